From an optimization exercise on the open Yosys and OpenROAD flow, aimed at small area; shortcuts taken in it are not production practice.
Only simulation tests tie the RTL to the original design; equivalence was not proved.
Order is by start time. A run may have started before the one above it ended, and the first run may already hold edits.
Not every run is shown, and edits may drop behaviour that the tests do not exercise.
Power is estimated from default activity; no workload was simulated.

File: flow/config.mk
export PLATFORM = sky130hd
export DESIGN_NAME = ox_decim
export DESIGN_NICKNAME = ox_decim
export VERILOG_FILES = /design/flow/design.v
export SDC_FILE = /design/flow/constraint.sdc
export NUM_CORES = 4
export LEC_CHECK = 0
export CAP_MARGIN = 20
export CORE_MARGIN = 2
export CORE_UTILIZATION = 40
export SLEW_MARGIN = 20
File: flow/constraint.sdc
create_clock -name core_clock -period 25.0 [get_ports {clk}]
set_input_delay 5.0000 -clock core_clock [delete_from_list [all_inputs] [get_ports {clk}]]
set_output_delay 5.0000 -clock core_clock [all_outputs]
set_load 0.01 [all_outputs]
File: flow/design.v
module ox_decim_hb (
    input  wire               clk,
    input  wire               clear,      
    input  wire               in_valid,   
    input  wire signed [31:0] in_data,
    input  wire [191:0]       coefs,      
    output reg                out_valid,
    output reg  signed [31:0] out_data
);
    localparam NTAPS = 23;
    localparam CTR   = 11;
    reg signed [31:0] hist [0:NTAPS-1];
    reg               phase;       
    reg               busy;
    reg        [2:0]  step;
    reg signed [67:0] acc;
    integer k;
    wire [2:0]          q     = step - 3'd1;
    wire signed [31:0]  tap_a = hist[CTR - 1 - 2*q];
    wire signed [31:0]  tap_b = hist[CTR + 1 + 2*q];
    wire signed [32:0]  pair  = tap_a + tap_b;
    wire signed [31:0]  coef  = coefs[32*q +: 32];
    wire signed [64:0]  prod  = pair * coef;
    wire signed [36:0]  quo   = acc[67:31];
    wire                rup   = acc[30] & ((|acc[29:0]) | quo[0]);
    wire signed [36:0]  rnd   = quo + {36'd0, rup};
    wire signed [31:0]  sat   = (rnd > 37'sh7FFFFFFF)  ? 32'sh7FFFFFFF :
                                (rnd < -37'sh80000000) ? 32'sh80000000 :
                                rnd[31:0];
    always @(posedge clk) begin
        out_valid <= 1'b0;
        if (clear) begin
            for (k = 0; k < NTAPS; k = k + 1)
                hist[k] <= 32'sd0;
            phase <= 1'b0;
            busy  <= 1'b0;
            step  <= 3'd0;
            acc   <= 68'sd0;
        end else begin
            if (in_valid) begin
                hist[0] <= in_data;
                for (k = 1; k < NTAPS; k = k + 1)
                    hist[k] <= hist[k-1];
                phase <= ~phase;
                if (phase) begin
                    busy <= 1'b1;
                    step <= 3'd0;
                end
            end else if (busy) begin
                if (step == 3'd0) begin
                    acc  <= {{6{hist[CTR][31]}}, hist[CTR], 30'd0};
                    step <= 3'd1;
                end else if (step <= 3'd6) begin
                    acc  <= acc + {{3{prod[64]}}, prod};
                    step <= step + 3'd1;
                end else begin
                    out_valid <= 1'b1;
                    out_data  <= sat;
                    busy      <= 1'b0;
                    step      <= 3'd0;
                end
            end
        end
    end
endmodule
module ox_decim (
    input  wire        clk,
    input  wire        rst,           
    input  wire        start,         
    input  wire        stop,          
    input  wire        bit_valid,     
    input  wire        bit_in,        
    input  wire        coef_we,       
    input  wire [3:0]  coef_addr,     
    input  wire [31:0] coef_data,     
    output wire        out_valid,
    output wire [31:0] out_data,
    output reg         out_settled,
    output reg         running,
    output reg         coef_err
);
    localparam [4:0] K_SETTLE = 5'd18;
    reg [191:0] coef1;
    reg [191:0] coef2;
    always @(posedge clk) begin
        coef_err <= 1'b0;
        if (rst) begin
            coef_err <= 1'b0;
        end else if (coef_we) begin
            if (running) begin
                coef_err <= 1'b1;
            end else if (coef_addr[2:0] <= 3'd5) begin
                if (coef_addr[3])
                    coef2[32*coef_addr[2:0] +: 32] <= coef_data;
                else
                    coef1[32*coef_addr[2:0] +: 32] <= coef_data;
            end
        end
    end
    wire clear  = rst | start | stop;
    wire accept = running & bit_valid & ~clear;
    always @(posedge clk) begin
        if (rst)
            running <= 1'b0;
        else if (start)
            running <= 1'b1;
        else if (stop)
            running <= 1'b0;
    end
    reg  signed [31:0] integ [0:4];
    reg  signed [31:0] comb  [0:4];
    reg         [5:0]  bitcnt;
    reg                s0_valid;
    reg  signed [31:0] s0_data;
    wire signed [31:0] x  = bit_in ? 32'sd1 : -32'sd1;
    wire signed [31:0] i1 = integ[0] + x;
    wire signed [31:0] i2 = integ[1] + i1;
    wire signed [31:0] i3 = integ[2] + i2;
    wire signed [31:0] i4 = integ[3] + i3;
    wire signed [31:0] i5 = integ[4] + i4;
    wire signed [31:0] d1 = i5 - comb[0];
    wire signed [31:0] d2 = d1 - comb[1];
    wire signed [31:0] d3 = d2 - comb[2];
    wire signed [31:0] d4 = d3 - comb[3];
    wire signed [31:0] d5 = d4 - comb[4];
    integer k;
    always @(posedge clk) begin
        s0_valid <= 1'b0;
        if (clear) begin
            for (k = 0; k < 5; k = k + 1) begin
                integ[k] <= 32'sd0;
                comb[k]  <= 32'sd0;
            end
            bitcnt <= 6'd0;
        end else if (accept) begin
            integ[0] <= i1;
            integ[1] <= i2;
            integ[2] <= i3;
            integ[3] <= i4;
            integ[4] <= i5;
            bitcnt   <= bitcnt + 6'd1;
            if (bitcnt == 6'd63) begin
                comb[0] <= i5;
                comb[1] <= d1;
                comb[2] <= d2;
                comb[3] <= d3;
                comb[4] <= d4;
                s0_valid <= 1'b1;
                s0_data  <= (d5 == 32'sh40000000) ? 32'sh7FFFFFFF : (d5 <<< 1);
            end
        end
    end
    wire               s1_valid;
    wire signed [31:0] s1_data;
    wire               s2_valid;
    wire signed [31:0] s2_data;
    ox_decim_hb u_hb1 (
        .clk(clk), .clear(clear),
        .in_valid(s0_valid), .in_data(s0_data), .coefs(coef1),
        .out_valid(s1_valid), .out_data(s1_data)
    );
    ox_decim_hb u_hb2 (
        .clk(clk), .clear(clear),
        .in_valid(s1_valid), .in_data(s1_data), .coefs(coef2),
        .out_valid(s2_valid), .out_data(s2_data)
    );
    assign out_valid = s2_valid;
    assign out_data  = s2_data;
    reg [4:0] nsamp;
    always @(posedge clk) begin
        if (clear)
            nsamp <= 5'd1;
        else if (s2_valid && nsamp != K_SETTLE)
            nsamp <= nsamp + 5'd1;
    end
    always @(*) out_settled = (nsamp == K_SETTLE);
endmodule
File: flow/run.sh
#!/bin/bash
# synth_recipe.tcl (not shown) runs the flow's synth.tcl, then flattens the netlist and writes it again
# the make line also repeats each setting of config.mk as NAME=value (left out here)
make -C /OpenROAD-flow-scripts/flow DESIGN_CONFIG=/design/flow/config.mk WORK_HOME=/design/flow/orfs CLKGATE_MAP_FILE= SYNTH_SCRIPT=/design/flow/synth_recipe.tcl finish
==> results by group, run 1 <==
Worst setup path
  – Type of destination of the critical path: register
  – Required time of the critical path: 25.74 ns
  – Critical path's largest stage delay: 0.92 ns
  – Crit Path Category: reg -> reg
  – Critical path data arrival time: 22.11 ns
  – Crit-path slowest cell: ha_1
  – Critical Path Fanout Max: 64
  – Critical Path Start Type: register

Global routing
  – First-pass GRT wire length: 903.6 mm
  – Global-route usage over all layers: 22.95%
  – Pin count of the biggest net entering global routing: 225
  – GRT overflow: 0
  – Vias in the first global route: 151.0k
  – Initial antenna violation count: 17

Drt
  – Residual DRC count: 0
  – Vias per cell: 5.491
  – Pre-antenna DRT Iters: 9
  – Drt total wl: 581.7 mm
  – Via count: 151.7k
  – Initial DRC Count: 12.52k
  – Antenna Nets Post-Route: 0
  – WL/cell: 21.05 µm

Die
  – Core Rows: 257
  – DIE HEIGHT: 705.5 µm
  – Starting Density: 40.16%
  – Die ar.: 497700 µm²
  – Io pins: 79
  – Core ar.: 490100 µm²
  – Die Width: 705.5 µm

Power and ir drop
  – Clk pwr share: 32.9%
  – Pwr dens: 59.54 nW/µm²
  – VDD IR max: 0.1936 mV
  – Gate power share: 34.4%
  – Flop pwr share: 32.6%
  – Switching part of the total: 34.69%
  – Net Sw Power: 4.437 mW
  – P_leak: 79.36 nW
  – Int Pwr: 8.353 mW

STA
  – Min Clock Period, post-route: 21.37 ns
  – Final setup margin: 3.634 ns
  – Fin crit share: 85.46%
  – Final setup viols: 0
  – Max-slew violation count: 0
  – Skew final: 0.1234 ns
  – Max_slew headroom: 19.72%
  – F_max: 46.80 MHz
  – Final hold vios: 0
  – Setup TNS: 0 ns
  – Min Hold Slack: 0.3929 ns
  – Pin slew with the least headroom to its limit: 1.195 ns
  – RSZ-0062 raised after global routing: false

Logic synthesis
  – Main synth FF type: dfxtp_1
  – Synthesis-stage register bit count: 2434
  – Seq/Total Area, Yosys: 27.20%
  – Synth warn: 5
  – Mapped Nets: 24.66k
  – Post-Syn Instances: 21.47k
  – Yosys cell types: 91
  – Synthesized area per cell: 9.168 µm²
  – Number of flops mapped to enable cells by yosys: 480
  – Async SR Flop Fraction: 0%
  – Synth Cell Area: 196800 µm²

Layout
  – Commonest non-fill, non-tap cell in the layout: nand2_1
  – Commonest cells after routing, fill and taps aside: 2762 x nand2_1, 2534 x inv_1, 2445 x nor2_1
  – Area grow syn2layout: 9.145%
  – Final nets: 24.13k
  – FILL cells: 47.58k
  – Share of post-route cells with drive strength above 1: 5.175%

Place
  – Final Wtd Congestion: 0.9159
  – Port-buffer cells: 78
  – Dpl ws: 3.014 ns
  – HPWL Detailed: 409.5 mm

Min path
  – Worst hold path type: reg -> reg

Clock network
  – Clk slew on worst S/H paths: 0.06 ns
  – Worst-Skew Late Latency: 0.98 ns
  – Root Driver: clkbuf_16
  – # resized after CTS: 0
  – Hold-fix buffers, CTS: 0
  – Post-CTS Setup Inserts: 0
  – CTS buffer count: 279
  – Sink Count: 2434
  – H-tree levels: 5
  – Clock Tree Buf Depth: 4
  – CTS tree: built

Flow run
  – Number of max-cap violations: 0

Status
  – Status: timing/DRC/antenna clean
[synthesized netlist by cell type (36+ instances only)]
cell         n  area share (%)
a21o_1     279             1.1
a21boi_0    36            0.14
mux4_2      64            0.73
nor2b_1    128            0.41
inv_1     2538             4.8
a41oi_1    109            0.49
xor2_1     228             1.0
a22oi_1    362             1.4
xnor2_1    496             2.2
a211oi_1   126            0.48
buf_1       83            0.16
o31ai_1     87            0.33
nor2_1    2450             4.7
a31oi_1     59            0.19
o21ai_0    599             1.5
fa_1      2238              23
nor3_1     110            0.28
o21a_1      83            0.32
nand3_1    144            0.37
nand2_1   2773             5.3
a21oi_1    954             2.4
nand2b_1   156            0.50
and3_1     131            0.42
clkbuf_1  1112             2.1
a22o_1     355             1.6
edfxtp_1   480             7.3
mux2i_1   1545             7.9
dfxtp_1   1954              20
a221oi_1   106            0.47
o21bai_1   106            0.40
o211ai_1    44            0.17
a222oi_1    73            0.37
and2_1     183            0.58
nand4_1     65            0.21
ha_1       906             5.8
[critical path, delay by kind of cell (launching register included)]
| family | cells | cell delay, ns |
|---|---|---|
| compound gates | 30 | 8.37 |
| flops | 1 | 0.86 |
| mux | 1 | 0.23 |
| buf+inv | 13 | 3.11 |
| fa+ha+maj | 13 | 6.47 |
| simple gates | 10 | 1.78 |
| xor+xnor | 2 | 0.27 |
[cell type report]
type,instances,area (µm²),area share [%]
inverter,2538,9532,4.437
tap,6475,8102,3.771
clock buffer,378,7807,3.635
timing repair buffer,392,3351,1.560
antenna,1,2.502,0.001165
multi-input combinational,15300,130900,60.94
sequential,2434,53550,24.93
clock inverter,120,1564,0.7281
[power groups by stage]
stage / sequential [mW] / clock (mW) / combinational [mW]
floorplan: 4.26 / 0 / 3.33
global placement: 4.26 / 0 / 4.28
detailed placement: 4.26 / 0 / 4.36
CTS: 4.17 / 4.30 / 4.33
global route: 4.17 / 4.45 / 4.89
finish: 4.17 / 4.21 / 4.40
[metrics by stage]
stage / cells / utilization [%] / power (mW) / area [µm²]
final: 27640 / 43.84 / 12.79 / 214800
after global routing: 27640 / 43.84 / 13.51 / 214800
after CTS: 27630 / 43.80 / 12.81 / 214700
after detailed placement: 27130 / 41.89 / 8.616 / 205300
after global placement: 27130 / 41.89 / 8.540 / 205300
after floorplan: 21470 / - / 7.588 / 196800
[path summary, 6_finish.rpt]
path	start	to	slack, ns	depth (start not counted)
worst min-delay path	u_hb2.hist[19][25]	u_hb2.hist[20][25]	0.39	2
worst min register to register	u_hb2.hist[19][25]	u_hb2.hist[20][25]	0.39	2
worst max register to register	u_hb1.step[0]	u_hb1.acc[66]	3.63	69
worst max-delay path	u_hb1.step[0]	u_hb1.acc[66]	3.63	69
[sequential cells by signal, indices dropped and copies added, names as in the netlist, 3 cells and up]
name and flops:
coef1 192, u_hb1.acc 68, u_hb2.out_data 32, integ 160
coef2 192, s0_data 32, u_hb2.hist 736, u_hb2.step 3
u_hb2.acc 68, u_hb1.hist 736, u_hb1.step 3, bitcnt 6
comb 160, nsamp 5, u_hb1.out_data 32
[layer usage]
layer | vias to the layer above | global-route usage (%) | share of wire, %
met5 | - | 0 | 0.012
met4 | 10 | 8.539 | 4.2
met3 | 1142 | 3.117 | 6.9
met2 | 5261 | 37.33 | 46
met1 | 75610 | 31.16 | 43
li1 | 69710 | - | -
[cells by family (layout without fill, tap and decap cells)]
group                    after synthesis  in the layout  share of synthesized area [%]
AO/OA/AOI/OAI                       3520           3520                          11.99
other                                  0              1                              0
flip-flops                          2434           2434                          27.20
AND/OR/NAND/NOR                     6294           6294                          13.27
buffers and inverters               3737           3428                          7.134
multiplexers                        1610           1610                          8.596
XOR/XNOR                             730            730                          3.284
adder cells (fa/ha/maj)             3144           3144                          28.52
==> run 2: changes to the inputs <==
==> flow/design.v (replaced) <==
module ox_decim_rca #(parameter W = 31) (
    input  wire [W-1:0] a,
    input  wire [W-1:0] b,
    output wire [W-1:0] s
);
    wire [W:0] c;
    assign c[0] = 1'b0;
    genvar i;
    generate
        for (i = 0; i < W; i = i + 1) begin : g
            assign s[i]   = a[i] ^ b[i] ^ c[i];
            assign c[i+1] = (a[i] & b[i]) | (a[i] & c[i]) | (b[i] & c[i]);
        end
    endgenerate
endmodule
module ox_decim_csa #(parameter W = 36) (
    input  wire [W-1:0] x,
    input  wire [W-1:0] y,
    input  wire [W-1:0] z,
    output wire [W-1:0] s,
    output wire [W-1:0] c
);
    assign s = x ^ y ^ z;
    wire [W-1:0] m = (x & y) | (x & z) | (y & z);
    assign c = {m[W-2:0], 1'b0};
endmodule
module ox_decim (
    input  wire        clk,
    input  wire        rst,           
    input  wire        start,         
    input  wire        stop,          
    input  wire        bit_valid,     
    input  wire        bit_in,        
    input  wire        coef_we,       
    input  wire [3:0]  coef_addr,     
    input  wire [31:0] coef_data,     
    output reg         out_valid,
    output wire [31:0] out_data,
    output wire        out_settled,
    output reg         running,
    output reg         coef_err
);
    localparam [4:0] K_SETTLE = 5'd18;
    reg [191:0] coef1;
    reg [191:0] coef2;
    always @(posedge clk) begin
        coef_err <= 1'b0;
        if (rst) begin
            coef_err <= 1'b0;
        end else if (coef_we) begin
            if (running) begin
                coef_err <= 1'b1;
            end else if (coef_addr[2:0] <= 3'd5) begin
                if (coef_addr[3])
                    coef2[32*coef_addr[2:0] +: 32] <= coef_data;
                else
                    coef1[32*coef_addr[2:0] +: 32] <= coef_data;
            end
        end
    end
    wire clear  = rst | start | stop;
    wire accept = running & bit_valid & ~clear;
    always @(posedge clk) begin
        if (rst)
            running <= 1'b0;
        else if (start)
            running <= 1'b1;
        else if (stop)
            running <= 1'b0;
    end
    reg  [4:0] ph;
    wire       ph0  = (ph == 5'd0);
    wire       ph31 = (ph == 5'd31);
    always @(posedge clk)
        ph <= rst ? 5'd0 : ph + 5'd1;
    reg  [30:0] I1, I2, I3, I4, D;
    reg  [5:0]  bitcnt;
    wire        blk_end = accept & (bitcnt == 6'd63);
    wire [30:0] x1 = {{30{accept & ~bit_in}}, accept};
    wire [30:0] n1, n2, n3, n4, nD;
    ox_decim_rca #(31) u_a1 (.a(I1), .b(x1),               .s(n1));
    ox_decim_rca #(31) u_a2 (.a(I2), .b(n1 & {31{accept}}), .s(n2));
    ox_decim_rca #(31) u_a3 (.a(I3), .b(n2 & {31{accept}}), .s(n3));
    ox_decim_rca #(31) u_a4 (.a(I4), .b(n3 & {31{accept}}), .s(n4));
    ox_decim_rca #(31) u_a5 (.a(D),  .b(n4 & {31{accept}}), .s(nD));
    always @(posedge clk) begin
        I1 <= clear ? 31'd0 : n1;
        I2 <= clear ? 31'd0 : n2;
        I3 <= clear ? 31'd0 : n3;
        I4 <= clear ? 31'd0 : n4;
        D  <= (clear | blk_end) ? 31'd0 : nD;
        if (clear)
            bitcnt <= 6'd0;
        else if (accept)
            bitcnt <= bitcnt + 6'd1;
    end
    reg  [8:0] run1;
    wire [8:0] run1_n = bit_in ? ((run1 == 9'd316) ? run1 : run1 + 9'd1) : 9'd0;
    always @(posedge clk) begin
        if (clear)
            run1 <= 9'd0;
        else if (accept)
            run1 <= run1_n;
    end
    reg  [30:0] snap;
    reg         satp;
    reg         pend;
    reg         comb_act;
    wire        comb_start = ~clear & ph31 & (pend | blk_end);
    always @(posedge clk) begin
        if (blk_end) begin
            snap <= nD;
            satp <= (run1_n == 9'd316);
        end else if (comb_act & ~ph0) begin
            snap <= {1'b0, snap[30:1]};
        end
        if (clear) begin
            pend     <= 1'b0;
            comb_act <= 1'b0;
        end else begin
            pend     <= (pend | blk_end) & ~comb_start;
            comb_act <= comb_start | (comb_act & ~ph31);
        end
    end
    reg  [31:0] C1, C2, C3, C4;
    reg         comb_valid;            
    reg  [3:0]  brw;
    wire        x0  = ~ph0 & snap[0];
    wire        c1o = C1[0] & comb_valid;
    wire        c2o = C2[0] & comb_valid;
    wire        c3o = C3[0] & comb_valid;
    wire        c4o = C4[0] & comb_valid;
    wire        d2  = x0 ^ c1o ^ brw[0];
    wire        d3  = d2 ^ c2o ^ brw[1];
    wire        d4  = d3 ^ c3o ^ brw[2];
    wire        d5  = d4 ^ c4o ^ brw[3];
    wire        bo2 = (~x0 & c1o) | (~x0 & brw[0]) | (c1o & brw[0]);
    wire        bo3 = (~d2 & c2o) | (~d2 & brw[1]) | (c2o & brw[1]);
    wire        bo4 = (~d3 & c3o) | (~d3 & brw[2]) | (c3o & brw[2]);
    wire        bo5 = (~d4 & c4o) | (~d4 & brw[3]) | (c4o & brw[3]);
    wire        s0b = satp ? ~ph31 : d5;    
    always @(posedge clk) begin
        C1  <= {comb_act ? x0 : C1[0], C1[31:1]};
        C2  <= {comb_act ? d2 : C2[0], C2[31:1]};
        C3  <= {comb_act ? d3 : C3[0], C3[31:1]};
        C4  <= {comb_act ? d4 : C4[0], C4[31:1]};
        brw <= (comb_act & ~ph31) ? {bo5, bo4, bo3, bo2} : 4'd0;
        if (clear)
            comb_valid <= 1'b0;
        else if (comb_act & ph31)
            comb_valid <= 1'b1;
    end
    reg        s0_odd_n;    
    reg        s0_even;     
    reg  [3:0] nE1;         
    reg  [2:0] nO1;
    reg        s1_odd_n;    
    reg  [4:0] nE2;         
    reg  [2:0] nO2;
    reg        mbusy;
    reg  [6:0] mseq;
    wire       mac1 = mbusy & (mseq <= 7'd32);
    wire       so   = mbusy & (mseq >= 7'd33) & (mseq <= 7'd64);
    wire       mac2 = mbusy & (mseq >= 7'd65);
    wire       st2  = mac2;
    wire       macon = mac1 | mac2;
    wire       b0m  = mbusy & ((mseq == 7'd0)  | (mseq == 7'd65));
    wire       b31m = mbusy & ((mseq == 7'd31) | (mseq == 7'd96));
    wire       b32m = mbusy & ((mseq == 7'd32) | (mseq == 7'd97));
    wire       stk  = macon & ~b31m & ~b32m;     
    wire       so0  = mbusy & (mseq == 7'd33);
    wire       so31 = mbusy & (mseq == 7'd64);
    wire       s1_even = ~s1_odd_n;
    always @(posedge clk) begin
        if (clear) begin
            mbusy <= 1'b0;
            mseq  <= 7'd0;
        end else if (comb_start & ~s0_odd_n) begin
            mbusy <= 1'b1;
            mseq  <= 7'd0;
        end else if (mbusy) begin
            mseq <= mseq + 7'd1;
            if ((so31 & ~s1_even) | (mseq == 7'd97))
                mbusy <= 1'b0;
        end
    end
    always @(posedge clk) begin
        if (clear) begin
            s0_odd_n <= 1'b1;
            s0_even  <= 1'b0;
            nE1      <= 4'd0;
            nO1      <= 3'd0;
            s1_odd_n <= 1'b1;
            nE2      <= 5'd0;
            nO2      <= 3'd0;
        end else begin
            if (comb_start) begin
                s0_even  <= ~s0_odd_n;
                s0_odd_n <= ~s0_odd_n;
            end
            if (comb_act & ph31) begin
                if (s0_even) begin
                    if (nE1 != 4'd11) nE1 <= nE1 + 4'd1;
                end else begin
                    if (nO1 != 3'd6) nO1 <= nO1 + 3'd1;
                end
            end
            if (so31) begin
                s1_odd_n <= ~s1_odd_n;
                if (s1_even) begin
                    if (nE2 != K_SETTLE) nE2 <= nE2 + 5'd1;
                end else begin
                    if (nO2 != 3'd6) nO2 <= nO2 + 3'd1;
                end
            end
        end
    end
    reg  [32*11-1:0] E1;
    reg  [32*6-1:0]  O1;
    wire shE1 = comb_act & s0_even;
    wire shO1 = comb_act & ~s0_even;
    integer k;
    always @(posedge clk) begin
        for (k = 0; k < 11; k = k + 1)
            E1[32*k +: 32] <= {shE1 ? ((k == 0) ? s0b : E1[32*(k-1)]) : E1[32*k],
                               E1[32*k+1 +: 31]};
        for (k = 0; k < 6; k = k + 1)
            O1[32*k +: 32] <= {shO1 ? ((k == 0) ? s0b : O1[32*(k-1)]) : O1[32*k],
                               O1[32*k+1 +: 31]};
    end
    reg  [32*12-1:0] E2;
    reg  [32*6-1:0]  O2;
    wire so_bit;
    wire shE2 = so & s1_even;
    wire shO2 = so & ~s1_even;
    always @(posedge clk) begin
        for (k = 0; k < 12; k = k + 1)
            E2[32*k +: 32] <= {shE2 ? ((k == 0) ? so_bit : E2[32*(k-1)]) : E2[32*k],
                               E2[32*k+1 +: 31]};
        for (k = 0; k < 6; k = k + 1)
            O2[32*k +: 32] <= {shO2 ? ((k == 0) ? so_bit : O2[32*(k-1)]) : O2[32*k],
                               O2[32*k+1 +: 31]};
    end
    wire [10:0] e1v;
    wire [11:0] e2v;
    genvar g;
    generate
        for (g = 0; g < 11; g = g + 1) begin : gv1
            assign e1v[g] = E1[32*g] & (nE1 > g);
        end
        for (g = 0; g < 12; g = g + 1) begin : gv2
            assign e2v[g] = E2[32*g] & (nE2 > g);
        end
    endgenerate
    wire [5:0] px1 = {s0b, e1v[0], e1v[1], e1v[2], e1v[3], e1v[4]};
    wire [5:0] py1 = {e1v[10], e1v[9], e1v[8], e1v[7], e1v[6], e1v[5]};
    wire [5:0] px2 = {e2v[0], e2v[1], e2v[2], e2v[3], e2v[4], e2v[5]};
    wire [5:0] py2 = {e2v[11], e2v[10], e2v[9], e2v[8], e2v[7], e2v[6]};
    wire       uc  = st2 ? (O2[32*5] & (nO2 == 3'd6)) : (O1[32*5] & (nO1 == 3'd6));
    wire [5:0] px = (st2 ? px2 : px1) ^ {6{b31m}};
    wire [5:0] py = (st2 ? py2 : py1) ^ {6{b31m}};
    reg  [5:0] pc;
    wire [5:0] psum = px ^ py ^ pc;
    wire [5:0] pcy  = (px & py) | (px & pc) | (py & pc);
    wire [5:0] dq   = {6{macon}} & (b32m ? ~pc : psum);
    wire [5:0] dq1  = dq & {6{~st2}};
    wire [5:0] dq2  = dq & {6{st2}};
    always @(posedge clk)
        pc <= (macon & ~b32m & ~clear) ? pcy : 6'd0;
    wire [35:0] G [0:5];
    generate
        for (g = 0; g < 6; g = g + 1) begin : gg
            wire [31:0] t = ({32{dq1[g]}} & coef1[32*g +: 32]) |
                            ({32{dq2[g]}} & coef2[32*g +: 32]);
            assign G[g] = {4'd0, ~t[31], t[30:0]};
        end
    endgenerate
    wire        cbit = macon & ~b32m & (uc ^ b31m);
    wire [5:0]  ctop = 6'd52 - {5'd0, b31m} + {5'd0, cbit};
    wire [35:0] V7   = {ctop, 30'd0};
    reg  [34:0] acc;
    reg         h0, h1;
    reg         sticky;
    reg         ovf_r, sign_r;
    wire [35:0] A = b0m ? 36'h040000000 : ({acc[34], acc} ^ {36{b32m}});
    wire [35:0] s1, c1, s2, c2, s3, c3, s4, c4, s5, c5, s6, c6, X;
    ox_decim_csa #(36) u_c1 (.x(A),  .y(G[0]), .z(G[1]), .s(s1), .c(c1));
    ox_decim_csa #(36) u_c2 (.x(G[2]), .y(G[3]), .z(G[4]), .s(s2), .c(c2));
    ox_decim_csa #(36) u_c3 (.x(s1), .y(c1), .z(s2), .s(s3), .c(c3));
    ox_decim_csa #(36) u_c4 (.x(c2), .y(G[5]), .z(V7), .s(s4), .c(c4));
    ox_decim_csa #(36) u_c5 (.x(s3), .y(c3), .z(s4), .s(s5), .c(c5));
    ox_decim_csa #(36) u_c6 (.x(s5), .y(c5), .z(c4), .s(s6), .c(c6));
    ox_decim_rca #(36) u_cp (.a(s6), .b(c6), .s(X));
    wire [34:0] acc_n = X[35:1] ^ {35{b32m}};
    wire        e     = X[0] ^ b32m;
    always @(posedge clk) begin
        acc <= acc_n;
        h1  <= e;
        h0  <= h1;
        if (stk)
            sticky <= (sticky & ~b0m) | e;
        if (b32m) begin
            sign_r <= acc_n[34];
            ovf_r  <= ~((&acc_n[34:29]) | ~(|acc_n[34:29]));
        end
    end
    wire r0     = h0 & sticky;
    wire so_raw = so0 ? r0 : h0;
    assign so_bit = ovf_r ? (so31 ? sign_r : ~sign_r) : so_raw;
    always @(posedge clk)
        out_valid <= ~clear & mbusy & (mseq == 7'd97);
    assign out_data    = ovf_r ? {sign_r, {31{~sign_r}}} : {acc[29:0], h1, r0};
    assign out_settled = (nE2 == K_SETTLE);
endmodule
==> run 2 against run 1 <==
Net effect:
- maximum frequency shrank 6.1%
- area after synthesis shrank 67%
- non-clock buffer count shrank 268
- cell area shrank 66%
- register-to-register slack lost 1.4 ns
- worst hold slack lost 0.10 ns
- via count shrank 78%
- largest power group is now sequential cells
==> results by group, run 2 <==
Status
  – Status: timing/DRC/antenna clean

Drt
  – Residual DRC count: 0 (unchanged)
  – WL/cell: 17.80 µm (-15%)
  – Initial DRC Count: 2634 (-79%)
  – Antenna Nets Post-Route: 0 (unchanged)
  – Vias per cell: 4.856 (-12%)
  – Drt total wl: 124.9 mm (-79%)
  – Pre-antenna DRT Iters: 6 (-3)
  – Via count: 34.10k (-78%)

Power and ir drop
  – Gate power share: 6.5% (-28 points)
  – VDD IR max: 0.05827 mV (-70%)
  – Int Pwr: 5.020 mW (-40%)
  – P_leak: 26.79 nW (-66%)
  – Clk pwr share: 43.2% (+10 points)
  – Net Sw Power: 1.437 mW (-68%)
  – Total power: 6.458 mW (-50%)
  – Switching part of the total: 22.26% (-12 points)
  – Pwr dens: 88.18 nW/µm² (+48%)
  – Flop pwr share: 50.3% (+18 points)

Logic synthesis
  – Post-Syn Instances: 4756 (-78%)
  – Synth Cell Area: 64110 µm² (-67%)
  – Synthesis-stage register bit count: 1921 (-21%)
  – Simple-gate share of the synthesized area: 6.673% (-6.6 points)
  – Yosys cell types: 64 (-30%)
  – Most common cell in the netlist: dfxtp_1
  – Post-synthesis compound-gate area fraction: 8.355% (-3.6 points)
  – Post-synth top area cell: dfxtp_1
  – Yosys top cell area share: 46.90% (+24 points)
  – Mux contribution to synthesized area: 1.202% (-7.4 points)
  – Seq/Total Area, Yosys: 66.53% (+39 points)
  – Main synth FF type: dfxtp_1
  – Adder-Cell Fraction of Synth Area: 12.25% (-16 points)
  – Synthesized area per cell: 13.48 µm² (+47%)
  – Number of flops mapped to enable cells by yosys: 419 (-13%)
  – Post-synthesis xor/xnor area fraction: 1.274% (-2.0 points)
  – Largest family of logic cells by synthesized area: adder cells
  – Async SR Flop Fraction: 0% (unchanged)
  – Top cells by area, synth: dfxtp_1 47%, edfxtp_1 20%, fa_1 11%, a22o_1 3.7%, nor2_1 2.2%
  – Synth warn: 1 (-4)
  – Mapped Nets: 5218 (-79%)
  – Commonest cells post-synth: 1502 x dfxtp_1, 419 x edfxtp_1, 370 x nor2_1

Global routing
  – Met2 Resource Use GR: 23.88% (-13 points)
  – Global routing met3 resource utilization: 3.391% (+0.27 points)
  – Grt met1 use: 21.90% (-9.3 points)
  – GRT overflow: 0 (unchanged)
  – Global-route usage over all layers: 15.58% (-7.4 points)
  – Vias in the first global route: 34.40k (-77%)
  – Grt peak-use layer: met2
  – First-pass GRT wire length: 198.3 mm (-78%)
  – Pin count of the biggest net entering global routing: 148 (-34%)
  – Initial antenna violation count: 6 (-11)

Layout
  – Max reg flops: 384
  – Reg area: 42650 µm² (-20%)
  – Commonest non-fill, non-tap cell in the layout: dfxtp_1
  – Area grow syn2layout: 14.24%
  – FILL cells: 13.87k (-71%)
  – Final nets: 5259 (-78%)
  – Commonest cells after routing, fill and taps aside: 1502 x dfxtp_1, 419 x edfxtp_1, 366 x nor2_1
  – Biggest regs: E2: 384 flops, E1: 352 flops
  – Share of post-route cells with drive strength above 1: 9.080% (+3.9 points)
  – Multi-input combinational cell area: 19290 µm² (-85%)
  – Top reg by flops: E2

Place
  – Final Wtd Congestion: 0.7893 (-14%)
  – HPWL Detailed: 72.65 mm (-82%)
  – Port-buffer cells: 78 (unchanged)
  – Dpl ws: 1.551 ns (-1.463 ns)

STA
  – Final setup margin: 2.238 ns (-1.396 ns)
  – Skew final: 0.03982 ns (-0.08361 ns)
  – Fin crit share: 91.05% (+5.6 points)
  – F_max: 43.93 MHz (-6.1%)
  – Max_slew headroom: 24.07% (+4.4 points)
  – RSZ-0062 raised after global routing: false
  – Setup TNS: 0 ns (unchanged)
  – Final setup viols: 0 (unchanged)
  – Min Clock Period, post-route: 22.76 ns (+1.396 ns)
  – Final hold vios: 0 (unchanged)
  – Pin slew with the least headroom to its limit: 1.127 ns (-0.06804 ns)
  – Max-slew violation count: 0 (unchanged)

Clock network
  – Sink Count: 1921 (-21%)
  – CTS tree: built
  – Root Driver: clkbuf_16
  – Worst-Skew Late Latency: 0.81 ns (-0.17 ns)
  – Hold-fix buffers, CTS: 0 (unchanged)
  – Clk slew on worst S/H paths: 0.06 ns (about the same)
  – Clock Tree Buf Depth: 3 (-1)
  – H-tree levels: 4 (-1)
  – # resized after CTS: 0 (unchanged)
  – Post-CTS Setup Inserts: 0 (unchanged)
  – CTS buffer count: 185 (-34%)

Worst setup path
  – Crit Path Category: reg -> reg
  – Critical Path Start Type: register
  – Required time of the critical path: 25.52 ns (-0.22 ns)
  – Type of destination of the critical path: register
  – Crit-path slowest cell: a21oi_4
  – Cell mode on critical path: fa_1
  – Critical path data arrival time: 23.28 ns (+1.17 ns)
  – Critical Path Fanout Max: 19 (-70%)
  – Critical path's largest stage delay: 0.76 ns (-0.16 ns)

Die
  – DIE HEIGHT: 404.3 µm (-43%)
  – Io pins: 79 (unchanged)
  – Die ar.: 163500 µm² (-67%)
  – Die Width: 404.3 µm (-43%)
  – Starting Density: 40.38% (+0.22 points)
  – Core Rows: 146 (-43%)
  – Core ar.: 158700 µm² (-68%)

Min path
  – Worst hold path type: reg -> reg

Flow run
  – Number of max-cap violations: 0 (unchanged)
-- run 2: changes by cell type after synthesis, sizes merged, moves of 230 or more --
cell | previous run | this run
nand2 | 2773 | 247
inv | 2538 | 347
nor2 | 2450 | 370
fa | 2238 | 348
mux2i | 1545 | 5
clkbuf | 1112 | 219
a21oi | 955 | 67
ha | 906 | 71
o21ai | 604 | 133
dfxtp | 1954 | 1502
xnor2 | 498 | 68
a21o | 279 | 2
a22oi | 362 | 132
-- run 2: area by class of cell --
type,count,area share (%)
clock inverters,76,1.225
well taps,2072,3.540
repair buffers,124,1.633
multi-input cells,2218,26.34
diodes,4,0.01367
clock buffers,259,7.228
flip-flops and latches,1921,58.24
inverters,347,1.778
-- run 2: power by group through the flow --
stage	Clock, mW	Combinational (mW)	Sequential [mW]
6_report	2.79	0.418	3.25
5_1_grt	2.99	0.469	3.25
4_1_cts	2.87	0.423	3.25
3_5_place_dp	0	0.418	3.32
3_3_place_gp	0	0.409	3.32
2_1_floorplan	0	0.284	3.31
-- run 2: kinds of logic (layout without fill, tap and decap cells) --
group,after synthesis,in the layout
other,0,4
muxes,69,69
AOI/OAI and AO/OA,711,711
buffers and inverters,617,806
adders and majority gates,419,419
and+or+nand+nor,929,929
xor gates and xnor gates,90,90
DFF,1921,1921
-- run 2: worst max-delay path: cells and delay by family, from the launching register on --
kind	cells	cell delay (ns)
adder cells (fa/ha/maj)	42	18.94
AND/OR/NAND/NOR	4	1.34
AO/OA/AOI/OAI	3	1.09
flip-flops	1	0.33
multiplexers	1	0.33
buffers and inverters	4	0.25
XOR/XNOR	1	0.16
-- run 2: worst paths after layout --
path                                end  slack (ns)  cells past startpoint  startpoint
worst max register to register    ovf_r        2.24                     55       ph[0]
worst min-delay path            E1[326]        0.29                      0     E1[327]
worst min register to register  E1[326]        0.29                      0     E1[327]
worst max-delay path              ovf_r        2.24                     55       ph[0]
-- run 2: per-stage QoR --
step,util [%],instance area (µm²),hold WS [ns],instances
floorplan,-,64110,0.3096,4756
detailed placement,42.21,67010,0.3121,6681
global placement,42.20,67000,0.3095,6680
CTS,46.11,73200,0.2864,7016
global route,46.13,73230,0.2981,7019
finish,46.13,73240,0.2883,7021
-- run 2: routing by layer --
metal	share of wire, %	wire length [µm]
met2	45	55650
met4	2.6	3306
met1	46	57660
met5	0.010	13
met3	6.7	8310
==> run 3: changes to the inputs <==
--- a/flow/config.mk
+++ b/flow/config.mk
@@ -6,6 +6,9 @@
 export NUM_CORES = 4
 export LEC_CHECK = 0
+export ABC_AREA = 1
 export CAP_MARGIN = 20
 export CORE_MARGIN = 2
-export CORE_UTILIZATION = 40
+export CORE_UTILIZATION = 60
+export CTS_BUF_LIST = sky130_fd_sc_hd__clkbuf_4
+export CTS_CLUSTER_SIZE = 16
 export SLEW_MARGIN = 20
==> run 3 against run 2 <==
Net effect:
- area after synthesis shrank 0.26%
- sequential power is essentially flat
- sequential share of layout area grew 1.2 points
- worst hold slack lost 0.048 ns
- register-to-register slack gained 0.64 ns
- die area shrank 33%
- clock skew grew 0.085 ns
- maximum frequency grew 2.9%
- worst setup slack gained 0.64 ns
- clock power shrank 14%
- wire length is essentially flat
==> results by group, run 3 <==
Clock network
  – Clk slew on worst S/H paths: 0.07 ns (about the same)
  – # resized after CTS: 0 (unchanged)
  – H-tree levels: 5 (+1)
  – Root Driver: clkbuf_4
  – Hold-fix buffers, CTS: 0 (unchanged)
  – Clock Tree Buf Depth: 4 (+1)
  – Worst-Skew Late Latency: 1.22 ns (+0.41 ns)
  – CTS buffer count: 457 (+150%)
  – Post-CTS Setup Inserts: 0 (unchanged)
  – CTS tree: built
  – Sink Count: 1921 (unchanged)

STA
  – Skew final: 0.1243 ns (+0.08451 ns)
  – Pin slew with the least headroom to its limit: 1.106 ns (-0.02091 ns)
  – Final setup viols: 0 (unchanged)
  – Fin crit share: 88.50% (-2.5 points)
  – Final setup margin: 2.875 ns (+0.6366 ns)
  – Setup TNS: 0 ns (unchanged)
  – F_max: 45.20 MHz (+2.9%)
  – Max_slew headroom: 26.08% (+2.0 points)
  – Min Hold Slack: 0.2401 ns (-0.04822 ns)
  – RSZ-0062 raised after global routing: false
  – Min Clock Period, post-route: 22.13 ns (-0.6366 ns)
  – Final hold vios: 0 (unchanged)
  – Max-slew violation count: 0 (unchanged)

Worst setup path
  – Type of destination of the critical path: register
  – Crit Path Category: reg -> reg
  – Critical Path Fanout Max: 24 (+5)
  – Critical path's largest stage delay: 0.53 ns (-0.23 ns)
  – Internal reg-to-reg setup slack: 2.87 ns (+0.64 ns)
  – Critical path data arrival time: 23.07 ns (-0.21 ns)
  – RR Startpoint: ph[1]
  – Reg2Reg Depth: 61 (+11%)
  – Crit-path slowest cell: fa_1
  – Required time of the critical path: 25.95 ns (+0.43 ns)
  – Critical Path Start Type: register
  – Cell mode on critical path: fa_1
  – FF-to-FF End: ovf_r

Logic synthesis
  – Commonest cells post-synth: 1502 x dfxtp_1, 905 x inv_1, 419 x edfxtp_1
  – Post-synth top area cell: dfxtp_1
  – Number of flops mapped to enable cells by yosys: 419 (unchanged)
  – Synthesis-stage register bit count: 1921 (unchanged)
  – Yosys top cell area share: 47.03% (+0.12 points)
  – Main synth FF type: dfxtp_1
  – Post-Syn Instances: 5228 (+9.9%)
  – Most common cell in the netlist: dfxtp_1
  – Async SR Flop Fraction: 0% (unchanged)
  – Yosys cell types: 50 (-22%)
  – Top cells by area, synth: dfxtp_1 47%, edfxtp_1 20%, fa_1 11%, inv_1 5.3%, o22ai_1 3.4%
  – Mapped Nets: 5690 (+9.0%)
  – Synth warn: 1 (unchanged)
  – Seq/Total Area, Yosys: 66.70% (+0.17 points)
  – Synthesized area per cell: 12.23 µm² (-9.3%)
  – Synth Cell Area: 63940 µm² (-0.26%)

Die
  – Io pins: 79 (unchanged)
  – Core Rows: 119 (-18%)
  – Starting Density: 60.57% (+20 points)
  – DIE HEIGHT: 330.4 µm (-18%)
  – Die ar.: 109200 µm² (-33%)
  – Die Width: 330.4 µm (-18%)
  – Core ar.: 105600 µm² (-34%)

Global routing
  – First-pass GRT wire length: 201.6 mm (+1.7%)
  – Initial antenna violation count: 5 (-1)
  – Vias in the first global route: 37.93k (+10%)
  – GRT overflow: 0 (unchanged)
  – Pin count of the biggest net entering global routing: 79 (-47%)
  – Global-route usage over all layers: 23.79% (+8.2 points)

Layout
  – Commonest non-fill, non-tap cell in the layout: dfxtp_1
  – Commonest cells after routing, fill and taps aside: 1502 x dfxtp_1, 905 x inv_1, 678 x clkbuf_4
  – Biggest regs: E2: 384 flops, E1: 352 flops
  – FILL cells: 8065 (-42%)
  – Post-layout util: 67.99% (+22 points)
  – Post-route cell area: 71780 µm² (-2.0%)
  – Top reg by flops: E2
  – Area grow syn2layout: 12.26%
  – Non-filler cells, final: 7372 (+5.0%)
  – Share of post-route cells with drive strength above 1: 15.33% (+6.2 points)
  – Final nets: 6102 (+16%)
  – Max reg flops: 384 (unchanged)

Drt
  – WL/cell: 16.95 µm (-4.7%)
  – Vias per cell: 5.016 (+3.3%)
  – Pre-antenna DRT Iters: 7 (+1)
  – Antenna Nets Post-Route: 0 (unchanged)
  – Drt total wl: 125.0 mm (about the same)
  – Via count: 36.98k (+8.4%)
  – Initial DRC Count: 2449 (-7.0%)
  – Residual DRC count: 0 (unchanged)

Min path
  – Worst Hold Depth: 0 (unchanged)
  – Hold EP: E2[145]
  – Worst Min Path Start: E2[146]
  – Worst hold path type: reg -> reg

Power and ir drop
  – Pwr dens: 84.75 nW/µm² (-3.9%)
  – VDD IR max: 0.08164 mV (+40%)
  – Total power: 6.083 mW (-5.8%)
  – P_leak: 28.57 nW (+6.6%)

Place
  – HPWL Detailed: 76.32 mm (+5.1%)
  – Final Wtd Congestion: 0.8547 (+8.3%)
  – Placed cell count: 6572 (-1.6%)
  – Placement Cell Area: 66090 µm² (-1.4%)
  – Port-buffer cells: 78 (unchanged)
  – Dpl ws: 2.490 ns (+0.9387 ns)

Flow run
  – Number of max-cap violations: 0 (unchanged)

Status
  – Status: timing/DRC/antenna clean
## run 3: logic make-up after synthesis
group | count (synthesis) | share of synthesized area [%]
and+or+nand+nor | 938 | 6.287
DFF | 1921 | 66.70
AOI/OAI and AO/OA | 778 | 6.955
adders and majority gates | 419 | 12.28
xor gates and xnor gates | 59 | 0.8199
muxes | 14 | 0.2466
buffers and inverters | 1099 | 6.702
## run 3: cell type report
cell class | instances | area, µm² | area share [%]
sequential | 1921 | 42650 | 59.42
multi-input combinational | 2208 | 17050 | 23.76
clock buffer | 678 | 5090 | 7.091
inverter | 919 | 3450 | 4.806
tap | 1391 | 1740 | 2.425
timing repair buffer | 133 | 1194 | 1.663
clock inverter | 117 | 590.6 | 0.8228
antenna | 5 | 12.51 | 0.01743
## run 3: worst max-delay path by stage
stage,start,end,cells past startpoint
6_report,ph[1],ovf_r,61
5_1_grt,ph[1],ovf_r,63
4_1_cts,ph[1],ovf_r,61
3_5_place_dp,rst,snap[30],48
3_3_place_gp,rst,snap[30],48
2_1_floorplan,bit_in,snap[30],46
## run 3: power breakdown
group | switching [mW] | internal [mW]
clock | 1.14 | 1.27
combinational | 0.261 | 0.175
sequential | 0.0183 | 3.22
## run 3: critical path, delay by kind of cell, from the launching register on
family	cells	cell delay [ns]
compound gates	5	0.90
xor+xnor	2	0.41
fa+ha+maj	40	18.26
buf+inv	6	0.72
flops	1	0.35
simple gates	8	1.21
## run 3: layer usage
metal | part of all wire, % | track usage (%)
met2 | 44 | 35.72
met3 | 7.1 | 5.007
met1 | 46 | 34.08
met5 | 0 | 0
met4 | 2.7 | 9.522
==> run 4: changes to the inputs <==
--- a/flow/config.mk
+++ b/flow/config.mk
@@ -6,9 +6,8 @@
 export NUM_CORES = 4
 export LEC_CHECK = 0
-export ABC_AREA = 1
 export CAP_MARGIN = 20
 export CORE_MARGIN = 2
 export CORE_UTILIZATION = 60
-export CTS_BUF_LIST = sky130_fd_sc_hd__clkbuf_4
-export CTS_CLUSTER_SIZE = 16
+export CTS_BUF_LIST = sky130_fd_sc_hd__clkbuf_8
+export CTS_CLUSTER_SIZE = 30
 export SLEW_MARGIN = 20
==> run 4 against run 3 <==
Net effect:
- largest cell class unchanged
- cell count shrank 11%
- cell area increased by 0.46%
- synthesized cell count is 9.0% lower
- via count is 6.1% lower
- non-clock buffer count decreased by 6
- critical path type unchanged
- critical path depth down 6
- worst setup slack worse by 0.35 ns
- clock skew decreased by 0.027 ns
- worst hold slack improved by 0.021 ns
- clock power grew 6%
- die area up 0.26%
- area after synthesis rose by 0.26%
- largest power group unchanged
==> results by group, run 4 <==
Status
  – Status: timing/DRC/antenna clean

STA
  – Min Hold Slack: 0.2606 ns (+0.02054 ns)
  – Fin crit share: 89.90% (+1.4 points)
  – RSZ-0062 raised after global routing: false
  – Max-slew violation count: 0 (unchanged)
  – Setup TNS: 0 ns (unchanged)
  – F_max: 44.49 MHz (-1.6%)
  – Skew final: 0.09743 ns (-0.02690 ns)
  – Max_slew headroom: 25.47% (-0.61 points)
  – Pin slew with the least headroom to its limit: 1.118 ns (+0.01182 ns)
  – Final setup viols: 0 (unchanged)
  – Min Clock Period, post-route: 22.48 ns (+0.3507 ns)
  – Final hold vios: 0 (unchanged)

Clock network
  – Sink Count: 1921 (unchanged)
  – CTS tree: built
  – # resized after CTS: 0 (unchanged)
  – Worst-Skew Late Latency: 0.95 ns (-0.27 ns)
  – H-tree levels: 5 (unchanged)
  – Hold-fix buffers, CTS: 0 (unchanged)
  – Root Driver: clkbuf_8
  – Clock Tree Buf Depth: 4 (unchanged)
  – Clk slew on worst S/H paths: 0.07 ns (about the same)
  – Post-CTS Setup Inserts: 0 (unchanged)
  – CTS buffer count: 307 (-33%)

Drt
  – Antenna Nets Post-Route: 0 (unchanged)
  – Pre-antenna DRT Iters: 5 (-2)
  – Initial DRC Count: 2442 (-0.29%)
  – Drt total wl: 123.2 mm (-1.4%)
  – Vias per cell: 5.318 (+6.0%)
  – Via count: 34.73k (-6.1%)
  – WL/cell: 18.87 µm (+11%)
  – Residual DRC count: 0 (unchanged)

Layout
  – FILL cells: 7791 (-3.4%)
  – Final nets: 5384 (-12%)
  – Commonest non-fill, non-tap cell in the layout: dfxtp_1
  – Biggest regs: E2: 384 flops, E1: 352 flops
  – Post-layout util: 68.31% (+0.31 points)
  – Area grow syn2layout: 12.48%
  – Max reg flops: 384 (unchanged)
  – Commonest cells after routing, fill and taps aside: 1502 x dfxtp_1, 434 x inv_1, 419 x edfxtp_1
  – Share of post-route cells with drive strength above 1: 11.33% (-4.0 points)
  – Top reg by flops: E2

Logic synthesis
  – Commonest cells post-synth: 1502 x dfxtp_1, 419 x edfxtp_1, 370 x nor2_1
  – Number of flops mapped to enable cells by yosys: 419 (unchanged)
  – Synth warn: 1 (unchanged)
  – Seq/Total Area, Yosys: 66.53% (-0.17 points)
  – Yosys top cell area share: 46.90% (-0.12 points)
  – Synthesis-stage register bit count: 1921 (unchanged)
  – Mapped Nets: 5218 (-8.3%)
  – Main synth FF type: dfxtp_1
  – Most common cell in the netlist: dfxtp_1
  – Post-synth top area cell: dfxtp_1
  – Synthesized area per cell: 13.48 µm² (+10%)
  – Top cells by area, synth: dfxtp_1 47%, edfxtp_1 20%, fa_1 11%, a22o_1 3.7%, nor2_1 2.2%
  – Async SR Flop Fraction: 0% (unchanged)
  – Synth Cell Area: 64110 µm² (+0.26%)
  – Post-Syn Instances: 4756 (-9.0%)
  – Yosys cell types: 64 (+28%)

Global routing
  – Global-route usage over all layers: 23.16% (-0.63 points)
  – First-pass GRT wire length: 195.8 mm (-2.9%)
  – Vias in the first global route: 34.93k (-7.9%)
  – Initial antenna violation count: 10 (+5)
  – GRT overflow: 0 (unchanged)
  – Pin count of the biggest net entering global routing: 155 (+96%)

Place
  – Final Wtd Congestion: 0.8258 (-3.4%)
  – HPWL Detailed: 72.99 mm (-4.4%)
  – Port-buffer cells: 78 (unchanged)

Worst setup path
  – Critical path's largest stage delay: 0.63 ns (+0.10 ns)
  – Crit Path Category: reg -> reg
  – Type of destination of the critical path: register
  – Critical Path Start Type: register
  – Required time of the critical path: 25.63 ns (-0.32 ns)
  – Cell mode on critical path: fa_1
  – Crit-path slowest cell: or4b_2
  – Critical Path Fanout Max: 16 (-33%)
  – Critical path data arrival time: 23.10 ns (+0.03 ns)
  – Reg2Reg Depth: 55 (-9.8%)

Min path
  – Worst Hold Depth: 0 (unchanged)
  – Worst hold path type: reg -> reg

Power and ir drop
  – Pwr dens: 86.40 nW/µm² (+1.9%)
  – Total power: 6.230 mW (+2.4%)
  – VDD IR max: 0.05812 mV (-29%)
  – P_leak: 27.15 nW (-5.0%)

Die
  – Io pins: 79 (unchanged)
  – Core ar.: 105600 µm² (unchanged)
  – Starting Density: 60.73% (+0.16 points)
  – Die Width: 330.9 µm (+0.13%)
  – Core Rows: 119 (unchanged)
  – Die ar.: 109500 µm² (+0.26%)
  – DIE HEIGHT: 330.9 µm (+0.13%)

Flow run
  – Number of max-cap violations: 0 (unchanged)
-- run 4: cell count changes after synthesis, moves of 91 or more --
cell	before	now
or3_1	0	91
a22oi_1	0	132
inv_1	905	347
nand2_1	394	247
o22ai_1	345	2
o21ai_0	292	130
a22o_1	0	274
clkbuf_1	105	218
-- run 4: cells by family (layout without fill, tap and decap cells) --
kind of cell / Yosys count / in the layout / share of synthesized area, %
flops: 1921 / 1921 / 66.53
mux: 69 / 69 / 1.202
fa+ha+maj: 419 / 419 / 12.25
compound gates: 711 / 711 / 8.355
other cells: 0 / 1 / 0
buf+inv: 617 / 999 / 3.712
xor+xnor: 90 / 90 / 1.274
simple gates: 929 / 929 / 6.673
-- run 4: worst paths after layout --
check             endpoint  slack [ns]    start
setup reg to reg     ovf_r        2.52    ph[0]
setup / recovery     ovf_r        2.52    ph[0]
hold reg to reg    O1[166]        0.26  O1[167]
hold / removal     O1[166]        0.26  O1[167]
-- run 4: where the power goes --
part | switching [mW] | internal, mW | total (mW)
logic | 0.238 | 0.178 | 0.417
registers | 0.0330 | 3.22 | 3.25
clock network | 1.15 | 1.41 | 2.56
total | 1.42 | 4.81 | 6.23
-- run 4: final cells by class --
cell class	instances	area, µm²	share of cell area (%)
diodes	1	2.502	0.003470
clock buffers	366	5037	6.986
clock inverters	159	930.9	1.291
inverters	347	1303	1.806
multi-input cells	2218	19280	26.74
flip-flops and latches	1921	42650	59.15
well taps	1391	1740	2.414
repair buffers	127	1161	1.610
-- run 4: metal layers --
layer | vias up | share of wire [%] | global-route usage, %
met2 | 1055 | 44 | 34.20
met1 | 17060 | 46 | 33.65
met4 | 14 | 3.1 | 9.296
li1 | 16330 | - | -
met3 | 266 | 6.5 | 4.857
met5 | - | 0.071 | 0
-- run 4: through the flow --
stage	cells	setup WS (ns)	cell area [µm²]
floorplan	4756	0.2056	64110
global placement	6004	1.709	66140
detailed placement	6004	1.561	66140
CTS	6529	2.343	72100
global route	6530	1.661	72110
finish	6530	2.524	72110
-- run 4: worst max-delay path: cells and delay by family (launching register included) --
kind / cells / cell delay, ns
xor gates and xnor gates: 1 / 0.17
muxes: 1 / 0.36
AOI/OAI and AO/OA: 3 / 0.97
and+or+nand+nor: 4 / 1.20
DFF: 1 / 0.33
buffers and inverters: 4 / 0.24
adders and majority gates: 42 / 18.85
==> run 5: changes to the inputs <==
--- a/flow/design.v
+++ b/flow/design.v
@@ -74,20 +74,20 @@
     always @(posedge clk)
         ph <= rst ? 5'd0 : ph + 5'd1;
-    reg  [30:0] I1, I2, I3, I4, D;
+    reg  [29:0] I1, I2, I3, I4, D;
     reg  [5:0]  bitcnt;
     wire        blk_end = accept & (bitcnt == 6'd63);
-    wire [30:0] x1 = {{30{accept & ~bit_in}}, accept};
-    wire [30:0] n1, n2, n3, n4, nD;
-    ox_decim_rca #(31) u_a1 (.a(I1), .b(x1),               .s(n1));
-    ox_decim_rca #(31) u_a2 (.a(I2), .b(n1 & {31{accept}}), .s(n2));
-    ox_decim_rca #(31) u_a3 (.a(I3), .b(n2 & {31{accept}}), .s(n3));
-    ox_decim_rca #(31) u_a4 (.a(I4), .b(n3 & {31{accept}}), .s(n4));
-    ox_decim_rca #(31) u_a5 (.a(D),  .b(n4 & {31{accept}}), .s(nD));
-    always @(posedge clk) begin
-        I1 <= clear ? 31'd0 : n1;
-        I2 <= clear ? 31'd0 : n2;
-        I3 <= clear ? 31'd0 : n3;
-        I4 <= clear ? 31'd0 : n4;
-        D  <= (clear | blk_end) ? 31'd0 : nD;
+    wire [29:0] x1 = {29'd0, accept & bit_in};
+    wire [29:0] n1, n2, n3, n4, nD;
+    ox_decim_rca #(30) u_a1 (.a(I1), .b(x1),               .s(n1));
+    ox_decim_rca #(30) u_a2 (.a(I2), .b(n1 & {30{accept}}), .s(n2));
+    ox_decim_rca #(30) u_a3 (.a(I3), .b(n2 & {30{accept}}), .s(n3));
+    ox_decim_rca #(30) u_a4 (.a(I4), .b(n3 & {30{accept}}), .s(n4));
+    ox_decim_rca #(30) u_a5 (.a(D),  .b(n4 & {30{accept}}), .s(nD));
+    always @(posedge clk) begin
+        I1 <= clear ? 30'd0 : n1;
+        I2 <= clear ? 30'd0 : n2;
+        I3 <= clear ? 30'd0 : n3;
+        I4 <= clear ? 30'd0 : n4;
+        D  <= (clear | blk_end) ? 30'd0 : nD;
         if (clear)
             bitcnt <= 6'd0;
@@ -103,32 +103,42 @@
             run1 <= run1_n;
     end
-    reg  [30:0] snap;
+    reg  [29:0] snap;
     reg         satp;
     reg         pend;
     reg         comb_act;
-    wire        comb_start = ~clear & ph31 & (pend | blk_end);
+    reg         hb1_act;
+    wire        ph30 = (ph == 5'd30);
+    wire [4:0]  cb   = ph + 5'd1;
+    wire        cb01 = ph31 | ph0;            
+    wire        comb_start = ~clear & ph30 & (pend | blk_end);
     always @(posedge clk) begin
         if (blk_end) begin
             snap <= nD;
             satp <= (run1_n == 9'd316);
-        end else if (comb_act & ~ph0) begin
-            snap <= {1'b0, snap[30:1]};
         end
         if (clear) begin
             pend     <= 1'b0;
             comb_act <= 1'b0;
+            hb1_act  <= 1'b0;
         end else begin
             pend     <= (pend | blk_end) & ~comb_start;
-            comb_act <= comb_start | (comb_act & ~ph31);
+            comb_act <= comb_start | (comb_act & ~ph30);
+            hb1_act  <= comb_act;
         end
     end
+    localparam [31:0] K1 = 32'h00e8ae80;
+    localparam [31:0] K2 = 32'he2477000;
+    localparam [31:0] K3 = 32'h9a0e0000;
+    localparam [31:0] K4 = 32'h04000000;
     reg  [31:0] C1, C2, C3, C4;
     reg         comb_valid;            
     reg  [3:0]  brw;
-    wire        x0  = ~ph0 & snap[0];
-    wire        c1o = C1[0] & comb_valid;
-    wire        c2o = C2[0] & comb_valid;
-    wire        c3o = C3[0] & comb_valid;
-    wire        c4o = C4[0] & comb_valid;
+    reg         s0b;
+    wire [4:0]  sidx = cb - 5'd2;
+    wire        x0  = ~cb01 & snap[sidx];
+    wire        c1o = comb_valid ? C1[0] : K1[cb];
+    wire        c2o = comb_valid ? C2[0] : K2[cb];
+    wire        c3o = comb_valid ? C3[0] : K3[cb];
+    wire        c4o = comb_valid ? C4[0] : K4[cb];
     wire        d2  = x0 ^ c1o ^ brw[0];
     wire        d3  = d2 ^ c2o ^ brw[1];
@@ -139,5 +149,4 @@
     wire        bo4 = (~d3 & c3o) | (~d3 & brw[2]) | (c3o & brw[2]);
     wire        bo5 = (~d4 & c4o) | (~d4 & brw[3]) | (c4o & brw[3]);
-    wire        s0b = satp ? ~ph31 : d5;    
     always @(posedge clk) begin
         C1  <= {comb_act ? x0 : C1[0], C1[31:1]};
@@ -145,8 +154,9 @@
         C3  <= {comb_act ? d3 : C3[0], C3[31:1]};
         C4  <= {comb_act ? d4 : C4[0], C4[31:1]};
-        brw <= (comb_act & ~ph31) ? {bo5, bo4, bo3, bo2} : 4'd0;
+        brw <= (comb_act & ~ph30) ? {bo5, bo4, bo3, bo2} : 4'd0;
+        s0b <= satp ? ~ph30 : (d5 ^ ph30);
         if (clear)
             comb_valid <= 1'b0;
-        else if (comb_act & ph31)
+        else if (comb_act & ph30)
             comb_valid <= 1'b1;
     end
@@ -176,5 +186,5 @@
             mbusy <= 1'b0;
             mseq  <= 7'd0;
-        end else if (comb_start & ~s0_odd_n) begin
+        end else if (comb_act & ph31 & s0_even) begin
             mbusy <= 1'b1;
             mseq  <= 7'd0;
@@ -199,5 +209,5 @@
                 s0_odd_n <= ~s0_odd_n;
             end
-            if (comb_act & ph31) begin
+            if (hb1_act & ph31) begin
                 if (s0_even) begin
                     if (nE1 != 4'd11) nE1 <= nE1 + 4'd1;
@@ -218,6 +228,6 @@
     reg  [32*11-1:0] E1;
     reg  [32*6-1:0]  O1;
-    wire shE1 = comb_act & s0_even;
-    wire shO1 = comb_act & ~s0_even;
+    wire shE1 = hb1_act & s0_even;
+    wire shO1 = hb1_act & ~s0_even;
     integer k;
     always @(posedge clk) begin
@@ -292,6 +302,6 @@
     ox_decim_csa #(36) u_c6 (.x(s5), .y(c5), .z(c4), .s(s6), .c(c6));
     ox_decim_rca #(36) u_cp (.a(s6), .b(c6), .s(X));
-    wire [34:0] acc_n = X[35:1] ^ {35{b32m}};
-    wire        e     = X[0] ^ b32m;
+    wire [34:0] acc_n = X[35:1];
+    wire        e     = X[0];
     always @(posedge clk) begin
         acc <= acc_n;
@@ -301,14 +311,14 @@
             sticky <= (sticky & ~b0m) | e;
         if (b32m) begin
-            sign_r <= acc_n[34];
+            sign_r <= ~acc_n[34];
             ovf_r  <= ~((&acc_n[34:29]) | ~(|acc_n[34:29]));
         end
     end
     wire r0     = h0 & sticky;
-    wire so_raw = so0 ? r0 : h0;
+    wire so_raw = so0 ? r0 : ~h0;
     assign so_bit = ovf_r ? (so31 ? sign_r : ~sign_r) : so_raw;
     always @(posedge clk)
         out_valid <= ~clear & mbusy & (mseq == 7'd97);
-    assign out_data    = ovf_r ? {sign_r, {31{~sign_r}}} : {acc[29:0], h1, r0};
+    assign out_data    = ovf_r ? {sign_r, {31{~sign_r}}} : {~acc[29:0], ~h1, r0};
     assign out_settled = (nE2 == K_SETTLE);
 endmodule
--- a/flow/config.mk
+++ b/flow/config.mk
@@ -6,8 +6,10 @@
 export NUM_CORES = 4
 export LEC_CHECK = 0
+export ABC_AREA = 1
 export CAP_MARGIN = 20
 export CORE_MARGIN = 2
 export CORE_UTILIZATION = 60
-export CTS_BUF_LIST = sky130_fd_sc_hd__clkbuf_8
-export CTS_CLUSTER_SIZE = 30
+export CTS_BUF_LIST = sky130_fd_sc_hd__clkbuf_16
+export CTS_CLUSTER_DIAMETER = 100
+export CTS_CLUSTER_SIZE = 24
 export SLEW_MARGIN = 20
==> run 5 against run 4 <==
Net effect:
- first-iteration DRC count grew 2.2%
- combinational power shrank about 10%
- clock power shrank 38%
- cell area shrank 5.9%
- total power shrank 16%
- via count shrank 2.3%
- area after synthesis shrank 1.6%
- critical path depth shrank 7
- wire length shrank 4.8%
- die area shrank 1.6%
==> results by group, run 5 <==
Status
  – Status: timing/DRC/antenna clean

Power and ir drop
  – Clk pwr share: 30.6% (-11 points)
  – P_leak: 26.58 nW (-2.1%)
  – Pwr dens: 77.02 nW/µm² (-11%)
  – Flop pwr share: 62.2% (+10 points)
  – Int Pwr: 4.028 mW (-16%)
  – Net Sw Power: 1.196 mW (-16%)
  – Gate power share: 7.2% (+0.5 points)
  – Switching part of the total: 22.89% (+0.054 points)
  – VDD IR max: 0.08205 mV (+41%)

Layout
  – Final nets: 5674 (+5.4%)
  – Biggest regs: E2: 384 flops, E1: 352 flops
  – Share of post-route cells with drive strength above 1: 4.899% (-6.4 points)
  – Area grow syn2layout: 7.570%
  – Max reg flops: 384 (unchanged)
  – Commonest non-fill, non-tap cell in the layout: dfxtp_1
  – Top reg by flops: E2
  – Post-route cell area: 67830 µm² (-5.9%)
  – Commonest cells after routing, fill and taps aside: 1499 x dfxtp_1, 909 x inv_1, 436 x o21ai_0

Logic synthesis
  – Seq/Total Area, Yosys: 67.50% (+0.97 points)
  – Synthesis-stage register bit count: 1917 (-0.21%)
  – Number of flops mapped to enable cells by yosys: 418 (-0.24%)
  – Main synth FF type: dfxtp_1
  – Synth warn: 1 (unchanged)
  – Synthesized area per cell: 12.21 µm² (-9.4%)
  – Commonest cells post-synth: 1499 x dfxtp_1, 886 x inv_1, 436 x o21ai_0
  – Mapped Nets: 5628 (+7.9%)
  – Post-Syn Instances: 5165 (+8.6%)
  – Top cells by area, synth: dfxtp_1 48%, edfxtp_1 20%, fa_1 10%, inv_1 5.3%, o21ai_0 3.5%
  – Most common cell in the netlist: dfxtp_1
  – Post-synth top area cell: dfxtp_1
  – Synth Cell Area: 63060 µm² (-1.6%)
  – Async SR Flop Fraction: 0% (unchanged)
  – Yosys top cell area share: 47.59% (+0.69 points)
  – Yosys cell types: 50 (-22%)

Min path
  – Worst hold path type: reg -> reg
  – Worst Min Path Start: E1[311]
  – Hold EP: E1[310]
  – Worst Hold Depth: 0 (unchanged)

Die
  – Die ar.: 107700 µm² (-1.6%)
  – Core ar.: 103900 µm² (-1.5%)
  – Io pins: 79 (unchanged)
  – Core Rows: 118 (-0.84%)
  – Die Width: 328.2 µm (-0.81%)
  – Starting Density: 60.67% (-0.063 points)
  – DIE HEIGHT: 328.2 µm (-0.81%)

Clock network
  – Sink Count: 1917 (-0.21%)
  – Root Driver: clkbuf_16
  – Post-CTS Setup Inserts: 0 (unchanged)
  – H-tree levels: 3 (-2)
  – Clock Tree Buf Depth: 3 (-1)
  – Hold-fix buffers, CTS: 0 (unchanged)
  – CTS buffer count: 90 (-71%)
  – Clk slew on worst S/H paths: 0.10 ns (+0.03 ns)
  – Worst-Skew Late Latency: 0.76 ns (-0.19 ns)
  – # resized after CTS: 0 (unchanged)
  – CTS tree: built

Worst setup path
  – Crit-path slowest cell: clkdlybuf4s50_1
  – CP Buf/Inv Count: 7 (+3)
  – RR Startpoint: mseq[0]
  – Crit Path Category: in -> reg
  – Critical path data arrival time: 22.06 ns (-1.04 ns)
  – Internal reg-to-reg setup slack: 3.92 ns (+1.40 ns)
  – Type of destination of the critical path: register
  – FF-to-FF End: ovf_r
  – Crit path max-delay family: adder cells
  – Critical Path Start Type: primary input
  – Reg2Reg Depth: 62 (+13%)
  – Critical path's largest stage delay: 0.63 ns (about the same)
  – Critical Path Fanout Max: 92 (+76)
  – Cell mode on critical path: fa_1
  – Required time of the critical path: 25.46 ns (-0.17 ns)

STA
  – Final hold vios: 0 (unchanged)
  – Fin crit share: 86.38% (-3.5 points)
  – Min Clock Period, post-route: 21.60 ns (-0.8805 ns)
  – Setup TNS: 0 ns (unchanged)
  – Skew final: 0.07314 ns (-0.02429 ns)
  – F_max: 46.31 MHz (+4.1%)
  – Final setup viols: 0 (unchanged)
  – Max_slew headroom: 28.57% (+3.1 points)
  – Pin slew with the least headroom to its limit: 1.068 ns (-0.05032 ns)
  – RSZ-0062 raised after global routing: false
  – Max-slew violation count: 0 (unchanged)

Place
  – Final Wtd Congestion: 0.8511 (+3.1%)
  – HPWL Detailed: 73.21 mm (+0.29%)
  – Port-buffer cells: 78 (unchanged)
  – Placement Cell Area: 65270 µm² (-1.3%)

Flow run
  – Number of max-cap violations: 0 (unchanged)

Drt
  – Initial DRC Count: 2496 (+2.2%)
  – Antenna Nets Post-Route: 0 (unchanged)
  – Highest Signal Layer: met4
  – Met3 wire len: 7.448 mm (-7.4%)
  – Via count: 33.93k (-2.3%)
  – WL met1: 53.56 mm (-5.8%)
  – Drt total wl: 117.3 mm (-4.8%)
  – Pre-antenna DRT Iters: 6 (+1)
  – Residual DRC count: 0 (unchanged)
  – Met2 Routed Length: 52.11 mm (-4.3%)
  – Vias per cell: 5.120 (-3.7%)
  – WL/cell: 17.70 µm (-6.2%)

Global routing
  – GRT overflow: 0 (unchanged)
  – Pin count of the biggest net entering global routing: 93 (-40%)
  – Initial antenna violation count: 1 (-9)
  – Vias in the first global route: 33.75k (-3.4%)
  – First-pass GRT wire length: 186.9 mm (-4.5%)
  – Global-route usage over all layers: 22.38% (-0.79 points)
run 5: worst reg2reg max path: cells and delay by family, from the launching register on:
family / cells / cell delay, ns
adder cells (fa/ha/maj): 39 / 16.87
buffers and inverters: 9 / 1.56
AND/OR/NAND/NOR: 7 / 0.88
AO/OA/AOI/OAI: 5 / 0.59
XOR/XNOR: 2 / 0.50
flip-flops: 1 / 0.44
run 5: cell type report:
| cell class | instances | area (µm²) |
|---|---|---|
| fillers | 7985 | 36110 |
| clock buffers | 91 | 2277 |
| flip-flops and latches | 1917 | 42560 |
| diodes | 1 | 2.502 |
| well taps | 1380 | 1727 |
| clock inverters | 36 | 249.0 |
| repair buffers | 122 | 1131 |
| inverters | 895 | 3359 |
| multi-input cells | 2185 | 16520 |
run 5: worst max path at each step:
stage	start	to	slack, ns	cells past startpoint
finish	rst	snap[29]	3.40	48
global route	rst	snap[29]	2.52	48
CTS	rst	snap[29]	3.21	48
detailed placement	rst	snap[29]	2.44	48
global placement	rst	snap[29]	2.50	48
floorplan	start	snap[29]	4.14	50
run 5: power groups by stage:
stage          registers [mW]  clock network (mW)  logic [mW]
6_report                 3.25                1.60       0.375
5_1_grt                  3.26                1.75       0.423
4_1_cts                  3.25                1.65       0.376
3_5_place_dp             3.32                   0       0.374
3_3_place_gp             3.32                   0       0.366
2_1_floorplan            3.30                   0       0.252
run 5: kinds of logic (layout without fill, tap and decap cells):
logic type	after synthesis	after routing	synth area share (%)
buffers and inverters	1063	1144	6.469
adder cells (fa/ha/maj)	420	420	12.08
AO/OA/AOI/OAI	850	850	7.598
multiplexers	10	10	0.1786
other	0	1	0
AND/OR/NAND/NOR	875	875	5.756
flip-flops	1917	1917	67.50
XOR/XNOR	30	30	0.4167
run 5: layer usage:
metal / track usage [%] / vias to the layer above
li1: - / 16480
met1: 32.33 / 16270
met2: 34.55 / 990
met3: 3.623 / 196
met4: 7.951 / 0
met5: 0 / -
run 5: metrics by stage:
stage               util [%]  instances  setup slack, ns  hold WS, ns  total power [mW]
finish                 65.26       6627            3.405       0.2704             5.224
global route           65.26       6626            2.519       0.3065             5.426
CTS                    65.23       6625            3.206       0.2816             5.276
detailed placement     62.80       6498            2.437       0.3121             3.696
global placement       62.80       6498            2.497       0.3097             3.687
floorplan                  -       5165            4.144       0.3096             3.554
==> run 6: changes to the inputs <==
--- a/flow/config.mk
+++ b/flow/config.mk
@@ -12,4 +12,4 @@
 export CTS_BUF_LIST = sky130_fd_sc_hd__clkbuf_16
 export CTS_CLUSTER_DIAMETER = 100
-export CTS_CLUSTER_SIZE = 24
+export CTS_CLUSTER_SIZE = 30
 export SLEW_MARGIN = 20
==> run 6 against run 5 <==
Net effect:
- still clean on timing, DRC and antenna
- worst setup slack better by 0.025 ns
- cell area is 0.50% lower
- total power is 2.2% lower
- critical endpoint unchanged
- largest cell class unchanged
==> results by group, run 6 <==
Status
  – Status: timing/DRC/antenna clean

Drt
  – Antenna Nets Post-Route: 0 (unchanged)
  – WL/cell: 17.60 µm (-0.54%)
  – Residual DRC count: 0 (unchanged)
  – Initial DRC Count: 2567 (+2.8%)
  – Drt total wl: 116.3 mm (-0.83%)
  – Via count: 33.77k (-0.49%)
  – Pre-antenna DRT Iters: 5 (-1)
  – Vias per cell: 5.110 (-0.20%)

Die
  – Core Rows: 118 (unchanged)
  – Starting Density: 60.67% (unchanged)
  – Io pins: 79 (unchanged)
  – Die ar.: 107700 µm² (unchanged)
  – Die Width: 328.2 µm (unchanged)
  – DIE HEIGHT: 328.2 µm (unchanged)
  – Core ar.: 103900 µm² (unchanged)

Power and ir drop
  – Gate power share: 7.3% (about the same)
  – Pwr dens: 75.67 nW/µm² (-1.7%)
  – Flop pwr share: 63.7% (+1.5 points)
  – Net Sw Power: 1.174 mW (-1.8%)
  – P_leak: 26.38 nW (-0.75%)
  – VDD IR max: 0.07000 mV (-15%)
  – Int Pwr: 3.933 mW (-2.4%)
  – Switching part of the total: 23.00% (+0.11 points)
  – Clk pwr share: 29.0% (-1.6 points)

Logic synthesis
  – Most common cell in the netlist: dfxtp_1
  – Synth warn: 1 (unchanged)
  – Yosys top cell area share: 47.59% (unchanged)
  – Main synth FF type: dfxtp_1
  – Yosys cell types: 50 (unchanged)
  – Synthesized area per cell: 12.21 µm² (unchanged)
  – Synthesis-stage register bit count: 1917 (unchanged)
  – Async SR Flop Fraction: 0% (unchanged)
  – Seq/Total Area, Yosys: 67.50% (unchanged)
  – Commonest cells post-synth: 1499 x dfxtp_1, 886 x inv_1, 436 x o21ai_0
  – Mapped Nets: 5628 (unchanged)
  – Post-synth top area cell: dfxtp_1
  – Post-Syn Instances: 5165 (unchanged)
  – Top cells by area, synth: dfxtp_1 48%, edfxtp_1 20%, fa_1 10%, inv_1 5.3%, o21ai_0 3.5%
  – Number of flops mapped to enable cells by yosys: 418 (unchanged)
  – Synth Cell Area: 63060 µm² (unchanged)

Place
  – Final Wtd Congestion: 0.8511 (unchanged)
  – Port-buffer cells: 78 (unchanged)
  – HPWL Detailed: 73.21 mm (unchanged)
  – Placed cell count: 6498 (unchanged)

Global routing
  – Global-route usage over all layers: 22.17% (-0.20 points)
  – First-pass GRT wire length: 185.7 mm (-0.68%)
  – Pin count of the biggest net entering global routing: 93 (unchanged)
  – GRT overflow: 0 (unchanged)
  – Vias in the first global route: 33.45k (-0.88%)
  – Initial antenna violation count: 1 (unchanged)

Worst setup path
  – Type of destination of the critical path: register
  – Crit Path Category: in -> reg
  – Critical Path Start Type: primary input
  – FF-to-FF End: ovf_r
  – RR Startpoint: mseq[0]
  – Reg2Reg Depth: 62 (unchanged)
  – Critical path's largest stage delay: 0.63 ns (about the same)
  – Critical Path Fanout Max: 92 (unchanged)
  – Cell mode on critical path: fa_1
  – Required time of the critical path: 25.47 ns (about the same)
  – Internal reg-to-reg setup slack: 3.90 ns (-0.02 ns)
  – Critical path data arrival time: 22.04 ns (-0.02 ns)
  – Crit-path slowest cell: clkdlybuf4s50_1

STA
  – Max_slew headroom: 29.74% (+1.2 points)
  – Pin slew with the least headroom to its limit: 1.050 ns (-0.01738 ns)
  – F_max: 46.36 MHz (+0.11%)
  – RSZ-0062 raised after global routing: false
  – Skew final: 0.03749 ns (-0.03565 ns)
  – Max-slew violation count: 0 (unchanged)
  – Min Clock Period, post-route: 21.57 ns (-0.02471 ns)
  – Final hold vios: 0 (unchanged)
  – Setup TNS: 0 ns (unchanged)
  – Fin crit share: 86.28% (-0.099 points)
  – Final setup viols: 0 (unchanged)

Clock network
  – Post-CTS Setup Inserts: 0 (unchanged)
  – Worst-Skew Late Latency: 0.70 ns (-0.06 ns)
  – # resized after CTS: 0 (unchanged)
  – Sink Count: 1917 (unchanged)
  – Root Driver: clkbuf_16
  – Hold-fix buffers, CTS: 0 (unchanged)
  – Clock Tree Buf Depth: 3 (unchanged)
  – CTS tree: built
  – Clk slew on worst S/H paths: 0.11 ns (about the same)
  – H-tree levels: 3 (unchanged)
  – CTS buffer count: 75 (-17%)

Layout
  – Area grow syn2layout: 7.030%
  – # diodes: 0 (-1)
  – Post-layout util: 64.93% (-0.33 points)
  – Biggest regs: E2: 384 flops, E1: 352 flops
  – Final nets: 5659 (-0.26%)
  – Commonest non-fill, non-tap cell in the layout: dfxtp_1
  – Commonest cells after routing, fill and taps aside: 1499 x dfxtp_1, 902 x inv_1, 436 x o21ai_0
  – Top reg by flops: E2
  – Max reg flops: 384 (unchanged)
  – Non-filler cells, final: 6608 (-0.29%)
  – Share of post-route cells with drive strength above 1: 4.686% (-0.21 points)

Min path
  – Worst Hold Depth: 0 (unchanged)
  – Worst hold path type: reg -> reg
  – Worst Min Path Start: O1[83]
  – Hold EP: O1[82]

Flow run
  – Number of max-cap violations: 0 (unchanged)
run 6: layout make-up:
cell class / count / area, µm²
clock buffers: 76 / 1902
fillers: 8038 / 36450
repair buffers: 122 / 1131
clock inverters: 33 / 286.5
multi-input cells: 2185 / 16520
flip-flops and latches: 1917 / 42560
well taps: 1380 / 1727
inverters: 895 / 3359
run 6: power groups by stage:
stage / Clock [mW] / Sequential (mW) / Combinational (mW)
floorplan: 0 / 3.30 / 0.252
global placement: 0 / 3.32 / 0.366
detailed placement: 0 / 3.32 / 0.374
CTS: 1.53 / 3.25 / 0.376
global route: 1.63 / 3.26 / 0.423
finish: 1.48 / 3.25 / 0.375
run 6: worst max-delay path by stage:
stage	start	to	slack, ns	cells past startpoint
after floorplan	start	snap[29]	4.14	50
after global placement	rst	snap[29]	2.50	48
after detailed placement	rst	snap[29]	2.44	48
after CTS	rst	snap[29]	3.20	48
after global routing	rst	snap[29]	2.52	48
final	rst	snap[29]	3.43	48
run 6: logic make-up (layout without fill, tap and decap cells):
kind of cell,Yosys count,after routing,share of synthesized area [%]
AND/OR/NAND/NOR,875,875,5.756
AO/OA/AOI/OAI,850,850,7.598
buffers and inverters,1063,1126,6.469
multiplexers,10,10,0.1786
flip-flops,1917,1917,67.50
adder cells (fa/ha/maj),420,420,12.08
XOR/XNOR,30,30,0.4167
run 6: metal layers:
| layer | vias up | wire length [µm] | track usage (%) | part of all wire, % |
|---|---|---|---|---|
| met3 | 173 | 7748 | 3.696 | 6.7 |
| met4 | 0 | 3645 | 7.078 | 3.1 |
| met1 | 16180 | 53390 | 32.21 | 46 |
| met5 | - | 0 | 0 | 0 |
| li1 | 16440 | - | - | - |
| met2 | 973 | 51520 | 34.34 | 44 |
run 6: worst max-delay path: cells and delay by family:
family / cells / cell delay (ns)
and+or+nand+nor: 8 / 1.35
adders and majority gates: 32 / 13.52
buffers and inverters: 7 / 1.90
xor gates and xnor gates: 1 / 0.20
run 6: metrics by stage:
stage                     worst slack, ns  hold WS (ns)  cell area, µm²  total power, mW
after floorplan                     4.144        0.3096           63060            3.554
after global placement              2.497        0.3097           65270            3.687
after detailed placement            2.437        0.3121           65270            3.696
after CTS                           3.203        0.3099           67460            5.156
after global routing                2.517        0.3145           67490            5.310
final                               3.430        0.3056           67490            5.107
==> run 7: changes to the inputs <==
==> flow/flow/run.sh (new file) <==
#!/bin/bash
# Layout: the standard flow (standard.sh), with two changes to how it is
# made: the clock tree is built from clkbuf_16 leaf clusters without dummy
# balancing loads, and the port buffers are the smallest buffer cell.
set -euo pipefail
export CTS_ARGS="-sink_clustering_enable -repair_clock_nets -dont_use_dummy_load -buf_list sky130_fd_sc_hd__clkbuf_16 -sink_clustering_size 24 -sink_clustering_max_diameter 100"
export BUFFER_PORTS_ARGS="-buffer_cell sky130_fd_sc_hd__buf_1"
bash standard.sh > standard.log 2>&1
==> flow/standard.sh (new file) <==
#!/bin/bash
# synth_recipe.tcl (not shown) runs the flow's synth.tcl, then flattens the netlist and writes it again
# the make line also repeats each setting of config.mk as NAME=value (left out here)
make -C /OpenROAD-flow-scripts/flow DESIGN_CONFIG=/design/flow/config.mk WORK_HOME=/design/flow/orfs CLKGATE_MAP_FILE= SYNTH_SCRIPT=/design/flow/synth_recipe.tcl "${@:-finish}"
==> flow/config.mk (replaced) <==
export PLATFORM = sky130hd
export DESIGN_NAME = ox_decim
export DESIGN_NICKNAME = ox_decim
export VERILOG_FILES = /design/flow/design.v
export SDC_FILE = /design/flow/constraint.sdc
export NUM_CORES = 4
export LEC_CHECK = 0
export CAP_MARGIN = 20
export CORE_MARGIN = 2
export CORE_UTILIZATION = 60
export SLEW_MARGIN = 20
removed: flow/run.sh
==> run 7 against run 6 <==
Net effect:
- first-iteration DRC count shrank 3.2%
- cell count shrank 6.6%
- clock skew grew 0.028 ns
- worst hold slack lost 0.015 ns
- sequential power is essentially flat
- total power shrank 0.21%
- critical path type is now reg -> reg
- still clean on timing, DRC and antenna
- clock power grew 3%
==> results by group, run 7 <==
Status
  – Status: timing/DRC/antenna clean

Min path
  – Worst Hold Depth: 0 (unchanged)
  – Hold EP: E2[202]
  – Worst hold path type: reg -> reg
  – Worst Min Path Start: E2[203]

Logic synthesis
  – Main synth FF type: dfxtp_1
  – Yosys cell types: 71 (+42%)
  – Number of flops mapped to enable cells by yosys: 418 (unchanged)
  – Synthesis-stage register bit count: 1917 (unchanged)
  – Async SR Flop Fraction: 0% (unchanged)
  – Post-synth top area cell: dfxtp_1
  – Synth Cell Area: 63390 µm² (+0.53%)
  – Synth warn: 1 (unchanged)
  – Most common cell in the netlist: dfxtp_1
  – Commonest cells post-synth: 1499 x dfxtp_1, 471 x nand2_1, 418 x edfxtp_1
  – Seq/Total Area, Yosys: 67.14% (-0.36 points)
  – Synthesized area per cell: 13.20 µm² (+8.1%)
  – Top cells by area, synth: dfxtp_1 47%, edfxtp_1 20%, fa_1 9.9%, nand2_1 2.8%, a32o_1 2.1%
  – Yosys top cell area share: 47.34% (-0.25 points)
  – Post-Syn Instances: 4803 (-7.0%)
  – Mapped Nets: 5266 (-6.4%)

Worst setup path
  – Critical Path Start Type: register
  – Type of destination of the critical path: register
  – Critical path's largest stage delay: 0.71 ns (+0.08 ns)
  – Crit Path Category: reg -> reg
  – RR Startpoint: mbusy
  – Cell mode on critical path: fa_1
  – FF-to-FF End: ovf_r
  – Required time of the critical path: 25.41 ns (-0.06 ns)
  – Reg2Reg Depth: 54 (-13%)
  – Critical path data arrival time: 21.39 ns (-0.65 ns)
  – Crit-path slowest cell: dfxtp_1
  – Critical Path Fanout Max: 56 (-39%)
  – Internal reg-to-reg setup slack: 4.03 ns (+0.13 ns)

Drt
  – Pre-antenna DRT Iters: 5 (unchanged)
  – Antenna Nets Post-Route: 0 (unchanged)
  – Initial DRC Count: 2484 (-3.2%)
  – Vias per cell: 5.427 (+6.2%)
  – WL/cell: 19.15 µm (+8.8%)
  – Residual DRC count: 0 (unchanged)
  – Drt total wl: 118.1 mm (+1.6%)
  – Via count: 33.48k (-0.84%)

STA
  – Max-slew violation count: 0 (unchanged)
  – Final hold vios: 0 (unchanged)
  – Min Clock Period, post-route: 20.97 ns (-0.5975 ns)
  – Max_slew headroom: 29.48% (-0.25 points)
  – RSZ-0062 raised after global routing: false
  – Final setup viols: 0 (unchanged)
  – Pin slew with the least headroom to its limit: 1.058 ns (+0.007487 ns)
  – Fin crit share: 83.89% (-2.4 points)
  – F_max: 47.68 MHz (+2.8%)
  – Skew final: 0.06525 ns (+0.02776 ns)
  – Setup TNS: 0 ns (unchanged)

Clock network
  – CTS buffer count: 90 (+20%)
  – # resized after CTS: 0 (unchanged)
  – Sink Count: 1917 (unchanged)
  – Clk slew on worst S/H paths: 0.10 ns (about the same)
  – CTS tree: built
  – Hold-fix buffers, CTS: 0 (unchanged)
  – Worst-Skew Late Latency: 0.70 ns (about the same)
  – Post-CTS Setup Inserts: 0 (unchanged)
  – Root Driver: clkbuf_16
  – H-tree levels: 3 (unchanged)
  – Clock Tree Buf Depth: 3 (unchanged)

Die
  – Die ar.: 108300 µm² (+0.53%)
  – Starting Density: 60.39% (-0.27 points)
  – DIE HEIGHT: 329.0 µm (+0.26%)
  – Die Width: 329.0 µm (+0.26%)
  – Io pins: 79 (unchanged)
  – Core ar.: 105000 µm² (+0.99%)
  – Core Rows: 119 (+0.85%)

Power and ir drop
  – P_leak: 25.20 nW (-4.5%)
  – Clk pwr share: 29.8% (+0.8 points)
  – Flop pwr share: 63.6% (about the same)
  – Switching part of the total: 21.98% (-1.0 points)
  – Pwr dens: 75.79 nW/µm² (+0.16%)
  – VDD IR max: 0.07698 mV (+10%)
  – Gate power share: 6.6% (-0.7 points)
  – Int Pwr: 3.976 mW (+1.1%)
  – Net Sw Power: 1.120 mW (-4.6%)

Global routing
  – First-pass GRT wire length: 188.9 mm (+1.7%)
  – Global-route usage over all layers: 22.36% (+0.19 points)
  – Vias in the first global route: 33.35k (-0.31%)
  – Pin count of the biggest net entering global routing: 149 (+60%)
  – GRT overflow: 0 (unchanged)
  – Initial antenna violation count: 3 (+2)

Layout
  – Area grow syn2layout: 6.069%
  – Top reg by flops: E2
  – Final nets: 5241 (-7.4%)
  – Max reg flops: 384 (unchanged)
  – Share of post-route cells with drive strength above 1: 4.627% (-0.059 points)
  – Commonest non-fill, non-tap cell in the layout: dfxtp_1
  – Non-filler cells, final: 6169 (-6.6%)
  – Biggest regs: E2: 384 flops, E1: 352 flops
  – Commonest cells after routing, fill and taps aside: 1499 x dfxtp_1, 463 x nand2_1, 418 x edfxtp_1

Place
  – Port-buffer cells: 78 (unchanged)
  – Final Wtd Congestion: 0.8006 (-5.9%)
  – Placed cell count: 6076 (-6.5%)
  – HPWL Detailed: 71.69 mm (-2.1%)

Flow run
  – Number of max-cap violations: 0 (unchanged)
[run 7: changes by cell type after synthesis, moves of 77 or more]
cell	delta
a22oi_1	+130
inv_1	-615
and2_1	+77
nand2_1	+90
a32o_1	+133
o22ai_1	-278
clkbuf_1	+86
o21ai_0	-206
[run 7: cell type report]
| type | count | area [µm²] |
|---|---|---|
| repair buffers | 122 | 668.1 |
| fillers | 8083 | 37730 |
| clock buffers | 90 | 2252 |
| well taps | 1391 | 1740 |
| diodes | 2 | 5.005 |
| multi-input cells | 2375 | 18990 |
| inverters | 272 | 1021 |
| flip-flops and latches | 1917 | 42560 |
[run 7: per-stage QoR]
stage                     total power, mW  cell area (µm²)  hold WS (ns)  setup WS [ns]  util [%]
after global placement              3.640            64950        0.3096          3.372     61.88
after CTS                           5.154            67210        0.2886          3.871     64.03
after floorplan                     3.544            63390        0.3096          4.026         -
final                               5.096            67240        0.2903          4.027     64.06
after detailed placement            3.648            64950        0.3121          3.189     61.88
after global routing                5.307            67230        0.2906          3.068     64.05
[run 7: cell families after synthesis]
| group | share of synthesized area [%] |
|---|---|
| xor gates and xnor gates | 0.7816 |
| and+or+nand+nor | 8.177 |
| AOI/OAI and AO/OA | 7.719 |
| muxes | 1.015 |
| DFF | 67.14 |
| buffers and inverters | 3.148 |
| adders and majority gates | 12.02 |
[run 7: worst max-delay path by stage]
stage	startpoint	endpoint	slack, ns	depth (start not counted)
floorplan	rst	snap[29]	4.03	44
global placement	rst	snap[29]	3.37	44
detailed placement	rst	snap[29]	3.19	44
CTS	mbusy	ovf_r	3.87	54
global route	mseq[1]	ovf_r	3.07	60
finish	mbusy	ovf_r	4.03	54
[run 7: power groups by stage]
stage,combinational [mW],clock [mW],sequential [mW]
final,0.336,1.52,3.24
after global routing,0.384,1.68,3.25
after CTS,0.340,1.58,3.24
after detailed placement,0.338,0,3.31
after global placement,0.331,0,3.31
after floorplan,0.238,0,3.31
[run 7: per-layer routing]
metal	routed length (µm)	part of all wire (%)	track usage, %
met4	2806	2.4	5.579
met1	54390	46	31.97
met2	54830	46	36.34
met5	30	0.025	0
met3	6078	5.1	3.125
[run 7: worst max-delay path: cells and delay by family (launching register included)]
kind	cells	cell delay, ns
flip-flops	1	0.71
buffers and inverters	6	0.93
adder cells (fa/ha/maj)	38	16.64
AND/OR/NAND/NOR	3	0.78
AO/OA/AOI/OAI	5	1.23
XOR/XNOR	2	0.38
==> run 8: changes to the inputs <==
--- a/flow/config.mk
+++ b/flow/config.mk
@@ -6,4 +6,5 @@
 export NUM_CORES = 4
 export LEC_CHECK = 0
+export ABC_AREA = 1
 export CAP_MARGIN = 20
 export CORE_MARGIN = 2
==> run 8 against run 7 <==
Net effect:
- first-iteration DRC count up 1.6%
- synthesized cell count up 7.5%
- cell count up 6.8%
- still clean on timing, DRC and antenna
- sequential power about the same
- clock power about the same
- cell area down 0.29%
- via count up 0.88%
- critical path depth down 6
- combinational power up 7.4%
- maximum frequency down 2.7%
==> results by group, run 8 <==
Status
  – Status: timing/DRC/antenna clean

Worst setup path
  – Reg2Reg Depth: 62 (+15%)
  – Type of destination of the critical path: register
  – Internal reg-to-reg setup slack: 3.72 ns (-0.31 ns)
  – Cell mode on critical path: fa_1
  – Critical Path Fanout Max: 92 (+64%)
  – Crit-path slowest cell: buf_4
  – FF-to-FF End: ovf_r
  – Critical Path Start Type: primary input
  – Critical path data arrival time: 22.00 ns (+0.61 ns)
  – Critical path's largest stage delay: 0.62 ns (-0.09 ns)
  – Required time of the critical path: 25.45 ns (+0.04 ns)
  – Crit Path Category: in -> reg
  – RR Startpoint: mseq[0]

STA
  – Pin slew with the least headroom to its limit: 1.138 ns (+0.08066 ns)
  – Max_slew headroom: 24.11% (-5.4 points)
  – Setup TNS: 0 ns (unchanged)
  – Skew final: 0.04480 ns (-0.02045 ns)
  – RSZ-0062 raised after global routing: false
  – Min Clock Period, post-route: 21.55 ns (+0.5808 ns)
  – Final hold vios: 0 (unchanged)
  – Max-slew violation count: 0 (unchanged)
  – Fin crit share: 86.21% (+2.3 points)
  – Final setup viols: 0 (unchanged)
  – F_max: 46.40 MHz (-2.7%)

Global routing
  – Global-route usage over all layers: 22.26% (-0.099 points)
  – Global routing met3 resource utilization: 3.351% (+0.23 points)
  – Grt peak-use layer: met2
  – Grt met1 use: 31.53% (-0.43 points)
  – Initial antenna violation count: 4 (+1)
  – GRT overflow: 0 (unchanged)
  – First-pass GRT wire length: 185.9 mm (-1.6%)
  – Met2 Resource Use GR: 35.61% (-0.74 points)
  – Vias in the first global route: 33.57k (+0.68%)
  – Pin count of the biggest net entering global routing: 131 (-12%)

Layout
  – Area grow syn2layout: 6.322%
  – FILL cells: 8144 (+0.75%)
  – Commonest non-fill, non-tap cell in the layout: dfxtp_1
  – Reg area: 42560 µm² (unchanged)
  – Final nets: 5672 (+8.2%)
  – Top reg by flops: E2
  – Biggest regs: E2: 384 flops, E1: 352 flops
  – Max reg flops: 384 (unchanged)
  – Multi-input combinational cell area: 16520 µm² (-13%)
  – Commonest cells after routing, fill and taps aside: 1499 x dfxtp_1, 883 x inv_1, 436 x o21ai_0
  – Share of post-route cells with drive strength above 1: 4.686% (+0.059 points)

Die
  – Die ar.: 107700 µm² (-0.53%)
  – Die Width: 328.2 µm (-0.26%)
  – Core Rows: 118 (-0.84%)
  – DIE HEIGHT: 328.2 µm (-0.26%)
  – Io pins: 79 (unchanged)
  – Starting Density: 60.67% (+0.27 points)
  – Core ar.: 103900 µm² (-0.98%)

Place
  – Port-buffer cells: 78 (unchanged)
  – HPWL Detailed: 74.29 mm (+3.6%)
  – Final Wtd Congestion: 0.8348 (+4.3%)

Logic synthesis
  – Synth warn: 1 (unchanged)
  – Synthesized area per cell: 12.21 µm² (-7.5%)
  – Number of flops mapped to enable cells by yosys: 418 (unchanged)
  – Post-Syn Instances: 5165 (+7.5%)
  – Yosys top cell area share: 47.59% (+0.25 points)
  – Async SR Flop Fraction: 0% (unchanged)
  – Seq/Total Area, Yosys: 67.50% (+0.36 points)
  – Most common cell in the netlist: dfxtp_1
  – Top cells by area, synth: dfxtp_1 48%, edfxtp_1 20%, fa_1 10%, inv_1 5.3%, o21ai_0 3.5%
  – Yosys cell types: 50 (-30%)
  – Post-synth top area cell: dfxtp_1
  – Synthesis-stage register bit count: 1917 (unchanged)
  – Mapped Nets: 5628 (+6.9%)
  – Main synth FF type: dfxtp_1
  – Synth Cell Area: 63060 µm² (-0.53%)
  – Commonest cells post-synth: 1499 x dfxtp_1, 886 x inv_1, 436 x o21ai_0

Drt
  – Antenna Nets Post-Route: 0 (unchanged)
  – Via count: 33.78k (+0.88%)
  – Residual DRC count: 0 (unchanged)
  – Initial DRC Count: 2523 (+1.6%)
  – WL/cell: 17.75 µm (-7.3%)
  – Drt total wl: 116.9 mm (-1.0%)
  – Pre-antenna DRT Iters: 6 (+1)
  – Vias per cell: 5.127 (-5.5%)

Power and ir drop
  – Total power: 5.132 mW (+0.70%)
  – VDD IR max: 0.08151 mV (+5.9%)
  – Pwr dens: 76.55 nW/µm² (+1.0%)
  – P_leak: 26.13 nW (+3.7%)

Clock network
  – Sink Count: 1917 (unchanged)
  – Clk slew on worst S/H paths: 0.09 ns (about the same)
  – CTS buffer count: 90 (unchanged)
  – H-tree levels: 3 (unchanged)
  – CTS tree: built
  – Root Driver: clkbuf_16
  – Post-CTS Setup Inserts: 0 (unchanged)
  – Hold-fix buffers, CTS: 0 (unchanged)
  – Worst-Skew Late Latency: 0.68 ns (-0.02 ns)
  – Clock Tree Buf Depth: 3 (unchanged)
  – # resized after CTS: 0 (unchanged)

Min path
  – Hold EP: C1[22]
  – Worst Hold Depth: 0 (unchanged)
  – Worst hold path type: reg -> reg
  – Worst Min Path Start: C1[23]

Flow run
  – Number of max-cap violations: 0 (unchanged)
-- run 8: power by group --
part           total [mW]  switching, mW  internal, mW
Combinational       0.361          0.226         0.135
Clock                1.52          0.880         0.644
Sequential           3.25         0.0396          3.21
-- run 8: layout make-up --
class,instances,area share [%]
multi-input cells,2185,24.64
flip-flops and latches,1917,63.48
diodes,1,0.003733
well taps,1380,2.575
repair buffers,120,0.9257
inverters,895,5.011
clock buffers,90,3.359
-- run 8: logic make-up (layout without fill, tap and decap cells) --
group	Yosys count	in the layout	share of synthesized area (%)
AO/OA/AOI/OAI	850	850	7.598
flip-flops	1917	1917	67.50
buffers and inverters	1063	1105	6.469
multiplexers	10	10	0.1786
AND/OR/NAND/NOR	875	875	5.756
other	0	1	0
adder cells (fa/ha/maj)	420	420	12.08
XOR/XNOR	30	30	0.4167
-- run 8: worst max-delay path: cells and delay by family --
| family | cells | cell delay [ns] |
|---|---|---|
| buf+inv | 7 | 1.82 |
| xor+xnor | 1 | 0.21 |
| simple gates | 8 | 1.32 |
| fa+ha+maj | 32 | 13.56 |
-- run 8: worst max-delay path by stage --
stage               slack [ns]  cells past startpoint        to   from
finish                    3.45                     48  snap[29]    rst
global route              2.63                     48  snap[29]    rst
CTS                       3.28                     48  snap[29]    rst
detailed placement        2.52                     48  snap[29]    rst
global placement          2.69                     48  snap[29]    rst
floorplan                 4.14                     50  snap[29]  start
-- run 8: metrics by stage --
step	setup WS (ns)	cells	utilization (%)	cell area [µm²]	hold WS, ns
floorplan	4.144	5165	-	63060	0.3096
finish	3.446	6588	64.50	67040	0.2713
global route	2.630	6587	64.50	67040	0.2754
CTS	3.277	6587	64.50	67040	0.2713
detailed placement	2.520	6497	62.33	64790	0.3121
global placement	2.687	6497	62.33	64790	0.3096
-- run 8: metal layers --
metal | share of wire (%) | vias up
met5 | 0 | -
met4 | 3.1 | 0
met3 | 5.9 | 183
met2 | 45 | 892
met1 | 46 | 16250
li1 | - | 16450
==> run 9: changes to the inputs <==
==> flow/flow/run.sh (replaced) <==
#!/bin/bash
# Layout: the standard flow (standard.sh), with two changes to how it is
# made: the clock tree is built from clkbuf_16 leaf clusters without dummy
# balancing loads, and the port buffers are the smallest buffer cell.
set -euo pipefail
export CTS_ARGS="-sink_clustering_enable -repair_clock_nets -dont_use_dummy_load -buf_list sky130_fd_sc_hd__clkbuf_16 -sink_clustering_size 28 -sink_clustering_max_diameter 80"
export BUFFER_PORTS_ARGS="-buffer_cell sky130_fd_sc_hd__buf_1"
bash standard.sh > standard.log 2>&1
==> run 9 against run 8 <==
Net effect:
- core utilization is 0.19 points lower
- via count is 0.13% lower
- clock skew is 0.0067 ns higher
- combinational power hardly changed
- still clean
- worst setup slack better by 0.025 ns
- largest cell class unchanged
==> results by group, run 9 <==
Status
  – Status: timing/DRC/antenna clean

Logic synthesis
  – Post-synthesis xor/xnor area fraction: 0.4167% (unchanged)
  – Commonest cells post-synth: 1499 x dfxtp_1, 886 x inv_1, 436 x o21ai_0
  – Seq/Total Area, Yosys: 67.50% (unchanged)
  – Number of flops mapped to enable cells by yosys: 418 (unchanged)
  – Top cells by area, synth: dfxtp_1 48%, edfxtp_1 20%, fa_1 10%, inv_1 5.3%, o21ai_0 3.5%
  – Post-synth top area cell: dfxtp_1
  – Yosys top cell area share: 47.59% (unchanged)
  – Post-Syn Instances: 5165 (unchanged)
  – Adder-Cell Fraction of Synth Area: 12.08% (unchanged)
  – Largest family of logic cells by synthesized area: adder cells
  – Yosys cell types: 50 (unchanged)
  – Synthesis-stage register bit count: 1917 (unchanged)
  – Async SR Flop Fraction: 0% (unchanged)
  – Mapped Nets: 5628 (unchanged)
  – Mux contribution to synthesized area: 0.1786% (unchanged)
  – Synth warn: 1 (unchanged)
  – Main synth FF type: dfxtp_1
  – Synthesized area per cell: 12.21 µm² (unchanged)
  – Most common cell in the netlist: dfxtp_1
  – Simple-gate share of the synthesized area: 5.756% (unchanged)
  – Synth Cell Area: 63060 µm² (unchanged)
  – Post-synthesis compound-gate area fraction: 7.598% (unchanged)

Flow run
  – Number of max-cap violations: 0 (unchanged)

Place
  – Final Wtd Congestion: 0.8348 (unchanged)
  – Placed cell count: 6497 (unchanged)
  – Port-buffer cells: 78 (unchanged)
  – HPWL Detailed: 74.29 mm (unchanged)

Clock network
  – Clk slew on worst S/H paths: 0.10 ns (about the same)
  – Root Driver: clkbuf_16
  – # resized after CTS: 0 (unchanged)
  – CTS buffer count: 82 (-8.9%)
  – Post-CTS Setup Inserts: 0 (unchanged)
  – CTS tree: built
  – Worst-Skew Late Latency: 0.68 ns (about the same)
  – Clock Tree Buf Depth: 3 (unchanged)
  – Hold-fix buffers, CTS: 0 (unchanged)
  – H-tree levels: 3 (unchanged)
  – Sink Count: 1917 (unchanged)

Power and ir drop
  – Net Sw Power: 1.130 mW (-1.3%)
  – Int Pwr: 3.933 mW (-1.3%)
  – Clk pwr share: 28.8% (-0.9 points)
  – VDD IR max: 0.08311 mV (+2.0%)
  – Switching part of the total: 22.32% (about the same)
  – Pwr dens: 75.76 nW/µm² (-1.0%)
  – Flop pwr share: 64.1% (+0.8 points)
  – Total power: 5.064 mW (-1.3%)
  – Gate power share: 7.1% (about the same)
  – P_leak: 26.03 nW (-0.38%)

STA
  – Final hold vios: 0 (unchanged)
  – Fin crit share: 86.11% (-0.10 points)
  – Min Hold Slack: 0.2936 ns (+0.02226 ns)
  – Setup TNS: 0 ns (unchanged)
  – Skew final: 0.05148 ns (+0.006683 ns)
  – Max-slew violation count: 0 (unchanged)
  – RSZ-0062 raised after global routing: false
  – Final setup viols: 0 (unchanged)
  – Max_slew headroom: 24.30% (+0.20 points)
  – Pin slew with the least headroom to its limit: 1.135 ns (-0.002958 ns)
  – F_max: 46.45 MHz (+0.12%)
  – Min Clock Period, post-route: 21.53 ns (-0.02509 ns)

Layout
  – Top reg by flops: E2
  – Post-layout util: 64.31% (-0.19 points)
  – Commonest non-fill, non-tap cell in the layout: dfxtp_1
  – Commonest cells after routing, fill and taps aside: 1499 x dfxtp_1, 883 x inv_1, 436 x o21ai_0
  – Max reg flops: 384 (unchanged)
  – FILL cells: 8139 (-0.061%)
  – Multi-input combinational cell area: 16520 µm² (unchanged)
  – Reg area: 42560 µm² (unchanged)
  – Area grow syn2layout: 6.004%
  – Share of post-route cells with drive strength above 1: 4.539% (-0.15 points)
  – Final nets: 5664 (-0.14%)
  – Non-filler cells, final: 6580 (-0.12%)
  – Biggest regs: E2: 384 flops, E1: 352 flops

Die
  – Core Rows: 118 (unchanged)
  – Die ar.: 107700 µm² (unchanged)
  – Die Width: 328.2 µm (unchanged)
  – Starting Density: 60.67% (unchanged)
  – DIE HEIGHT: 328.2 µm (unchanged)
  – Core ar.: 103900 µm² (unchanged)
  – Io pins: 79 (unchanged)

Worst setup path
  – Critical Path Start Type: primary input
  – Required time of the critical path: 25.43 ns (-0.02 ns)
  – Crit Path Category: in -> reg
  – CP Buf/Inv Count: 7 (unchanged)
  – Crit path max-delay family: adder cells
  – CP Launch Point: rst
  – Critical path data arrival time: 21.96 ns (-0.04 ns)
  – Crit-path slowest cell: buf_4
  – Critical Path Fanout Max: 92 (unchanged)
  – RR Startpoint: mseq[0]
  – Cell mode on critical path: fa_1
  – Type of destination of the critical path: register
  – Critical path's largest stage delay: 0.61 ns (about the same)

Drt
  – Pre-antenna DRT Iters: 6 (unchanged)
  – Via count: 33.74k (-0.13%)
  – Residual DRC count: 0 (unchanged)
  – Drt total wl: 116.6 mm (-0.26%)
  – WL/cell: 17.73 µm (-0.14%)
  – Initial DRC Count: 2592 (+2.7%)
  – Antenna Nets Post-Route: 0 (unchanged)
  – Vias per cell: 5.127 (about the same)

Global routing
  – Global-route usage over all layers: 22.16% (-0.10 points)
  – Initial antenna violation count: 4 (unchanged)
  – Pin count of the biggest net entering global routing: 131 (unchanged)
  – First-pass GRT wire length: 185.1 mm (-0.43%)
  – GRT overflow: 0 (unchanged)
  – Vias in the first global route: 33.47k (-0.32%)

Min path
  – Worst hold path type: reg -> reg
  – Worst Min Path Start: E1[311]
[run 9: cell counts after synthesis]
No cell type changed its count.
[run 9: final cells by class]
cell class,count,share of cell area [%]
diodes,1,0.003744
repair buffers,120,0.9285
inverters,895,5.026
well taps,1380,2.583
multi-input cells,2185,24.71
clock buffers,82,3.070
flip-flops and latches,1917,63.67
[run 9: logic make-up (layout without fill, tap and decap cells)]
family,after synthesis,after routing
buffers and inverters,1063,1097
AND/OR/NAND/NOR,875,875
AO/OA/AOI/OAI,850,850
XOR/XNOR,30,30
other,0,1
flip-flops,1917,1917
multiplexers,10,10
adder cells (fa/ha/maj),420,420
[run 9: power groups by stage]
stage / sequential [mW] / clock, mW / combinational (mW)
after floorplan: 3.30 / 0 / 0.252
after global placement: 3.32 / 0 / 0.351
after detailed placement: 3.32 / 0 / 0.360
after CTS: 3.25 / 1.51 / 0.362
after global routing: 3.25 / 1.60 / 0.409
final: 3.25 / 1.46 / 0.360
[run 9: path summary, 6_finish.rpt]
| check | end | slack [ns] | cells after the start |
|---|---|---|---|
| worst max-delay path | snap[29] | 3.47 | 48 |
| worst min-delay path | E1[310] | 0.29 | 0 |
| worst max register to register | ovf_r | 3.77 | 62 |
| worst min register to register | E1[310] | 0.29 | 0 |
[run 9: metal layers]
metal | share of wire, % | global-route usage [%]
met1 | 45 | 31.48
met2 | 45 | 35.48
met3 | 6.3 | 3.104
met4 | 3.2 | 7.207
met5 | 0.012 | 0
[run 9: per-stage QoR]
stage | cell area, µm² | setup WS, ns
after floorplan | 63060 | 4.144
after global placement | 64790 | 2.687
after detailed placement | 64790 | 2.520
after CTS | 66840 | 3.283
after global routing | 66840 | 2.601
final | 66840 | 3.471
==> run 10: changes to the inputs <==
--- a/flow/design.v
+++ b/flow/design.v
@@ -95,11 +95,32 @@
             bitcnt <= bitcnt + 6'd1;
     end
-    reg  [8:0] run1;
-    wire [8:0] run1_n = bit_in ? ((run1 == 9'd316) ? run1 : run1 + 9'd1) : 9'd0;
+    reg        zc;         
+    reg        zt;         
+    reg  [2:0] nfree;      
+    reg        tfree;      
+    wire       zc_n = zc | ~bit_in;
+    wire       zt_n = zt | (~bit_in & (bitcnt[5:2] != 4'd0));
+    wire       sat_n = ~zc_n & ((nfree == 3'd4) | ((nfree == 3'd3) & tfree));
     always @(posedge clk) begin
-        if (clear)
-            run1 <= 9'd0;
-        else if (accept)
-            run1 <= run1_n;
+        if (clear) begin
+            zc    <= 1'b0;
+            zt    <= 1'b0;
+            nfree <= 3'd0;
+            tfree <= 1'b0;
+        end else if (accept) begin
+            if (blk_end) begin
+                zc <= 1'b0;
+                zt <= 1'b0;
+                if (zc_n) begin
+                    nfree <= 3'd0;
+                    tfree <= ~zt_n;
+                end else if (nfree != 3'd4) begin
+                    nfree <= nfree + 3'd1;
+                end
+            end else begin
+                zc <= zc_n;
+                zt <= zt_n;
+            end
+        end
     end
     reg  [29:0] snap;
@@ -115,5 +136,5 @@
         if (blk_end) begin
             snap <= nD;
-            satp <= (run1_n == 9'd316);
+            satp <= sat_n;
         end
         if (clear) begin
@@ -162,10 +183,8 @@
     end
     reg        s0_odd_n;    
-    reg        s0_even;     
     reg  [3:0] nE1;         
-    reg  [2:0] nO1;
     reg        s1_odd_n;    
     reg  [4:0] nE2;         
-    reg  [2:0] nO2;
+    wire       s0_even = s0_odd_n;
     reg        mbusy;
     reg  [6:0] mseq;
@@ -198,29 +217,16 @@
         if (clear) begin
             s0_odd_n <= 1'b1;
-            s0_even  <= 1'b0;
             nE1      <= 4'd0;
-            nO1      <= 3'd0;
             s1_odd_n <= 1'b1;
             nE2      <= 5'd0;
-            nO2      <= 3'd0;
         end else begin
-            if (comb_start) begin
-                s0_even  <= ~s0_odd_n;
+            if (comb_start)
                 s0_odd_n <= ~s0_odd_n;
-            end
-            if (hb1_act & ph31) begin
-                if (s0_even) begin
-                    if (nE1 != 4'd11) nE1 <= nE1 + 4'd1;
-                end else begin
-                    if (nO1 != 3'd6) nO1 <= nO1 + 3'd1;
-                end
-            end
+            if (hb1_act & ph31 & s0_even & (nE1 != 4'd11))
+                nE1 <= nE1 + 4'd1;
             if (so31) begin
                 s1_odd_n <= ~s1_odd_n;
-                if (s1_even) begin
-                    if (nE2 != K_SETTLE) nE2 <= nE2 + 5'd1;
-                end else begin
-                    if (nO2 != 3'd6) nO2 <= nO2 + 3'd1;
-                end
+                if (s1_even & (nE2 != K_SETTLE))
+                    nE2 <= nE2 + 5'd1;
             end
         end
@@ -267,5 +273,5 @@
     wire [5:0] px2 = {e2v[0], e2v[1], e2v[2], e2v[3], e2v[4], e2v[5]};
     wire [5:0] py2 = {e2v[11], e2v[10], e2v[9], e2v[8], e2v[7], e2v[6]};
-    wire       uc  = st2 ? (O2[32*5] & (nO2 == 3'd6)) : (O1[32*5] & (nO1 == 3'd6));
+    wire       uc  = st2 ? (O2[32*5] & (nE2 >= 5'd6)) : (O1[32*5] & (nE1 >= 4'd5));
     wire [5:0] px = (st2 ? px2 : px1) ^ {6{b31m}};
     wire [5:0] py = (st2 ? py2 : py1) ^ {6{b31m}};
==> flow/flow/run.sh (replaced) <==
#!/bin/bash
# Layout: the standard flow (standard.sh), with two changes to how it is
# made: the clock tree is built from clkbuf_16 leaf clusters without dummy
# balancing loads, and the port buffers are the smallest buffer cell.
set -euo pipefail
export CTS_ARGS="-sink_clustering_enable -repair_clock_nets -dont_use_dummy_load -buf_list sky130_fd_sc_hd__clkbuf_16 -sink_clustering_size 24 -sink_clustering_max_diameter 100"
export BUFFER_PORTS_ARGS="-buffer_cell sky130_fd_sc_hd__buf_1"
bash standard.sh > standard.log 2>&1
--- a/flow/config.mk
+++ b/flow/config.mk
@@ -6,5 +6,4 @@
 export NUM_CORES = 4
 export LEC_CHECK = 0
-export ABC_AREA = 1
 export CAP_MARGIN = 20
 export CORE_MARGIN = 2
==> run 10 against run 9 <==
Net effect:
- largest power group unchanged
- combinational power about the same
- clock skew increased by 0.011 ns
- largest cell class unchanged
- total power increased by 0.90%
- worst hold slack got worse by 0.0096 ns
- highest routed layer unchanged
- sequential cell count decreased by 10
- still clean on timing, DRC and antenna
- core utilization decreased by 0.24 points
- first-iteration DRC count decreased by 15%
- area after synthesis decreased by 1.3%
- synthesized cell count decreased by 13%
==> results by group, run 10 <==
Die
  – DIE HEIGHT: 326.0 µm (-0.65%)
  – Io pins: 79 (unchanged)
  – Core Rows: 118 (unchanged)
  – Starting Density: 60.30% (-0.37 points)
  – Die Width: 326.0 µm (-0.65%)
  – Die ar.: 106300 µm² (-1.3%)
  – Core ar.: 103200 µm² (-0.71%)

Clock network
  – Root Driver: clkbuf_16
  – H-tree levels: 3 (unchanged)
  – CTS tree: built
  – # resized after CTS: 0 (unchanged)
  – Clk slew on worst S/H paths: 0.09 ns (about the same)
  – Sink Count: 1907 (-0.52%)
  – Post-CTS Setup Inserts: 0 (unchanged)
  – Hold-fix buffers, CTS: 0 (unchanged)
  – CTS buffer count: 89 (+8.5%)
  – Clock Tree Buf Depth: 3 (unchanged)
  – Worst-Skew Late Latency: 0.70 ns (+0.02 ns)

Worst setup path
  – CP Buf/Inv Count: 2 (-5)
  – Reg2Reg Depth: 59 (-4.8%)
  – Critical path's largest stage delay: 0.84 ns (+0.23 ns)
  – Required time of the critical path: 25.42 ns (about the same)
  – Critical Path Fanout Max: 33 (-64%)
  – FF-to-FF End: ovf_r
  – Worst setup path endpoint: snap[29]
  – Type of destination of the critical path: register
  – Crit path max-delay family: adder cells
  – Critical path depth: 45 (-6.3%)
  – Critical path data arrival time: 22.29 ns (+0.33 ns)
  – Crit Path Category: in -> reg
  – Cell mode on critical path: fa_1
  – Critical Path Start Type: primary input
  – Internal reg-to-reg setup slack: 3.48 ns (-0.29 ns)
  – CP Launch Point: rst
  – RR Startpoint: mseq[1]
  – Crit-path slowest cell: nor2_2

STA
  – Skew final: 0.06222 ns (+0.01074 ns)
  – Max_slew headroom: 23.93% (-0.37 points)
  – Min Clock Period, post-route: 21.87 ns (+0.3447 ns)
  – Final hold vios: 0 (unchanged)
  – F_max: 45.72 MHz (-1.6%)
  – Max-slew violation count: 0 (unchanged)
  – Pin slew with the least headroom to its limit: 1.141 ns (+0.005604 ns)
  – Final setup viols: 0 (unchanged)
  – Setup TNS: 0 ns (unchanged)
  – RSZ-0062 raised after global routing: false
  – Fin crit share: 87.49% (+1.4 points)

Status
  – Status: timing/DRC/antenna clean

Layout
  – Commonest non-fill, non-tap cell in the layout: dfxtp_1
  – Biggest regs: E2: 384 flops, E1: 352 flops
  – # diodes: 0 (-1)
  – Top reg by flops: E2
  – Post-route cell area: 66120 µm² (-1.1%)
  – Max reg flops: 384 (unchanged)
  – Share of post-route cells with drive strength above 1: 5.006% (+0.47 points)
  – Commonest cells after routing, fill and taps aside: 1489 x dfxtp_1, 418 x edfxtp_1, 393 x nand2_1
  – Final nets: 4974 (-12%)
  – Area grow syn2layout: 6.253%

Logic synthesis
  – Top cells by area, synth: dfxtp_1 48%, edfxtp_1 20%, fa_1 10%, nand2_1 2.4%, a22o_1 2.1%
  – Number of flops mapped to enable cells by yosys: 418 (unchanged)
  – Post-Syn Instances: 4502 (-13%)
  – Yosys top cell area share: 47.90% (+0.31 points)
  – Mapped Nets: 4959 (-12%)
  – Synthesized area per cell: 13.82 µm² (+13%)
  – Synth Cell Area: 62230 µm² (-1.3%)
  – Synthesis-stage register bit count: 1907 (-0.52%)
  – Seq/Total Area, Yosys: 68.08% (+0.58 points)
  – Yosys cell types: 66 (+32%)
  – Most common cell in the netlist: dfxtp_1
  – Main synth FF type: dfxtp_1
  – Commonest cells post-synth: 1489 x dfxtp_1, 418 x edfxtp_1, 401 x nand2_1
  – Async SR Flop Fraction: 0% (unchanged)
  – Post-synth top area cell: dfxtp_1
  – Synth warn: 1 (unchanged)

Place
  – Placement Cell Area: 63890 µm² (-1.4%)
  – Port-buffer cells: 78 (unchanged)
  – Final Wtd Congestion: 0.8223 (-1.5%)
  – HPWL Detailed: 71.57 mm (-3.7%)

Drt
  – Via count: 31.83k (-5.6%)
  – Residual DRC count: 0 (unchanged)
  – WL/cell: 19.74 µm (+11%)
  – Vias per cell: 5.400 (+5.3%)
  – Initial DRC Count: 2193 (-15%)
  – Pre-antenna DRT Iters: 5 (-1)
  – Drt total wl: 116.4 mm (-0.24%)
  – Antenna Nets Post-Route: 0 (unchanged)

Global routing
  – GRT overflow: 0 (unchanged)
  – First-pass GRT wire length: 184.2 mm (-0.47%)
  – Initial antenna violation count: 5 (+1)
  – Global-route usage over all layers: 22.40% (+0.24 points)
  – Vias in the first global route: 31.57k (-5.7%)
  – Pin count of the biggest net entering global routing: 162 (+24%)

Power and ir drop
  – P_leak: 25.26 nW (-2.9%)
  – VDD IR max: 0.07151 mV (-14%)
  – Pwr dens: 77.28 nW/µm² (+2.0%)

Flow run
  – Number of max-cap violations: 0 (unchanged)

Min path
  – Worst hold path type: reg -> reg
  – Worst Hold Depth: 0 (unchanged)
run 10: cell types whose count changed after synthesis, sizes merged, moves of 37 or more:
cell and delta:
a22o +141, a22oi +77, a32o +107, and2 +78, clkbuf +44, inv -615, nand2b +37, nor2 -151
o21ai -231, o22ai -277, or2 -60, or3 +61, xnor2 +51
run 10: worst min path at each step:
stage	slack [ns]	start	endpoint
floorplan	0.31	C1[1]	C1[0]
CTS	0.26	E2[63]	E2[62]
global placement	0.31	E1[129]	E1[128]
finish	0.28	E2[63]	E2[62]
detailed placement	0.31	E1[12]	E1[11]
global route	0.27	E2[63]	E2[62]
run 10: kinds of logic after synthesis:
kind of cell / after synthesis / synth area share (%)
AO/OA/AOI/OAI: 645 / 7.436
buffers and inverters: 483 / 3.074
AND/OR/NAND/NOR: 905 / 6.776
multiplexers: 63 / 1.295
XOR/XNOR: 85 / 1.219
adder cells (fa/ha/maj): 414 / 12.12
flip-flops: 1907 / 68.08
run 10: per-stage QoR:
step / setup slack, ns / hold WS, ns / util, % / std cells / total power [mW]
final: 3.127 / 0.2840 / 64.07 / 5895 / 5.110
after global routing: 2.398 / 0.2659 / 64.07 / 5895 / 5.317
after CTS: 2.981 / 0.2649 / 64.07 / 5895 / 5.165
after floorplan: 3.522 / 0.3096 / - / 4502 / 3.550
after global placement: 2.368 / 0.3100 / 61.91 / 5806 / 3.660
after detailed placement: 2.263 / 0.3121 / 61.91 / 5806 / 3.668
run 10: layout make-up:
class	count	area, µm²
Fill cell	7829	37080
Multi-Input combinational cell	2112	18070
Sequential cell	1907	42360
Clock buffer	89	2227
Tap cell	1380	1727
Timing Repair Buffer	129	688.2
Inverter	278	1044
run 10: layer usage:
metal | part of all wire (%) | track usage [%] | vias up
met5 | 0.023 | 0 | -
met4 | 2.3 | 5.400 | 4
met3 | 6.9 | 4.171 | 163
met2 | 43 | 33.37 | 949
met1 | 47 | 34.18 | 15680
li1 | - | - | 15040
run 10: power by group:
group	switching [mW]	internal [mW]
registers	0.0379	3.19
clock network	0.880	0.637
logic	0.220	0.142
==> run 11: changes to the inputs <==
--- a/flow/design.v
+++ b/flow/design.v
@@ -14,14 +14,447 @@
     endgenerate
 endmodule
-module ox_decim_csa #(parameter W = 36) (
-    input  wire [W-1:0] x,
-    input  wire [W-1:0] y,
-    input  wire [W-1:0] z,
-    output wire [W-1:0] s,
-    output wire [W-1:0] c
+module ox_decim_mac_add (
+    input  wire [35:0] a,
+    input  wire [31:0] g0,
+    input  wire [31:0] g1,
+    input  wire [31:0] g2,
+    input  wire [31:0] g3,
+    input  wire [31:0] g4,
+    input  wire [31:0] g5,
+    input  wire [2:0]  v,
+    output wire [35:0] x
 );
-    assign s = x ^ y ^ z;
-    wire [W-1:0] m = (x & y) | (x & z) | (y & z);
-    assign c = {m[W-2:0], 1'b0};
+    wire t1, t2, t3, t4, t5, t6, t7, t8, t9, t10, t11, t12, t13, t14, t15, t16;
+    wire t17, t18, t19, t20, t21, t22, t23, t24, t25, t26, t27, t28, t29, t30, t31, t32;
+    wire t33, t34, t35, t36, t37, t38, t39, t40, t41, t42, t43, t44, t45, t46, t47, t48;
+    wire t49, t50, t51, t52, t53, t54, t55, t56, t57, t58, t59, t60, t61, t62, t63, t64;
+    wire t65, t66, t67, t68, t69, t70, t71, t72, t73, t74, t75, t76, t77, t78, t79, t80;
+    wire t81, t82, t83, t84, t85, t86, t87, t88, t89, t90, t91, t92, t93, t94, t95, t96;
+    wire t97, t98, t99, t100, t101, t102, t103, t104, t105, t106, t107, t108, t109, t110, t111, t112;
+    wire t113, t114, t115, t116, t117, t118, t119, t120, t121, t122, t123, t124, t125, t126, t127, t128;
+    wire t129, t130, t131, t132, t133, t134, t135, t136, t137, t138, t139, t140, t141, t142, t143, t144;
+    wire t145, t146, t147, t148, t149, t150, t151, t152, t153, t154, t155, t156, t157, t158, t159, t160;
+    wire t161, t162, t163, t164, t165, t166, t167, t168, t169, t170, t171, t172, t173, t174, t175, t176;
+    wire t177, t178, t179, t180, t181, t182, t183, t184, t185, t186, t187, t188, t189, t190, t191, t192;
+    wire t193, t194, t195, t196, t197, t198, t199, t200, t201, t202, t203, t204, t205, t206, t207, t208;
+    wire t209, t210, t211, t212, t213, t214, t215, t216, t217, t218, t219, t220, t221, t222, t223, t224;
+    wire t225, t226, t227, t228, t229, t230, t231, t232, t233, t234, t235, t236, t237, t238, t239, t240;
+    wire t241, t242, t243, t244, t245, t246, t247, t248, t249, t250, t251, t252, t253, t254, t255, t256;
+    wire t257, t258, t259, t260, t261, t262, t263, t264, t265, t266, t267, t268, t269, t270, t271, t272;
+    wire t273, t274, t275, t276, t277, t278, t279, t280, t281, t282, t283, t284, t285, t286, t287, t288;
+    wire t289, t290, t291, t292, t293, t294, t295, t296, t297, t298, t299, t300, t301, t302, t303, t304;
+    wire t305, t306, t307, t308, t309, t310, t311, t312, t313, t314, t315, t316, t317, t318, t319, t320;
+    wire t321, t322, t323, t324, t325, t326, t327, t328, t329, t330, t331, t332, t333, t334, t335, t336;
+    wire t337, t338, t339, t340, t341, t342, t343, t344, t345, t346, t347, t348, t349, t350, t351, t352;
+    wire t353, t354, t355, t356, t357, t358, t359, t360, t361, t362, t363, t364, t365, t366, t367, t368;
+    wire t369, t370, t371, t372, t373, t374, t375, t376, t377, t378, t379, t380, t381, t382, t383, t384;
+    wire t385, t386, t387, t388, t389, t390, t391, t392, t393, t394, t395, t396, t397, t398, t399, t400;
+    wire t401, t402, t403, t404, t405;
+    assign t1 = a[0] ^ g0[0];
+    assign t2 = a[0] & g0[0];
+    assign t3 = a[1] ^ g0[1] ^ g1[1];
+    assign t4 = (a[1] & g0[1]) | (a[1] & g1[1]) | (g0[1] & g1[1]);
+    assign t5 = a[2] ^ g0[2] ^ g1[2];
+    assign t6 = (a[2] & g0[2]) | (a[2] & g1[2]) | (g0[2] & g1[2]);
+    assign t7 = a[3] ^ g0[3] ^ g1[3];
+    assign t8 = (a[3] & g0[3]) | (a[3] & g1[3]) | (g0[3] & g1[3]);
+    assign t9 = a[4] ^ g0[4] ^ g1[4];
+    assign t10 = (a[4] & g0[4]) | (a[4] & g1[4]) | (g0[4] & g1[4]);
+    assign t11 = a[5] ^ g0[5] ^ g1[5];
+    assign t12 = (a[5] & g0[5]) | (a[5] & g1[5]) | (g0[5] & g1[5]);
+    assign t13 = a[6] ^ g0[6] ^ g1[6];
+    assign t14 = (a[6] & g0[6]) | (a[6] & g1[6]) | (g0[6] & g1[6]);
+    assign t15 = a[7] ^ g0[7] ^ g1[7];
+    assign t16 = (a[7] & g0[7]) | (a[7] & g1[7]) | (g0[7] & g1[7]);
+    assign t17 = a[8] ^ g0[8] ^ g1[8];
+    assign t18 = (a[8] & g0[8]) | (a[8] & g1[8]) | (g0[8] & g1[8]);
+    assign t19 = a[9] ^ g0[9] ^ g1[9];
+    assign t20 = (a[9] & g0[9]) | (a[9] & g1[9]) | (g0[9] & g1[9]);
+    assign t21 = a[10] ^ g0[10] ^ g1[10];
+    assign t22 = (a[10] & g0[10]) | (a[10] & g1[10]) | (g0[10] & g1[10]);
+    assign t23 = a[11] ^ g0[11] ^ g1[11];
+    assign t24 = (a[11] & g0[11]) | (a[11] & g1[11]) | (g0[11] & g1[11]);
+    assign t25 = a[12] ^ g0[12] ^ g1[12];
+    assign t26 = (a[12] & g0[12]) | (a[12] & g1[12]) | (g0[12] & g1[12]);
+    assign t27 = a[13] ^ g0[13] ^ g1[13];
+    assign t28 = (a[13] & g0[13]) | (a[13] & g1[13]) | (g0[13] & g1[13]);
+    assign t29 = a[14] ^ g0[14] ^ g1[14];
+    assign t30 = (a[14] & g0[14]) | (a[14] & g1[14]) | (g0[14] & g1[14]);
+    assign t31 = a[15] ^ g0[15] ^ g1[15];
+    assign t32 = (a[15] & g0[15]) | (a[15] & g1[15]) | (g0[15] & g1[15]);
+    assign t33 = a[16] ^ g0[16] ^ g1[16];
+    assign t34 = (a[16] & g0[16]) | (a[16] & g1[16]) | (g0[16] & g1[16]);
+    assign t35 = a[17] ^ g0[17] ^ g1[17];
+    assign t36 = (a[17] & g0[17]) | (a[17] & g1[17]) | (g0[17] & g1[17]);
+    assign t37 = a[18] ^ g0[18] ^ g1[18];
+    assign t38 = (a[18] & g0[18]) | (a[18] & g1[18]) | (g0[18] & g1[18]);
+    assign t39 = a[19] ^ g0[19] ^ g1[19];
+    assign t40 = (a[19] & g0[19]) | (a[19] & g1[19]) | (g0[19] & g1[19]);
+    assign t41 = a[20] ^ g0[20] ^ g1[20];
+    assign t42 = (a[20] & g0[20]) | (a[20] & g1[20]) | (g0[20] & g1[20]);
+    assign t43 = a[21] ^ g0[21] ^ g1[21];
+    assign t44 = (a[21] & g0[21]) | (a[21] & g1[21]) | (g0[21] & g1[21]);
+    assign t45 = a[22] ^ g0[22] ^ g1[22];
+    assign t46 = (a[22] & g0[22]) | (a[22] & g1[22]) | (g0[22] & g1[22]);
+    assign t47 = a[23] ^ g0[23] ^ g1[23];
+    assign t48 = (a[23] & g0[23]) | (a[23] & g1[23]) | (g0[23] & g1[23]);
+    assign t49 = a[24] ^ g0[24] ^ g1[24];
+    assign t50 = (a[24] & g0[24]) | (a[24] & g1[24]) | (g0[24] & g1[24]);
+    assign t51 = a[25] ^ g0[25] ^ g1[25];
+    assign t52 = (a[25] & g0[25]) | (a[25] & g1[25]) | (g0[25] & g1[25]);
+    assign t53 = a[26] ^ g0[26] ^ g1[26];
+    assign t54 = (a[26] & g0[26]) | (a[26] & g1[26]) | (g0[26] & g1[26]);
+    assign t55 = a[27] ^ g0[27] ^ g1[27];
+    assign t56 = (a[27] & g0[27]) | (a[27] & g1[27]) | (g0[27] & g1[27]);
+    assign t57 = a[28] ^ g0[28] ^ g1[28];
+    assign t58 = (a[28] & g0[28]) | (a[28] & g1[28]) | (g0[28] & g1[28]);
+    assign t59 = a[29] ^ g0[29] ^ g1[29];
+    assign t60 = (a[29] & g0[29]) | (a[29] & g1[29]) | (g0[29] & g1[29]);
+    assign t61 = a[30] ^ g0[30] ^ g1[30];
+    assign t62 = (a[30] & g0[30]) | (a[30] & g1[30]) | (g0[30] & g1[30]);
+    assign t63 = g2[30] ^ g3[30];
+    assign t64 = g2[30] & g3[30];
+    assign t65 = a[31] ^ g0[31] ^ g1[31];
+    assign t66 = (a[31] & g0[31]) | (a[31] & g1[31]) | (g0[31] & g1[31]);
+    assign t67 = g2[31] ^ g3[31] ^ g4[31];
+    assign t68 = (g2[31] & g3[31]) | (g2[31] & g4[31]) | (g3[31] & g4[31]);
+    assign t69 = g1[0] ^ g2[0] ^ g3[0];
+    assign t70 = (g1[0] & g2[0]) | (g1[0] & g3[0]) | (g2[0] & g3[0]);
+    assign t71 = g2[1] ^ g3[1] ^ g4[1];
+    assign t72 = (g2[1] & g3[1]) | (g2[1] & g4[1]) | (g3[1] & g4[1]);
+    assign t73 = g5[1] ^ t2;
+    assign t74 = g5[1] & t2;
+    assign t75 = g2[2] ^ g3[2] ^ g4[2];
+    assign t76 = (g2[2] & g3[2]) | (g2[2] & g4[2]) | (g3[2] & g4[2]);
+    assign t77 = g5[2] ^ t4 ^ t5;
+    assign t78 = (g5[2] & t4) | (g5[2] & t5) | (t4 & t5);
+    assign t79 = g2[3] ^ g3[3] ^ g4[3];
+    assign t80 = (g2[3] & g3[3]) | (g2[3] & g4[3]) | (g3[3] & g4[3]);
+    assign t81 = g5[3] ^ t6 ^ t7;
+    assign t82 = (g5[3] & t6) | (g5[3] & t7) | (t6 & t7);
+    assign t83 = g2[4] ^ g3[4] ^ g4[4];
+    assign t84 = (g2[4] & g3[4]) | (g2[4] & g4[4]) | (g3[4] & g4[4]);
+    assign t85 = g5[4] ^ t8 ^ t9;
+    assign t86 = (g5[4] & t8) | (g5[4] & t9) | (t8 & t9);
+    assign t87 = g2[5] ^ g3[5] ^ g4[5];
+    assign t88 = (g2[5] & g3[5]) | (g2[5] & g4[5]) | (g3[5] & g4[5]);
+    assign t89 = g5[5] ^ t10 ^ t11;
+    assign t90 = (g5[5] & t10) | (g5[5] & t11) | (t10 & t11);
+    assign t91 = g2[6] ^ g3[6] ^ g4[6];
+    assign t92 = (g2[6] & g3[6]) | (g2[6] & g4[6]) | (g3[6] & g4[6]);
+    assign t93 = g5[6] ^ t12 ^ t13;
+    assign t94 = (g5[6] & t12) | (g5[6] & t13) | (t12 & t13);
+    assign t95 = g2[7] ^ g3[7] ^ g4[7];
+    assign t96 = (g2[7] & g3[7]) | (g2[7] & g4[7]) | (g3[7] & g4[7]);
+    assign t97 = g5[7] ^ t14 ^ t15;
+    assign t98 = (g5[7] & t14) | (g5[7] & t15) | (t14 & t15);
+    assign t99 = g2[8] ^ g3[8] ^ g4[8];
+    assign t100 = (g2[8] & g3[8]) | (g2[8] & g4[8]) | (g3[8] & g4[8]);
+    assign t101 = g5[8] ^ t16 ^ t17;
+    assign t102 = (g5[8] & t16) | (g5[8] & t17) | (t16 & t17);
+    assign t103 = g2[9] ^ g3[9] ^ g4[9];
+    assign t104 = (g2[9] & g3[9]) | (g2[9] & g4[9]) | (g3[9] & g4[9]);
+    assign t105 = g5[9] ^ t18 ^ t19;
+    assign t106 = (g5[9] & t18) | (g5[9] & t19) | (t18 & t19);
+    assign t107 = g2[10] ^ g3[10] ^ g4[10];
+    assign t108 = (g2[10] & g3[10]) | (g2[10] & g4[10]) | (g3[10] & g4[10]);
+    assign t109 = g5[10] ^ t20 ^ t21;
+    assign t110 = (g5[10] & t20) | (g5[10] & t21) | (t20 & t21);
+    assign t111 = g2[11] ^ g3[11] ^ g4[11];
+    assign t112 = (g2[11] & g3[11]) | (g2[11] & g4[11]) | (g3[11] & g4[11]);
+    assign t113 = g5[11] ^ t22 ^ t23;
+    assign t114 = (g5[11] & t22) | (g5[11] & t23) | (t22 & t23);
+    assign t115 = g2[12] ^ g3[12] ^ g4[12];
+    assign t116 = (g2[12] & g3[12]) | (g2[12] & g4[12]) | (g3[12] & g4[12]);
+    assign t117 = g5[12] ^ t24 ^ t25;
+    assign t118 = (g5[12] & t24) | (g5[12] & t25) | (t24 & t25);
+    assign t119 = g2[13] ^ g3[13] ^ g4[13];
+    assign t120 = (g2[13] & g3[13]) | (g2[13] & g4[13]) | (g3[13] & g4[13]);
+    assign t121 = g5[13] ^ t26 ^ t27;
+    assign t122 = (g5[13] & t26) | (g5[13] & t27) | (t26 & t27);
+    assign t123 = g2[14] ^ g3[14] ^ g4[14];
+    assign t124 = (g2[14] & g3[14]) | (g2[14] & g4[14]) | (g3[14] & g4[14]);
+    assign t125 = g5[14] ^ t28 ^ t29;
+    assign t126 = (g5[14] & t28) | (g5[14] & t29) | (t28 & t29);
+    assign t127 = g2[15] ^ g3[15] ^ g4[15];
+    assign t128 = (g2[15] & g3[15]) | (g2[15] & g4[15]) | (g3[15] & g4[15]);
+    assign t129 = g5[15] ^ t30 ^ t31;
+    assign t130 = (g5[15] & t30) | (g5[15] & t31) | (t30 & t31);
+    assign t131 = g2[16] ^ g3[16] ^ g4[16];
+    assign t132 = (g2[16] & g3[16]) | (g2[16] & g4[16]) | (g3[16] & g4[16]);
+    assign t133 = g5[16] ^ t32 ^ t33;
+    assign t134 = (g5[16] & t32) | (g5[16] & t33) | (t32 & t33);
+    assign t135 = g2[17] ^ g3[17] ^ g4[17];
+    assign t136 = (g2[17] & g3[17]) | (g2[17] & g4[17]) | (g3[17] & g4[17]);
+    assign t137 = g5[17] ^ t34 ^ t35;
+    assign t138 = (g5[17] & t34) | (g5[17] & t35) | (t34 & t35);
+    assign t139 = g2[18] ^ g3[18] ^ g4[18];
+    assign t140 = (g2[18] & g3[18]) | (g2[18] & g4[18]) | (g3[18] & g4[18]);
+    assign t141 = g5[18] ^ t36 ^ t37;
+    assign t142 = (g5[18] & t36) | (g5[18] & t37) | (t36 & t37);
+    assign t143 = g2[19] ^ g3[19] ^ g4[19];
+    assign t144 = (g2[19] & g3[19]) | (g2[19] & g4[19]) | (g3[19] & g4[19]);
+    assign t145 = g5[19] ^ t38 ^ t39;
+    assign t146 = (g5[19] & t38) | (g5[19] & t39) | (t38 & t39);
+    assign t147 = g2[20] ^ g3[20] ^ g4[20];
+    assign t148 = (g2[20] & g3[20]) | (g2[20] & g4[20]) | (g3[20] & g4[20]);
+    assign t149 = g5[20] ^ t40 ^ t41;
+    assign t150 = (g5[20] & t40) | (g5[20] & t41) | (t40 & t41);
+    assign t151 = g2[21] ^ g3[21] ^ g4[21];
+    assign t152 = (g2[21] & g3[21]) | (g2[21] & g4[21]) | (g3[21] & g4[21]);
+    assign t153 = g5[21] ^ t42 ^ t43;
+    assign t154 = (g5[21] & t42) | (g5[21] & t43) | (t42 & t43);
+    assign t155 = g2[22] ^ g3[22] ^ g4[22];
+    assign t156 = (g2[22] & g3[22]) | (g2[22] & g4[22]) | (g3[22] & g4[22]);
+    assign t157 = g5[22] ^ t44 ^ t45;
+    assign t158 = (g5[22] & t44) | (g5[22] & t45) | (t44 & t45);
+    assign t159 = g2[23] ^ g3[23] ^ g4[23];
+    assign t160 = (g2[23] & g3[23]) | (g2[23] & g4[23]) | (g3[23] & g4[23]);
+    assign t161 = g5[23] ^ t46 ^ t47;
+    assign t162 = (g5[23] & t46) | (g5[23] & t47) | (t46 & t47);
+    assign t163 = g2[24] ^ g3[24] ^ g4[24];
+    assign t164 = (g2[24] & g3[24]) | (g2[24] & g4[24]) | (g3[24] & g4[24]);
+    assign t165 = g5[24] ^ t48 ^ t49;
+    assign t166 = (g5[24] & t48) | (g5[24] & t49) | (t48 & t49);
+    assign t167 = g2[25] ^ g3[25] ^ g4[25];
+    assign t168 = (g2[25] & g3[25]) | (g2[25] & g4[25]) | (g3[25] & g4[25]);
+    assign t169 = g5[25] ^ t50 ^ t51;
+    assign t170 = (g5[25] & t50) | (g5[25] & t51) | (t50 & t51);
+    assign t171 = g2[26] ^ g3[26] ^ g4[26];
+    assign t172 = (g2[26] & g3[26]) | (g2[26] & g4[26]) | (g3[26] & g4[26]);
+    assign t173 = g5[26] ^ t52 ^ t53;
+    assign t174 = (g5[26] & t52) | (g5[26] & t53) | (t52 & t53);
+    assign t175 = g2[27] ^ g3[27] ^ g4[27];
+    assign t176 = (g2[27] & g3[27]) | (g2[27] & g4[27]) | (g3[27] & g4[27]);
+    assign t177 = g5[27] ^ t54 ^ t55;
+    assign t178 = (g5[27] & t54) | (g5[27] & t55) | (t54 & t55);
+    assign t179 = g2[28] ^ g3[28] ^ g4[28];
+    assign t180 = (g2[28] & g3[28]) | (g2[28] & g4[28]) | (g3[28] & g4[28]);
+    assign t181 = g5[28] ^ t56 ^ t57;
+    assign t182 = (g5[28] & t56) | (g5[28] & t57) | (t56 & t57);
+    assign t183 = g2[29] ^ g3[29] ^ g4[29];
+    assign t184 = (g2[29] & g3[29]) | (g2[29] & g4[29]) | (g3[29] & g4[29]);
+    assign t185 = g5[29] ^ t58 ^ t59;
+    assign t186 = (g5[29] & t58) | (g5[29] & t59) | (t58 & t59);
+    assign t187 = g4[30] ^ g5[30] ^ v[0];
+    assign t188 = (g4[30] & g5[30]) | (g4[30] & v[0]) | (g5[30] & v[0]);
+    assign t189 = t60 ^ t61 ^ t63;
+    assign t190 = (t60 & t61) | (t60 & t63) | (t61 & t63);
+    assign t191 = g5[31] ^ v[1] ^ t62;
+    assign t192 = (g5[31] & v[1]) | (g5[31] & t62) | (v[1] & t62);
+    assign t193 = t64 ^ t65 ^ t67;
+    assign t194 = (t64 & t65) | (t64 & t67) | (t65 & t67);
+    assign t195 = a[32] ^ v[2] ^ t66;
+    assign t196 = (a[32] & v[2]) | (a[32] & t66) | (v[2] & t66);
+    assign t197 = g4[0] ^ g5[0];
+    assign t198 = g4[0] & g5[0];
+    assign t199 = t3 ^ t70 ^ t71;
+    assign t200 = (t3 & t70) | (t3 & t71) | (t70 & t71);
+    assign t201 = t72 ^ t74 ^ t75;
+    assign t202 = (t72 & t74) | (t72 & t75) | (t74 & t75);
+    assign t203 = t76 ^ t78 ^ t79;
+    assign t204 = (t76 & t78) | (t76 & t79) | (t78 & t79);
+    assign t205 = t80 ^ t82 ^ t83;
+    assign t206 = (t80 & t82) | (t80 & t83) | (t82 & t83);
+    assign t207 = t84 ^ t86 ^ t87;
+    assign t208 = (t84 & t86) | (t84 & t87) | (t86 & t87);
+    assign t209 = t88 ^ t90 ^ t91;
+    assign t210 = (t88 & t90) | (t88 & t91) | (t90 & t91);
+    assign t211 = t92 ^ t94 ^ t95;
+    assign t212 = (t92 & t94) | (t92 & t95) | (t94 & t95);
+    assign t213 = t96 ^ t98 ^ t99;
+    assign t214 = (t96 & t98) | (t96 & t99) | (t98 & t99);
+    assign t215 = t100 ^ t102 ^ t103;
+    assign t216 = (t100 & t102) | (t100 & t103) | (t102 & t103);
+    assign t217 = t104 ^ t106 ^ t107;
+    assign t218 = (t104 & t106) | (t104 & t107) | (t106 & t107);
+    assign t219 = t108 ^ t110 ^ t111;
+    assign t220 = (t108 & t110) | (t108 & t111) | (t110 & t111);
+    assign t221 = t112 ^ t114 ^ t115;
+    assign t222 = (t112 & t114) | (t112 & t115) | (t114 & t115);
+    assign t223 = t116 ^ t118 ^ t119;
+    assign t224 = (t116 & t118) | (t116 & t119) | (t118 & t119);
+    assign t225 = t120 ^ t122 ^ t123;
+    assign t226 = (t120 & t122) | (t120 & t123) | (t122 & t123);
+    assign t227 = t124 ^ t126 ^ t127;
+    assign t228 = (t124 & t126) | (t124 & t127) | (t126 & t127);
+    assign t229 = t128 ^ t130 ^ t131;
+    assign t230 = (t128 & t130) | (t128 & t131) | (t130 & t131);
+    assign t231 = t132 ^ t134 ^ t135;
+    assign t232 = (t132 & t134) | (t132 & t135) | (t134 & t135);
+    assign t233 = t136 ^ t138 ^ t139;
+    assign t234 = (t136 & t138) | (t136 & t139) | (t138 & t139);
+    assign t235 = t140 ^ t142 ^ t143;
+    assign t236 = (t140 & t142) | (t140 & t143) | (t142 & t143);
+    assign t237 = t144 ^ t146 ^ t147;
+    assign t238 = (t144 & t146) | (t144 & t147) | (t146 & t147);
+    assign t239 = t148 ^ t150 ^ t151;
+    assign t240 = (t148 & t150) | (t148 & t151) | (t150 & t151);
+    assign t241 = t152 ^ t154 ^ t155;
+    assign t242 = (t152 & t154) | (t152 & t155) | (t154 & t155);
+    assign t243 = t156 ^ t158 ^ t159;
+    assign t244 = (t156 & t158) | (t156 & t159) | (t158 & t159);
+    assign t245 = t160 ^ t162 ^ t163;
+    assign t246 = (t160 & t162) | (t160 & t163) | (t162 & t163);
+    assign t247 = t164 ^ t166 ^ t167;
+    assign t248 = (t164 & t166) | (t164 & t167) | (t166 & t167);
+    assign t249 = t168 ^ t170 ^ t171;
+    assign t250 = (t168 & t170) | (t168 & t171) | (t170 & t171);
+    assign t251 = t172 ^ t174 ^ t175;
+    assign t252 = (t172 & t174) | (t172 & t175) | (t174 & t175);
+    assign t253 = t176 ^ t178 ^ t179;
+    assign t254 = (t176 & t178) | (t176 & t179) | (t178 & t179);
+    assign t255 = t180 ^ t182 ^ t183;
+    assign t256 = (t180 & t182) | (t180 & t183) | (t182 & t183);
+    assign t257 = t184 ^ t186 ^ t187;
+    assign t258 = (t184 & t186) | (t184 & t187) | (t186 & t187);
+    assign t259 = t188 ^ t190 ^ t191;
+    assign t260 = (t188 & t190) | (t188 & t191) | (t190 & t191);
+    assign t261 = t68 ^ t192 ^ t194;
+    assign t262 = (t68 & t192) | (t68 & t194) | (t192 & t194);
+    assign t263 = t1 ^ t69;
+    assign t264 = t1 & t69;
+    assign t265 = t73 ^ t198 ^ t199;
+    assign t266 = (t73 & t198) | (t73 & t199) | (t198 & t199);
+    assign t267 = t77 ^ t200 ^ t201;
+    assign t268 = (t77 & t200) | (t77 & t201) | (t200 & t201);
+    assign t269 = t81 ^ t202 ^ t203;
+    assign t270 = (t81 & t202) | (t81 & t203) | (t202 & t203);
+    assign t271 = t85 ^ t204 ^ t205;
+    assign t272 = (t85 & t204) | (t85 & t205) | (t204 & t205);
+    assign t273 = t89 ^ t206 ^ t207;
+    assign t274 = (t89 & t206) | (t89 & t207) | (t206 & t207);
+    assign t275 = t93 ^ t208 ^ t209;
+    assign t276 = (t93 & t208) | (t93 & t209) | (t208 & t209);
+    assign t277 = t97 ^ t210 ^ t211;
+    assign t278 = (t97 & t210) | (t97 & t211) | (t210 & t211);
+    assign t279 = t101 ^ t212 ^ t213;
+    assign t280 = (t101 & t212) | (t101 & t213) | (t212 & t213);
+    assign t281 = t105 ^ t214 ^ t215;
+    assign t282 = (t105 & t214) | (t105 & t215) | (t214 & t215);
+    assign t283 = t109 ^ t216 ^ t217;
+    assign t284 = (t109 & t216) | (t109 & t217) | (t216 & t217);
+    assign t285 = t113 ^ t218 ^ t219;
+    assign t286 = (t113 & t218) | (t113 & t219) | (t218 & t219);
+    assign t287 = t117 ^ t220 ^ t221;
+    assign t288 = (t117 & t220) | (t117 & t221) | (t220 & t221);
+    assign t289 = t121 ^ t222 ^ t223;
+    assign t290 = (t121 & t222) | (t121 & t223) | (t222 & t223);
+    assign t291 = t125 ^ t224 ^ t225;
+    assign t292 = (t125 & t224) | (t125 & t225) | (t224 & t225);
+    assign t293 = t129 ^ t226 ^ t227;
+    assign t294 = (t129 & t226) | (t129 & t227) | (t226 & t227);
+    assign t295 = t133 ^ t228 ^ t229;
+    assign t296 = (t133 & t228) | (t133 & t229) | (t228 & t229);
+    assign t297 = t137 ^ t230 ^ t231;
+    assign t298 = (t137 & t230) | (t137 & t231) | (t230 & t231);
+    assign t299 = t141 ^ t232 ^ t233;
+    assign t300 = (t141 & t232) | (t141 & t233) | (t232 & t233);
+    assign t301 = t145 ^ t234 ^ t235;
+    assign t302 = (t145 & t234) | (t145 & t235) | (t234 & t235);
+    assign t303 = t149 ^ t236 ^ t237;
+    assign t304 = (t149 & t236) | (t149 & t237) | (t236 & t237);
+    assign t305 = t153 ^ t238 ^ t239;
+    assign t306 = (t153 & t238) | (t153 & t239) | (t238 & t239);
+    assign t307 = t157 ^ t240 ^ t241;
+    assign t308 = (t157 & t240) | (t157 & t241) | (t240 & t241);
+    assign t309 = t161 ^ t242 ^ t243;
+    assign t310 = (t161 & t242) | (t161 & t243) | (t242 & t243);
+    assign t311 = t165 ^ t244 ^ t245;
+    assign t312 = (t165 & t244) | (t165 & t245) | (t244 & t245);
+    assign t313 = t169 ^ t246 ^ t247;
+    assign t314 = (t169 & t246) | (t169 & t247) | (t246 & t247);
+    assign t315 = t173 ^ t248 ^ t249;
+    assign t316 = (t173 & t248) | (t173 & t249) | (t248 & t249);
+    assign t317 = t177 ^ t250 ^ t251;
+    assign t318 = (t177 & t250) | (t177 & t251) | (t250 & t251);
+    assign t319 = t181 ^ t252 ^ t253;
+    assign t320 = (t181 & t252) | (t181 & t253) | (t252 & t253);
+    assign t321 = t185 ^ t254 ^ t255;
+    assign t322 = (t185 & t254) | (t185 & t255) | (t254 & t255);
+    assign t323 = t189 ^ t256 ^ t257;
+    assign t324 = (t189 & t256) | (t189 & t257) | (t256 & t257);
+    assign t325 = t193 ^ t258 ^ t259;
+    assign t326 = (t193 & t258) | (t193 & t259) | (t258 & t259);
+    assign t327 = t195 ^ t260 ^ t261;
+    assign t328 = (t195 & t260) | (t195 & t261) | (t260 & t261);
+    assign t329 = a[33] ^ t196 ^ t262;
+    assign t330 = (a[33] & t196) | (a[33] & t262) | (t196 & t262);
+    assign t331 = a[34] ^ 1'b1;
+    assign t332 = a[34] & 1'b1;
+    assign t333 = a[35] ^ 1'b1;
+    assign t334 = a[35] & 1'b1;
+    assign t335 = t197 ^ t263;
+    assign t336 = t197 & t263;
+    assign t337 = t264 ^ t265 ^ t336;
+    assign t338 = (t264 & t265) | (t264 & t336) | (t265 & t336);
+    assign t339 = t266 ^ t267 ^ t338;
+    assign t340 = (t266 & t267) | (t266 & t338) | (t267 & t338);
+    assign t341 = t268 ^ t269 ^ t340;
+    assign t342 = (t268 & t269) | (t268 & t340) | (t269 & t340);
+    assign t343 = t270 ^ t271 ^ t342;
+    assign t344 = (t270 & t271) | (t270 & t342) | (t271 & t342);
+    assign t345 = t272 ^ t273 ^ t344;
+    assign t346 = (t272 & t273) | (t272 & t344) | (t273 & t344);
+    assign t347 = t274 ^ t275 ^ t346;
+    assign t348 = (t274 & t275) | (t274 & t346) | (t275 & t346);
+    assign t349 = t276 ^ t277 ^ t348;
+    assign t350 = (t276 & t277) | (t276 & t348) | (t277 & t348);
+    assign t351 = t278 ^ t279 ^ t350;
+    assign t352 = (t278 & t279) | (t278 & t350) | (t279 & t350);
+    assign t353 = t280 ^ t281 ^ t352;
+    assign t354 = (t280 & t281) | (t280 & t352) | (t281 & t352);
+    assign t355 = t282 ^ t283 ^ t354;
+    assign t356 = (t282 & t283) | (t282 & t354) | (t283 & t354);
+    assign t357 = t284 ^ t285 ^ t356;
+    assign t358 = (t284 & t285) | (t284 & t356) | (t285 & t356);
+    assign t359 = t286 ^ t287 ^ t358;
+    assign t360 = (t286 & t287) | (t286 & t358) | (t287 & t358);
+    assign t361 = t288 ^ t289 ^ t360;
+    assign t362 = (t288 & t289) | (t288 & t360) | (t289 & t360);
+    assign t363 = t290 ^ t291 ^ t362;
+    assign t364 = (t290 & t291) | (t290 & t362) | (t291 & t362);
+    assign t365 = t292 ^ t293 ^ t364;
+    assign t366 = (t292 & t293) | (t292 & t364) | (t293 & t364);
+    assign t367 = t294 ^ t295 ^ t366;
+    assign t368 = (t294 & t295) | (t294 & t366) | (t295 & t366);
+    assign t369 = t296 ^ t297 ^ t368;
+    assign t370 = (t296 & t297) | (t296 & t368) | (t297 & t368);
+    assign t371 = t298 ^ t299 ^ t370;
+    assign t372 = (t298 & t299) | (t298 & t370) | (t299 & t370);
+    assign t373 = t300 ^ t301 ^ t372;
+    assign t374 = (t300 & t301) | (t300 & t372) | (t301 & t372);
+    assign t375 = t302 ^ t303 ^ t374;
+    assign t376 = (t302 & t303) | (t302 & t374) | (t303 & t374);
+    assign t377 = t304 ^ t305 ^ t376;
+    assign t378 = (t304 & t305) | (t304 & t376) | (t305 & t376);
+    assign t379 = t306 ^ t307 ^ t378;
+    assign t380 = (t306 & t307) | (t306 & t378) | (t307 & t378);
+    assign t381 = t308 ^ t309 ^ t380;
+    assign t382 = (t308 & t309) | (t308 & t380) | (t309 & t380);
+    assign t383 = t310 ^ t311 ^ t382;
+    assign t384 = (t310 & t311) | (t310 & t382) | (t311 & t382);
+    assign t385 = t312 ^ t313 ^ t384;
+    assign t386 = (t312 & t313) | (t312 & t384) | (t313 & t384);
+    assign t387 = t314 ^ t315 ^ t386;
+    assign t388 = (t314 & t315) | (t314 & t386) | (t315 & t386);
+    assign t389 = t316 ^ t317 ^ t388;
+    assign t390 = (t316 & t317) | (t316 & t388) | (t317 & t388);
+    assign t391 = t318 ^ t319 ^ t390;
+    assign t392 = (t318 & t319) | (t318 & t390) | (t319 & t390);
+    assign t393 = t320 ^ t321 ^ t392;
+    assign t394 = (t320 & t321) | (t320 & t392) | (t321 & t392);
+    assign t395 = t322 ^ t323 ^ t394;
+    assign t396 = (t322 & t323) | (t322 & t394) | (t323 & t394);
+    assign t397 = t324 ^ t325 ^ t396;
+    assign t398 = (t324 & t325) | (t324 & t396) | (t325 & t396);
+    assign t399 = t326 ^ t327 ^ t398;
+    assign t400 = (t326 & t327) | (t326 & t398) | (t327 & t398);
+    assign t401 = t328 ^ t329 ^ t400;
+    assign t402 = (t328 & t329) | (t328 & t400) | (t329 & t400);
+    assign t403 = t330 ^ t331 ^ t402;
+    assign t404 = (t330 & t331) | (t330 & t402) | (t331 & t402);
+    assign t405 = t332 ^ t333 ^ t404;
+    assign x = {t405, t403, t401, t399, t397, t395, t393, t391, t389, t387, t385, t383, t381, t379, t377, t375, t373, t371, t369, t367, t365, t363, t361, t359, t357, t355, t353, t351, t349, t347, t345, t343, t341, t339, t337, t335};
 endmodule
 module ox_decim (
@@ -294,5 +727,4 @@
     wire        cbit = macon & ~b32m & (uc ^ b31m);
     wire [5:0]  ctop = 6'd52 - {5'd0, b31m} + {5'd0, cbit};
-    wire [35:0] V7   = {ctop, 30'd0};
     reg  [34:0] acc;
     reg         h0, h1;
@@ -300,12 +732,10 @@
     reg         ovf_r, sign_r;
     wire [35:0] A = b0m ? 36'h040000000 : ({acc[34], acc} ^ {36{b32m}});
-    wire [35:0] s1, c1, s2, c2, s3, c3, s4, c4, s5, c5, s6, c6, X;
-    ox_decim_csa #(36) u_c1 (.x(A),  .y(G[0]), .z(G[1]), .s(s1), .c(c1));
-    ox_decim_csa #(36) u_c2 (.x(G[2]), .y(G[3]), .z(G[4]), .s(s2), .c(c2));
-    ox_decim_csa #(36) u_c3 (.x(s1), .y(c1), .z(s2), .s(s3), .c(c3));
-    ox_decim_csa #(36) u_c4 (.x(c2), .y(G[5]), .z(V7), .s(s4), .c(c4));
-    ox_decim_csa #(36) u_c5 (.x(s3), .y(c3), .z(s4), .s(s5), .c(c5));
-    ox_decim_csa #(36) u_c6 (.x(s5), .y(c5), .z(c4), .s(s6), .c(c6));
-    ox_decim_rca #(36) u_cp (.a(s6), .b(c6), .s(X));
+    wire [35:0] X;
+    ox_decim_mac_add u_add (
+        .a(A), .g0(G[0][31:0]), .g1(G[1][31:0]), .g2(G[2][31:0]),
+        .g3(G[3][31:0]), .g4(G[4][31:0]), .g5(G[5][31:0]),
+        .v(ctop[2:0]), .x(X)
+    );
     wire [34:0] acc_n = X[35:1];
     wire        e     = X[0];
==> run 11 against run 10 <==
Net effect:
- global-route usage grew 0.48 points
- worst hold slack got worse by 0.010 ns
- still clean on timing, DRC and antenna
- highest routed layer unchanged
- first-iteration DRC count increased by 14%
- cell area is 0.35% lower
- area after synthesis fell by 0.35%
==> results by group, run 11 <==
Drt
  – Residual DRC count: 0 (unchanged)
  – Pre-antenna DRT Iters: 6 (+1)
  – Antenna Nets Post-Route: 0 (unchanged)
  – Initial DRC Count: 2507 (+14%)
  – Drt total wl: 119.2 mm (+2.5%)
  – WL/cell: 20.66 µm (+4.7%)
  – Vias per cell: 5.469 (+1.3%)
  – Via count: 31.56k (-0.86%)

Place
  – Placement Cell Area: 63590 µm² (-0.46%)
  – Final Wtd Congestion: 0.8759 (+6.5%)
  – Port-buffer cells: 78 (unchanged)
  – Placed cell count: 5676 (-2.2%)
  – HPWL Detailed: 75.73 mm (+5.8%)

Worst setup path
  – Internal reg-to-reg setup slack: 4.10 ns (+0.62 ns)
  – RR Startpoint: mseq[1]
  – Critical Path Start Type: register
  – Crit Path Category: reg -> reg
  – Cell mode on critical path: fa_1
  – Required time of the critical path: 25.38 ns (-0.04 ns)
  – Crit-path slowest cell: a31o_2
  – Type of destination of the critical path: register
  – Crit path max-delay family: adder cells
  – Critical path's largest stage delay: 0.69 ns (-0.15 ns)
  – Critical Path Fanout Max: 32 (-3.0%)
  – FF-to-FF End: ovf_r
  – Critical path data arrival time: 21.28 ns (-1.01 ns)
  – CP Buf/Inv Count: 8 (+6)
  – Reg2Reg Depth: 57 (-3.4%)

Clock network
  – Sink Count: 1907 (unchanged)
  – CTS tree: built
  – CTS buffer count: 90 (+1.1%)
  – Clock Tree Buf Depth: 3 (unchanged)
  – Post-CTS Setup Inserts: 0 (unchanged)
  – H-tree levels: 3 (unchanged)
  – Clk slew on worst S/H paths: 0.10 ns (about the same)
  – # resized after CTS: 0 (unchanged)
  – Worst-Skew Late Latency: 0.70 ns (about the same)
  – Hold-fix buffers, CTS: 0 (unchanged)
  – Root Driver: clkbuf_16

STA
  – Max_slew headroom: 19.60% (-4.3 points)
  – Max-slew violation count: 0 (unchanged)
  – Min Clock Period, post-route: 20.90 ns (-0.9742 ns)
  – Skew final: 0.08321 ns (+0.02099 ns)
  – Fin crit share: 83.60% (-3.9 points)
  – Final hold vios: 0 (unchanged)
  – Pin slew with the least headroom to its limit: 1.205 ns (+0.06432 ns)
  – RSZ-0062 raised after global routing: false
  – Final setup viols: 0 (unchanged)
  – F_max: 47.85 MHz (+4.7%)
  – Setup TNS: 0 ns (unchanged)

Die
  – Die ar.: 105900 µm² (-0.35%)
  – Core Rows: 117 (-0.85%)
  – Die Width: 325.5 µm (-0.17%)
  – Core ar.: 102200 µm² (-0.99%)
  – Starting Density: 60.68% (+0.39 points)
  – DIE HEIGHT: 325.5 µm (-0.17%)
  – Io pins: 79 (unchanged)

Layout
  – Top reg by flops: E2
  – Reg area: 42360 µm² (unchanged)
  – Commonest cells after routing, fill and taps aside: 1489 x dfxtp_1, 418 x edfxtp_1, 334 x inv_1
  – Share of post-route cells with drive strength above 1: 6.001% (+1.0 points)
  – Commonest non-fill, non-tap cell in the layout: dfxtp_1
  – Biggest regs: E2: 384 flops, E1: 352 flops
  – FILL cells: 7710 (-1.5%)
  – Area grow syn2layout: 6.255% (about the same)
  – Final nets: 4827 (-3.0%)
  – Non-filler cells, final: 5771 (-2.1%)
  – Max reg flops: 384 (unchanged)
  – Post-route cell area: 65880 µm² (-0.35%)
  – Multi-input combinational cell area: 17540 µm² (-2.9%)

Logic synthesis
  – Mux contribution to synthesized area: 1.219% (-0.076 points)
  – Largest family of logic cells by synthesized area: adder cells
  – Yosys top cell area share: 48.07% (+0.17 points)
  – Adder-Cell Fraction of Synth Area: 11.55% (-0.57 points)
  – Post-synthesis xor/xnor area fraction: 0.6720% (-0.55 points)
  – Most common cell in the netlist: dfxtp_1
  – Synth warn: 1 (unchanged)
  – Yosys cell types: 69 (+4.5%)
  – Commonest cells post-synth: 1489 x dfxtp_1, 418 x edfxtp_1, 335 x inv_1
  – Async SR Flop Fraction: 0% (unchanged)
  – Synthesis-stage register bit count: 1907 (unchanged)
  – Post-synthesis compound-gate area fraction: 8.830% (+1.4 points)
  – Synth Cell Area: 62010 µm² (-0.35%)
  – Post-Syn Instances: 4414 (-2.0%)
  – Mapped Nets: 4840 (-2.4%)
  – Top cells by area, synth: dfxtp_1 48%, edfxtp_1 20%, fa_1 10%, a22o_1 3.5%, inv_1 2.0%
  – Main synth FF type: dfxtp_1
  – Simple-gate share of the synthesized area: 5.801% (-0.97 points)
  – Number of flops mapped to enable cells by yosys: 418 (unchanged)
  – Post-synth top area cell: dfxtp_1
  – Synthesized area per cell: 14.05 µm² (+1.6%)
  – Seq/Total Area, Yosys: 68.32% (+0.24 points)

Power and ir drop
  – VDD IR max: 0.06971 mV (-2.5%)
  – Pwr dens: 77.44 nW/µm² (+0.21%)
  – P_leak: 25.37 nW (+0.42%)

Status
  – Status: timing/DRC/antenna clean

Min path
  – Hold EP: E1[157]
  – Worst Hold Depth: 0 (unchanged)
  – Worst hold path type: reg -> reg
  – Worst Min Path Start: E1[158]

Global routing
  – First-pass GRT wire length: 186.3 mm (+1.1%)
  – Pin count of the biggest net entering global routing: 82 (-49%)
  – Global-route usage over all layers: 22.88% (+0.48 points)
  – Initial antenna violation count: 8 (+3)
  – GRT overflow: 0 (unchanged)
  – Vias in the first global route: 31.22k (-1.1%)

Flow run
  – Number of max-cap violations: 0 (unchanged)
[run 11: cell count changes in the layout (fill, tap and decap cells not counted), sizes merged, moves of 7 or more]
cell	previous run	this run
o21ai	219	122
and3	13	37
inv	278	334
and2	78	52
a32o	108	100
a22o	147	248
ha	99	67
nand2	402	254
xnor2	58	32
xor2	26	13
a22oi	79	130
buf	129	136
[run 11: routing by layer]
layer | up-vias | GRT usage [%] | part of all wire [%]
met3 | 195 | 4.061 | 6.1
met4 | 2 | 7.574 | 3.2
met5 | - | 0 | 0.014
li1 | 14810 | - | -
met1 | 15650 | 32.78 | 46
met2 | 909 | 35.63 | 45
[run 11: how the worst max path moves through the flow]
stage / start / slack, ns / depth (start not counted) / endpoint
6_report: mseq[1] / 4.10 / 57 / ovf_r
5_1_grt: mseq[1] / 3.12 / 57 / ovf_r
4_1_cts: mseq[1] / 3.95 / 57 / ovf_r
3_5_place_dp: rst / 3.25 / 45 / snap[29]
3_3_place_gp: rst / 3.31 / 45 / snap[29]
2_1_floorplan: rst / 3.59 / 47 / snap[29]
[run 11: layout make-up]
cell class	instances	share of cell area [%]
sequential	1907	64.30
multi-input combinational	1931	26.63
clock buffer	90	3.418
timing repair buffer	136	1.136
antenna	4	0.01519
inverter	335	1.909
tap	1368	2.598
[run 11: where the power goes]
part | internal [mW] | switching [mW] | leakage, nW | total (mW)
clock | 0.643 | 0.876 | 1.11 | 1.52
sequential | 3.19 | 0.0518 | 15.9 | 3.24
combinational | 0.121 | 0.218 | 8.38 | 0.339
total | 3.96 | 1.15 | 25.4 | 5.10
[run 11: metrics by stage]
| step | total power, mW | hold WS [ns] | utilization (%) | worst slack (ns) |
|---|---|---|---|---|
| 2_1_floorplan | 3.530 | 0.3096 | - | 3.588 |
| 4_1_cts | 5.155 | 0.2719 | 64.44 | 3.947 |
| 6_report | 5.102 | 0.2738 | 64.48 | 4.101 |
| 3_3_place_gp | 3.646 | 0.3096 | 62.24 | 3.311 |
| 5_1_grt | 5.306 | 0.2841 | 64.47 | 3.122 |
| 3_5_place_dp | 3.654 | 0.3121 | 62.24 | 3.246 |
[run 11: kinds of logic (layout without fill, tap and decap cells)]
kind of cell	Yosys count	after routing
flops	1907	1907
simple gates	748	748
compound gates	693	693
buf+inv	576	561
fa+ha+maj	383	383
mux	61	61
xor+xnor	46	46
other cells	0	4
[run 11: worst register-to-register path, delay by kind of cell (launching register included)]
kind / cells / cell delay, ns
adder cells (fa/ha/maj): 39 / 16.76
AO/OA/AOI/OAI: 5 / 1.50
buffers and inverters: 8 / 0.81
AND/OR/NAND/NOR: 3 / 0.68
flip-flops: 1 / 0.40
multiplexers: 1 / 0.32
XOR/XNOR: 1 / 0.17
==> run 12: changes to the inputs <==
--- a/flow/design.v
+++ b/flow/design.v
@@ -475,21 +475,23 @@
 );
     localparam [4:0] K_SETTLE = 5'd18;
-    reg [191:0] coef1;
-    reg [191:0] coef2;
-    always @(posedge clk) begin
-        coef_err <= 1'b0;
-        if (rst) begin
-            coef_err <= 1'b0;
-        end else if (coef_we) begin
-            if (running) begin
-                coef_err <= 1'b1;
-            end else if (coef_addr[2:0] <= 3'd5) begin
-                if (coef_addr[3])
-                    coef2[32*coef_addr[2:0] +: 32] <= coef_data;
-                else
-                    coef1[32*coef_addr[2:0] +: 32] <= coef_data;
+    wire [191:0] coef1;
+    wire [191:0] coef2;
+    wire coef_wr = ~rst & coef_we & ~running;
+    always @(posedge clk)
+        coef_err <= ~rst & coef_we & running;
+    genvar w;
+    generate
+        for (w = 0; w < 6; w = w + 1) begin : gw
+            reg [31:0] a1, a2;      
+            always @(posedge clk) begin
+                if (coef_wr & (coef_addr == w))
+                    a1 <= coef_data;
+                if (coef_wr & (coef_addr == 8 + w))
+                    a2 <= coef_data;
             end
+            assign coef1[32*w +: 32] = a1;
+            assign coef2[32*w +: 32] = a2;
         end
-    end
+    endgenerate
     wire clear  = rst | start | stop;
     wire accept = running & bit_valid & ~clear;
==> run 12 against run 11 <==
Net effect:
- largest power group unchanged
- sequential cell count did not move
- wire length is 19% lower
- maximum frequency grew 4.3%
- combinational power shrank 26%
- sequential power decreased by 1%
- via count decreased by 15%
- cell area fell by 5.6%
==> results by group, run 12 <==
Layout
  – Post-route cell area: 62160 µm² (-5.6%)
  – Top reg by flops: E2
  – Max reg flops: 384 (unchanged)
  – Area grow syn2layout: 6.772%
  – Commonest cells after routing, fill and taps aside: 1489 x dfxtp_1, 418 x edfxtp_1, 321 x inv_1
  – Non-filler cells, final: 5265 (-8.8%)
  – Share of post-route cells with drive strength above 1: 4.892% (-1.1 points)
  – Commonest non-fill, non-tap cell in the layout: dfxtp_1
  – Final nets: 4409 (-8.7%)
  – Biggest regs: E2: 384 flops, E1: 352 flops

STA
  – Min Hold Slack: 0.3106 ns (+0.03681 ns)
  – RSZ-0062 raised after global routing: false
  – Skew final: 0.06662 ns (-0.01660 ns)
  – F_max: 49.89 MHz (+4.3%)
  – Max-slew violation count: 0 (unchanged)
  – Final setup viols: 0 (unchanged)
  – Pin slew with the least headroom to its limit: 1.275 ns (+0.06972 ns)
  – Max_slew headroom: 14.99% (-4.6 points)
  – Fin crit share: 80.18% (-3.4 points)
  – Final hold vios: 0 (unchanged)
  – Min Clock Period, post-route: 20.04 ns (-0.8543 ns)
  – Setup TNS: 0 ns (unchanged)

Logic synthesis
  – Yosys top cell area share: 51.20% (+3.1 points)
  – Top cells by area, synth: dfxtp_1 51%, edfxtp_1 22%, fa_1 11%, inv_1 2.1%, a22o_1 1.8%
  – Synthesized area per cell: 14.83 µm² (+5.5%)
  – Yosys cell types: 59 (-14%)
  – Async SR Flop Fraction: 0% (unchanged)
  – Mapped Nets: 4348 (-10%)
  – Synth Cell Area: 58220 µm² (-6.1%)
  – Seq/Total Area, Yosys: 72.76% (+4.4 points)
  – Number of flops mapped to enable cells by yosys: 418 (unchanged)
  – Commonest cells post-synth: 1489 x dfxtp_1, 418 x edfxtp_1, 321 x inv_1
  – Synth warn: 1 (unchanged)
  – Most common cell in the netlist: dfxtp_1
  – Post-Syn Instances: 3927 (-11%)
  – Post-synth top area cell: dfxtp_1
  – Main synth FF type: dfxtp_1
  – Synthesis-stage register bit count: 1907 (unchanged)

Die
  – Core Rows: 114 (-2.6%)
  – DIE HEIGHT: 315.5 µm (-3.1%)
  – Die Width: 315.5 µm (-3.1%)
  – Io pins: 79 (unchanged)
  – Die ar.: 99540 µm² (-6.0%)
  – Core ar.: 96420 µm² (-5.6%)
  – Starting Density: 60.38% (-0.30 points)

Clock network
  – H-tree levels: 3 (unchanged)
  – Worst-Skew Late Latency: 0.69 ns (about the same)
  – Post-CTS Setup Inserts: 0 (unchanged)
  – Clock Tree Buf Depth: 3 (unchanged)
  – Hold-fix buffers, CTS: 0 (unchanged)
  – Root Driver: clkbuf_16
  – Sink Count: 1907 (unchanged)
  – CTS buffer count: 89 (-1.1%)
  – Clk slew on worst S/H paths: 0.09 ns (about the same)
  – CTS tree: built
  – # resized after CTS: 0 (unchanged)

Place
  – Placement Cell Area: 59920 µm² (-5.8%)
  – Placed cell count: 5173 (-8.9%)
  – Final Wtd Congestion: 0.8048 (-8.1%)
  – HPWL Detailed: 56.40 mm (-26%)
  – Port-buffer cells: 78 (unchanged)

Drt
  – Vias per cell: 5.113 (-6.5%)
  – Via count: 26.92k (-15%)
  – Pre-antenna DRT Iters: 5 (-1)
  – Residual DRC count: 0 (unchanged)
  – Initial DRC Count: 1491 (-41%)
  – Antenna Nets Post-Route: 0 (unchanged)
  – WL/cell: 18.25 µm (-12%)
  – Drt total wl: 96.08 mm (-19%)

Worst setup path
  – Type of destination of the critical path: register
  – Crit Path Category: reg -> reg
  – Cell mode on critical path: fa_1
  – Crit-path slowest cell: or4b_4
  – Critical Path Start Type: register
  – Critical path's largest stage delay: 0.53 ns (-0.16 ns)
  – Required time of the critical path: 25.41 ns (+0.03 ns)
  – Critical Path Fanout Max: 32 (unchanged)
  – Critical path data arrival time: 20.46 ns (-0.82 ns)

Global routing
  – Pin count of the biggest net entering global routing: 193 (+140%)
  – First-pass GRT wire length: 153.2 mm (-18%)
  – Vias in the first global route: 27.82k (-11%)
  – Initial antenna violation count: 8 (unchanged)
  – Global-route usage over all layers: 19.87% (-3.0 points)
  – GRT overflow: 0 (unchanged)

Power and ir drop
  – Pwr dens: 79.62 nW/µm² (+2.8%)
  – VDD IR max: 0.05323 mV (-24%)
  – P_leak: 23.42 nW (-7.7%)

Min path
  – Worst hold path type: reg -> reg

Flow run
  – Number of max-cap violations: 0 (unchanged)

Status
  – Status: timing/DRC/antenna clean
[run 12: changes by cell type in the layout (fill, tap and decap cells not counted), sizes merged, moves of 28 or more]
cell / before / now
a32o: 100 / 0
o21ai: 122 / 68
a22o: 248 / 119
nor2: 189 / 250
nor2b: 32 / 4
a22oi: 130 / 75
[run 12: power breakdown]
group | total (mW) | leakage, nW | internal [mW] | switching (mW)
clock | 1.49 | 1.10 | 0.637 | 0.858
combinational | 0.251 | 6.48 | 0.0931 | 0.158
sequential | 3.20 | 15.8 | 3.18 | 0.0263
total | 4.95 | 23.4 | 3.91 | 1.04
[run 12: final cells by class]
class                      instances  area [µm²]
multi-input combinational       1557       14190
inverter                         321        1205
clock buffer                      89        2227
sequential                      1907       42360
tap                             1276        1597
antenna                            3       7.507
timing repair buffer             112       573.1
fill                            7116       34260
[run 12: worst paths after layout]
check                             start     end  slack (ns)  cells after the start
worst max-delay path            mseq[0]   ovf_r        4.96                     56
worst min-delay path             O1[62]  O1[61]        0.31                      0
worst max register to register  mseq[0]   ovf_r        4.96                     56
worst min register to register   O1[62]  O1[61]        0.31                      0
[run 12: worst max-delay path: cells and delay by family, from the launching register on]
kind / cells / cell delay [ns]
AND/OR/NAND/NOR: 4 / 1.14
AO/OA/AOI/OAI: 4 / 0.87
XOR/XNOR: 1 / 0.23
flip-flops: 1 / 0.46
adder cells (fa/ha/maj): 39 / 15.98
buffers and inverters: 8 / 1.11
[run 12: logic make-up (layout without fill, tap and decap cells)]
| kind of cell | count (synthesis) | count (layout) | synth area share, % |
|---|---|---|---|
| and+or+nand+nor | 712 | 712 | 5.629 |
| AOI/OAI and AO/OA | 362 | 362 | 4.397 |
| DFF | 1907 | 1907 | 72.76 |
| adders and majority gates | 378 | 378 | 12.20 |
| other | 0 | 3 | 0 |
| xor gates and xnor gates | 45 | 45 | 0.7006 |
| muxes | 60 | 60 | 1.216 |
| buffers and inverters | 463 | 522 | 3.099 |
[run 12: stage by stage]
step	utilization (%)	total power [mW]	worst slack [ns]
after floorplan	-	3.444	4.616
after global placement	62.14	3.517	4.393
after detailed placement	62.15	3.527	4.169
after CTS	64.46	5.003	4.833
after global routing	64.46	5.149	4.065
final	64.47	4.950	4.955
[run 12: layer usage]
metal	wire length [µm]	global-route usage, %
met2	44150	31.34
met4	2462	5.763
met3	4317	3.148
met1	45100	28.87
met5	59	0
==> run 13: changes to the inputs <==
==> flow/flow/run.sh (replaced) <==
#!/bin/bash
# Layout: the standard flow (standard.sh), with two changes to how it is
# made: the clock tree is built from clkbuf_16 leaf clusters without dummy
# balancing loads, and the port buffers are the smallest buffer cell.
set -euo pipefail
export CTS_ARGS="-sink_clustering_enable -repair_clock_nets -dont_use_dummy_load -buf_list sky130_fd_sc_hd__clkbuf_16 -sink_clustering_size 30 -sink_clustering_max_diameter 60"
export BUFFER_PORTS_ARGS="-buffer_cell sky130_fd_sc_hd__buf_1"
bash standard.sh > standard.log 2>&1
==> run 13 against run 12 <==
Net effect:
- critical path type unchanged
- sequential cell count unchanged
- combinational power about the same
- cell area up 0.89%
- critical endpoint unchanged
- die area unchanged
- highest routed layer unchanged
==> results by group, run 13 <==
Status
  – Status: timing/DRC/antenna clean

Worst setup path
  – Crit-path slowest cell: or4b_4
  – Crit Path Category: reg -> reg
  – Critical path's largest stage delay: 0.53 ns (about the same)
  – Type of destination of the critical path: register
  – Critical path data arrival time: 20.45 ns (about the same)
  – Critical Path Start Type: register
  – Required time of the critical path: 25.39 ns (-0.02 ns)
  – Critical Path Fanout Max: 33 (+3.1%)
  – Cell mode on critical path: fa_1

STA
  – Skew final: 0.09556 ns (+0.02894 ns)
  – RSZ-0062 raised after global routing: false
  – Setup TNS: 0 ns (unchanged)
  – Final setup viols: 0 (unchanged)
  – Fin crit share: 80.24% (about the same)
  – F_max: 49.85 MHz (about the same)
  – Min Clock Period, post-route: 20.06 ns (+0.01399 ns)
  – Pin slew with the least headroom to its limit: 1.248 ns (-0.02704 ns)
  – Max_slew headroom: 16.80% (+1.8 points)
  – Max-slew violation count: 0 (unchanged)
  – Final hold vios: 0 (unchanged)

Logic synthesis
  – Post-synthesis xor/xnor area fraction: 0.7006% (unchanged)
  – Synth Cell Area: 58220 µm² (unchanged)
  – Post-Syn Instances: 3927 (unchanged)
  – Post-synth top area cell: dfxtp_1
  – Number of flops mapped to enable cells by yosys: 418 (unchanged)
  – Simple-gate share of the synthesized area: 5.629% (unchanged)
  – Adder-Cell Fraction of Synth Area: 12.20% (unchanged)
  – Yosys cell types: 59 (unchanged)
  – Top cells by area, synth: dfxtp_1 51%, edfxtp_1 22%, fa_1 11%, inv_1 2.1%, a22o_1 1.8%
  – Synthesis-stage register bit count: 1907 (unchanged)
  – Main synth FF type: dfxtp_1
  – Mapped Nets: 4348 (unchanged)
  – Seq/Total Area, Yosys: 72.76% (unchanged)
  – Most common cell in the netlist: dfxtp_1
  – Largest family of logic cells by synthesized area: adder cells
  – Commonest cells post-synth: 1489 x dfxtp_1, 418 x edfxtp_1, 321 x inv_1
  – Post-synthesis compound-gate area fraction: 4.397% (unchanged)
  – Synthesized area per cell: 14.83 µm² (unchanged)
  – Synth warn: 1 (unchanged)
  – Async SR Flop Fraction: 0% (unchanged)
  – Yosys top cell area share: 51.20% (unchanged)
  – Mux contribution to synthesized area: 1.216% (unchanged)

Clock network
  – Worst-Skew Late Latency: 0.72 ns (+0.03 ns)
  – Sink Count: 1907 (unchanged)
  – Hold-fix buffers, CTS: 0 (unchanged)
  – Clk slew on worst S/H paths: 0.07 ns (-0.02 ns)
  – Clock Tree Buf Depth: 3 (unchanged)
  – CTS tree: built
  – # resized after CTS: 0 (unchanged)
  – Post-CTS Setup Inserts: 0 (unchanged)
  – CTS buffer count: 111 (+25%)
  – H-tree levels: 3 (unchanged)
  – Root Driver: clkbuf_16

Die
  – Core Rows: 114 (unchanged)
  – Die ar.: 99540 µm² (unchanged)
  – Die Width: 315.5 µm (unchanged)
  – DIE HEIGHT: 315.5 µm (unchanged)
  – Io pins: 79 (unchanged)
  – Starting Density: 60.38% (unchanged)
  – Core ar.: 96420 µm² (unchanged)

Place
  – Port-buffer cells: 78 (unchanged)
  – Final Wtd Congestion: 0.8048 (unchanged)
  – HPWL Detailed: 56.40 mm (unchanged)
  – Placed cell count: 5173 (unchanged)

Min path
  – Worst hold path type: reg -> reg

Layout
  – Area grow syn2layout: 7.722%
  – Commonest cells after routing, fill and taps aside: 1489 x dfxtp_1, 418 x edfxtp_1, 321 x inv_1
  – Max reg flops: 384 (unchanged)
  – Biggest regs: E2: 384 flops, E1: 352 flops
  – Commonest non-fill, non-tap cell in the layout: dfxtp_1
  – Non-filler cells, final: 5288 (+0.44%)
  – Share of post-route cells with drive strength above 1: 5.414% (+0.52 points)
  – FILL cells: 7049 (-0.94%)
  – Top reg by flops: E2
  – Final nets: 4431 (+0.50%)

Drt
  – Antenna Nets Post-Route: 0 (unchanged)
  – Pre-antenna DRT Iters: 5 (unchanged)
  – Via count: 27.16k (+0.88%)
  – WL/cell: 18.33 µm (+0.46%)
  – Residual DRC count: 0 (unchanged)
  – Initial DRC Count: 1576 (+5.7%)
  – Vias per cell: 5.135 (+0.44%)
  – Drt total wl: 96.95 mm (+0.90%)

Global routing
  – Initial antenna violation count: 9 (+1)
  – Pin count of the biggest net entering global routing: 193 (unchanged)
  – GRT overflow: 0 (unchanged)
  – Global-route usage over all layers: 20.08% (+0.21 points)
  – Vias in the first global route: 28.13k (+1.1%)
  – First-pass GRT wire length: 154.9 mm (+1.1%)

Power and ir drop
  – VDD IR max: 0.06466 mV (+21%)
  – Pwr dens: 81.74 nW/µm² (+2.7%)
  – P_leak: 23.69 nW (+1.2%)

Flow run
  – Number of max-cap violations: 0 (unchanged)
-- run 13: cell counts after synthesis --
Identical to the previous run, type by type.
-- run 13: power by group --
| group | switching (mW) | internal [mW] |
|---|---|---|
| registers | 0.0261 | 3.18 |
| clock network | 0.887 | 0.783 |
| logic | 0.158 | 0.0929 |
| total | 1.07 | 4.06 |
-- run 13: cell type report --
type,count,area [µm²],share of cell area [%]
antenna,4,10.01,0.01596
multi-input combinational,1557,14190,22.63
sequential,1907,42360,67.54
timing repair buffer,112,573.1,0.9137
inverter,321,1205,1.921
clock buffer,111,2778,4.429
tap,1276,1597,2.546
-- run 13: worst paths after layout --
| check | start | to | slack, ns | cells past startpoint |
|---|---|---|---|---|
| setup reg to reg | mseq[0] | ovf_r | 4.94 | 56 |
| setup / recovery | mseq[0] | ovf_r | 4.94 | 56 |
| hold reg to reg | E2[159] | E2[158] | 0.26 | 0 |
| hold / removal | E2[159] | E2[158] | 0.26 | 0 |
-- run 13: cell families after synthesis --
group	Yosys count
simple gates	712
mux	60
fa+ha+maj	378
buf+inv	463
compound gates	362
flops	1907
xor+xnor	45
-- run 13: routing by layer --
metal	wire [µm]	track usage (%)
met1	44950	28.80
met2	44420	31.66
met3	4714	3.614
met4	2809	6.000
met5	54	0
-- run 13: critical path: cells and delay by family (launching register included) --
| kind | cells | cell delay [ns] |
|---|---|---|
| AO/OA/AOI/OAI | 4 | 0.88 |
| adder cells (fa/ha/maj) | 39 | 15.95 |
| AND/OR/NAND/NOR | 4 | 1.16 |
| buffers and inverters | 8 | 1.09 |
| XOR/XNOR | 1 | 0.22 |
| flip-flops | 1 | 0.46 |
-- run 13: metrics by stage --
| step | hold WS [ns] | setup slack, ns | power, mW | utilization, % | cell area, µm² |
|---|---|---|---|---|---|
| final | 0.2630 | 4.941 | 5.126 | 65.04 | 62720 |
| after CTS | 0.2592 | 4.820 | 5.182 | 65.03 | 62700 |
| after detailed placement | 0.3121 | 4.169 | 3.527 | 62.15 | 59920 |
| after global routing | 0.2563 | 4.047 | 5.332 | 65.04 | 62710 |
| after global placement | 0.3100 | 4.393 | 3.517 | 62.14 | 59920 |
| after floorplan | 0.3096 | 4.616 | 3.444 | - | 58220 |
==> run 14: changes to the inputs <==
==> flow/flow/run.sh (replaced) <==
#!/bin/bash
# Layout: the standard flow (standard.sh), with two changes to how it is
# made: the clock tree is built from clkbuf_16 leaf clusters without dummy
# balancing loads, and the port buffers are the smallest buffer cell.
set -euo pipefail
export CTS_ARGS="-sink_clustering_enable -repair_clock_nets -dont_use_dummy_load -buf_list sky130_fd_sc_hd__clkbuf_16 -sink_clustering_size 36 -sink_clustering_max_diameter 45"
export BUFFER_PORTS_ARGS="-buffer_cell sky130_fd_sc_hd__buf_1"
bash standard.sh > standard.log 2>&1
==> run 14 against run 13 <==
Net effect:
- sequential cell count unchanged
- worst setup slack improved by 0.018 ns
- global-route usage increased by 0.27 points
- largest power group unchanged
==> results by group, run 14 <==
STA
  – Final setup viols: 0 (unchanged)
  – Pin slew with the least headroom to its limit: 1.352 ns (+0.1042 ns)
  – Min Clock Period, post-route: 20.04 ns (-0.01784 ns)
  – Final hold vios: 0 (unchanged)
  – Max_slew headroom: 9.849% (-6.9 points)
  – Skew final: 0.08250 ns (-0.01305 ns)
  – RSZ-0062 raised after global routing: false
  – Setup TNS: 0 ns (unchanged)
  – Fin crit share: 80.16% (about the same)
  – F_max: 49.90 MHz (about the same)
  – Max-slew violation count: 0 (unchanged)

Global routing
  – Vias in the first global route: 28.40k (+0.98%)
  – Global-route usage over all layers: 20.35% (+0.27 points)
  – Pin count of the biggest net entering global routing: 193 (unchanged)
  – Initial antenna violation count: 11 (+2)
  – GRT overflow: 0 (unchanged)
  – First-pass GRT wire length: 155.9 mm (+0.60%)

Power and ir drop
  – Pwr dens: 85.42 nW/µm² (+4.5%)
  – Flop pwr share: 59.0% (-3.5 points)
  – Switching part of the total: 20.64% (-0.25 points)
  – Clk pwr share: 36.4% (+3.8 points)
  – Int Pwr: 4.314 mW (+6.4%)
  – VDD IR max: 0.05705 mV (-12%)
  – Gate power share: 4.6% (-0.3 points)
  – P_leak: 24.15 nW (+1.9%)
  – Total power: 5.437 mW (+6.1%)
  – Net Sw Power: 1.122 mW (+4.8%)

Logic synthesis
  – Simple-gate share of the synthesized area: 5.629% (unchanged)
  – Synthesized area per cell: 14.83 µm² (unchanged)
  – Adder-Cell Fraction of Synth Area: 12.20% (unchanged)
  – Seq/Total Area, Yosys: 72.76% (unchanged)
  – Mapped Nets: 4348 (unchanged)
  – Synth warn: 1 (unchanged)
  – Post-synthesis compound-gate area fraction: 4.397% (unchanged)
  – Yosys cell types: 59 (unchanged)
  – Synthesis-stage register bit count: 1907 (unchanged)
  – Largest family of logic cells by synthesized area: adder cells
  – Yosys top cell area share: 51.20% (unchanged)
  – Async SR Flop Fraction: 0% (unchanged)
  – Commonest cells post-synth: 1489 x dfxtp_1, 418 x edfxtp_1, 321 x inv_1
  – Post-synth top area cell: dfxtp_1
  – Most common cell in the netlist: dfxtp_1
  – Top cells by area, synth: dfxtp_1 51%, edfxtp_1 22%, fa_1 11%, inv_1 2.1%, a22o_1 1.8%
  – Synth Cell Area: 58220 µm² (unchanged)
  – Number of flops mapped to enable cells by yosys: 418 (unchanged)
  – Post-Syn Instances: 3927 (unchanged)
  – Mux contribution to synthesized area: 1.216% (unchanged)
  – Post-synthesis xor/xnor area fraction: 0.7006% (unchanged)
  – Main synth FF type: dfxtp_1

Drt
  – Via count: 27.23k (+0.28%)
  – Vias per cell: 5.112 (-0.45%)
  – WL/cell: 18.32 µm (about the same)
  – Initial DRC Count: 1534 (-2.7%)
  – Pre-antenna DRT Iters: 5 (unchanged)
  – Antenna Nets Post-Route: 0 (unchanged)
  – Drt total wl: 97.61 mm (+0.68%)
  – Residual DRC count: 0 (unchanged)

Clock network
  – CTS buffer count: 148 (+33%)
  – CTS tree: built
  – H-tree levels: 4 (+1)
  – Root Driver: clkbuf_16
  – # resized after CTS: 0 (unchanged)
  – Clock Tree Buf Depth: 3 (unchanged)
  – Post-CTS Setup Inserts: 0 (unchanged)
  – Worst-Skew Late Latency: 0.76 ns (+0.04 ns)
  – Hold-fix buffers, CTS: 0 (unchanged)
  – Sink Count: 1907 (unchanged)
  – Clk slew on worst S/H paths: 0.08 ns (about the same)

Min path
  – Worst hold path type: reg -> reg

Status
  – Status: timing/DRC/antenna clean

Worst setup path
  – Type of destination of the critical path: register
  – Crit path max-delay family: adder cells
  – Critical Path Start Type: register
  – Critical path data arrival time: 20.49 ns (+0.04 ns)
  – Required time of the critical path: 25.45 ns (+0.06 ns)
  – Critical path's largest stage delay: 0.53 ns (about the same)
  – CP Buf/Inv Count: 8 (unchanged)
  – Crit-path slowest cell: or4b_4
  – Cell mode on critical path: fa_1
  – Critical Path Fanout Max: 33 (unchanged)
  – Crit Path Category: reg -> reg

Layout
  – Max reg flops: 384 (unchanged)
  – Top reg by flops: E2
  – Biggest regs: E2: 384 flops, E1: 352 flops
  – Share of post-route cells with drive strength above 1: 6.279% (+0.87 points)
  – Commonest cells after routing, fill and taps aside: 1489 x dfxtp_1, 418 x edfxtp_1, 321 x inv_1
  – Commonest non-fill, non-tap cell in the layout: dfxtp_1
  – Area grow syn2layout: 9.321%
  – Final nets: 4468 (+0.84%)

Place
  – Port-buffer cells: 78 (unchanged)
  – Final Wtd Congestion: 0.8048 (unchanged)
  – HPWL Detailed: 56.40 mm (unchanged)

Die
  – Core Rows: 114 (unchanged)
  – Starting Density: 60.38% (unchanged)
  – Die Width: 315.5 µm (unchanged)
  – Core ar.: 96420 µm² (unchanged)
  – DIE HEIGHT: 315.5 µm (unchanged)
  – Io pins: 79 (unchanged)
  – Die ar.: 99540 µm² (unchanged)

Flow run
  – Number of max-cap violations: 0 (unchanged)
## run 14: cell type report
type / count / area, µm²
Sequential cell: 1907 / 42360
Fill cell: 6974 / 32780
Multi-Input combinational cell: 1557 / 14190
Clock buffer: 148 / 3704
Tap cell: 1276 / 1597
Inverter: 321 / 1205
Timing Repair Buffer: 112 / 573.1
Antenna cell: 6 / 15.01
## run 14: final timing paths
path	cells past startpoint	to	slack (ns)	startpoint
setup / recovery	56	ovf_r	4.96	mseq[0]
hold / removal	0	E1[93]	0.27	E1[94]
setup reg to reg	56	ovf_r	4.96	mseq[0]
hold reg to reg	0	E1[93]	0.27	E1[94]
## run 14: power by group through the flow
stage                     Sequential (mW)  Combinational (mW)  Clock (mW)
final                                3.21               0.252        1.98
after global routing                 3.21               0.293        2.15
after CTS                            3.21               0.256        2.03
after detailed placement             3.27               0.252           0
after global placement               3.27               0.244           0
after floorplan                      3.27               0.178           0
## run 14: cell families after synthesis
logic type / count (synthesis)
XOR/XNOR: 45
buffers and inverters: 463
AND/OR/NAND/NOR: 712
flip-flops: 1907
multiplexers: 60
adder cells (fa/ha/maj): 378
AO/OA/AOI/OAI: 362
## run 14: worst register-to-register path: cells and delay by family, from the launching register on
kind                     cells  cell delay (ns)
adder cells (fa/ha/maj)     39            15.97
flip-flops                   1             0.45
AO/OA/AOI/OAI                4             0.88
XOR/XNOR                     1             0.22
AND/OR/NAND/NOR              4             1.20
buffers and inverters        8             1.08
## run 14: metrics by stage
| stage | hold WS (ns) | setup slack (ns) | cells | util [%] | area (µm²) |
|---|---|---|---|---|---|
| 2_1_floorplan | 0.3096 | 4.616 | 3927 | - | 58220 |
| 4_1_cts | 0.2668 | 4.821 | 5321 | 65.99 | 63630 |
| 6_report | 0.2670 | 4.959 | 5327 | 66.01 | 63650 |
| 3_5_place_dp | 0.3121 | 4.169 | 5173 | 62.15 | 59920 |
| 3_3_place_gp | 0.3100 | 4.393 | 5173 | 62.14 | 59920 |
| 5_1_grt | 0.2708 | 4.053 | 5324 | 66.00 | 63640 |
## run 14: layer usage
layer | part of all wire [%] | wire, µm | GRT usage, %
met5 | 0.070 | 68 | 0
met4 | 2.6 | 2556 | 6.969
met3 | 5.1 | 4999 | 4.185
met2 | 46 | 44950 | 31.77
met1 | 46 | 45030 | 28.73
==> run 15: changes to the inputs <==
==> flow/design.v (replaced) <==
module ox_decim_rca #(parameter W = 31) (
    input  wire [W-1:0] a,
    input  wire [W-1:0] b,
    output wire [W-1:0] s
);
    wire [W:0] c;
    assign c[0] = 1'b0;
    genvar i;
    generate
        for (i = 0; i < W; i = i + 1) begin : g
            wire p = a[i] ^ b[i];
            assign s[i]   = p ^ c[i];
            assign c[i+1] = (a[i] & b[i]) | (p & c[i]);
        end
    endgenerate
endmodule
module ox_decim_mac_add (
    input  wire [35:0] a,
    input  wire [31:0] g0,
    input  wire [31:0] g1,
    input  wire [31:0] g2,
    input  wire [31:0] g3,
    input  wire [31:0] g4,
    input  wire [31:0] g5,
    input  wire [2:0]  v,
    output wire [35:0] x
);
    wire t1, t2, t3, t4, t5, t6, t7, t8, t9, t10, t11, t12, t13, t14, t15, t16;
    wire t17, t18, t19, t20, t21, t22, t23, t24, t25, t26, t27, t28, t29, t30, t31, t32;
    wire t33, t34, t35, t36, t37, t38, t39, t40, t41, t42, t43, t44, t45, t46, t47, t48;
    wire t49, t50, t51, t52, t53, t54, t55, t56, t57, t58, t59, t60, t61, t62, t63, t64;
    wire t65, t66, t67, t68, t69, t70, t71, t72, t73, t74, t75, t76, t77, t78, t79, t80;
    wire t81, t82, t83, t84, t85, t86, t87, t88, t89, t90, t91, t92, t93, t94, t95, t96;
    wire t97, t98, t99, t100, t101, t102, t103, t104, t105, t106, t107, t108, t109, t110, t111, t112;
    wire t113, t114, t115, t116, t117, t118, t119, t120, t121, t122, t123, t124, t125, t126, t127, t128;
    wire t129, t130, t131, t132, t133, t134, t135, t136, t137, t138, t139, t140, t141, t142, t143, t144;
    wire t145, t146, t147, t148, t149, t150, t151, t152, t153, t154, t155, t156, t157, t158, t159, t160;
    wire t161, t162, t163, t164, t165, t166, t167, t168, t169, t170, t171, t172, t173, t174, t175, t176;
    wire t177, t178, t179, t180, t181, t182, t183, t184, t185, t186, t187, t188, t189, t190, t191, t192;
    wire t193, t194, t195, t196, t197, t198, t199, t200, t201, t202, t203, t204, t205, t206, t207, t208;
    wire t209, t210, t211, t212, t213, t214, t215, t216, t217, t218, t219, t220, t221, t222, t223, t224;
    wire t225, t226, t227, t228, t229, t230, t231, t232, t233, t234, t235, t236, t237, t238, t239, t240;
    wire t241, t242, t243, t244, t245, t246, t247, t248, t249, t250, t251, t252, t253, t254, t255, t256;
    wire t257, t258, t259, t260, t261, t262, t263, t264, t265, t266, t267, t268, t269, t270, t271, t272;
    wire t273, t274, t275, t276, t277, t278, t279, t280, t281, t282, t283, t284, t285, t286, t287, t288;
    wire t289, t290, t291, t292, t293, t294, t295, t296, t297, t298, t299, t300, t301, t302, t303, t304;
    wire t305, t306, t307, t308, t309, t310, t311, t312, t313, t314, t315, t316, t317, t318, t319, t320;
    wire t321, t322, t323, t324, t325, t326, t327, t328, t329, t330, t331, t332, t333, t334, t335, t336;
    wire t337, t338, t339, t340, t341, t342, t343, t344, t345, t346, t347, t348, t349, t350, t351, t352;
    wire t353, t354, t355, t356, t357, t358, t359, t360, t361, t362, t363, t364, t365, t366, t367, t368;
    wire t369, t370, t371, t372, t373, t374, t375, t376, t377, t378, t379, t380, t381, t382, t383, t384;
    wire t385, t386, t387, t388, t389, t390, t391, t392, t393, t394, t395, t396, t397, t398, t399, t400;
    wire t401, t402, t403, t404, t405, t406, t407, t408, t409, t410, t411, t412, t413, t414, t415, t416;
    wire t417, t418, t419, t420, t421, t422, t423, t424, t425, t426, t427, t428, t429, t430, t431, t432;
    wire t433, t434, t435, t436, t437, t438, t439, t440, t441, t442, t443, t444, t445, t446, t447, t448;
    wire t449, t450, t451, t452, t453, t454, t455, t456, t457, t458, t459, t460, t461, t462, t463, t464;
    wire t465, t466, t467, t468, t469, t470, t471, t472, t473, t474, t475, t476, t477, t478, t479, t480;
    wire t481, t482, t483, t484, t485, t486, t487, t488, t489, t490, t491, t492, t493, t494, t495, t496;
    wire t497, t498, t499, t500, t501, t502, t503, t504, t505, t506, t507, t508, t509, t510, t511, t512;
    wire t513, t514, t515, t516, t517, t518, t519, t520, t521, t522, t523, t524, t525, t526, t527, t528;
    wire t529, t530, t531, t532, t533, t534, t535, t536, t537, t538, t539, t540, t541, t542, t543, t544;
    wire t545, t546, t547, t548, t549, t550, t551, t552, t553, t554, t555, t556, t557, t558, t559, t560;
    wire t561, t562, t563, t564, t565, t566, t567, t568, t569, t570, t571, t572, t573, t574, t575, t576;
    wire t577, t578, t579, t580, t581, t582, t583, t584, t585, t586, t587, t588, t589, t590, t591, t592;
    wire t593, t594, t595, t596, t597, t598, t599;
    assign t1 = a[0] ^ g0[0];
    assign t2 = a[0] & g0[0];
    assign t3 = a[1] ^ g0[1];
    assign t4 = t3 ^ g1[1];
    assign t5 = (a[1] & g0[1]) | (t3 & g1[1]);
    assign t6 = a[2] ^ g0[2];
    assign t7 = t6 ^ g1[2];
    assign t8 = (a[2] & g0[2]) | (t6 & g1[2]);
    assign t9 = a[3] ^ g0[3];
    assign t10 = t9 ^ g1[3];
    assign t11 = (a[3] & g0[3]) | (t9 & g1[3]);
    assign t12 = a[4] ^ g0[4];
    assign t13 = t12 ^ g1[4];
    assign t14 = (a[4] & g0[4]) | (t12 & g1[4]);
    assign t15 = a[5] ^ g0[5];
    assign t16 = t15 ^ g1[5];
    assign t17 = (a[5] & g0[5]) | (t15 & g1[5]);
    assign t18 = a[6] ^ g0[6];
    assign t19 = t18 ^ g1[6];
    assign t20 = (a[6] & g0[6]) | (t18 & g1[6]);
    assign t21 = a[7] ^ g0[7];
    assign t22 = t21 ^ g1[7];
    assign t23 = (a[7] & g0[7]) | (t21 & g1[7]);
    assign t24 = a[8] ^ g0[8];
    assign t25 = t24 ^ g1[8];
    assign t26 = (a[8] & g0[8]) | (t24 & g1[8]);
    assign t27 = a[9] ^ g0[9];
    assign t28 = t27 ^ g1[9];
    assign t29 = (a[9] & g0[9]) | (t27 & g1[9]);
    assign t30 = a[10] ^ g0[10];
    assign t31 = t30 ^ g1[10];
    assign t32 = (a[10] & g0[10]) | (t30 & g1[10]);
    assign t33 = a[11] ^ g0[11];
    assign t34 = t33 ^ g1[11];
    assign t35 = (a[11] & g0[11]) | (t33 & g1[11]);
    assign t36 = a[12] ^ g0[12];
    assign t37 = t36 ^ g1[12];
    assign t38 = (a[12] & g0[12]) | (t36 & g1[12]);
    assign t39 = a[13] ^ g0[13];
    assign t40 = t39 ^ g1[13];
    assign t41 = (a[13] & g0[13]) | (t39 & g1[13]);
    assign t42 = a[14] ^ g0[14];
    assign t43 = t42 ^ g1[14];
    assign t44 = (a[14] & g0[14]) | (t42 & g1[14]);
    assign t45 = a[15] ^ g0[15];
    assign t46 = t45 ^ g1[15];
    assign t47 = (a[15] & g0[15]) | (t45 & g1[15]);
    assign t48 = a[16] ^ g0[16];
    assign t49 = t48 ^ g1[16];
    assign t50 = (a[16] & g0[16]) | (t48 & g1[16]);
    assign t51 = a[17] ^ g0[17];
    assign t52 = t51 ^ g1[17];
    assign t53 = (a[17] & g0[17]) | (t51 & g1[17]);
    assign t54 = a[18] ^ g0[18];
    assign t55 = t54 ^ g1[18];
    assign t56 = (a[18] & g0[18]) | (t54 & g1[18]);
    assign t57 = a[19] ^ g0[19];
    assign t58 = t57 ^ g1[19];
    assign t59 = (a[19] & g0[19]) | (t57 & g1[19]);
    assign t60 = a[20] ^ g0[20];
    assign t61 = t60 ^ g1[20];
    assign t62 = (a[20] & g0[20]) | (t60 & g1[20]);
    assign t63 = a[21] ^ g0[21];
    assign t64 = t63 ^ g1[21];
    assign t65 = (a[21] & g0[21]) | (t63 & g1[21]);
    assign t66 = a[22] ^ g0[22];
    assign t67 = t66 ^ g1[22];
    assign t68 = (a[22] & g0[22]) | (t66 & g1[22]);
    assign t69 = a[23] ^ g0[23];
    assign t70 = t69 ^ g1[23];
    assign t71 = (a[23] & g0[23]) | (t69 & g1[23]);
    assign t72 = a[24] ^ g0[24];
    assign t73 = t72 ^ g1[24];
    assign t74 = (a[24] & g0[24]) | (t72 & g1[24]);
    assign t75 = a[25] ^ g0[25];
    assign t76 = t75 ^ g1[25];
    assign t77 = (a[25] & g0[25]) | (t75 & g1[25]);
    assign t78 = a[26] ^ g0[26];
    assign t79 = t78 ^ g1[26];
    assign t80 = (a[26] & g0[26]) | (t78 & g1[26]);
    assign t81 = a[27] ^ g0[27];
    assign t82 = t81 ^ g1[27];
    assign t83 = (a[27] & g0[27]) | (t81 & g1[27]);
    assign t84 = a[28] ^ g0[28];
    assign t85 = t84 ^ g1[28];
    assign t86 = (a[28] & g0[28]) | (t84 & g1[28]);
    assign t87 = a[29] ^ g0[29];
    assign t88 = t87 ^ g1[29];
    assign t89 = (a[29] & g0[29]) | (t87 & g1[29]);
    assign t90 = a[30] ^ g0[30];
    assign t91 = t90 ^ g1[30];
    assign t92 = (a[30] & g0[30]) | (t90 & g1[30]);
    assign t93 = g2[30] ^ g3[30];
    assign t94 = g2[30] & g3[30];
    assign t95 = a[31] ^ g0[31];
    assign t96 = t95 ^ g1[31];
    assign t97 = (a[31] & g0[31]) | (t95 & g1[31]);
    assign t98 = g2[31] ^ g3[31];
    assign t99 = t98 ^ g4[31];
    assign t100 = (g2[31] & g3[31]) | (t98 & g4[31]);
    assign t101 = g1[0] ^ g2[0];
    assign t102 = t101 ^ g3[0];
    assign t103 = (g1[0] & g2[0]) | (t101 & g3[0]);
    assign t104 = g2[1] ^ g3[1];
    assign t105 = t104 ^ g4[1];
    assign t106 = (g2[1] & g3[1]) | (t104 & g4[1]);
    assign t107 = g5[1] ^ t2;
    assign t108 = g5[1] & t2;
    assign t109 = g2[2] ^ g3[2];
    assign t110 = t109 ^ g4[2];
    assign t111 = (g2[2] & g3[2]) | (t109 & g4[2]);
    assign t112 = g5[2] ^ t5;
    assign t113 = t112 ^ t7;
    assign t114 = (g5[2] & t5) | (t112 & t7);
    assign t115 = g2[3] ^ g3[3];
    assign t116 = t115 ^ g4[3];
    assign t117 = (g2[3] & g3[3]) | (t115 & g4[3]);
    assign t118 = g5[3] ^ t8;
    assign t119 = t118 ^ t10;
    assign t120 = (g5[3] & t8) | (t118 & t10);
    assign t121 = g2[4] ^ g3[4];
    assign t122 = t121 ^ g4[4];
    assign t123 = (g2[4] & g3[4]) | (t121 & g4[4]);
    assign t124 = g5[4] ^ t11;
    assign t125 = t124 ^ t13;
    assign t126 = (g5[4] & t11) | (t124 & t13);
    assign t127 = g2[5] ^ g3[5];
    assign t128 = t127 ^ g4[5];
    assign t129 = (g2[5] & g3[5]) | (t127 & g4[5]);
    assign t130 = g5[5] ^ t14;
    assign t131 = t130 ^ t16;
    assign t132 = (g5[5] & t14) | (t130 & t16);
    assign t133 = g2[6] ^ g3[6];
    assign t134 = t133 ^ g4[6];
    assign t135 = (g2[6] & g3[6]) | (t133 & g4[6]);
    assign t136 = g5[6] ^ t17;
    assign t137 = t136 ^ t19;
    assign t138 = (g5[6] & t17) | (t136 & t19);
    assign t139 = g2[7] ^ g3[7];
    assign t140 = t139 ^ g4[7];
    assign t141 = (g2[7] & g3[7]) | (t139 & g4[7]);
    assign t142 = g5[7] ^ t20;
    assign t143 = t142 ^ t22;
    assign t144 = (g5[7] & t20) | (t142 & t22);
    assign t145 = g2[8] ^ g3[8];
    assign t146 = t145 ^ g4[8];
    assign t147 = (g2[8] & g3[8]) | (t145 & g4[8]);
    assign t148 = g5[8] ^ t23;
    assign t149 = t148 ^ t25;
    assign t150 = (g5[8] & t23) | (t148 & t25);
    assign t151 = g2[9] ^ g3[9];
    assign t152 = t151 ^ g4[9];
    assign t153 = (g2[9] & g3[9]) | (t151 & g4[9]);
    assign t154 = g5[9] ^ t26;
    assign t155 = t154 ^ t28;
    assign t156 = (g5[9] & t26) | (t154 & t28);
    assign t157 = g2[10] ^ g3[10];
    assign t158 = t157 ^ g4[10];
    assign t159 = (g2[10] & g3[10]) | (t157 & g4[10]);
    assign t160 = g5[10] ^ t29;
    assign t161 = t160 ^ t31;
    assign t162 = (g5[10] & t29) | (t160 & t31);
    assign t163 = g2[11] ^ g3[11];
    assign t164 = t163 ^ g4[11];
    assign t165 = (g2[11] & g3[11]) | (t163 & g4[11]);
    assign t166 = g5[11] ^ t32;
    assign t167 = t166 ^ t34;
    assign t168 = (g5[11] & t32) | (t166 & t34);
    assign t169 = g2[12] ^ g3[12];
    assign t170 = t169 ^ g4[12];
    assign t171 = (g2[12] & g3[12]) | (t169 & g4[12]);
    assign t172 = g5[12] ^ t35;
    assign t173 = t172 ^ t37;
    assign t174 = (g5[12] & t35) | (t172 & t37);
    assign t175 = g2[13] ^ g3[13];
    assign t176 = t175 ^ g4[13];
    assign t177 = (g2[13] & g3[13]) | (t175 & g4[13]);
    assign t178 = g5[13] ^ t38;
    assign t179 = t178 ^ t40;
    assign t180 = (g5[13] & t38) | (t178 & t40);
    assign t181 = g2[14] ^ g3[14];
    assign t182 = t181 ^ g4[14];
    assign t183 = (g2[14] & g3[14]) | (t181 & g4[14]);
    assign t184 = g5[14] ^ t41;
    assign t185 = t184 ^ t43;
    assign t186 = (g5[14] & t41) | (t184 & t43);
    assign t187 = g2[15] ^ g3[15];
    assign t188 = t187 ^ g4[15];
    assign t189 = (g2[15] & g3[15]) | (t187 & g4[15]);
    assign t190 = g5[15] ^ t44;
    assign t191 = t190 ^ t46;
    assign t192 = (g5[15] & t44) | (t190 & t46);
    assign t193 = g2[16] ^ g3[16];
    assign t194 = t193 ^ g4[16];
    assign t195 = (g2[16] & g3[16]) | (t193 & g4[16]);
    assign t196 = g5[16] ^ t47;
    assign t197 = t196 ^ t49;
    assign t198 = (g5[16] & t47) | (t196 & t49);
    assign t199 = g2[17] ^ g3[17];
    assign t200 = t199 ^ g4[17];
    assign t201 = (g2[17] & g3[17]) | (t199 & g4[17]);
    assign t202 = g5[17] ^ t50;
    assign t203 = t202 ^ t52;
    assign t204 = (g5[17] & t50) | (t202 & t52);
    assign t205 = g2[18] ^ g3[18];
    assign t206 = t205 ^ g4[18];
    assign t207 = (g2[18] & g3[18]) | (t205 & g4[18]);
    assign t208 = g5[18] ^ t53;
    assign t209 = t208 ^ t55;
    assign t210 = (g5[18] & t53) | (t208 & t55);
    assign t211 = g2[19] ^ g3[19];
    assign t212 = t211 ^ g4[19];
    assign t213 = (g2[19] & g3[19]) | (t211 & g4[19]);
    assign t214 = g5[19] ^ t56;
    assign t215 = t214 ^ t58;
    assign t216 = (g5[19] & t56) | (t214 & t58);
    assign t217 = g2[20] ^ g3[20];
    assign t218 = t217 ^ g4[20];
    assign t219 = (g2[20] & g3[20]) | (t217 & g4[20]);
    assign t220 = g5[20] ^ t59;
    assign t221 = t220 ^ t61;
    assign t222 = (g5[20] & t59) | (t220 & t61);
    assign t223 = g2[21] ^ g3[21];
    assign t224 = t223 ^ g4[21];
    assign t225 = (g2[21] & g3[21]) | (t223 & g4[21]);
    assign t226 = g5[21] ^ t62;
    assign t227 = t226 ^ t64;
    assign t228 = (g5[21] & t62) | (t226 & t64);
    assign t229 = g2[22] ^ g3[22];
    assign t230 = t229 ^ g4[22];
    assign t231 = (g2[22] & g3[22]) | (t229 & g4[22]);
    assign t232 = g5[22] ^ t65;
    assign t233 = t232 ^ t67;
    assign t234 = (g5[22] & t65) | (t232 & t67);
    assign t235 = g2[23] ^ g3[23];
    assign t236 = t235 ^ g4[23];
    assign t237 = (g2[23] & g3[23]) | (t235 & g4[23]);
    assign t238 = g5[23] ^ t68;
    assign t239 = t238 ^ t70;
    assign t240 = (g5[23] & t68) | (t238 & t70);
    assign t241 = g2[24] ^ g3[24];
    assign t242 = t241 ^ g4[24];
    assign t243 = (g2[24] & g3[24]) | (t241 & g4[24]);
    assign t244 = g5[24] ^ t71;
    assign t245 = t244 ^ t73;
    assign t246 = (g5[24] & t71) | (t244 & t73);
    assign t247 = g2[25] ^ g3[25];
    assign t248 = t247 ^ g4[25];
    assign t249 = (g2[25] & g3[25]) | (t247 & g4[25]);
    assign t250 = g5[25] ^ t74;
    assign t251 = t250 ^ t76;
    assign t252 = (g5[25] & t74) | (t250 & t76);
    assign t253 = g2[26] ^ g3[26];
    assign t254 = t253 ^ g4[26];
    assign t255 = (g2[26] & g3[26]) | (t253 & g4[26]);
    assign t256 = g5[26] ^ t77;
    assign t257 = t256 ^ t79;
    assign t258 = (g5[26] & t77) | (t256 & t79);
    assign t259 = g2[27] ^ g3[27];
    assign t260 = t259 ^ g4[27];
    assign t261 = (g2[27] & g3[27]) | (t259 & g4[27]);
    assign t262 = g5[27] ^ t80;
    assign t263 = t262 ^ t82;
    assign t264 = (g5[27] & t80) | (t262 & t82);
    assign t265 = g2[28] ^ g3[28];
    assign t266 = t265 ^ g4[28];
    assign t267 = (g2[28] & g3[28]) | (t265 & g4[28]);
    assign t268 = g5[28] ^ t83;
    assign t269 = t268 ^ t85;
    assign t270 = (g5[28] & t83) | (t268 & t85);
    assign t271 = g2[29] ^ g3[29];
    assign t272 = t271 ^ g4[29];
    assign t273 = (g2[29] & g3[29]) | (t271 & g4[29]);
    assign t274 = g5[29] ^ t86;
    assign t275 = t274 ^ t88;
    assign t276 = (g5[29] & t86) | (t274 & t88);
    assign t277 = g4[30] ^ g5[30];
    assign t278 = t277 ^ v[0];
    assign t279 = (g4[30] & g5[30]) | (t277 & v[0]);
    assign t280 = t89 ^ t91;
    assign t281 = t280 ^ t93;
    assign t282 = (t89 & t91) | (t280 & t93);
    assign t283 = g5[31] ^ v[1];
    assign t284 = t283 ^ t92;
    assign t285 = (g5[31] & v[1]) | (t283 & t92);
    assign t286 = t94 ^ t96;
    assign t287 = t286 ^ t99;
    assign t288 = (t94 & t96) | (t286 & t99);
    assign t289 = a[32] ^ v[2];
    assign t290 = t289 ^ t97;
    assign t291 = (a[32] & v[2]) | (t289 & t97);
    assign t292 = g4[0] ^ g5[0];
    assign t293 = g4[0] & g5[0];
    assign t294 = t4 ^ t103;
    assign t295 = t294 ^ t105;
    assign t296 = (t4 & t103) | (t294 & t105);
    assign t297 = t106 ^ t108;
    assign t298 = t297 ^ t110;
    assign t299 = (t106 & t108) | (t297 & t110);
    assign t300 = t111 ^ t114;
    assign t301 = t300 ^ t116;
    assign t302 = (t111 & t114) | (t300 & t116);
    assign t303 = t117 ^ t120;
    assign t304 = t303 ^ t122;
    assign t305 = (t117 & t120) | (t303 & t122);
    assign t306 = t123 ^ t126;
    assign t307 = t306 ^ t128;
    assign t308 = (t123 & t126) | (t306 & t128);
    assign t309 = t129 ^ t132;
    assign t310 = t309 ^ t134;
    assign t311 = (t129 & t132) | (t309 & t134);
    assign t312 = t135 ^ t138;
    assign t313 = t312 ^ t140;
    assign t314 = (t135 & t138) | (t312 & t140);
    assign t315 = t141 ^ t144;
    assign t316 = t315 ^ t146;
    assign t317 = (t141 & t144) | (t315 & t146);
    assign t318 = t147 ^ t150;
    assign t319 = t318 ^ t152;
    assign t320 = (t147 & t150) | (t318 & t152);
    assign t321 = t153 ^ t156;
    assign t322 = t321 ^ t158;
    assign t323 = (t153 & t156) | (t321 & t158);
    assign t324 = t159 ^ t162;
    assign t325 = t324 ^ t164;
    assign t326 = (t159 & t162) | (t324 & t164);
    assign t327 = t165 ^ t168;
    assign t328 = t327 ^ t170;
    assign t329 = (t165 & t168) | (t327 & t170);
    assign t330 = t171 ^ t174;
    assign t331 = t330 ^ t176;
    assign t332 = (t171 & t174) | (t330 & t176);
    assign t333 = t177 ^ t180;
    assign t334 = t333 ^ t182;
    assign t335 = (t177 & t180) | (t333 & t182);
    assign t336 = t183 ^ t186;
    assign t337 = t336 ^ t188;
    assign t338 = (t183 & t186) | (t336 & t188);
    assign t339 = t189 ^ t192;
    assign t340 = t339 ^ t194;
    assign t341 = (t189 & t192) | (t339 & t194);
    assign t342 = t195 ^ t198;
    assign t343 = t342 ^ t200;
    assign t344 = (t195 & t198) | (t342 & t200);
    assign t345 = t201 ^ t204;
    assign t346 = t345 ^ t206;
    assign t347 = (t201 & t204) | (t345 & t206);
    assign t348 = t207 ^ t210;
    assign t349 = t348 ^ t212;
    assign t350 = (t207 & t210) | (t348 & t212);
    assign t351 = t213 ^ t216;
    assign t352 = t351 ^ t218;
    assign t353 = (t213 & t216) | (t351 & t218);
    assign t354 = t219 ^ t222;
    assign t355 = t354 ^ t224;
    assign t356 = (t219 & t222) | (t354 & t224);
    assign t357 = t225 ^ t228;
    assign t358 = t357 ^ t230;
    assign t359 = (t225 & t228) | (t357 & t230);
    assign t360 = t231 ^ t234;
    assign t361 = t360 ^ t236;
    assign t362 = (t231 & t234) | (t360 & t236);
    assign t363 = t237 ^ t240;
    assign t364 = t363 ^ t242;
    assign t365 = (t237 & t240) | (t363 & t242);
    assign t366 = t243 ^ t246;
    assign t367 = t366 ^ t248;
    assign t368 = (t243 & t246) | (t366 & t248);
    assign t369 = t249 ^ t252;
    assign t370 = t369 ^ t254;
    assign t371 = (t249 & t252) | (t369 & t254);
    assign t372 = t255 ^ t258;
    assign t373 = t372 ^ t260;
    assign t374 = (t255 & t258) | (t372 & t260);
    assign t375 = t261 ^ t264;
    assign t376 = t375 ^ t266;
    assign t377 = (t261 & t264) | (t375 & t266);
    assign t378 = t267 ^ t270;
    assign t379 = t378 ^ t272;
    assign t380 = (t267 & t270) | (t378 & t272);
    assign t381 = t273 ^ t276;
    assign t382 = t381 ^ t278;
    assign t383 = (t273 & t276) | (t381 & t278);
    assign t384 = t279 ^ t282;
    assign t385 = t384 ^ t284;
    assign t386 = (t279 & t282) | (t384 & t284);
    assign t387 = t100 ^ t285;
    assign t388 = t387 ^ t288;
    assign t389 = (t100 & t285) | (t387 & t288);
    assign t390 = t1 ^ t102;
    assign t391 = t1 & t102;
    assign t392 = t107 ^ t293;
    assign t393 = t392 ^ t295;
    assign t394 = (t107 & t293) | (t392 & t295);
    assign t395 = t113 ^ t296;
    assign t396 = t395 ^ t298;
    assign t397 = (t113 & t296) | (t395 & t298);
    assign t398 = t119 ^ t299;
    assign t399 = t398 ^ t301;
    assign t400 = (t119 & t299) | (t398 & t301);
    assign t401 = t125 ^ t302;
    assign t402 = t401 ^ t304;
    assign t403 = (t125 & t302) | (t401 & t304);
    assign t404 = t131 ^ t305;
    assign t405 = t404 ^ t307;
    assign t406 = (t131 & t305) | (t404 & t307);
    assign t407 = t137 ^ t308;
    assign t408 = t407 ^ t310;
    assign t409 = (t137 & t308) | (t407 & t310);
    assign t410 = t143 ^ t311;
    assign t411 = t410 ^ t313;
    assign t412 = (t143 & t311) | (t410 & t313);
    assign t413 = t149 ^ t314;
    assign t414 = t413 ^ t316;
    assign t415 = (t149 & t314) | (t413 & t316);
    assign t416 = t155 ^ t317;
    assign t417 = t416 ^ t319;
    assign t418 = (t155 & t317) | (t416 & t319);
    assign t419 = t161 ^ t320;
    assign t420 = t419 ^ t322;
    assign t421 = (t161 & t320) | (t419 & t322);
    assign t422 = t167 ^ t323;
    assign t423 = t422 ^ t325;
    assign t424 = (t167 & t323) | (t422 & t325);
    assign t425 = t173 ^ t326;
    assign t426 = t425 ^ t328;
    assign t427 = (t173 & t326) | (t425 & t328);
    assign t428 = t179 ^ t329;
    assign t429 = t428 ^ t331;
    assign t430 = (t179 & t329) | (t428 & t331);
    assign t431 = t185 ^ t332;
    assign t432 = t431 ^ t334;
    assign t433 = (t185 & t332) | (t431 & t334);
    assign t434 = t191 ^ t335;
    assign t435 = t434 ^ t337;
    assign t436 = (t191 & t335) | (t434 & t337);
    assign t437 = t197 ^ t338;
    assign t438 = t437 ^ t340;
    assign t439 = (t197 & t338) | (t437 & t340);
    assign t440 = t203 ^ t341;
    assign t441 = t440 ^ t343;
    assign t442 = (t203 & t341) | (t440 & t343);
    assign t443 = t209 ^ t344;
    assign t444 = t443 ^ t346;
    assign t445 = (t209 & t344) | (t443 & t346);
    assign t446 = t215 ^ t347;
    assign t447 = t446 ^ t349;
    assign t448 = (t215 & t347) | (t446 & t349);
    assign t449 = t221 ^ t350;
    assign t450 = t449 ^ t352;
    assign t451 = (t221 & t350) | (t449 & t352);
    assign t452 = t227 ^ t353;
    assign t453 = t452 ^ t355;
    assign t454 = (t227 & t353) | (t452 & t355);
    assign t455 = t233 ^ t356;
    assign t456 = t455 ^ t358;
    assign t457 = (t233 & t356) | (t455 & t358);
    assign t458 = t239 ^ t359;
    assign t459 = t458 ^ t361;
    assign t460 = (t239 & t359) | (t458 & t361);
    assign t461 = t245 ^ t362;
    assign t462 = t461 ^ t364;
    assign t463 = (t245 & t362) | (t461 & t364);
    assign t464 = t251 ^ t365;
    assign t465 = t464 ^ t367;
    assign t466 = (t251 & t365) | (t464 & t367);
    assign t467 = t257 ^ t368;
    assign t468 = t467 ^ t370;
    assign t469 = (t257 & t368) | (t467 & t370);
    assign t470 = t263 ^ t371;
    assign t471 = t470 ^ t373;
    assign t472 = (t263 & t371) | (t470 & t373);
    assign t473 = t269 ^ t374;
    assign t474 = t473 ^ t376;
    assign t475 = (t269 & t374) | (t473 & t376);
    assign t476 = t275 ^ t377;
    assign t477 = t476 ^ t379;
    assign t478 = (t275 & t377) | (t476 & t379);
    assign t479 = t281 ^ t380;
    assign t480 = t479 ^ t382;
    assign t481 = (t281 & t380) | (t479 & t382);
    assign t482 = t287 ^ t383;
    assign t483 = t482 ^ t385;
    assign t484 = (t287 & t383) | (t482 & t385);
    assign t485 = t290 ^ t386;
    assign t486 = t485 ^ t388;
    assign t487 = (t290 & t386) | (t485 & t388);
    assign t488 = a[33] ^ t291;
    assign t489 = t488 ^ t389;
    assign t490 = (a[33] & t291) | (t488 & t389);
    assign t491 = a[34] ^ 1'b1;
    assign t492 = a[34] & 1'b1;
    assign t493 = a[35] ^ 1'b1;
    assign t494 = a[35] & 1'b1;
    assign t495 = t292 ^ t390;
    assign t496 = t292 & t390;
    assign t497 = t391 ^ t393;
    assign t498 = t497 ^ t496;
    assign t499 = (t391 & t393) | (t497 & t496);
    assign t500 = t394 ^ t396;
    assign t501 = t500 ^ t499;
    assign t502 = (t394 & t396) | (t500 & t499);
    assign t503 = t397 ^ t399;
    assign t504 = t503 ^ t502;
    assign t505 = (t397 & t399) | (t503 & t502);
    assign t506 = t400 ^ t402;
    assign t507 = t506 ^ t505;
    assign t508 = (t400 & t402) | (t506 & t505);
    assign t509 = t403 ^ t405;
    assign t510 = t509 ^ t508;
    assign t511 = (t403 & t405) | (t509 & t508);
    assign t512 = t406 ^ t408;
    assign t513 = t512 ^ t511;
    assign t514 = (t406 & t408) | (t512 & t511);
    assign t515 = t409 ^ t411;
    assign t516 = t515 ^ t514;
    assign t517 = (t409 & t411) | (t515 & t514);
    assign t518 = t412 ^ t414;
    assign t519 = t518 ^ t517;
    assign t520 = (t412 & t414) | (t518 & t517);
    assign t521 = t415 ^ t417;
    assign t522 = t521 ^ t520;
    assign t523 = (t415 & t417) | (t521 & t520);
    assign t524 = t418 ^ t420;
    assign t525 = t524 ^ t523;
    assign t526 = (t418 & t420) | (t524 & t523);
    assign t527 = t421 ^ t423;
    assign t528 = t527 ^ t526;
    assign t529 = (t421 & t423) | (t527 & t526);
    assign t530 = t424 ^ t426;
    assign t531 = t530 ^ t529;
    assign t532 = (t424 & t426) | (t530 & t529);
    assign t533 = t427 ^ t429;
    assign t534 = t533 ^ t532;
    assign t535 = (t427 & t429) | (t533 & t532);
    assign t536 = t430 ^ t432;
    assign t537 = t536 ^ t535;
    assign t538 = (t430 & t432) | (t536 & t535);
    assign t539 = t433 ^ t435;
    assign t540 = t539 ^ t538;
    assign t541 = (t433 & t435) | (t539 & t538);
    assign t542 = t436 ^ t438;
    assign t543 = t542 ^ t541;
    assign t544 = (t436 & t438) | (t542 & t541);
    assign t545 = t439 ^ t441;
    assign t546 = t545 ^ t544;
    assign t547 = (t439 & t441) | (t545 & t544);
    assign t548 = t442 ^ t444;
    assign t549 = t548 ^ t547;
    assign t550 = (t442 & t444) | (t548 & t547);
    assign t551 = t445 ^ t447;
    assign t552 = t551 ^ t550;
    assign t553 = (t445 & t447) | (t551 & t550);
    assign t554 = t448 ^ t450;
    assign t555 = t554 ^ t553;
    assign t556 = (t448 & t450) | (t554 & t553);
    assign t557 = t451 ^ t453;
    assign t558 = t557 ^ t556;
    assign t559 = (t451 & t453) | (t557 & t556);
    assign t560 = t454 ^ t456;
    assign t561 = t560 ^ t559;
    assign t562 = (t454 & t456) | (t560 & t559);
    assign t563 = t457 ^ t459;
    assign t564 = t563 ^ t562;
    assign t565 = (t457 & t459) | (t563 & t562);
    assign t566 = t460 ^ t462;
    assign t567 = t566 ^ t565;
    assign t568 = (t460 & t462) | (t566 & t565);
    assign t569 = t463 ^ t465;
    assign t570 = t569 ^ t568;
    assign t571 = (t463 & t465) | (t569 & t568);
    assign t572 = t466 ^ t468;
    assign t573 = t572 ^ t571;
    assign t574 = (t466 & t468) | (t572 & t571);
    assign t575 = t469 ^ t471;
    assign t576 = t575 ^ t574;
    assign t577 = (t469 & t471) | (t575 & t574);
    assign t578 = t472 ^ t474;
    assign t579 = t578 ^ t577;
    assign t580 = (t472 & t474) | (t578 & t577);
    assign t581 = t475 ^ t477;
    assign t582 = t581 ^ t580;
    assign t583 = (t475 & t477) | (t581 & t580);
    assign t584 = t478 ^ t480;
    assign t585 = t584 ^ t583;
    assign t586 = (t478 & t480) | (t584 & t583);
    assign t587 = t481 ^ t483;
    assign t588 = t587 ^ t586;
    assign t589 = (t481 & t483) | (t587 & t586);
    assign t590 = t484 ^ t486;
    assign t591 = t590 ^ t589;
    assign t592 = (t484 & t486) | (t590 & t589);
    assign t593 = t487 ^ t489;
    assign t594 = t593 ^ t592;
    assign t595 = (t487 & t489) | (t593 & t592);
    assign t596 = t490 ^ t491;
    assign t597 = t596 ^ t595;
    assign t598 = (t490 & t491) | (t596 & t595);
    assign t599 = t492 ^ t493 ^ t598;
    assign x = {t599, t597, t594, t591, t588, t585, t582, t579, t576, t573, t570, t567, t564, t561, t558, t555, t552, t549, t546, t543, t540, t537, t534, t531, t528, t525, t522, t519, t516, t513, t510, t507, t504, t501, t498, t495};
endmodule
module ox_decim (
    input  wire        clk,
    input  wire        rst,           
    input  wire        start,         
    input  wire        stop,          
    input  wire        bit_valid,     
    input  wire        bit_in,        
    input  wire        coef_we,       
    input  wire [3:0]  coef_addr,     
    input  wire [31:0] coef_data,     
    output reg         out_valid,
    output wire [31:0] out_data,
    output wire        out_settled,
    output reg         running,
    output reg         coef_err
);
    localparam [4:0] K_SETTLE = 5'd18;
    wire [191:0] coef1;
    wire [191:0] coef2;
    wire coef_wr = ~rst & coef_we & ~running;
    always @(posedge clk)
        coef_err <= ~rst & coef_we & running;
    genvar w;
    generate
        for (w = 0; w < 6; w = w + 1) begin : gw
            reg [31:0] a1, a2;      
            always @(posedge clk) begin
                if (coef_wr & (coef_addr == w))
                    a1 <= coef_data;
                if (coef_wr & (coef_addr == 8 + w))
                    a2 <= coef_data;
            end
            assign coef1[32*w +: 32] = a1;
            assign coef2[32*w +: 32] = a2;
        end
    endgenerate
    wire clear  = rst | start | stop;
    wire accept = running & bit_valid & ~clear;
    always @(posedge clk) begin
        if (rst)
            running <= 1'b0;
        else if (start)
            running <= 1'b1;
        else if (stop)
            running <= 1'b0;
    end
    reg  [4:0] ph;
    wire       ph0  = (ph == 5'd0);
    wire       ph31 = (ph == 5'd31);
    always @(posedge clk)
        ph <= rst ? 5'd0 : ph + 5'd1;
    reg  [29:0] I1, I2, I3, I4, D;
    reg  [5:0]  bitcnt;
    wire        blk_end = accept & (bitcnt == 6'd63);
    wire [29:0] x1 = {29'd0, accept & bit_in};
    wire [29:0] n1, n2, n3, n4, nD;
    ox_decim_rca #(30) u_a1 (.a(I1), .b(x1),               .s(n1));
    ox_decim_rca #(30) u_a2 (.a(I2), .b(n1 & {30{accept}}), .s(n2));
    ox_decim_rca #(30) u_a3 (.a(I3), .b(n2 & {30{accept}}), .s(n3));
    ox_decim_rca #(30) u_a4 (.a(I4), .b(n3 & {30{accept}}), .s(n4));
    ox_decim_rca #(30) u_a5 (.a(D),  .b(n4 & {30{accept}}), .s(nD));
    always @(posedge clk) begin
        I1 <= clear ? 30'd0 : n1;
        I2 <= clear ? 30'd0 : n2;
        I3 <= clear ? 30'd0 : n3;
        I4 <= clear ? 30'd0 : n4;
        D  <= (clear | blk_end) ? 30'd0 : nD;
        if (clear)
            bitcnt <= 6'd0;
        else if (accept)
            bitcnt <= bitcnt + 6'd1;
    end
    reg        zc;         
    reg        zt;         
    reg  [2:0] nfree;      
    reg        tfree;      
    wire       zc_n = zc | ~bit_in;
    wire       zt_n = zt | (~bit_in & (bitcnt[5:2] != 4'd0));
    wire       sat_n = ~zc_n & ((nfree == 3'd4) | ((nfree == 3'd3) & tfree));
    always @(posedge clk) begin
        if (clear) begin
            zc    <= 1'b0;
            zt    <= 1'b0;
            nfree <= 3'd0;
            tfree <= 1'b0;
        end else if (accept) begin
            if (blk_end) begin
                zc <= 1'b0;
                zt <= 1'b0;
                if (zc_n) begin
                    nfree <= 3'd0;
                    tfree <= ~zt_n;
                end else if (nfree != 3'd4) begin
                    nfree <= nfree + 3'd1;
                end
            end else begin
                zc <= zc_n;
                zt <= zt_n;
            end
        end
    end
    reg  [29:0] snap;
    reg         satp;
    reg         pend;
    reg         comb_act;
    reg         hb1_act;
    wire        ph30 = (ph == 5'd30);
    wire [4:0]  cb   = ph + 5'd1;
    wire        cb01 = ph31 | ph0;            
    wire        comb_start = ~clear & ph30 & (pend | blk_end);
    always @(posedge clk) begin
        if (blk_end) begin
            snap <= nD;
            satp <= sat_n;
        end
        if (clear) begin
            pend     <= 1'b0;
            comb_act <= 1'b0;
            hb1_act  <= 1'b0;
        end else begin
            pend     <= (pend | blk_end) & ~comb_start;
            comb_act <= comb_start | (comb_act & ~ph30);
            hb1_act  <= comb_act;
        end
    end
    localparam [31:0] K1 = 32'h00e8ae80;
    localparam [31:0] K2 = 32'he2477000;
    localparam [31:0] K3 = 32'h9a0e0000;
    localparam [31:0] K4 = 32'h04000000;
    reg  [31:0] C1, C2, C3, C4;
    reg         comb_valid;            
    reg  [3:0]  brw;
    reg         s0b;
    wire [4:0]  sidx = cb - 5'd2;
    wire        x0  = ~cb01 & snap[sidx];
    wire        c1o = comb_valid ? C1[0] : K1[cb];
    wire        c2o = comb_valid ? C2[0] : K2[cb];
    wire        c3o = comb_valid ? C3[0] : K3[cb];
    wire        c4o = comb_valid ? C4[0] : K4[cb];
    wire        d2  = x0 ^ c1o ^ brw[0];
    wire        d3  = d2 ^ c2o ^ brw[1];
    wire        d4  = d3 ^ c3o ^ brw[2];
    wire        d5  = d4 ^ c4o ^ brw[3];
    wire        bo2 = (~x0 & c1o) | (~x0 & brw[0]) | (c1o & brw[0]);
    wire        bo3 = (~d2 & c2o) | (~d2 & brw[1]) | (c2o & brw[1]);
    wire        bo4 = (~d3 & c3o) | (~d3 & brw[2]) | (c3o & brw[2]);
    wire        bo5 = (~d4 & c4o) | (~d4 & brw[3]) | (c4o & brw[3]);
    always @(posedge clk) begin
        C1  <= {comb_act ? x0 : C1[0], C1[31:1]};
        C2  <= {comb_act ? d2 : C2[0], C2[31:1]};
        C3  <= {comb_act ? d3 : C3[0], C3[31:1]};
        C4  <= {comb_act ? d4 : C4[0], C4[31:1]};
        brw <= (comb_act & ~ph30) ? {bo5, bo4, bo3, bo2} : 4'd0;
        s0b <= satp ? ~ph30 : (d5 ^ ph30);
        if (clear)
            comb_valid <= 1'b0;
        else if (comb_act & ph30)
            comb_valid <= 1'b1;
    end
    reg        s0_odd_n;    
    reg  [3:0] nE1;         
    reg        s1_odd_n;    
    reg  [4:0] nE2;         
    wire       s0_even = s0_odd_n;
    reg        mbusy;
    reg  [6:0] mseq;
    wire       mac1 = mbusy & (mseq <= 7'd32);
    wire       so   = mbusy & (mseq >= 7'd33) & (mseq <= 7'd64);
    wire       mac2 = mbusy & (mseq >= 7'd65);
    wire       st2  = mac2;
    wire       macon = mac1 | mac2;
    wire       b0m  = mbusy & ((mseq == 7'd0)  | (mseq == 7'd65));
    wire       b31m = mbusy & ((mseq == 7'd31) | (mseq == 7'd96));
    wire       b32m = mbusy & ((mseq == 7'd32) | (mseq == 7'd97));
    wire       stk  = macon & ~b31m & ~b32m;     
    wire       so0  = mbusy & (mseq == 7'd33);
    wire       so31 = mbusy & (mseq == 7'd64);
    wire       s1_even = ~s1_odd_n;
    always @(posedge clk) begin
        if (clear) begin
            mbusy <= 1'b0;
            mseq  <= 7'd0;
        end else if (comb_act & ph31 & s0_even) begin
            mbusy <= 1'b1;
            mseq  <= 7'd0;
        end else if (mbusy) begin
            mseq <= mseq + 7'd1;
            if ((so31 & ~s1_even) | (mseq == 7'd97))
                mbusy <= 1'b0;
        end
    end
    always @(posedge clk) begin
        if (clear) begin
            s0_odd_n <= 1'b1;
            nE1      <= 4'd0;
            s1_odd_n <= 1'b1;
            nE2      <= 5'd0;
        end else begin
            if (comb_start)
                s0_odd_n <= ~s0_odd_n;
            if (hb1_act & ph31 & s0_even & (nE1 != 4'd11))
                nE1 <= nE1 + 4'd1;
            if (so31) begin
                s1_odd_n <= ~s1_odd_n;
                if (s1_even & (nE2 != K_SETTLE))
                    nE2 <= nE2 + 5'd1;
            end
        end
    end
    reg  [32*11-1:0] E1;
    reg  [32*6-1:0]  O1;
    wire shE1 = hb1_act & s0_even;
    wire shO1 = hb1_act & ~s0_even;
    integer k;
    always @(posedge clk) begin
        for (k = 0; k < 11; k = k + 1)
            E1[32*k +: 32] <= {shE1 ? ((k == 0) ? s0b : E1[32*(k-1)]) : E1[32*k],
                               E1[32*k+1 +: 31]};
        for (k = 0; k < 6; k = k + 1)
            O1[32*k +: 32] <= {shO1 ? ((k == 0) ? s0b : O1[32*(k-1)]) : O1[32*k],
                               O1[32*k+1 +: 31]};
    end
    reg  [32*12-1:0] E2;
    reg  [32*6-1:0]  O2;
    wire so_bit;
    wire shE2 = so & s1_even;
    wire shO2 = so & ~s1_even;
    always @(posedge clk) begin
        for (k = 0; k < 12; k = k + 1)
            E2[32*k +: 32] <= {shE2 ? ((k == 0) ? so_bit : E2[32*(k-1)]) : E2[32*k],
                               E2[32*k+1 +: 31]};
        for (k = 0; k < 6; k = k + 1)
            O2[32*k +: 32] <= {shO2 ? ((k == 0) ? so_bit : O2[32*(k-1)]) : O2[32*k],
                               O2[32*k+1 +: 31]};
    end
    wire [10:0] e1v;
    wire [11:0] e2v;
    genvar g;
    generate
        for (g = 0; g < 11; g = g + 1) begin : gv1
            assign e1v[g] = E1[32*g] & (nE1 > g);
        end
        for (g = 0; g < 12; g = g + 1) begin : gv2
            assign e2v[g] = E2[32*g] & (nE2 > g);
        end
    endgenerate
    wire [5:0] px1 = {s0b, e1v[0], e1v[1], e1v[2], e1v[3], e1v[4]};
    wire [5:0] py1 = {e1v[10], e1v[9], e1v[8], e1v[7], e1v[6], e1v[5]};
    wire [5:0] px2 = {e2v[0], e2v[1], e2v[2], e2v[3], e2v[4], e2v[5]};
    wire [5:0] py2 = {e2v[11], e2v[10], e2v[9], e2v[8], e2v[7], e2v[6]};
    wire       uc  = st2 ? (O2[32*5] & (nE2 >= 5'd6)) : (O1[32*5] & (nE1 >= 4'd5));
    wire [5:0] px = (st2 ? px2 : px1) ^ {6{b31m}};
    wire [5:0] py = (st2 ? py2 : py1) ^ {6{b31m}};
    reg  [5:0] pc;
    wire [5:0] psum = px ^ py ^ pc;
    wire [5:0] pcy  = (px & py) | (px & pc) | (py & pc);
    wire [5:0] dq   = {6{macon}} & (b32m ? ~pc : psum);
    wire [5:0] dq1  = dq & {6{~st2}};
    wire [5:0] dq2  = dq & {6{st2}};
    always @(posedge clk)
        pc <= (macon & ~b32m & ~clear) ? pcy : 6'd0;
    wire [35:0] G [0:5];
    generate
        for (g = 0; g < 6; g = g + 1) begin : gg
            wire [31:0] t = ({32{dq1[g]}} & coef1[32*g +: 32]) |
                            ({32{dq2[g]}} & coef2[32*g +: 32]);
            assign G[g] = {4'd0, ~t[31], t[30:0]};
        end
    endgenerate
    wire        cbit = macon & ~b32m & (uc ^ b31m);
    wire [5:0]  ctop = 6'd52 - {5'd0, b31m} + {5'd0, cbit};
    reg  [34:0] acc;
    reg         h0, h1;
    reg         sticky;
    reg         ovf_r, sign_r;
    wire [35:0] A = b0m ? 36'h040000000 : ({acc[34], acc} ^ {36{b32m}});
    wire [35:0] X;
    ox_decim_mac_add u_add (
        .a(A), .g0(G[0][31:0]), .g1(G[1][31:0]), .g2(G[2][31:0]),
        .g3(G[3][31:0]), .g4(G[4][31:0]), .g5(G[5][31:0]),
        .v(ctop[2:0]), .x(X)
    );
    wire [34:0] acc_n = X[35:1];
    wire        e     = X[0];
    always @(posedge clk) begin
        acc <= acc_n;
        h1  <= e;
        h0  <= h1;
        if (stk)
            sticky <= (sticky & ~b0m) | e;
        if (b32m) begin
            sign_r <= ~acc_n[34];
            ovf_r  <= ~((&acc_n[34:29]) | ~(|acc_n[34:29]));
        end
    end
    wire r0     = h0 & sticky;
    wire so_raw = so0 ? r0 : ~h0;
    assign so_bit = ovf_r ? (so31 ? sign_r : ~sign_r) : so_raw;
    always @(posedge clk)
        out_valid <= ~clear & mbusy & (mseq == 7'd97);
    assign out_data    = ovf_r ? {sign_r, {31{~sign_r}}} : {~acc[29:0], ~h1, r0};
    assign out_settled = (nE2 == K_SETTLE);
endmodule
==> flow/flow/run.sh (replaced) <==
#!/bin/bash
# Layout: the standard flow (standard.sh), with two changes to how it is
# made: the clock tree is built from clkbuf_16 leaf clusters without dummy
# balancing loads, and the port buffers are the smallest buffer cell.
set -euo pipefail
export CTS_ARGS="-sink_clustering_enable -repair_clock_nets -dont_use_dummy_load -buf_list sky130_fd_sc_hd__clkbuf_16 -sink_clustering_size 24 -sink_clustering_max_diameter 100"
export BUFFER_PORTS_ARGS="-buffer_cell sky130_fd_sc_hd__buf_1"
bash standard.sh > standard.log 2>&1
==> run 15 against run 14 <==
Net effect:
- die area down 0.66%
- synthesized cell count down 3.4%
- clock skew down 0.019 ns
- maximum frequency down 3.2%
- via count down 2.7%
- worst hold slack better by 0.037 ns
- critical path depth down 2
- critical path type unchanged
- cell area down 3.0%
- sequential cell count unchanged
- highest routed layer unchanged
==> results by group, run 15 <==
Logic synthesis
  – Largest family of logic cells by synthesized area: adder cells
  – Main synth FF type: dfxtp_1
  – Adder-Cell Fraction of Synth Area: 12.28% (+0.083 points)
  – Yosys cell types: 69 (+17%)
  – Post-synth top area cell: dfxtp_1
  – Synthesis-stage register bit count: 1907 (unchanged)
  – Post-synthesis xor/xnor area fraction: 0.7443% (+0.044 points)
  – Most common cell in the netlist: dfxtp_1
  – Synthesized area per cell: 15.24 µm² (+2.8%)
  – Async SR Flop Fraction: 0% (unchanged)
  – Mapped Nets: 4215 (-3.1%)
  – Commonest cells post-synth: 1489 x dfxtp_1, 418 x edfxtp_1, 316 x fa_1
  – Simple-gate share of the synthesized area: 5.515% (-0.11 points)
  – Yosys top cell area share: 51.55% (+0.35 points)
  – Number of flops mapped to enable cells by yosys: 418 (unchanged)
  – Seq/Total Area, Yosys: 73.25% (+0.49 points)
  – Synth warn: 1 (unchanged)
  – Post-synthesis compound-gate area fraction: 4.619% (+0.22 points)
  – Mux contribution to synthesized area: 1.222% (+0.0061 points)
  – Synth Cell Area: 57830 µm² (-0.67%)
  – Top cells by area, synth: dfxtp_1 52%, edfxtp_1 22%, fa_1 11%, a22o_1 2.7%, nand2_1 1.7%
  – Post-Syn Instances: 3794 (-3.4%)

Clock network
  – CTS buffer count: 89 (-40%)
  – Sink Count: 1907 (unchanged)
  – Post-CTS Setup Inserts: 0 (unchanged)
  – Clk slew on worst S/H paths: 0.09 ns (about the same)
  – Hold-fix buffers, CTS: 0 (unchanged)
  – # resized after CTS: 0 (unchanged)
  – Worst-Skew Late Latency: 0.70 ns (-0.06 ns)
  – H-tree levels: 3 (-1)
  – CTS tree: built
  – Root Driver: clkbuf_16
  – Clock Tree Buf Depth: 3 (unchanged)

Global routing
  – Global-route usage over all layers: 20.77% (+0.42 points)
  – Global routing met3 resource utilization: 4.216% (+0.031 points)
  – GRT overflow: 0 (unchanged)
  – Initial antenna violation count: 16 (+5)
  – First-pass GRT wire length: 158.0 mm (+1.4%)
  – Vias in the first global route: 27.92k (-1.7%)
  – Met2 Resource Use GR: 32.93% (+1.2 points)
  – Grt peak-use layer: met2
  – Pin count of the biggest net entering global routing: 149 (-23%)
  – Grt met1 use: 29.59% (+0.86 points)

STA
  – Min Clock Period, post-route: 20.71 ns (+0.6709 ns)
  – Final setup viols: 0 (unchanged)
  – Fin crit share: 82.85% (+2.7 points)
  – F_max: 48.28 MHz (-3.2%)
  – Pin slew with the least headroom to its limit: 1.005 ns (-0.3470 ns)
  – Skew final: 0.06333 ns (-0.01917 ns)
  – Final hold vios: 0 (unchanged)
  – Max_slew headroom: 32.98% (+23 points)
  – Setup TNS: 0 ns (unchanged)
  – Max-slew violation count: 0 (unchanged)
  – RSZ-0062 raised after global routing: false

Min path
  – Worst hold path type: reg -> reg

Layout
  – Commonest cells after routing, fill and taps aside: 1489 x dfxtp_1, 418 x edfxtp_1, 316 x fa_1
  – Share of post-route cells with drive strength above 1: 5.060% (-1.2 points)
  – Final nets: 4277 (-4.3%)
  – Area grow syn2layout: 6.768%
  – Max reg flops: 384 (unchanged)
  – Post-layout util: 64.79% (-1.2 points)
  – Biggest regs: E2: 384 flops, E1: 352 flops
  – Top reg by flops: E2
  – Commonest non-fill, non-tap cell in the layout: dfxtp_1

Power and ir drop
  – VDD IR max: 0.07624 mV (+34%)
  – Pwr dens: 80.12 nW/µm² (-6.2%)
  – P_leak: 22.20 nW (-8.1%)

Place
  – Port-buffer cells: 78 (unchanged)
  – HPWL Detailed: 60.27 mm (+6.9%)
  – Final Wtd Congestion: 0.8454 (+5.0%)

Worst setup path
  – CP Launch Point: mseq[0]
  – Critical path data arrival time: 21.12 ns (+0.63 ns)
  – Required time of the critical path: 25.41 ns (-0.04 ns)
  – Critical Path Start Type: register
  – Cell mode on critical path: fa_1
  – RR Startpoint: mseq[0]
  – Reg2Reg Depth: 54 (-3.6%)
  – Worst setup path endpoint: ovf_r
  – Critical Path Fanout Max: 35 (+6.1%)
  – Critical path's largest stage delay: 0.78 ns (+0.25 ns)
  – FF-to-FF End: ovf_r
  – Crit-path slowest cell: a21oi_4
  – Internal reg-to-reg setup slack: 4.29 ns (-0.67 ns)
  – Type of destination of the critical path: register
  – Crit Path Category: reg -> reg

Drt
  – Initial DRC Count: 1774 (+16%)
  – WL/cell: 19.26 µm (+5.1%)
  – Via count: 26.49k (-2.7%)
  – Drt total wl: 98.63 mm (+1.1%)
  – Vias per cell: 5.174 (+1.2%)
  – Antenna Nets Post-Route: 0 (unchanged)
  – Residual DRC count: 0 (unchanged)
  – Pre-antenna DRT Iters: 6 (+1)

Die
  – DIE HEIGHT: 314.5 µm (-0.33%)
  – Core ar.: 95290 µm² (-1.2%)
  – Die ar.: 98880 µm² (-0.66%)
  – Io pins: 79 (unchanged)
  – Die Width: 314.5 µm (-0.33%)
  – Starting Density: 60.68% (+0.30 points)
  – Core Rows: 113 (-0.88%)

Status
  – Status: timing/DRC/antenna clean

Flow run
  – Number of max-cap violations: 0 (unchanged)
[run 15: metal layers]
metal | part of all wire (%) | vias up
met5 | 0.10 | -
met4 | 2.5 | 16
met3 | 5.7 | 166
met2 | 46 | 545
met1 | 46 | 13180
li1 | - | 12580
[run 15: critical path: cells and delay by family (launching register included)]
family | cells | cell delay [ns]
flip-flops | 1 | 0.49
XOR/XNOR | 1 | 0.12
AO/OA/AOI/OAI | 5 | 1.51
AND/OR/NAND/NOR | 4 | 0.52
buffers and inverters | 5 | 0.67
adder cells (fa/ha/maj) | 39 | 17.07
[run 15: logic make-up after synthesis]
group                    count (synthesis)
flip-flops                            1907
AO/OA/AOI/OAI                          367
adder cells (fa/ha/maj)                378
multiplexers                            57
buffers and inverters                  344
AND/OR/NAND/NOR                        695
XOR/XNOR                                46
[run 15: where the power goes]
group          total (mW)  internal [mW]  switching (mW)
logic               0.253         0.0960           0.157
clock network        1.49          0.636           0.853
registers            3.20           3.18          0.0270
total                4.95           3.91            1.04
[run 15: how the worst min path moves through the flow]
| stage | to | start | cells after the start | slack (ns) |
|---|---|---|---|---|
| 2_1_floorplan | C1[0] | C1[1] | 0 | 0.31 |
| 3_3_place_gp | E1[131] | E1[132] | 0 | 0.31 |
| 3_5_place_dp | C4[8] | C4[9] | 0 | 0.31 |
| 4_1_cts | O1[8] | O1[9] | 0 | 0.30 |
| 5_1_grt | O1[8] | O1[9] | 0 | 0.31 |
| 6_report | O1[94] | O1[95] | 0 | 0.30 |
[run 15: through the flow]
step | hold slack [ns] | std cells | total power [mW] | cell area, µm² | setup WS (ns)
5_1_grt | 0.3127 | 5119 | 5.143 | 61740 | 3.574
4_1_cts | 0.3048 | 5119 | 5.002 | 61740 | 4.202
6_report | 0.3039 | 5120 | 4.947 | 61740 | 4.288
2_1_floorplan | 0.3096 | 3794 | 3.440 | 57830 | 4.932
3_3_place_gp | 0.3097 | 5030 | 3.518 | 59510 | 3.750
3_5_place_dp | 0.3121 | 5030 | 3.528 | 59510 | 3.519
[run 15: final cells by class]
cell class / count / area [µm²]
Sequential cell: 1907 / 42360
Fill cell: 6923 / 33550
Multi-Input combinational cell: 1543 / 14230
Clock buffer: 89 / 2227
Tap cell: 1265 / 1583
Inverter: 199 / 747.0
Timing Repair Buffer: 116 / 590.6
Antenna cell: 1 / 2.502
==> run 16: changes to the inputs <==
--- a/flow/config.mk
+++ b/flow/config.mk
@@ -8,4 +8,4 @@
 export CAP_MARGIN = 20
 export CORE_MARGIN = 2
-export CORE_UTILIZATION = 60
+export CORE_UTILIZATION = 70
 export SLEW_MARGIN = 20
==> run 16 against run 15 <==
Net effect:
- sequential power about the same
- maximum frequency down 1.7%
- total power up 0.11%
- die area down 14%
- critical path depth down 9
- worst hold slack worse by 0.014 ns
- clock power about the same
- first-iteration DRC count up 1.1%
- critical path type is now in -> reg
- critical endpoint is now D[29]
- largest cell class unchanged
==> results by group, run 16 <==
Status
  – Status: timing/DRC/antenna clean

Worst setup path
  – Crit-path slowest cell: nor2_4
  – RR Startpoint: mseq[1]
  – FF-to-FF End: ovf_r
  – Internal reg-to-reg setup slack: 4.33 ns (+0.04 ns)
  – Crit Path Category: in -> reg
  – CP Launch Point: rst
  – Critical path's largest stage delay: 0.84 ns (+0.06 ns)
  – Worst setup path endpoint: D[29]
  – Cell mode on critical path: fa_1
  – Type of destination of the critical path: register
  – Required time of the critical path: 25.57 ns (+0.16 ns)
  – Reg2Reg Depth: 56 (+3.7%)
  – Critical Path Start Type: primary input
  – Critical path data arrival time: 21.64 ns (+0.52 ns)
  – Critical Path Fanout Max: 67 (+91%)

Layout
  – Area grow syn2layout: 6.281%
  – Commonest cells after routing, fill and taps aside: 1489 x dfxtp_1, 418 x edfxtp_1, 316 x fa_1
  – Top reg by flops: E2
  – Share of post-route cells with drive strength above 1: 4.887% (-0.17 points)
  – Max reg flops: 384 (unchanged)
  – Final nets: 4270 (-0.16%)
  – Commonest non-fill, non-tap cell in the layout: dfxtp_1
  – Biggest regs: E2: 384 flops, E1: 352 flops
  – Post-layout util: 74.97% (+10 points)

Logic synthesis
  – Main synth FF type: dfxtp_1
  – Synthesized area per cell: 15.24 µm² (unchanged)
  – Seq/Total Area, Yosys: 73.25% (unchanged)
  – Post-Syn Instances: 3794 (unchanged)
  – Mapped Nets: 4215 (unchanged)
  – Async SR Flop Fraction: 0% (unchanged)
  – Number of flops mapped to enable cells by yosys: 418 (unchanged)
  – Top cells by area, synth: dfxtp_1 52%, edfxtp_1 22%, fa_1 11%, a22o_1 2.7%, nand2_1 1.7%
  – Synth warn: 1 (unchanged)
  – Synth Cell Area: 57830 µm² (unchanged)
  – Commonest cells post-synth: 1489 x dfxtp_1, 418 x edfxtp_1, 316 x fa_1
  – Synthesis-stage register bit count: 1907 (unchanged)
  – Yosys top cell area share: 51.55% (unchanged)
  – Most common cell in the netlist: dfxtp_1
  – Yosys cell types: 69 (unchanged)
  – Post-synth top area cell: dfxtp_1

Flow run
  – Number of max-cap violations: 0 (unchanged)

Clock network
  – CTS buffer count: 89 (unchanged)
  – H-tree levels: 3 (unchanged)
  – CTS tree: built
  – Worst-Skew Late Latency: 0.68 ns (-0.02 ns)
  – Clock Tree Buf Depth: 3 (unchanged)
  – Clk slew on worst S/H paths: 0.09 ns (about the same)
  – # resized after CTS: 0 (unchanged)
  – Sink Count: 1907 (unchanged)
  – Root Driver: clkbuf_16
  – Hold-fix buffers, CTS: 0 (unchanged)
  – Post-CTS Setup Inserts: 0 (unchanged)

Min path
  – Worst hold path type: reg -> reg

Global routing
  – First-pass GRT wire length: 156.7 mm (-0.82%)
  – Vias in the first global route: 28.02k (+0.35%)
  – Global-route usage over all layers: 23.88% (+3.1 points)
  – GRT overflow: 0 (unchanged)
  – Initial antenna violation count: 14 (-2)
  – Pin count of the biggest net entering global routing: 204 (+37%)

Power and ir drop
  – P_leak: 22.16 nW (-0.16%)
  – VDD IR max: 0.07122 mV (-6.6%)
  – Pwr dens: 80.57 nW/µm² (+0.56%)

Drt
  – WL/cell: 19.96 µm (+3.6%)
  – Antenna Nets Post-Route: 0 (unchanged)
  – Drt total wl: 98.20 mm (-0.44%)
  – Vias per cell: 5.450 (+5.3%)
  – Residual DRC count: 0 (unchanged)
  – Pre-antenna DRT Iters: 6 (unchanged)
  – Via count: 26.81k (+1.2%)
  – Initial DRC Count: 1794 (+1.1%)

STA
  – Skew final: 0.07458 ns (+0.01125 ns)
  – RSZ-0062 raised after global routing: false
  – Final hold vios: 0 (unchanged)
  – Setup TNS: 0 ns (unchanged)
  – F_max: 47.47 MHz (-1.7%)
  – Final setup viols: 0 (unchanged)
  – Min Clock Period, post-route: 21.07 ns (+0.3542 ns)
  – Pin slew with the least headroom to its limit: 1.228 ns (+0.2230 ns)
  – Max-slew violation count: 0 (unchanged)
  – Fin crit share: 84.26% (+1.4 points)
  – Max_slew headroom: 18.12% (-15 points)

Die
  – Core ar.: 81980 µm² (-14%)
  – Io pins: 79 (unchanged)
  – Die ar.: 84930 µm² (-14%)
  – Starting Density: 70.54% (+9.9 points)
  – Core Rows: 105 (-7.1%)
  – Die Width: 291.4 µm (-7.3%)
  – DIE HEIGHT: 291.4 µm (-7.3%)

Place
  – Port-buffer cells: 78 (unchanged)
  – HPWL Detailed: 58.13 mm (-3.6%)
  – Final Wtd Congestion: 0.8452 (about the same)
-- run 16: cell counts after synthesis --
No cell type changed its count.
-- run 16: cell families (layout without fill, tap and decap cells) --
family | after synthesis | in the layout | share of synthesized area (%)
flip-flops | 1907 | 1907 | 73.25
AO/OA/AOI/OAI | 367 | 367 | 4.619
multiplexers | 57 | 57 | 1.222
adder cells (fa/ha/maj) | 378 | 378 | 12.28
buffers and inverters | 344 | 397 | 2.365
AND/OR/NAND/NOR | 695 | 695 | 5.515
other | 0 | 2 | 0
XOR/XNOR | 46 | 46 | 0.7443
-- run 16: worst min path at each step --
stage          depth (start not counted)    start  endpoint  slack, ns
2_1_floorplan                          0    C1[1]     C1[0]       0.31
3_3_place_gp                           0  E1[280]   E1[279]       0.31
3_5_place_dp                           0  E1[150]   E1[149]       0.31
4_1_cts                                0   O1[91]    O1[90]       0.29
5_1_grt                                0   O1[91]    O1[90]       0.29
6_report                               0   O1[93]    O1[92]       0.29
-- run 16: final cells by class --
cell class	count	area, µm²
antenna	2	5.005
clock buffer	89	2227
fill	4987	20520
inverter	199	747.0
multi-input combinational	1543	14230
sequential	1907	42360
tap	1070	1339
timing repair buffer	109	550.5
-- run 16: metrics by stage --
stage / setup WS, ns / hold WS [ns] / instances / total power [mW] / instance area, µm²
5_1_grt: 3.184 / 0.2902 / 4918 / 5.128 / 61460
6_report: 3.934 / 0.2904 / 4919 / 4.952 / 61460
3_3_place_gp: 3.439 / 0.3097 / 4828 / 3.512 / 59230
4_1_cts: 3.883 / 0.2908 / 4917 / 4.989 / 61460
3_5_place_dp: 3.210 / 0.3121 / 4828 / 3.525 / 59230
2_1_floorplan: 4.932 / 0.3096 / 3794 / 3.440 / 57830
-- run 16: metal layers --
metal / track usage [%] / share of wire [%]
met5: 0 / 0.10
met1: 33.91 / 44
met2: 39.07 / 47
met4: 5.934 / 2.5
met3: 4.062 / 5.8
-- run 16: report_power, final --
group	leakage (nW)	internal [mW]	switching (mW)
logic	5.23	0.0946	0.152
registers	15.8	3.18	0.0299
clock network	1.10	0.636	0.861
total	22.2	3.91	1.04
-- run 16: critical path, delay by kind of cell --
family,cells,cell delay [ns]
adder cells (fa/ha/maj),33,12.90
AND/OR/NAND/NOR,8,2.95
XOR/XNOR,2,0.41
buffers and inverters,2,0.33

static timing again, ports no longer ideal:
How much do the figures lean on ideal ports? The routed layouts below were timed once more, with nothing changed but the port constraints.
Step 1, drivers: a clkbuf_16 drives clk and a buf_2 each remaining input, both assumed.
Step 2 times the ports against the registers' clock, not the clock port: input delays grow and output delays shrink by t, the midpoint of the rising clock arrivals with the driver on.
a / b / c = no drivers / after step 1 / after step 2; a / b = the first two.
run | t, ns | slack for setup (ns) | worst slew at a driven data input, ns
run 1 | 1.052 | 3.634 / 3.634 / 2.998 | 0.12
run 2 | 0.861 | 2.238 / 2.238 / 1.591 | 0.15
run 3 | 1.217 | 2.875 / 2.875 / 2.578 | 0.05
run 4 | 0.962 | 2.524 / 2.524 / 1.692 | 0.13
run 5 | 0.790 | 3.405 / 3.368 / 2.578 | 0.11
run 6 | 0.762 | 3.430 / 3.410 / 2.648 | 0.09
run 7 | 0.743 | 4.027 / 4.027 / 3.362 | 0.12
run 8 | 0.733 | 3.446 / 3.490 / 2.757 | 0.06
run 9 | 0.729 | 3.471 / 3.518 / 2.789 | 0.06
run 10 | 0.736 | 3.127 / 3.177 / 2.441 | 0.11
run 11 | 0.734 | 4.101 / 4.101 / 3.432 | 0.17
run 12 | 0.729 | 4.955 / 4.955 / 4.280 | 0.17
run 13 | 0.742 | 4.941 / 4.941 / 4.267 | 0.14
run 14 | 0.790 | 4.959 / 4.959 / 4.264 | 0.17
run 15 | 0.736 | 4.288 / 4.288 / 3.633 | 0.15
run 16 | 0.713 | 3.934 / 3.979 / 3.266 | 0.15
After both steps every run listed still meets setup and hold. The setup slack of run 4, which loses most, moves by 0.000 ns with the drivers and by -0.832 ns with both steps.
